This is an optimization exercise on Yosys and OpenROAD, whose aim is small area, a short achievable clock period and few clock cycles, not a production implementation. Where RTL was checked, it was by simulation tests only, not by an equivalence proof against the original. Runs are listed by start time; runs that overlapped did not see each other's results, and the first one shown may already differ from the original design. The series may have gaps, and a smaller design here may also do less where the tests do not look. For run 5, only the layout was checked, not whether the RTL still works. Power and IR drop assume default switching activity.

===== flow/run.sh =====
#!/bin/bash
# synth_recipe.tcl (not shown) runs the flow's synth.tcl, then flattens the netlist and writes it again
# the make line also repeats each setting of config.mk as NAME=value (left out here)
make -C /OpenROAD-flow-scripts/flow DESIGN_CONFIG=/design/flow/config.mk WORK_HOME=/design/flow/orfs CLKGATE_MAP_FILE= SYNTH_SCRIPT=/design/flow/synth_recipe.tcl finish

===== flow/config.mk =====
export PLATFORM = sky130hd
export DESIGN_NAME = fblc_dec
export DESIGN_NICKNAME = fblc_dec
export VERILOG_FILES = /design/flow/design.v
export SDC_FILE = /design/flow/constraint.sdc
export NUM_CORES = 4
export LEC_CHECK = 0
export CAP_MARGIN = 20
export CELL_PAD_IN_SITES_DETAIL_PLACEMENT = 1
export CELL_PAD_IN_SITES_GLOBAL_PLACEMENT = 2
export CORE_MARGIN = 2
export CORE_UTILIZATION = 30
export GPL_ROUTABILITY_DRIVEN = 1
export PLACE_DENSITY = 0.45
export SLEW_MARGIN = 20

===== flow/constraint.sdc =====
create_clock -name core_clock -period 8.0 [get_ports {clk}]
set_input_delay 1.6000 -clock core_clock [delete_from_list [all_inputs] [get_ports {clk}]]
set_output_delay 1.6000 -clock core_clock [all_outputs]
set_load 0.01 [all_outputs]

===== flow/design.v =====
module fblc_dec (
    input  wire        clk,
    input  wire        rst_n,
    input  wire        in_valid,
    input  wire [7:0]  in_data,
    input  wire        in_last,
    output wire        in_ready,
    output wire        out_valid,
    input  wire        out_ready,
    output wire [15:0] out_syms,
    output wire [3:0]  out_count,
    output reg         done_valid,
    output reg  [3:0]  done_detail,
    output reg  [31:0] done_bitoff,
    output reg  [31:0] done_bytes
);
    localparam FN = 9;       
    localparam [3:0] P_HDR   = 4'd0,
                     P_TOK   = 4'd1,
                     P_G2    = 4'd2,
                     P_LITD  = 4'd3,
                     P_SPRE  = 4'd4,
                     P_SVOFF = 4'd5,
                     P_SRSYM = 4'd6,
                     P_SGZ   = 4'd7,
                     P_SGB   = 4'd8,
                     P_SEND  = 4'd9,
                     P_ISS   = 4'd10,
                     P_SKIP  = 4'd11,
                     P_FIN   = 4'd12;
    localparam [1:0] K_LIT = 2'd0, K_RUN = 2'd1, K_VERT = 2'd2, K_HIST = 2'd3;
    integer i;
    reg [3:0]  pst;
    reg [3:0]  hcnt;
    reg        he1, he2, he3, he4, he5, hhr;
    reg        hlo6;             
    reg [1:0]  htop;             
    reg [2:0]  hm;               
    reg [23:0] hlines;
    reg [2:0]  wm;               
    reg [31:0] bb;
    reg [5:0]  bn;
    reg        dend;             
    reg [31:0] bitpos;
    reg [31:0] tstart;
    reg [31:0] rem;
    reg [7:0]  col;
    reg [8:0]  pp;               
    reg [9:0]  fill;             
    reg [1:0]  kind;
    reg [1:0]  tsym;
    reg [2:0]  vof;
    reg [9:0]  hdist;
    reg [23:0] litl;
    reg        pre1;
    reg [1:0]  fcnt;
    reg        gdist;
    reg [4:0]  gz;
    reg [4:0]  gleft;
    reg [23:0] gval;
    reg [2:0]  ecnt;
    reg [3:0]  detail;
    reg        pend;             
    wire [8:0] wid = {wm, 6'd0};
    reg        cv;
    reg        ccopy;            
    reg        cvert;
    reg [23:0] cleft;
    reg [8:0]  cq;
    reg signed [10:0] clo;       
    reg signed [10:0] chi;       
    reg [2:0]  crep;             
    reg [15:0] clit;
    reg [8:0]  ep;               
    reg        ov;
    reg [15:0] osyms;
    reg [3:0]  ocnt;
    assign out_valid = ov;
    assign out_syms  = osyms;
    assign out_count = ocnt;
    reg [1023:0] hist;           
    wire       ofree  = !ov || out_ready;
    wire       emit   = cv && ofree;
    wire [3:0] ecount = (cleft[23:3] != 21'd0) ? 4'd8 : {1'b0, cleft[2:0]};
    wire       elast  = (cleft[23:4] == 20'd0) && (cleft[3:0] <= 4'd8);
    wire       cfree  = !cv || (emit && elast);
    wire       done_fire = pend && !cv && ofree;
    reg [15:0] rd;
    reg [15:0] win;
    reg [15:0] wmk;
    reg [15:0] cpy;
    reg [15:0] esyms;
    reg [5:0]  ra;
    reg [2:0]  rk;
    reg [3:0]  ln;
    always @(*) begin
        for (i = 0; i < 8; i = i + 1) begin
            ra = cq[8:3] + ((i < cq[2:0]) ? 6'd1 : 6'd0);
            rd[2*i +: 2] = hist[2*(8*ra + i) +: 2];
        end
        for (i = 0; i < 8; i = i + 1) begin
            rk = cq[2:0] + i;
            ln = i;
            win[2*i +: 2] = rd[2*rk +: 2];
            wmk[2*i +: 2] = ($signed({7'd0, ln}) >= clo && (!cvert || $signed({7'd0, ln}) < chi))
                            ? win[2*i +: 2] : 2'd0;
        end
        for (i = 0; i < 8; i = i + 1) begin
            case (crep)
                3'd1: cpy[2*i +: 2] = wmk[1:0];
                3'd2: cpy[2*i +: 2] = wmk[2*(i % 2) +: 2];
                3'd3: cpy[2*i +: 2] = wmk[2*(i % 3) +: 2];
                3'd4: cpy[2*i +: 2] = wmk[2*(i % 4) +: 2];
                3'd5: cpy[2*i +: 2] = wmk[2*(i % 5) +: 2];
                3'd6: cpy[2*i +: 2] = wmk[2*(i % 6) +: 2];
                3'd7: cpy[2*i +: 2] = wmk[2*(i % 7) +: 2];
                default: cpy[2*i +: 2] = wmk[2*i +: 2];
            endcase
        end
        esyms = ccopy ? cpy : clit;
    end
    reg [7:0]  wen;
    reg [47:0] wa;
    reg [15:0] wd;
    reg [2:0]  wk;
    always @(*) begin
        for (i = 0; i < 8; i = i + 1) begin
            wk = i[2:0] - ep[2:0];
            wa[6*i +: 6] = ep[8:3] + ((i < ep[2:0]) ? 6'd1 : 6'd0);
            wd[2*i +: 2] = esyms[2*wk +: 2];
            wen[i] = emit && ({1'b0, wk} < ecount);
        end
    end
    genvar gw, gb;
    generate
        for (gw = 0; gw < 64; gw = gw + 1) begin : g_word
            for (gb = 0; gb < 8; gb = gb + 1) begin : g_bank
                always @(posedge clk)
                    if (wen[gb] && wa[6*gb +: 6] == gw)
                        hist[2*(8*gw+gb) +: 2] <= wd[2*gb +: 2];
            end
        end
    endgenerate
    wire [1:0] pre = bb[31:30];
    reg [2:0]  g0;
    reg [31:0] sw;
    reg [3:0]  gzc;              
    reg        gbig;             
    reg [9:0]  gv;
    reg [5:0]  gneed;            
    always @(*) begin
        if (pst == P_G2)        g0 = 3'd0;
        else if (pre == K_RUN)  g0 = 3'd4;
        else if (pre == K_VERT) g0 = 3'd5;
        else                    g0 = 3'd2;
        sw = bb << g0;
        gzc  = 4'd0;
        gbig = 1'b1;
        for (i = FN; i >= 0; i = i - 1)
            if (sw[31-i]) begin
                gzc  = i;
                gbig = 1'b0;
            end
        gv = 10'd0;
        for (i = 0; i <= FN; i = i + 1)
            if (gzc == i) gv = (sw >> (31 - 2*i)) & ((32'd1 << (i+1)) - 1);
        gneed = g0 + 2*gzc + 1;
    end
    wire       genough   = (gneed <= bn);
    wire [8:0] line_left = wid - {1'b0, col};
    wire       fv_rem    = (rem[31:10] == 22'd0) && (gv > rem[9:0]);
    wire       fv_line   = ({1'b0, gv} > {1'b0, line_left});
    wire       fv_dist   = (gv > 10'd512);
    wire       fast_bits = !gbig && genough;
    wire       fast_bad  = fast_bits && (pre == K_HIST ? fv_dist : (fv_rem || (pre == K_VERT && fv_line)));
    wire       tok_v7    = (pre == K_VERT) && (bb[29:27] == 3'b111);
    wire       tok_serial = tok_v7 ? (bn >= 6'd5 || dend)
                                   : (fast_bad || (gbig && bn >= {3'd0, g0} + 6'd10) || (dend && !fast_bits));
    wire       g2_serial = (fast_bits && fv_rem) || (gbig && bn >= 6'd10) || (dend && !fast_bits);
    wire       sbit   = bb[31];
    wire       shave  = (bn != 6'd0);
    wire [23:0] gnew_z = 24'd1 << gz;
    wire [23:0] gnew_b = gval | ({23'd0, sbit} << (gleft - 5'd1));
    wire [23:0] gcand  = (pst == P_SGZ) ? gnew_z : gnew_b;
    wire       g_e9 = gdist && (gcand > 24'd512);
    wire       g_e7 = !gdist && ({8'd0, gcand} > rem);
    wire       g_e8 = !gdist && (kind == K_VERT) && (gcand > {15'd0, line_left});
    wire       g_err = g_e9 || g_e7 || g_e8;
    wire [3:0] g_det = g_e9 ? 4'd9 : g_e7 ? 4'd7 : 4'd8;
    wire [3:0]  lnum  = (litl[23:3] != 21'd0) ? 4'd8 : {1'b0, litl[2:0]};
    wire [15:0] ldata;
    genvar gl;
    generate
        for (gl = 0; gl < 8; gl = gl + 1) begin : g_lit
            assign ldata[2*gl +: 2] = bb[31-2*gl -: 2];
        end
    endgenerate
    wire end_ok = (bn >= 6'd5) && (bb[31:27] == 5'b10111);
    wire can_iss = cfree && (!pend || done_fire);
    reg        iss;              
    reg        upd;              
    reg [1:0]  ikind;
    reg [23:0] iL;
    reg [2:0]  iv;
    reg [1:0]  isym;
    reg [5:0]  cons;             
    always @(*) begin
        iss   = 1'b0;
        upd   = 1'b0;
        ikind = kind;
        iL    = {14'd0, gv};
        iv    = vof;
        isym  = tsym;
        cons  = 6'd0;
        case (pst)
            P_TOK: begin
                ikind = pre;
                iv    = bb[29:27];
                isym  = bb[29:28];
                if (rem == 32'd0) begin
                    if (end_ok) cons = 6'd5;
                end else if (!tok_v7 && fast_bits && !fast_bad) begin
                    if (pre == K_HIST) begin
                        cons = gneed;
                    end else if (pre == K_LIT) begin
                        cons = gneed;
                    end else if (can_iss) begin
                        cons = gneed;
                        upd  = 1'b1;
                        iss  = 1'b1;
                    end
                end
            end
            P_G2: begin
                ikind = K_HIST;
                if (fast_bits && !fv_rem && can_iss) begin
                    cons = gneed;
                    upd  = 1'b1;
                    iss  = 1'b1;
                end
            end
            P_LITD: begin
                ikind = K_LIT;
                iL    = {20'd0, lnum};
                if ({1'b0, lnum, 1'b0} <= {1'b0, bn} && can_iss) begin
                    cons = {1'b0, lnum, 1'b0};
                    upd  = 1'b1;
                    iss  = 1'b1;
                end
            end
            P_ISS: begin
                iL = gval;
                if (kind == K_LIT) begin
                end else if (can_iss) begin
                    upd = 1'b1;
                    iss = 1'b1;
                end
            end
            P_SPRE, P_SVOFF, P_SRSYM, P_SGZ, P_SGB, P_SEND: begin
                if (shave) cons = 6'd1;
            end
            default: ;
        endcase
    end
    function [1:0] mod3_18(input [17:0] x);
        reg [4:0] s;
        reg [2:0] t;
        integer k;
        begin
            s = 5'd0;
            for (k = 0; k < 9; k = k + 1) s = s + {3'd0, x[2*k +: 2]};
            t = {1'b0, s[1:0]} + {1'b0, s[3:2]} + {2'b0, s[4]};
            case (t)
                3'd0, 3'd3, 3'd6: mod3_18 = 2'd0;
                3'd1, 3'd4, 3'd7: mod3_18 = 2'd1;
                default:          mod3_18 = 2'd2;
            endcase
        end
    endfunction
    reg [7:0] lmod;
    always @(*) begin
        case (wm)
            3'd2:    lmod = {1'b0, iL[6:0]};
            3'd3:    lmod = {mod3_18(iL[23:6]), iL[5:0]};
            3'd4:    lmod = iL[7:0];
            default: lmod = {2'b0, iL[5:0]};
        endcase
    end
    wire [8:0] csum   = {1'b0, col} + {1'b0, lmod};
    wire [8:0] colnxt = (csum >= wid) ? csum - wid : csum;
    wire [10:0] fsum    = {1'b0, fill} + ((iL[23:10] != 14'd0) ? 11'd1024 : {1'b0, iL[9:0]});
    wire [9:0]  fillnxt = (fsum >= 11'd512) ? 10'd512 : fsum[9:0];
    wire [8:0]  vd    = wid + 9'd3 - {6'd0, iv};                         
    wire signed [10:0] vs   = $signed({3'd0, col}) + $signed({8'd0, iv}) - 11'sd3;
    wire signed [10:0] vlo1 = -vs;
    wire signed [10:0] vlo2 = $signed({2'd0, vd}) - $signed({1'b0, fill});
    wire signed [10:0] hlo  = $signed({1'b0, hdist}) - $signed({1'b0, fill});
    wire        hfire  = (pst == P_HDR) && in_valid;
    wire        h_e5f  = he5 || (in_data != 8'd0);
    wire [3:0]  h_det  = he1 ? 4'd1 : he2 ? 4'd2 : he3 ? 4'd3 : he4 ? 4'd4 : h_e5f ? 4'd5 : 4'd0;
    wire [25:0] hlm    = (hm == 3'd1) ? {2'd0, hlines} :
                         (hm == 3'd2) ? {1'b0, hlines, 1'b0} :
                         (hm == 3'd3) ? ({2'd0, hlines} + {1'b0, hlines, 1'b0}) :
                                        {hlines, 2'b0};
    wire        body_st = (pst != P_HDR) && (pst != P_FIN) && (pst != P_SKIP);
    assign in_ready = (pst == P_HDR) || (pst == P_SKIP && !dend) ||
                      (body_st && !dend && bn <= 6'd24);
    wire        bfire = body_st && in_valid && in_ready;
    wire [5:0]  bnc   = bn - cons;
    wire [31:0] bsh   = bb << cons;
    wire [31:0] bput  = {in_data, 24'd0} >> bnc;
    localparam [4:0] END_PAT = 5'b10111;
    always @(posedge clk) begin
        if (!rst_n) begin
            pst    <= P_HDR;
            hcnt   <= 4'd0;
            he1 <= 1'b0; he2 <= 1'b0; he3 <= 1'b0; he4 <= 1'b0; he5 <= 1'b0; hhr <= 1'b0;
            hlo6   <= 1'b0;
            htop   <= 2'd0;
            hm     <= 3'd0;
            hlines <= 24'd0;
            wm     <= 3'd0;
            bb     <= 32'd0;
            bn     <= 6'd0;
            dend   <= 1'b0;
            bitpos <= 32'd0;
            tstart <= 32'd0;
            rem    <= 32'd0;
            col    <= 8'd0;
            pp     <= 9'd0;
            fill   <= 10'd0;
            kind   <= 2'd0;
            tsym   <= 2'd0;
            vof    <= 3'd0;
            hdist   <= 10'd0;
            litl   <= 24'd0;
            pre1   <= 1'b0;
            fcnt   <= 2'd0;
            gdist  <= 1'b0;
            gz     <= 5'd0;
            gleft  <= 5'd0;
            gval   <= 24'd0;
            ecnt   <= 3'd0;
            detail <= 4'd0;
            pend   <= 1'b0;
            done_valid  <= 1'b0;
            done_detail <= 4'd0;
            done_bitoff <= 32'd0;
            done_bytes  <= 32'd0;
            cv     <= 1'b0;
            ccopy  <= 1'b0;
            cvert  <= 1'b0;
            cleft  <= 24'd0;
            cq     <= 9'd0;
            clo    <= 11'sd0;
            chi    <= 11'sd0;
            crep   <= 3'd0;
            clit   <= 16'd0;
            ep     <= 9'd0;
            ov     <= 1'b0;
            osyms  <= 16'd0;
            ocnt   <= 4'd0;
        end else begin
            done_valid <= done_fire;
            if (done_fire) pend <= 1'b0;
            if (emit) begin
                ov    <= 1'b1;
                osyms <= esyms;
                ocnt  <= ecount;
                ep    <= ep + {5'd0, ecount};
                cq    <= cq + {5'd0, ecount};
                cleft <= cleft - {20'd0, ecount};
                if (clo > 11'sd0) clo <= clo - $signed({7'd0, ecount});
                if (chi > 11'sd0) chi <= chi - $signed({7'd0, ecount});
                if (elast) cv <= 1'b0;
            end else if (out_ready) begin
                ov <= 1'b0;
            end
            if (iss) begin
                cv <= 1'b1;
                case (ikind)
                    K_RUN: begin
                        ccopy <= 1'b0;
                        cvert <= 1'b0;
                        cleft <= iL;
                        clit  <= {8{isym}};
                    end
                    K_LIT: begin
                        ccopy <= 1'b0;
                        cvert <= 1'b0;
                        cleft <= iL;
                        clit  <= ldata;
                    end
                    K_VERT: begin
                        ccopy <= 1'b1;
                        cvert <= 1'b1;
                        cleft <= iL;
                        cq    <= pp - vd;
                        clo   <= (vlo1 > vlo2) ? vlo1 : vlo2;
                        chi   <= $signed({2'd0, wid}) - vs;
                        crep  <= 3'd0;
                    end
                    default: begin
                        ccopy <= 1'b1;
                        cvert <= 1'b0;
                        cleft <= iL;
                        cq    <= pp - hdist[8:0];
                        clo   <= hlo;
                        chi   <= 11'sd0;
                        crep  <= (hdist < 10'd8) ? hdist[2:0] : 3'd0;
                    end
                endcase
            end
            if (upd) begin
                rem  <= rem - {8'd0, iL};
                col  <= colnxt[7:0];
                pp   <= pp + iL[8:0];
                fill <= fillnxt;
            end
            bitpos <= bitpos + {26'd0, cons};
            if (body_st) begin
                bb <= bsh | (bfire ? bput : 32'd0);
                bn <= bnc + (bfire ? 6'd8 : 6'd0);
                if (bfire && in_last) dend <= 1'b1;
            end
            case (pst)
            P_HDR: begin
                if (hfire) begin
                    hcnt <= hcnt + 1'b1;
                    case (hcnt)
                        4'd0:  begin
                                   he1 <= (in_data != 8'h46);
                                   he2 <= 1'b0; he3 <= 1'b0; he4 <= 1'b0; he5 <= 1'b0;
                               end
                        4'd1:  he1 <= he1 || (in_data != 8'h42);
                        4'd2:  he1 <= he1 || (in_data != 8'h01);
                        4'd3:  he2 <= (in_data != 8'h02);
                        4'd4:  begin hlo6 <= (in_data[5:0] != 6'd0); htop <= in_data[7:6]; end
                        4'd5:  begin
                                   he3 <= hlo6 || !((in_data == 8'd0 && htop != 2'd0) ||
                                                    (in_data == 8'd1 && htop == 2'd0));
                                   hm  <= (in_data == 8'd1) ? 3'd4 : {1'b0, htop};
                               end
                        4'd6:  begin hhr <= in_data[0]; he5 <= (in_data[7:1] != 7'd0); end
                        4'd7:  he5 <= he5 || (in_data != 8'd0);
                        4'd8:  hlines[7:0]   <= in_data;
                        4'd9:  hlines[15:8]  <= in_data;
                        4'd10: hlines[23:16] <= in_data;
                        4'd11: he4 <= (in_data != 8'd0) || (hlines == 24'd0);
                        4'd12, 4'd13, 4'd14: he5 <= he5 || (in_data != 8'd0);
                        default: ;
                    endcase
                    if (hcnt == 4'd15) begin
                        bitpos <= 32'd0;
                        bb     <= 32'd0;
                        bn     <= 6'd0;
                        dend   <= in_last;
                        if (h_det != 4'd0) begin
                            detail <= h_det;
                            pst    <= P_SKIP;
                        end else begin
                            wm   <= hm;
                            col  <= 8'd0;
                            rem  <= {hlm, 6'd0};
                            if (hhr || hm != wm) fill <= 10'd0;
                            pst  <= P_TOK;
                        end
                    end else if (in_last) begin
                        detail <= 4'd13;
                        pst    <= P_FIN;
                    end
                end
            end
            P_TOK: begin
                tstart <= bitpos;
                kind   <= pre;
                vof    <= bb[29:27];
                tsym   <= bb[29:28];
                fcnt   <= 2'd0;
                ecnt   <= 3'd0;
                gz     <= 5'd0;
                gdist  <= 1'b0;
                if (rem == 32'd0) begin
                    if (end_ok) begin
                        detail <= 4'd0;
                        pst    <= P_SKIP;
                    end else if (bn >= 6'd5 || dend) begin
                        pst <= P_SEND;
                    end
                end else if (cons != 6'd0) begin
                    if (pre == K_HIST) begin
                        hdist <= gv;
                        pst  <= P_G2;
                    end else if (pre == K_LIT) begin
                        litl <= {14'd0, gv};
                        pst  <= P_LITD;
                    end
                end else if (tok_serial) begin
                    pst <= P_SPRE;
                end
            end
            P_G2: begin
                gz    <= 5'd0;
                gdist <= 1'b0;
                if (iss) begin
                    pst <= P_TOK;
                end else if (g2_serial) begin
                    pst <= P_SGZ;
                end
            end
            P_LITD: begin
                if (iss) begin
                    litl <= litl - {20'd0, lnum};
                    if (litl == {20'd0, lnum}) pst <= P_TOK;
                end else if (dend && {1'b0, lnum, 1'b0} > {1'b0, bn}) begin
                    detail <= 4'd12;
                    pst    <= P_SKIP;
                end
            end
            P_ISS: begin
                if (kind == K_LIT) begin
                    litl <= gval;
                    pst  <= P_LITD;
                end else if (iss) begin
                    pst <= P_TOK;
                end
            end
            P_SPRE: begin
                if (!shave) begin
                    if (dend) begin detail <= 4'd12; pst <= P_SKIP; end
                end else if (fcnt == 2'd0) begin
                    pre1 <= sbit;
                    fcnt <= 2'd1;
                end else begin
                    fcnt <= 2'd0;
                    kind <= {pre1, sbit};
                    case ({pre1, sbit})
                        K_LIT:  pst <= P_SGZ;
                        K_RUN:  pst <= P_SRSYM;
                        K_VERT: pst <= P_SVOFF;
                        default: begin gdist <= 1'b1; pst <= P_SGZ; end
                    endcase
                end
            end
            P_SVOFF: begin
                if (!shave) begin
                    if (dend) begin detail <= 4'd12; pst <= P_SKIP; end
                end else begin
                    vof <= {vof[1:0], sbit};
                    if (fcnt == 2'd2) begin
                        fcnt <= 2'd0;
                        if ({vof[1:0], sbit} == 3'b111) begin
                            detail <= 4'd11;
                            pst    <= P_SKIP;
                        end else begin
                            pst <= P_SGZ;
                        end
                    end else begin
                        fcnt <= fcnt + 1'b1;
                    end
                end
            end
            P_SRSYM: begin
                if (!shave) begin
                    if (dend) begin detail <= 4'd12; pst <= P_SKIP; end
                end else begin
                    tsym <= {tsym[0], sbit};
                    if (fcnt == 2'd1) begin
                        fcnt <= 2'd0;
                        pst  <= P_SGZ;
                    end else begin
                        fcnt <= fcnt + 1'b1;
                    end
                end
            end
            P_SGZ: begin
                if (!shave) begin
                    if (dend) begin detail <= 4'd12; pst <= P_SKIP; end
                end else if (!sbit) begin
                    if (gz == 5'd23) begin
                        detail <= 4'd6;
                        pst    <= P_SKIP;
                    end else begin
                        gz <= gz + 1'b1;
                    end
                end else begin
                    gval  <= gnew_z;
                    gleft <= gz;
                    if (g_err) begin
                        detail <= g_det;
                        pst    <= P_SKIP;
                    end else if (gz == 5'd0) begin
                        if (gdist) begin
                            hdist  <= gnew_z[9:0];
                            gdist <= 1'b0;
                            pst   <= P_G2;
                        end else begin
                            pst <= P_ISS;
                        end
                    end else begin
                        pst <= P_SGB;
                    end
                end
            end
            P_SGB: begin
                if (!shave) begin
                    if (dend) begin detail <= 4'd12; pst <= P_SKIP; end
                end else begin
                    gval  <= gnew_b;
                    gleft <= gleft - 1'b1;
                    if (g_err) begin
                        detail <= g_det;
                        pst    <= P_SKIP;
                    end else if (gleft == 5'd1) begin
                        gz <= 5'd0;
                        if (gdist) begin
                            hdist  <= gnew_b[9:0];
                            gdist <= 1'b0;
                            pst   <= P_G2;
                        end else begin
                            pst <= P_ISS;
                        end
                    end
                end
            end
            P_SEND: begin
                if (!shave) begin
                    if (dend) begin detail <= 4'd12; pst <= P_SKIP; end
                end else if (sbit != END_PAT[3'd4 - ecnt]) begin
                    detail <= 4'd10;
                    pst    <= P_SKIP;
                end else if (ecnt == 3'd4) begin
                    detail <= 4'd0;
                    pst    <= P_SKIP;
                end else begin
                    ecnt <= ecnt + 1'b1;
                end
            end
            P_SKIP: begin
                bb <= 32'd0;
                bn <= 6'd0;
                if (dend || (in_valid && in_last)) pst <= P_FIN;
            end
            P_FIN: begin
                if (!pend) begin
                    pend        <= 1'b1;
                    done_detail <= detail;
                    done_bitoff <= (detail >= 4'd6 && detail <= 4'd12) ? tstart : 32'd0;
                    done_bytes  <= (detail == 4'd0) ? 32'd16 + ((tstart + 32'd12) >> 3) : 32'd0;
                    if (detail != 4'd0) fill <= 10'd0;
                    detail <= 4'd0;
                    hcnt   <= 4'd0;
                    dend   <= 1'b0;
                    bb     <= 32'd0;
                    bn     <= 6'd0;
                    pst    <= P_HDR;
                end
            end
            default: pst <= P_HDR;
            endcase
        end
    end
endmodule

==> impl_metrics.py, run 1 <==
metrics = {
    "pwr": {
        "totalPowerFinal_mw": 36.3,
        "cellLeakagePower_nw": 35.3,
        "vdd_ir_drop_max_mv": 0.332,
        "p_per_area_nw_per_um2": 364,
    },
    "grt": {
        "grt_pass1_vias": 66198,
        "grt_usage_pct": 21.8,
        "grt-ovfl-total": 0,
        "grt_antenna_before_repair": 7,
        "grt_pass1_wl_mm": 457,
        "grt_max_degree": 116,
    },
    "timing": {
        "fin_crit_ns": 9.10,
        "skew_ns": 0.0863,
        "slew_headroom_pct": 25.5,
        "layout_setup_ws_ns": -1.10,
        "drv_slew": 0,
        "fmax_ghz": 0.110,
        "rsz0062_at_grt": "true",
        "tns_ns": -15.86,
        "hold_viol": 0,
        "worst_pin_slew_ns": 1.10,
        "final-setup-viol-count": 93,
        "holdWs_ns": 0.450,
        "timing.final.crit_share_pct": 114,
    },
    "floorplan": {
        "die_w_um": 527,
        "coreArea_um2": 271000,
        "die-area_um2": 277000,
        "dieHeight_um": 527,
        "start_util_pct": 30.2,
        "io_pins": 104,
        "rows": 191,
    },
    "yosys": {
        "synth_largest_area_cell": "edfxtp_1",
        "yosys_warnings": 1,
        "synth_mux_area_share_pct": 12.0,
        "synth_top_area_share_pct": 37.5,
        "synth_cell_types": 113,
        "synthAdderAreaFrac_pct": 5.73,
        "netlist_area_um2": 81900,
        "yosysSeqAreaShare_pct": 49.0,
        "synth_area_leaders": "edfxtp_1, dfxtp_1, mux4_2",
        "synth_comb_area_leader": "simple AND/OR/NAND/NOR gates",
        "ys_ff_latch": 1494,
        "async_flop_share_pct": 0,
        "syn_area_per_cell_um2": 10.7,
        "synth_edf_count": 1024,
        "synth-compound-area-share_pct": 12.8,
        "synth_xor_area_share_pct": 3.32,
        "syn_inst": 7645,
        "synth-simple-area-share_pct": 13.7,
        "synthFlopType": "edfxtp_1",
    },
    "critical_path": {
        "cpPeakStageDelay_ns": 0.56,
        "critPathCaptureType": "flop",
        "crit_path_start_kind": "flop",
        "cp_slowest_cell": "or4b_4",
        "reg2reg_slack_ns": -1.10,
        "cp_max_fo": 6,
        "cp.arrival_ns": 9.80,
        "r2r-start": "pst[3]",
        "r2r_end": "col[7]",
        "critPathKind": "flop to flop",
        "cp.required_ns": 8.70,
        "r2r_cells": 39,
    },
    "finish": {
        "area_delta_synth_final_pct": 21.4,
        "nets": 8538,
        "final_layout_size_suffix_gt1_share_pct": 20.2,
    },
    "min_path": {
        "hold_path_end": "done_bytes[7]",
        "min_from": "done_bytes[7]",
        "hold_class": "flop to flop",
        "hold_depth": 2,
    },
    "drt": {
        "num_vias": 62495,
        "wire_per_inst_um": 26.2,
        "routed_via_density": 5.26,
        "drtIter0Drc": 3625,
        "drtAntennaViolNets": 0,
        "drt-pass1-iter-count": 5,
        "drt-total-wl_mm": 311,
        "drc": 0,
    },
    "status": {
        "status": "complete, but fails checks",
        "violations": "setup timing",
    },
    "cts": {
        "hold_buffers": 0,
        "clk_pin_slew_ns": 0.06,
        "root_buffer": "clkbuf_16",
        "cts_tree": "done",
        "insertion_delay_ns": 0.88,
        "clock_sinks": 1494,
        "htreeDepth": 4,
        "cts_buffers": 185,
        "cts.path.max_buffers": 4,
    },
    "flow_run": {
        "cap_violations": 0,
    },
    "placed_design": {
        "gp_congestion": 0.834,
        "portBuffers": 101,
        "pre_cts_ws_ns": -1.48,
        "place_hpwl_mm": 224,
    },
}
==> cell type report <==
type	instances	area [µm²]
diodes	3	7.51
clock buffers	237	4940
clock inverters	86	900
fillers	29393	172000
inverters	264	1020
multi-input cells	5445	41000
flip-flops and latches	1494	40200
well taps	3570	4470
repair buffers	779	6960
==> routing by layer <==
metal | GRT usage [%] | part of all wire (%) | up-vias
met3 | 1.84 | 2.8 | 314
met2 | 37.1 | 49 | 881
met5 | 0 | 0 | -
met4 | 4.67 | 2.2 | 0
li1 | - | - | 29297
met1 | 30.2 | 46 | 32003
==> cells by family after synthesis <==
| kind of cell | count (synthesis) |
|---|---|
| AO/OA/AOI/OAI | 1624 |
| XOR/XNOR | 311 |
| adder cells (fa/ha/maj) | 356 |
| buffers and inverters | 711 |
| flip-flops | 1494 |
| multiplexers | 559 |
| other | 2 |
| AND/OR/NAND/NOR | 2588 |
==> how the worst max path moves through the flow <==
stage / slack [ns] / startpoint / endpoint
finish: -1.10 / pst[3] / col[7]
global placement: -1.37 / pst[3] / col[6]
floorplan: -0.94 / pst[0] / col[6]
detailed placement: -1.48 / pst[3] / col[7]
CTS: -1.13 / pst[3] / col[7]
global route: -1.51 / pst[3] / col[7]
==> worst max-delay path: cells and delay by family (launching register included) <==
| kind | cells | cell delay, ns |
|---|---|---|
| XOR/XNOR | 2 | 0.27 |
| AND/OR/NAND/NOR | 4 | 0.91 |
| adder cells (fa/ha/maj) | 10 | 4.05 |
| AO/OA/AOI/OAI | 14 | 2.44 |
| flip-flops | 1 | 0.32 |
| buffers and inverters | 8 | 0.67 |
| multiplexers | 1 | 0.31 |
==> synthesized netlist by cell type (all sizes together) (32+ instances only) <==
cell type / number
a211oi: 125
a21o: 104
a21oi: 538
a22o: 45
a22oi: 62
a31oi: 45
and3: 39
buf: 91
clkbuf: 356
dfxtp: 470
edfxtp: 1024
fa: 32
ha: 324
inv: 254
mux2: 32
mux2i: 189
mux4: 338
nand2: 846
nand2b: 62
nand3: 172
nand4: 34
nor2: 1024
nor2b: 60
nor3: 157
nor4: 35
o211ai: 37
o21ai: 320
o22ai: 34
or3: 44
xnor2: 157
xor2: 154
==> registers in the layout, indices dropped and copies added, names as in the netlist, 10 cells and up <==
| name | count |
|---|---|
| bb | 32 |
| bitpos | 32 |
| chi | 11 |
| cleft | 24 |
| clit | 16 |
| clo | 11 |
| done_bitoff | 32 |
| done_bytes | 30 |
| fill | 10 |
| gval | 24 |
| hdist | 10 |
| hist | 1024 |
| hlines | 24 |
| litl | 24 |
| osyms | 16 |
| rem | 32 |
| tstart | 32 |
==> stage by stage <==
stage	instances	util [%]	cell area, µm²
CTS	11821	36.1	98000
global placement	11442	33.5	90700
global route	11876	36.7	99500
detailed placement	11443	33.5	90800
finish	11878	36.7	99500
floorplan	7650	-	82200
==> where the power goes <==
| part | switching (mW) | internal, mW | leakage [nW] | total, mW |
|---|---|---|---|---|
| Sequential | 0.232 | 8.64 | 13.8 | 8.87 |
| Clock | 3.46 | 4.87 | 2.86 | 8.32 |
| Combinational | 10.5 | 8.57 | 18.7 | 19.1 |
==> placed cells by master, fill, tap and decap left out, types with 39 or more instances in the layout <==
master,netlist,routed
a211oi_1,123,105
nor3_1,157,142
and3_1,39,39
mux4_2,338,338
a22o_1,45,45
clkbuf_16,0,191
edfxtp_1,1024,1024
buf_6,5,43
inv_1,247,239
nand3_1,172,162
clkbuf_1,356,40
o21ai_0,306,262
clkdlybuf4s50_1,0,100
buf_4,4,581
xnor2_1,157,148
nand2_1,845,833
xor2_1,154,153
nand2b_1,62,59
dfxtp_1,470,464
ha_1,324,310
buf_12,1,40
a21o_1,104,104
nor2_1,1022,998
a22oi_1,61,52
a21oi_1,536,493
nor2b_1,60,55
mux2i_1,188,170
==> timing repair <==
action	4_1_cts	5_1_grt
endpoints found under the hold margin	0	0
gates cloned	1	9
resized for setup	225	232
pin swaps	60	113
setup buffers	58	50
endpoints found under the setup margin	76	258
Testbench counts, summed over its fixed seeds: cycles 9,764.
==> run 2, diff against run 1 <==
--- a/flow/design.v
+++ b/flow/design.v
@@ -13,4 +13,4 @@
     output reg  [3:0]  done_detail,
-    output reg  [31:0] done_bitoff,
-    output reg  [31:0] done_bytes
+    output wire [31:0] done_bitoff,
+    output wire [31:0] done_bytes
 );
@@ -39,2 +39,5 @@
     reg [23:0] hlines;
+    reg        hfull;            
+    reg        h13;              
+    reg        hlast;            
     reg [2:0]  wm;               
@@ -53,3 +56,2 @@
     reg [9:0]  hdist;
-    reg [23:0] litl;
     reg        pre1;
@@ -62,2 +64,7 @@
     reg [3:0]  detail;
+    reg [31:0] st_val;           
+    reg        st_off;
+    reg        st_ok;
+    assign done_bitoff = st_off ? st_val : 32'd0;
+    assign done_bytes  = st_ok  ? st_val : 32'd0;
     reg        pend;             
@@ -68,3 +75,6 @@
     reg [23:0] cleft;
-    reg [8:0]  cq;
+    reg        cge8;             
+    reg        cle8;             
+    reg [2:0]  cq0;              
+    reg [5:0]  cqw0, cqw1;       
     reg signed [10:0] clo;       
@@ -83,17 +93,22 @@
     wire       emit   = cv && ofree;
-    wire [3:0] ecount = (cleft[23:3] != 21'd0) ? 4'd8 : {1'b0, cleft[2:0]};
-    wire       elast  = (cleft[23:4] == 20'd0) && (cleft[3:0] <= 4'd8);
+    wire [3:0] ecount = cge8 ? 4'd8 : {1'b0, cleft[2:0]};
+    wire       elast  = cle8;
+    wire [8:0] cqn    = {cqw0, cq0} + {5'd0, ecount};
     wire       cfree  = !cv || (emit && elast);
     wire       done_fire = pend && !cv && ofree;
-    reg [15:0] rd;
-    reg [15:0] win;
-    reg [15:0] wmk;
-    reg [15:0] cpy;
-    reg [15:0] esyms;
+    reg [15:0] rd;               
+    reg [2:0]  rsel [0:7];       
+    reg [7:0]  rmk;              
+    reg [15:0] wdc;              
+    reg [15:0] wdl;              
+    reg [15:0] esyms;            
+    reg [15:0] wd;               
     reg [5:0]  ra;
-    reg [2:0]  rk;
+    reg [2:0]  kk;
     reg [3:0]  ln;
+    reg [2:0]  wk;
+    reg [2:0]  ek;
     always @(*) begin
         for (i = 0; i < 8; i = i + 1) begin
-            ra = cq[8:3] + ((i < cq[2:0]) ? 6'd1 : 6'd0);
+            ra = (i < cq0) ? cqw1 : cqw0;
             rd[2*i +: 2] = hist[2*(8*ra + i) +: 2];
@@ -101,33 +116,39 @@
         for (i = 0; i < 8; i = i + 1) begin
-            rk = cq[2:0] + i;
-            ln = i;
-            win[2*i +: 2] = rd[2*rk +: 2];
-            wmk[2*i +: 2] = ($signed({7'd0, ln}) >= clo && (!cvert || $signed({7'd0, ln}) < chi))
-                            ? win[2*i +: 2] : 2'd0;
-        end
-        for (i = 0; i < 8; i = i + 1) begin
             case (crep)
-                3'd1: cpy[2*i +: 2] = wmk[1:0];
-                3'd2: cpy[2*i +: 2] = wmk[2*(i % 2) +: 2];
-                3'd3: cpy[2*i +: 2] = wmk[2*(i % 3) +: 2];
-                3'd4: cpy[2*i +: 2] = wmk[2*(i % 4) +: 2];
-                3'd5: cpy[2*i +: 2] = wmk[2*(i % 5) +: 2];
-                3'd6: cpy[2*i +: 2] = wmk[2*(i % 6) +: 2];
-                3'd7: cpy[2*i +: 2] = wmk[2*(i % 7) +: 2];
-                default: cpy[2*i +: 2] = wmk[2*i +: 2];
+                3'd1: kk = 3'd0;
+                3'd2: kk = i % 2;
+                3'd3: kk = i % 3;
+                3'd4: kk = i % 4;
+                3'd5: kk = i % 5;
+                3'd6: kk = i % 6;
+                3'd7: kk = i % 7;
+                default: kk = i;
             endcase
+            ln = {1'b0, kk};
+            rsel[i] = cq0 + kk;
+            rmk[i]  = ($signed({7'd0, ln}) >= clo) && (!cvert || $signed({7'd0, i[3:0]}) < chi);
+        end
+        for (i = 0; i < 8; i = i + 1) begin
+            wk = i[2:0] - ep[2:0];
+            wdc[2*i +: 2] = rmk[wk] ? rd[2*rsel[wk] +: 2] : 2'd0;
+            wdl[2*i +: 2] = clit[2*wk +: 2];
+        end
+        wd = ccopy ? wdc : wdl;
+        for (i = 0; i < 8; i = i + 1) begin
+            ek = ep[2:0] + i[2:0];
+            esyms[2*i +: 2] = wd[2*ek +: 2];
         end
-        esyms = ccopy ? cpy : clit;
     end
-    reg [7:0]  wen;
-    reg [47:0] wa;
-    reg [15:0] wd;
-    reg [2:0]  wk;
+    reg [7:0]  wm0, wm1;         
+    reg [63:0] woh0, woh1;       
+    reg [2:0]  mk;
     always @(*) begin
         for (i = 0; i < 8; i = i + 1) begin
-            wk = i[2:0] - ep[2:0];
-            wa[6*i +: 6] = ep[8:3] + ((i < ep[2:0]) ? 6'd1 : 6'd0);
-            wd[2*i +: 2] = esyms[2*wk +: 2];
-            wen[i] = emit && ({1'b0, wk} < ecount);
+            mk = i[2:0] - ep[2:0];
+            wm0[i] = emit && ({1'b0, mk} < ecount) && (i >= ep[2:0]);
+            wm1[i] = emit && ({1'b0, mk} < ecount) && (i < ep[2:0]);
         end
+        for (i = 0; i < 64; i = i + 1)
+            woh0[i] = (ep[8:3] == i);
+        woh1 = {woh0[62:0], woh0[63]};
     end
@@ -138,3 +159,3 @@
                 always @(posedge clk)
-                    if (wen[gb] && wa[6*gb +: 6] == gw)
+                    if ((woh0[gw] && wm0[gb]) || (woh1[gw] && wm1[gb]))
                         hist[2*(8*gw+gb) +: 2] <= wd[2*gb +: 2];
@@ -144,4 +165,27 @@
     wire [1:0] pre = bb[31:30];
+    function [15:0] gdec(input [20:0] x);    
+        reg [3:0] z;
+        reg       big;
+        reg [9:0] v;
+        integer k;
+        begin
+            z   = 4'd0;
+            big = 1'b1;
+            for (k = FN; k >= 0; k = k - 1)
+                if (x[20-k]) begin
+                    z   = k;
+                    big = 1'b0;
+                end
+            v = 10'd0;
+            for (k = 0; k <= FN; k = k + 1)
+                if (z == k) v = (x >> (20 - 2*k)) & ((21'd1 << (k+1)) - 1);
+            gdec = {big, z, 1'b0, v};
+        end
+    endfunction
+    wire [15:0] gd0 = gdec(bb[31:11]);
+    wire [15:0] gd2 = gdec(bb[29:9]);
+    wire [15:0] gd4 = gdec(bb[27:7]);
+    wire [15:0] gd5 = gdec(bb[26:6]);
     reg [2:0]  g0;
-    reg [31:0] sw;
+    reg [15:0] gsel;
     reg [3:0]  gzc;              
@@ -151,17 +195,9 @@
     always @(*) begin
-        if (pst == P_G2)        g0 = 3'd0;
-        else if (pre == K_RUN)  g0 = 3'd4;
-        else if (pre == K_VERT) g0 = 3'd5;
-        else                    g0 = 3'd2;
-        sw = bb << g0;
-        gzc  = 4'd0;
-        gbig = 1'b1;
-        for (i = FN; i >= 0; i = i - 1)
-            if (sw[31-i]) begin
-                gzc  = i;
-                gbig = 1'b0;
-            end
-        gv = 10'd0;
-        for (i = 0; i <= FN; i = i + 1)
-            if (gzc == i) gv = (sw >> (31 - 2*i)) & ((32'd1 << (i+1)) - 1);
+        if (pst == P_G2)        begin g0 = 3'd0; gsel = gd0; end
+        else if (pre == K_RUN)  begin g0 = 3'd4; gsel = gd4; end
+        else if (pre == K_VERT) begin g0 = 3'd5; gsel = gd5; end
+        else                    begin g0 = 3'd2; gsel = gd2; end
+        gbig  = gsel[15];
+        gzc   = gsel[14:11];
+        gv    = gsel[9:0];
         gneed = g0 + 2*gzc + 1;
@@ -189,3 +225,3 @@
     wire [3:0] g_det = g_e9 ? 4'd9 : g_e7 ? 4'd7 : 4'd8;
-    wire [3:0]  lnum  = (litl[23:3] != 21'd0) ? 4'd8 : {1'b0, litl[2:0]};
+    wire [3:0]  lnum  = (gval[23:3] != 21'd0) ? 4'd8 : {1'b0, gval[2:0]};    
     wire [15:0] ldata;
@@ -279,10 +315,20 @@
     endfunction
-    reg [7:0] lmod;
+    wire [9:0] iLf = (pst == P_LITD) ? {6'd0, lnum} : gv;
+    reg  [7:0] lmod;
     always @(*) begin
-        case (wm)
-            3'd2:    lmod = {1'b0, iL[6:0]};
-            3'd3:    lmod = {mod3_18(iL[23:6]), iL[5:0]};
-            3'd4:    lmod = iL[7:0];
-            default: lmod = {2'b0, iL[5:0]};
-        endcase
+        if (pst == P_ISS) begin
+            case (wm)
+                3'd2:    lmod = {1'b0, gval[6:0]};
+                3'd3:    lmod = {mod3_18(gval[23:6]), gval[5:0]};
+                3'd4:    lmod = gval[7:0];
+                default: lmod = {2'b0, gval[5:0]};
+            endcase
+        end else begin
+            case (wm)
+                3'd2:    lmod = {1'b0, iLf[6:0]};
+                3'd3:    lmod = {mod3_18({14'd0, iLf[9:6]}), iLf[5:0]};
+                3'd4:    lmod = iLf[7:0];
+                default: lmod = {2'b0, iLf[5:0]};
+            endcase
+        end
     end
@@ -296,6 +342,8 @@
     wire signed [10:0] vlo2 = $signed({2'd0, vd}) - $signed({1'b0, fill});
+    wire [8:0]  cqv  = pp - vd;
+    wire [8:0]  cqh  = pp - hdist[8:0];
     wire signed [10:0] hlo  = $signed({1'b0, hdist}) - $signed({1'b0, fill});
-    wire        hfire  = (pst == P_HDR) && in_valid;
-    wire        h_e5f  = he5 || (in_data != 8'd0);
-    wire [3:0]  h_det  = he1 ? 4'd1 : he2 ? 4'd2 : he3 ? 4'd3 : he4 ? 4'd4 : h_e5f ? 4'd5 : 4'd0;
+    wire        hacc   = !hfull && (pst == P_HDR || dend);
+    wire        hfire  = hacc && in_valid;
+    wire [3:0]  h_det  = he1 ? 4'd1 : he2 ? 4'd2 : he3 ? 4'd3 : he4 ? 4'd4 : he5 ? 4'd5 : 4'd0;
     wire [25:0] hlm    = (hm == 3'd1) ? {2'd0, hlines} :
@@ -305,5 +353,5 @@
     wire        body_st = (pst != P_HDR) && (pst != P_FIN) && (pst != P_SKIP);
-    assign in_ready = (pst == P_HDR) || (pst == P_SKIP && !dend) ||
+    assign in_ready = hacc || (pst == P_SKIP && !dend) ||
                       (body_st && !dend && bn <= 6'd24);
-    wire        bfire = body_st && in_valid && in_ready;
+    wire        bfire = body_st && in_valid && !dend && bn <= 6'd24;
     wire [5:0]  bnc   = bn - cons;
@@ -321,2 +369,5 @@
             hlines <= 24'd0;
+            hfull  <= 1'b0;
+            h13    <= 1'b0;
+            hlast  <= 1'b0;
             wm     <= 3'd0;
@@ -335,3 +386,2 @@
             hdist   <= 10'd0;
-            litl   <= 24'd0;
             pre1   <= 1'b0;
@@ -347,4 +397,5 @@
             done_detail <= 4'd0;
-            done_bitoff <= 32'd0;
-            done_bytes  <= 32'd0;
+            st_val      <= 32'd0;
+            st_off      <= 1'b0;
+            st_ok       <= 1'b0;
             cv     <= 1'b0;
@@ -353,3 +404,7 @@
             cleft  <= 24'd0;
-            cq     <= 9'd0;
+            cge8   <= 1'b0;
+            cle8   <= 1'b0;
+            cq0    <= 3'd0;
+            cqw0   <= 6'd0;
+            cqw1   <= 6'd0;
             clo    <= 11'sd0;
@@ -370,4 +425,7 @@
                 ep    <= ep + {5'd0, ecount};
-                cq    <= cq + {5'd0, ecount};
+                {cqw0, cq0} <= cqn;
+                cqw1  <= cqn[8:3] + 6'd1;
                 cleft <= cleft - {20'd0, ecount};
+                cge8  <= (cleft - {20'd0, ecount}) >= 24'd8;
+                cle8  <= (cleft - {20'd0, ecount}) <= 24'd8;
                 if (clo > 11'sd0) clo <= clo - $signed({7'd0, ecount});
@@ -385,2 +443,4 @@
                         cleft <= iL;
+                        cge8  <= iL >= 24'd8;
+                        cle8  <= iL <= 24'd8;
                         clit  <= {8{isym}};
@@ -391,2 +451,4 @@
                         cleft <= iL;
+                        cge8  <= iL >= 24'd8;
+                        cle8  <= iL <= 24'd8;
                         clit  <= ldata;
@@ -397,3 +459,6 @@
                         cleft <= iL;
-                        cq    <= pp - vd;
+                        cge8  <= iL >= 24'd8;
+                        cle8  <= iL <= 24'd8;
+                        {cqw0, cq0} <= pp - vd;
+                        cqw1  <= cqv[8:3] + 6'd1;
                         clo   <= (vlo1 > vlo2) ? vlo1 : vlo2;
@@ -406,3 +471,6 @@
                         cleft <= iL;
-                        cq    <= pp - hdist[8:0];
+                        cge8  <= iL >= 24'd8;
+                        cle8  <= iL <= 24'd8;
+                        {cqw0, cq0} <= pp - hdist[8:0];
+                        cqw1  <= cqh[8:3] + 6'd1;
                         clo   <= hlo;
@@ -425,47 +493,52 @@
             end
+            if (hfire) begin
+                hcnt <= hcnt + 1'b1;
+                case (hcnt)
+                    4'd0:  begin
+                               he1 <= (in_data != 8'h46);
+                               he2 <= 1'b0; he3 <= 1'b0; he4 <= 1'b0; he5 <= 1'b0;
+                           end
+                    4'd1:  he1 <= he1 || (in_data != 8'h42);
+                    4'd2:  he1 <= he1 || (in_data != 8'h01);
+                    4'd3:  he2 <= (in_data != 8'h02);
+                    4'd4:  begin hlo6 <= (in_data[5:0] != 6'd0); htop <= in_data[7:6]; end
+                    4'd5:  begin
+                               he3 <= hlo6 || !((in_data == 8'd0 && htop != 2'd0) ||
+                                                (in_data == 8'd1 && htop == 2'd0));
+                               hm  <= (in_data == 8'd1) ? 3'd4 : {1'b0, htop};
+                           end
+                    4'd6:  begin hhr <= in_data[0]; he5 <= (in_data[7:1] != 7'd0); end
+                    4'd8:  hlines[7:0]   <= in_data;
+                    4'd9:  hlines[15:8]  <= in_data;
+                    4'd10: hlines[23:16] <= in_data;
+                    4'd11: he4 <= (in_data != 8'd0) || (hlines == 24'd0);
+                    default: he5 <= he5 || (in_data != 8'd0);      
+                endcase
+                if (hcnt == 4'd15 || in_last) begin
+                    hfull <= 1'b1;
+                    h13   <= (hcnt != 4'd15);
+                    hlast <= in_last;
+                end
+            end
             case (pst)
             P_HDR: begin
-                if (hfire) begin
-                    hcnt <= hcnt + 1'b1;
-                    case (hcnt)
-                        4'd0:  begin
-                                   he1 <= (in_data != 8'h46);
-                                   he2 <= 1'b0; he3 <= 1'b0; he4 <= 1'b0; he5 <= 1'b0;
-                               end
-                        4'd1:  he1 <= he1 || (in_data != 8'h42);
-                        4'd2:  he1 <= he1 || (in_data != 8'h01);
-                        4'd3:  he2 <= (in_data != 8'h02);
-                        4'd4:  begin hlo6 <= (in_data[5:0] != 6'd0); htop <= in_data[7:6]; end
-                        4'd5:  begin
-                                   he3 <= hlo6 || !((in_data == 8'd0 && htop != 2'd0) ||
-                                                    (in_data == 8'd1 && htop == 2'd0));
-                                   hm  <= (in_data == 8'd1) ? 3'd4 : {1'b0, htop};
-                               end
-                        4'd6:  begin hhr <= in_data[0]; he5 <= (in_data[7:1] != 7'd0); end
-                        4'd7:  he5 <= he5 || (in_data != 8'd0);
-                        4'd8:  hlines[7:0]   <= in_data;
-                        4'd9:  hlines[15:8]  <= in_data;
-                        4'd10: hlines[23:16] <= in_data;
-                        4'd11: he4 <= (in_data != 8'd0) || (hlines == 24'd0);
-                        4'd12, 4'd13, 4'd14: he5 <= he5 || (in_data != 8'd0);
-                        default: ;
-                    endcase
-                    if (hcnt == 4'd15) begin
-                        bitpos <= 32'd0;
-                        bb     <= 32'd0;
-                        bn     <= 6'd0;
-                        dend   <= in_last;
-                        if (h_det != 4'd0) begin
-                            detail <= h_det;
-                            pst    <= P_SKIP;
-                        end else begin
-                            wm   <= hm;
-                            col  <= 8'd0;
-                            rem  <= {hlm, 6'd0};
-                            if (hhr || hm != wm) fill <= 10'd0;
-                            pst  <= P_TOK;
-                        end
-                    end else if (in_last) begin
+                if (hfull) begin
+                    hfull  <= 1'b0;
+                    hcnt   <= 4'd0;
+                    bitpos <= 32'd0;
+                    bb     <= 32'd0;
+                    bn     <= 6'd0;
+                    dend   <= hlast;
+                    if (h13) begin
                         detail <= 4'd13;
                         pst    <= P_FIN;
+                    end else if (h_det != 4'd0) begin
+                        detail <= h_det;
+                        pst    <= P_SKIP;
+                    end else begin
+                        wm   <= hm;
+                        col  <= 8'd0;
+                        rem  <= {hlm, 6'd0};
+                        if (hhr || hm != wm) fill <= 10'd0;
+                        pst  <= P_TOK;
                     end
@@ -494,3 +567,3 @@
                     end else if (pre == K_LIT) begin
-                        litl <= {14'd0, gv};
+                        gval <= {14'd0, gv};
                         pst  <= P_LITD;
@@ -512,4 +585,4 @@
                 if (iss) begin
-                    litl <= litl - {20'd0, lnum};
-                    if (litl == {20'd0, lnum}) pst <= P_TOK;
+                    gval <= gval - {20'd0, lnum};
+                    if (gval == {20'd0, lnum}) pst <= P_TOK;
                 end else if (dend && {1'b0, lnum, 1'b0} > {1'b0, bn}) begin
@@ -521,3 +594,2 @@
                 if (kind == K_LIT) begin
-                    litl <= gval;
                     pst  <= P_LITD;
@@ -641,2 +713,3 @@
                 bn <= 6'd0;
+                if (!dend && in_valid && in_last) dend <= 1'b1;
                 if (dend || (in_valid && in_last)) pst <= P_FIN;
@@ -647,7 +720,7 @@
                     done_detail <= detail;
-                    done_bitoff <= (detail >= 4'd6 && detail <= 4'd12) ? tstart : 32'd0;
-                    done_bytes  <= (detail == 4'd0) ? 32'd16 + ((tstart + 32'd12) >> 3) : 32'd0;
+                    st_val      <= (detail == 4'd0) ? 32'd16 + ((tstart + 32'd12) >> 3) : tstart;
+                    st_off      <= (detail >= 4'd6 && detail <= 4'd12);
+                    st_ok       <= (detail == 4'd0);
                     if (detail != 4'd0) fill <= 10'd0;
                     detail <= 4'd0;
-                    hcnt   <= 4'd0;
                     dend   <= 1'b0;
==> impl_metrics.py, run 2 <==
metrics = {
    "finish": {
        "multi_input_area_um2": 44100,
        "final_layout_size_suffix_gt1_share_pct": 13.9,
        "area_delta_synth_final_pct": 14.6,
        "final.fill_count": 31188,
        "layout_common_cells": "edfxtp_1, nor2_1, nand2_1, a21oi_1, o22ai_1",
        "seq_area_um2": 39400,
        "largest_register_ffs": 1024,
        "nets": 8668,
        "largest-register": "hist",
        "layout_commonest_cell": "edfxtp_1",
    },
    "critical_path": {
        "critPathKind": "flop to flop",
        "cp.required_ns": 8.74,
        "cp_slowest_cell": "fa_1",
        "crit_start": "bb[22]",
        "cp.arrival_ns": 8.30,
        "r2r_cells": 28,
        "reg2reg_slack_ns": 0.44,
        "crit_cells": 28,
        "cp.buffers_inverters": 4,
        "r2r-start": "bb[22]",
        "crit_path_start_kind": "flop",
        "crit_top_cell": "o21a_1",
        "cp_max_fo": 10,
        "r2r_end": "bb[23]",
        "critical_path.endpoint": "bb[23]",
        "critPathCaptureType": "flop",
        "cpPeakStageDelay_ns": 0.70,
        "crit_family": "compound AO/OA/AOI/OAI gates",
    },
    "placed_design": {
        "gp_congestion": 0.855,
        "place_hpwl_mm": 263,
        "portBuffers": 103,
    },
    "grt": {
        "grt_usage_pct": 25.2,
        "busiest_layer": "met2",
        "grt-ovfl-total": 0,
        "grt_use_met1_pct": 32.7,
        "grt_max_degree": 130,
        "grt_antenna_before_repair": 11,
        "grt_pass1_vias": 72537,
        "grt_use_met3_pct": 2.32,
        "grt_pass1_wl_mm": 542,
        "grt_use_met2_pct": 43.9,
    },
    "yosys": {
        "synth_area_leaders": "edfxtp_1, dfxtp_1, mux4_2",
        "synth_top_area_share_pct": 35.6,
        "syn_inst": 8268,
        "syn_area_per_cell_um2": 10.4,
        "yosys_warnings": 2,
        "ys_ff_latch": 1453,
        "synthFlopType": "edfxtp_1",
        "synth_cell_types": 97,
        "ys_top_cells_by_count": "edfxtp_1, nor2_1, nand2_1, clkbuf_1, a21oi_1",
        "async_flop_share_pct": 0,
        "yosysSeqAreaShare_pct": 45.6,
        "synth_largest_area_cell": "edfxtp_1",
        "netlist_area_um2": 86300,
        "synth_edf_count": 1024,
        "synth.most_common_cell": "edfxtp_1",
    },
    "drt": {
        "drtAntennaViolNets": 0,
        "num_vias": 69481,
        "routed_via_density": 5.70,
        "drtIter0Drc": 4824,
        "wire_per_inst_um": 31.0,
        "drc": 0,
        "drt-total-wl_mm": 377,
        "drt-pass1-iter-count": 7,
    },
    "timing": {
        "final-setup-viol-count": 0,
        "fmax_ghz": 0.132,
        "tns_ns": 0,
        "skew_ns": 0.109,
        "fin_crit_ns": 7.56,
        "rsz0062_at_grt": "false",
        "drv_slew": 0,
        "worst_pin_slew_ns": 1.13,
        "slew_headroom_pct": 24.1,
        "hold_viol": 0,
        "timing.final.crit_share_pct": 94.5,
    },
    "cts": {
        "clock_sinks": 1453,
        "insertion_delay_ns": 0.90,
        "htreeDepth": 4,
        "cts_buffers": 185,
        "root_buffer": "clkbuf_16",
        "cts_tree": "done",
        "clk_pin_slew_ns": 0.06,
        "cts.path.max_buffers": 4,
        "hold_buffers": 0,
    },
    "floorplan": {
        "die-area_um2": 292000,
        "start_util_pct": 30.2,
        "rows": 196,
        "coreArea_um2": 286000,
        "die_w_um": 540,
        "dieHeight_um": 540,
        "io_pins": 104,
    },
    "pwr": {
        "totalPowerFinal_mw": 39.1,
        "p_per_area_nw_per_um2": 395,
        "cellLeakagePower_nw": 34.6,
        "vdd_ir_drop_max_mv": 0.320,
    },
    "flow_run": {
        "cap_violations": 0,
    },
    "min_path": {
        "hold_class": "flop to flop",
    },
    "status": {
        "status": "timing/DRC/antenna clean",
    },
}
## run 2: cell types whose count changed in the layout (fill, tap and decap cells not counted), sizes merged, moves of 38 or more
cell / delta
a31oi: +38
buf: -328
mux2i: +129
nor2b: +65
and2: +66
o22ai: +463
nand2: -182
dfxtp: -41
a211oi: +38
nor2: -251
## run 2: kinds of logic after synthesis
group / share of synthesized area (%)
simple gates: 12.3
other cells: 0.00870
fa+ha+maj: 5.88
buf+inv: 4.13
xor+xnor: 2.87
compound gates: 16.9
flops: 45.6
mux: 12.3
## run 2: how the worst min path moves through the flow
stage / from / end / depth (start not counted)
6_report: ocnt[0] / ocnt[0] / 2
5_1_grt: ocnt[2] / ocnt[2] / 2
4_1_cts: bitpos[0] / tstart[0] / 2
3_5_place_dp: ocnt[0] / ocnt[0] / 2
3_3_place_gp: ocnt[0] / ocnt[0] / 2
2_1_floorplan: st_val[31] / st_val[31] / 2
## run 2: per-layer routing
metal  vias to the layer above  part of all wire, %
met5                         -                    0
met4                         0                  3.7
met3                       486                  3.6
met2                      1566                   49
met1                     36000                   43
li1                      31429                    -
## run 2: power by group
part	switching, mW	internal (mW)
registers	0.561	9.07
logic	13.5	7.42
clock network	3.54	4.98
## run 2: layout make-up
cell class,instances,share of cell area [%]
flip-flops and latches,1453,39.8
repair buffers,447,3.75
well taps,3762,4.76
clock inverters,86,0.970
diodes,4,0.0101
inverters,288,1.10
multi-input cells,5897,44.5
clock buffers,243,5.09
## run 2: stage by stage
stage | hold WS, ns | area [µm²] | utilization, % | worst slack [ns] | instances
2_1_floorplan | 0.436 | 86300 | - | 0.832 | 8271
3_3_place_gp | 0.450 | 92800 | 32.5 | 0.211 | 11845
3_5_place_dp | 0.452 | 92800 | 32.5 | 0.238 | 11846
4_1_cts | 0.459 | 98800 | 34.6 | 0.201 | 12175
5_1_grt | 0.490 | 98900 | 34.6 | 0.0265 | 12178
6_report | 0.458 | 98900 | 34.6 | 0.440 | 12180
## run 2: worst reg2reg max path, delay by kind of cell (launching register included)
kind / cells / cell delay (ns)
AO/OA/AOI/OAI: 15 / 3.62
adder cells (fa/ha/maj): 4 / 1.78
multiplexers: 2 / 0.65
flip-flops: 1 / 0.52
buffers and inverters: 4 / 0.45
AND/OR/NAND/NOR: 3 / 0.43
## run 2: repair_timing
item,CTS,global route
endpoints found under the setup margin,0,32
resized for setup,0,12
setup buffers,0,1
Testbench counts for the RTL of run 2, summed over its fixed seeds: cycles 9,342.
==> run 3, diff against run 2 <==
--- a/flow/config.mk
+++ b/flow/config.mk
@@ -7,2 +7,3 @@
 export LEC_CHECK = 0
+export ABC_CLOCK_PERIOD_IN_PS = 5000
 export CAP_MARGIN = 20
@@ -14,2 +15,3 @@
 export PLACE_DENSITY = 0.45
+export SETUP_SLACK_MARGIN = 2.0
 export SLEW_MARGIN = 20
==> impl_metrics.py, run 3 <==
metrics = {
    "critical_path": {
        "critPathKind": "flop to flop",
        "cp.arrival_ns": 7.60,
        "critical_path.endpoint": "col[6]",
        "r2r-start": "gval[6]",
        "crit_path_start_kind": "flop",
        "critPathCaptureType": "flop",
        "r2r_cells": 25,
        "crit_start": "gval[6]",
        "r2r_end": "col[6]",
        "cp.required_ns": 8.78,
        "cp_max_fo": 4,
        "reg2reg_slack_ns": 1.18,
    },
    "pwr": {
        "vdd_ir_drop_max_mv": 0.442,
        "p_per_area_nw_per_um2": 426,
        "cellLeakagePower_nw": 36.8,
    },
    "timing": {
        "drv_slew": 0,
        "fmax_ghz": 0.147,
        "worst_pin_slew_ns": 1.22,
        "fin_crit_ns": 6.82,
        "timing.final.crit_share_pct": 85.3,
        "skew_ns": 0.122,
        "tns_ns": 0,
        "hold_viol": 0,
        "final-setup-viol-count": 0,
        "rsz0062_at_grt": "true",
        "slew_headroom_pct": 18.5,
    },
    "yosys": {
        "synth_edf_count": 1024,
        "async_flop_share_pct": 0,
        "synthFlopType": "edfxtp_1",
        "syn_inst": 8268,
        "synth.most_common_cell": "edfxtp_1",
        "yosys_warnings": 2,
        "synth_largest_area_cell": "edfxtp_1",
        "syn_area_per_cell_um2": 10.4,
        "synth_top_area_share_pct": 35.6,
        "ys_top_cells_by_count": "edfxtp_1, nor2_1, nand2_1, clkbuf_1, a21oi_1",
        "netlist_area_um2": 86300,
        "ys_ff_latch": 1453,
        "yosysSeqAreaShare_pct": 45.6,
        "synth_cell_types": 97,
        "synth_area_leaders": "edfxtp_1, dfxtp_1, mux4_2",
    },
    "placed_design": {
        "portBuffers": 103,
        "place_area_um2": 93300,
        "dp_cells": 11845,
        "gp_congestion": 0.863,
        "place_hpwl_mm": 267,
    },
    "cts": {
        "hold_buffers": 0,
        "htreeDepth": 4,
        "cts.path.max_buffers": 4,
        "clock_sinks": 1453,
        "clk_pin_slew_ns": 0.06,
        "cts_buffers": 189,
        "root_buffer": "clkbuf_16",
        "insertion_delay_ns": 0.92,
        "cts_tree": "done",
    },
    "floorplan": {
        "die-area_um2": 292000,
        "start_util_pct": 30.2,
        "io_pins": 104,
        "rows": 196,
        "coreArea_um2": 286000,
        "die_w_um": 540,
        "dieHeight_um": 540,
    },
    "grt": {
        "grt_max_degree": 94,
        "grt-ovfl-total": 0,
        "grt_pass1_wl_mm": 559,
        "grt_antenna_before_repair": 13,
        "grt_usage_pct": 26.1,
        "grt_pass1_vias": 74611,
    },
    "drt": {
        "wire_per_inst_um": 31.5,
        "drt-pass1-iter-count": 5,
        "num_vias": 70909,
        "drc": 0,
        "drtIter0Drc": 4803,
        "routed_via_density": 5.69,
        "drtAntennaViolNets": 0,
        "drt-total-wl_mm": 393,
    },
    "finish": {
        "layout.cells.non_filler": 12471,
        "final_layout_size_suffix_gt1_share_pct": 21.1,
        "fin_area_um2": 105000,
        "layout_commonest_cell": "edfxtp_1",
        "largest-register": "hist",
        "largest_register_ffs": 1024,
        "final.fill_count": 30897,
        "layout_common_cells": "edfxtp_1, nor2_1, nand2_1, o22ai_1, buf_4",
        "nets": 8953,
        "area_delta_synth_final_pct": 21.1,
    },
    "flow_run": {
        "cap_violations": 0,
    },
    "min_path": {
        "hold_depth": 2,
        "hold_class": "flop to flop",
    },
    "status": {
        "status": "timing/DRC/antenna clean",
    },
}
## run 3: cell counts after synthesis
No cell type changed its count.
## run 3: logic make-up (layout without fill, tap and decap cells)
logic type / after synthesis / count (layout) / share of synthesized area, %
compound gates: 2248 / 2248 / 16.9
xor+xnor: 283 / 284 / 2.87
fa+ha+maj: 383 / 383 / 5.88
buf+inv: 921 / 1351 / 4.13
flops: 1453 / 1453 / 45.6
mux: 669 / 670 / 12.3
other cells: 2 / 9 / 0.00870
simple gates: 2309 / 2311 / 12.3
## run 3: layout make-up
| type | count | area (µm²) | share of cell area (%) |
|---|---|---|---|
| multi-input combinational | 5901 | 46600 | 44.6 |
| sequential | 1453 | 39400 | 37.7 |
| timing repair buffer | 724 | 6690 | 6.40 |
| clock buffer | 247 | 5010 | 4.79 |
| tap | 3762 | 4710 | 4.50 |
| inverter | 288 | 1130 | 1.08 |
| clock inverter | 92 | 938 | 0.898 |
| antenna | 4 | 10.0 | 0.00958 |
## run 3: per-stage QoR
step	hold slack (ns)	util [%]	setup WS [ns]	power (mW)
floorplan	0.436	-	1.51	23.3
global placement	0.451	32.6	0.152	31.1
detailed placement	0.451	32.6	0.169	31.1
CTS	0.456	36.0	1.08	43.3
global route	0.480	36.6	0.829	47.0
finish	0.447	36.6	1.18	44.5
## run 3: worst min-delay path by stage
stage,endpoint,startpoint,slack [ns]
3_5_place_dp,ocnt[3],ocnt[3],0.45
6_report,tstart[11],bitpos[11],0.45
4_1_cts,tstart[11],bitpos[11],0.46
2_1_floorplan,st_val[31],st_val[31],0.44
5_1_grt,done_detail[1],done_detail[1],0.48
3_3_place_gp,done_detail[0],done_detail[0],0.45
## run 3: metal layers
layer	wire [µm]	track usage, %	vias up	part of all wire, %
met5	0	0	-	0
met4	17200	10.6	0	4.4
met3	13500	2.47	562	3.4
met2	196000	45.7	1565	50
met1	166000	32.9	36770	42
li1	-	-	32012	-
## run 3: worst max-delay path, cell delays in order (launching register included)
cell	delay, ns
dfxtp_4	0.36
fa_1	0.53
fa_1	0.52
inv_1	0.05
fa_1	0.50
fa_1	0.43
fa_2	0.36
fa_2	0.36
inv_1	0.06
a21o_1	0.12
a21oi_2	0.06
fa_2	0.33
fa_2	0.58
or3b_4	0.39
a21oi_2	0.15
o21ai_1	0.07
a21oi_1	0.18
ha_1	0.29
xnor2_2	0.22
ha_4	0.25
a21oi_2	0.18
o41ai_4	0.10
a21oi_2	0.22
mux2i_1	0.21
nor2_1	0.05
a211oi_1	0.16
## run 3: power breakdown
group,leakage [nW],total [mW],internal [mW],switching (mW)
clock network,2.89,8.39,4.84,3.56
registers,13.0,9.74,9.08,0.658
logic,20.9,26.4,10.6,15.8
## run 3: what timing repair did
item	CTS	global route
pin swaps	144	104
setup buffers	192	77
gates cloned	9	4
gates resized for setup	470	210
setup endpoints to repair	1173	461
==> run 4, diff against run 3 <==
--- a/flow/design.v
+++ b/flow/design.v
@@ -17,2 +17,3 @@
     localparam FN = 9;       
+    localparam FD = 4;       
     localparam [3:0] P_HDR   = 4'd0,
@@ -45,7 +46,10 @@
     reg [5:0]  bn;
-    reg        dend;             
-    reg [31:0] bitpos;
+    reg        iend;             
+    reg [8:0]  fq [0:FD-1];      
+    reg [2:0]  fn;
+    wire       dend = iend && (fn == 3'd0);    
+    reg [28:0] btk;              
     reg [31:0] tstart;
     reg [31:0] rem;
-    reg [7:0]  col;
+    reg [8:0]  colu;             
     reg [8:0]  pp;               
@@ -193,3 +197,2 @@
     reg [9:0]  gv;
-    reg [5:0]  gneed;            
     always @(*) begin
@@ -202,6 +205,9 @@
         gv    = gsel[9:0];
-        gneed = g0 + 2*gzc + 1;
     end
-    wire       genough   = (gneed <= bn);
+    wire [6:0] bno       = {1'b0, bn} - {4'd0, g0} - 7'd1;
+    wire       genough   = !bno[6] && ({2'b0, gzc, 1'b0} <= bno[5:0]);
+    wire [8:0] colr      = colu - wid;
+    wire [7:0] col       = colr[8] ? colu[7:0] : colr[7:0];
     wire [8:0] line_left = wid - {1'b0, col};
+    wire       rem_z     = (rem == 32'd0);
     wire       fv_rem    = (rem[31:10] == 22'd0) && (gv > rem[9:0]);
@@ -226,2 +232,6 @@
     wire [3:0]  lnum  = (gval[23:3] != 21'd0) ? 4'd8 : {1'b0, gval[2:0]};    
+    wire [15:0] lsrc  = (pst == P_LITD) ? bb[31:16] :
+                        (gzc[1:0] == 2'd0) ? bb[28:13] :
+                        (gzc[1:0] == 2'd1) ? bb[26:11] :
+                        (gzc[1:0] == 2'd2) ? bb[24:9] : bb[22:7];
     wire [15:0] ldata;
@@ -230,5 +240,7 @@
         for (gl = 0; gl < 8; gl = gl + 1) begin : g_lit
-            assign ldata[2*gl +: 2] = bb[31-2*gl -: 2];
+            assign ldata[2*gl +: 2] = lsrc[15-2*gl -: 2];
         end
     endgenerate
+    wire [5:0]  lneed = {1'b0, gzc[1:0], 1'b0} + {1'b0, gv[3:0], 1'b0} + 6'd3;
+    wire        lwhole = (gv <= 10'd8) && (lneed <= bn);
     wire end_ok = (bn >= 6'd5) && (bb[31:27] == 5'b10111);
@@ -241,3 +253,5 @@
     reg [1:0]  isym;
-    reg [5:0]  cons;             
+    reg        acc;              
+    reg [2:0]  sa;               
+    reg [3:0]  sz;               
     always @(*) begin
@@ -249,3 +263,5 @@
         isym  = tsym;
-        cons  = 6'd0;
+        acc   = 1'b0;
+        sa    = g0 + 3'd1;
+        sz    = gzc;
         case (pst)
@@ -255,11 +271,16 @@
                 isym  = bb[29:28];
-                if (rem == 32'd0) begin
-                    if (end_ok) cons = 6'd5;
+                if (rem_z) begin
+                    sa  = 3'd5;
+                    sz  = 4'd0;
+                    acc = end_ok;
                 end else if (!tok_v7 && fast_bits && !fast_bad) begin
-                    if (pre == K_HIST) begin
-                        cons = gneed;
-                    end else if (pre == K_LIT) begin
-                        cons = gneed;
+                    if (pre == K_LIT && lwhole && can_iss) begin
+                        acc  = 1'b1;
+                        upd  = 1'b1;
+                        iss  = 1'b1;
+                        sz   = gzc + gv[3:0];
+                    end else if (pre == K_HIST || pre == K_LIT) begin
+                        acc = 1'b1;
                     end else if (can_iss) begin
-                        cons = gneed;
+                        acc  = 1'b1;
                         upd  = 1'b1;
@@ -272,3 +293,3 @@
                 if (fast_bits && !fv_rem && can_iss) begin
-                    cons = gneed;
+                    acc  = 1'b1;
                     upd  = 1'b1;
@@ -280,4 +301,6 @@
                 iL    = {20'd0, lnum};
+                sa    = 3'd0;
+                sz    = lnum;
                 if ({1'b0, lnum, 1'b0} <= {1'b0, bn} && can_iss) begin
-                    cons = {1'b0, lnum, 1'b0};
+                    acc  = 1'b1;
                     upd  = 1'b1;
@@ -295,3 +318,5 @@
             P_SPRE, P_SVOFF, P_SRSYM, P_SGZ, P_SGB, P_SEND: begin
-                if (shave) cons = 6'd1;
+                sa  = 3'd1;
+                sz  = 4'd0;
+                acc = shave;
             end
@@ -334,5 +359,8 @@
     end
-    wire [8:0] csum   = {1'b0, col} + {1'b0, lmod};
-    wire [8:0] colnxt = (csum >= wid) ? csum - wid : csum;
-    wire [10:0] fsum    = {1'b0, fill} + ((iL[23:10] != 14'd0) ? 11'd1024 : {1'b0, iL[9:0]});
+    wire [8:0] colnxt = {1'b0, col} + {1'b0, lmod};
+    wire [10:0] fsum    = {1'b0, fill} + ((pst == P_ISS) ? ((gval[23:10] != 14'd0) ? 11'd1024 : {1'b0, gval[9:0]})
+                                                         : {1'b0, iLf});
+    wire [10:0] rlo     = {1'b0, rem[9:0]} - {1'b0, iLf};
+    wire [21:0] rhim1   = rem[31:10] - 22'd1;
+    wire [31:0] rem_fast = {rlo[10] ? rhim1 : rem[31:10], rlo[9:0]};
     wire [9:0]  fillnxt = (fsum >= 11'd512) ? 10'd512 : fsum[9:0];
@@ -345,3 +373,3 @@
     wire signed [10:0] hlo  = $signed({1'b0, hdist}) - $signed({1'b0, fill});
-    wire        hacc   = !hfull && (pst == P_HDR || dend);
+    wire        hacc   = !hfull && (pst == P_HDR || iend);
     wire        hfire  = hacc && in_valid;
@@ -353,8 +381,11 @@
     wire        body_st = (pst != P_HDR) && (pst != P_FIN) && (pst != P_SKIP);
-    assign in_ready = hacc || (pst == P_SKIP && !dend) ||
-                      (body_st && !dend && bn <= 6'd24);
-    wire        bfire = body_st && in_valid && !dend && bn <= 6'd24;
-    wire [5:0]  bnc   = bn - cons;
-    wire [31:0] bsh   = bb << cons;
-    wire [31:0] bput  = {in_data, 24'd0} >> bnc;
+    assign in_ready = hacc || (pst == P_SKIP && !iend) ||
+                      (body_st && !iend && fn != FD);
+    wire        ffire = body_st && in_valid && !iend && fn != FD;
+    wire        bfire = body_st && fn != 3'd0 && bn <= 6'd24;
+    wire [31:0] bba   = bb | (bfire ? ({fq[0][7:0], 24'd0} >> bn) : 32'd0);
+    wire [5:0]  bnf   = bn + (bfire ? 6'd8 : 6'd0);
+    wire [31:0] bsa   = bba << sa;
+    wire [31:0] bsz   = bsa << {sz, 1'b0};
+    wire [5:0]  bna   = bnf - {3'd0, sa} - {1'b0, sz, 1'b0};
     localparam [4:0] END_PAT = 5'b10111;
@@ -375,7 +406,9 @@
             bn     <= 6'd0;
-            dend   <= 1'b0;
-            bitpos <= 32'd0;
+            iend   <= 1'b0;
+            fn     <= 3'd0;
+            for (i = 0; i < FD; i = i + 1) fq[i] <= 9'd0;
+            btk    <= 29'd0;
             tstart <= 32'd0;
             rem    <= 32'd0;
-            col    <= 8'd0;
+            colu   <= 9'd0;
             pp     <= 9'd0;
@@ -482,12 +515,21 @@
             if (upd) begin
-                rem  <= rem - {8'd0, iL};
-                col  <= colnxt[7:0];
-                pp   <= pp + iL[8:0];
+                rem  <= (pst == P_ISS) ? rem - {8'd0, gval} : rem_fast;
+                colu <= colnxt;
+                pp   <= pp + ((pst == P_ISS) ? gval[8:0] : iLf[8:0]);
                 fill <= fillnxt;
             end
-            bitpos <= bitpos + {26'd0, cons};
             if (body_st) begin
-                bb <= bsh | (bfire ? bput : 32'd0);
-                bn <= bnc + (bfire ? 6'd8 : 6'd0);
-                if (bfire && in_last) dend <= 1'b1;
+                bb <= acc ? bsz : bba;
+                bn <= acc ? bna : bnf;
+                if (bfire) btk <= btk + 29'd1;
+                if (ffire && in_last) iend <= 1'b1;
+                for (i = 0; i < FD; i = i + 1) begin
+                    if (bfire) begin
+                        if (ffire && i == fn - 1) fq[i] <= {in_last, in_data};
+                        else if (i < FD - 1)      fq[i] <= fq[i+1];
+                    end else if (ffire && i == fn) begin
+                        fq[i] <= {in_last, in_data};
+                    end
+                end
+                fn <= fn + {2'd0, ffire} - {2'd0, bfire};
             end
@@ -527,6 +569,6 @@
                     hcnt   <= 4'd0;
-                    bitpos <= 32'd0;
+                    btk    <= 29'd0;
                     bb     <= 32'd0;
                     bn     <= 6'd0;
-                    dend   <= hlast;
+                    iend   <= hlast;
                     if (h13) begin
@@ -539,3 +581,3 @@
                         wm   <= hm;
-                        col  <= 8'd0;
+                        colu <= 9'd0;
                         rem  <= {hlm, 6'd0};
@@ -547,3 +589,3 @@
             P_TOK: begin
-                tstart <= bitpos;
+                tstart <= {btk, 3'd0} - {26'd0, bn};
                 kind   <= pre;
@@ -555,3 +597,3 @@
                 gdist  <= 1'b0;
-                if (rem == 32'd0) begin
+                if (rem_z) begin
                     if (end_ok) begin
@@ -562,3 +604,3 @@
                     end
-                end else if (cons != 6'd0) begin
+                end else if (acc) begin
                     if (pre == K_HIST) begin
@@ -566,3 +608,3 @@
                         pst  <= P_G2;
-                    end else if (pre == K_LIT) begin
+                    end else if (pre == K_LIT && !iss) begin
                         gval <= {14'd0, gv};
@@ -713,4 +755,5 @@
                 bn <= 6'd0;
-                if (!dend && in_valid && in_last) dend <= 1'b1;
-                if (dend || (in_valid && in_last)) pst <= P_FIN;
+                fn <= 3'd0;
+                if (!iend && in_valid && in_last) iend <= 1'b1;
+                if (iend || (in_valid && in_last)) pst <= P_FIN;
             end
@@ -725,3 +768,3 @@
                     detail <= 4'd0;
-                    dend   <= 1'b0;
+                    iend   <= 1'b0;
                     bb     <= 32'd0;
==> impl_metrics.py, run 4 <==
metrics = {
    "timing": {
        "fmax_ghz": 0.137,
        "tns_ns": 0,
        "hold_viol": 0,
        "final-setup-viol-count": 0,
        "fin_crit_ns": 7.28,
        "rsz0062_at_grt": "true",
        "timing.final.crit_share_pct": 91.0,
        "holdWs_ns": 0.460,
        "layout_setup_ws_ns": 0.717,
        "drv_slew": 0,
        "slew_headroom_pct": 18.1,
        "skew_ns": 0.107,
        "worst_pin_slew_ns": 1.20,
    },
    "status": {
        "status": "timing/DRC/antenna clean",
    },
    "drt": {
        "drc": 0,
        "drtAntennaViolNets": 0,
        "drt-pass1-iter-count": 7,
        "drtIter0Drc": 5811,
        "wire_per_inst_um": 32.6,
        "num_vias": 77188,
        "routed_via_density": 5.79,
        "drt-total-wl_mm": 435,
    },
    "flow_run": {
        "cap_violations": 0,
    },
    "cts": {
        "insertion_delay_ns": 0.92,
        "clk_pin_slew_ns": 0.06,
        "cts.path.max_buffers": 4,
        "hold_buffers": 0,
        "clock_sinks": 1486,
        "cts_buffers": 187,
        "root_buffer": "clkbuf_16",
        "cts_tree": "done",
        "htreeDepth": 4,
    },
    "grt": {
        "grt_max_degree": 72,
        "grt_pass1_vias": 80399,
        "grt_pass1_wl_mm": 615,
        "grt_usage_pct": 27.3,
        "grt_antenna_before_repair": 20,
        "grt-ovfl-total": 0,
    },
    "yosys": {
        "syn_area_per_cell_um2": 10.2,
        "ys_ff_latch": 1486,
        "ys_top_cells_by_count": "edfxtp_1, nor2_1, nand2_1, a21oi_1, clkbuf_1",
        "synth_edf_count": 1024,
        "synth.most_common_cell": "edfxtp_1",
        "async_flop_share_pct": 0,
        "netlist_area_um2": 91600,
        "synth_area_leaders": "edfxtp_1, dfxtp_1, mux4_2",
        "yosysSeqAreaShare_pct": 43.7,
        "synth_top_area_share_pct": 33.6,
        "synth_largest_area_cell": "edfxtp_1",
        "synth_cell_types": 120,
        "yosys_warnings": 3,
        "syn_inst": 8996,
        "synthFlopType": "edfxtp_1",
    },
    "critical_path": {
        "critical_path.endpoint": "bb[19]",
        "r2r-start": "bb[26]",
        "r2r_end": "bb[19]",
        "crit_path_start_kind": "flop",
        "crit_start": "bb[26]",
        "r2r_cells": 43,
        "critPathCaptureType": "flop",
        "critPathKind": "flop to flop",
        "cp.arrival_ns": 8.06,
        "reg2reg_slack_ns": 0.72,
        "cp_max_fo": 7,
        "crit_top_cell": "buf_6",
        "cp.required_ns": 8.78,
        "cp_slowest_cell": "or4_4",
        "cpPeakStageDelay_ns": 0.55,
    },
    "finish": {
        "largest_register_ffs": 1024,
        "area_delta_synth_final_pct": 18.9,
        "postLayoutCoreUtil_pct": 35.9,
        "final_layout_size_suffix_gt1_share_pct": 18.8,
        "layout_commonest_cell": "edfxtp_1",
        "layout_common_cells": "edfxtp_1, nor2_1, nand2_1, a21oi_1, o22ai_1",
        "largest-register": "hist",
        "nets": 9628,
    },
    "floorplan": {
        "die_w_um": 557,
        "coreArea_um2": 303000,
        "io_pins": 104,
        "die-area_um2": 310000,
        "rows": 202,
        "start_util_pct": 30.2,
        "dieHeight_um": 557,
    },
    "placed_design": {
        "gp_congestion": 0.896,
        "place_hpwl_mm": 304,
        "portBuffers": 103,
        "pre_cts_ws_ns": 0.217,
    },
    "min_path": {
        "hold_class": "flop to flop",
    },
    "pwr": {
        "totalPowerFinal_mw": 41.2,
        "vdd_ir_drop_max_mv": 0.243,
        "cellLeakagePower_nw": 38.7,
        "p_per_area_nw_per_um2": 378,
    },
}
## run 4: cell count changes after synthesis, moves of 37 or more
cell | previous run | this run
nand2_1 | 664 | 785
inv_1 | 274 | 311
nor2_1 | 771 | 826
o21ai_0 | 313 | 410
nor3_1 | 140 | 177
mux2i_1 | 318 | 364
## run 4: how the worst min path moves through the flow
| stage | startpoint | endpoint | slack, ns | cells after the start |
|---|---|---|---|---|
| after detailed placement | ocnt[3] | ocnt[3] | 0.46 | 2 |
| final | ocnt[3] | ocnt[3] | 0.46 | 2 |
| after floorplan | fq[1][5] | fq[1][5] | 0.43 | 2 |
| after global placement | fq[1][5] | fq[1][5] | 0.44 | 2 |
| after global routing | hhr | hhr | 0.49 | 2 |
| after CTS | ocnt[3] | ocnt[3] | 0.47 | 2 |
## run 4: area by class of cell
type / count / area (µm²)
sequential: 1486 / 40000
tap: 3978 / 4980
inverter: 330 / 1280
antenna: 6 / 15.0
multi-input combinational: 6511 / 50100
timing repair buffer: 683 / 6140
fill: 33165 / 194000
clock inverter: 102 / 1230
clock buffer: 237 / 5030
## run 4: cell families after synthesis
logic type,synth area share [%]
adders and majority gates,6.07
buffers and inverters,4.25
other,0.00820
and+or+nand+nor,13.0
AOI/OAI and AO/OA,17.5
muxes,12.7
DFF,43.7
xor gates and xnor gates,2.80
## run 4: timing repair
item,4_1_cts,5_1_grt
gates cloned,9,2
pin swaps,67,63
resized for setup,315,138
setup endpoints to repair,1231,596
setup buffers,85,48
## run 4: worst max-delay path, delay by kind of cell, from the launching register on
kind | cells | cell delay (ns)
mux | 1 | 0.18
fa+ha+maj | 4 | 0.96
buf+inv | 19 | 2.16
flops | 1 | 0.37
simple gates | 6 | 1.39
compound gates | 13 | 2.10
## run 4: per-stage QoR
stage / instances / area (µm²)
2_1_floorplan: 8997 / 91800
3_3_place_gp: 12841 / 99200
3_5_place_dp: 12843 / 99300
4_1_cts: 13276 / 108000
5_1_grt: 13329 / 109000
6_report: 13333 / 109000
## run 4: where the power goes
part	total (mW)	internal (mW)	switching, mW
clock network	8.86	5.15	3.71
registers	10.1	9.46	0.685
logic	22.2	8.19	14.0
total	41.2	22.8	18.4
## run 4: routing by layer
layer / vias up / GRT usage [%] / share of wire (%)
li1: 34507 / - / -
met1: 40302 / 34.9 / 43
met2: 1804 / 48.1 / 50
met3: 571 / 2.65 / 3.8
met4: 4 / 8.82 / 3.7
met5: - / 0 / 0.0055
Testbench counts for the RTL of run 4, summed over its fixed seeds: cycles 9,047.
==> run 5, diff against run 4 <==
--- a/flow/design.v
+++ b/flow/design.v
@@ -311,3 +311,3 @@
                 iL = gval;
-                if (kind == K_LIT) begin
+                if (kind == K_LIT || !issw) begin
                 end else if (can_iss) begin
@@ -342,10 +342,15 @@
     reg  [7:0] lmod;
+    reg  [7:0] lms;              
+    reg        issw;
+    always @(posedge clk) begin
+        case (wm)
+            3'd2:    lms <= {1'b0, gval[6:0]};
+            3'd3:    lms <= {mod3_18(gval[23:6]), gval[5:0]};
+            3'd4:    lms <= gval[7:0];
+            default: lms <= {2'b0, gval[5:0]};
+        endcase
+    end
     always @(*) begin
         if (pst == P_ISS) begin
-            case (wm)
-                3'd2:    lmod = {1'b0, gval[6:0]};
-                3'd3:    lmod = {mod3_18(gval[23:6]), gval[5:0]};
-                3'd4:    lmod = gval[7:0];
-                default: lmod = {2'b0, gval[5:0]};
-            endcase
+            lmod = lms;
         end else begin
@@ -428,2 +433,3 @@
             pend   <= 1'b0;
+            issw   <= 1'b0;
             done_valid  <= 1'b0;
@@ -635,6 +641,9 @@
             P_ISS: begin
+                issw <= 1'b1;
                 if (kind == K_LIT) begin
+                    issw <= 1'b0;
                     pst  <= P_LITD;
                 end else if (iss) begin
-                    pst <= P_TOK;
+                    issw <= 1'b0;
+                    pst  <= P_TOK;
                 end
--- a/flow/config.mk
+++ b/flow/config.mk
@@ -15,3 +15,3 @@
 export PLACE_DENSITY = 0.45
-export SETUP_SLACK_MARGIN = 2.0
+export SETUP_SLACK_MARGIN = 3.0
 export SLEW_MARGIN = 20
==> impl_metrics.py, run 5 <==
metrics = {
    "timing": {
        "skew_ns": 0.0935,
        "layout_setup_ws_ns": 0.843,
        "worst_pin_slew_ns": 1.15,
        "holdWs_ns": 0.463,
        "fmax_ghz": 0.140,
        "fin_crit_ns": 7.16,
        "tns_ns": 0,
        "rsz0062_at_grt": "true",
        "drv_slew": 0,
        "slew_headroom_pct": 20.8,
        "final-setup-viol-count": 0,
        "timing.final.crit_share_pct": 89.5,
        "hold_viol": 0,
    },
    "finish": {
        "largest-register": "hist",
        "nets": 9810,
        "layout_common_cells": "edfxtp_1, nor2_1, nand2_1, buf_4, a21oi_1",
        "fin_area_um2": 113000,
        "layout_commonest_cell": "edfxtp_1",
        "final_layout_size_suffix_gt1_share_pct": 23.2,
        "largest_register_ffs": 1024,
        "area_delta_synth_final_pct": 23.4,
    },
    "pwr": {
        "vdd_ir_drop_max_mv": 0.276,
        "cellLeakagePower_nw": 40.1,
        "totalPowerFinal_mw": 46.6,
        "p_per_area_nw_per_um2": 411,
    },
    "yosys": {
        "synth-simple-area-share_pct": 13.0,
        "syn_area_per_cell_um2": 10.2,
        "synth_mux_area_share_pct": 12.2,
        "synth.most_common_cell": "edfxtp_1",
        "synth_xor_area_share_pct": 2.92,
        "yosysSeqAreaShare_pct": 43.7,
        "synth_top_area_share_pct": 33.5,
        "synth_edf_count": 1024,
        "synthFlopType": "edfxtp_1",
        "async_flop_share_pct": 0,
        "synth-compound-area-share_pct": 17.8,
        "ys_ff_latch": 1495,
        "synthAdderAreaFrac_pct": 5.96,
        "synth_area_leaders": "edfxtp_1, dfxtp_1, mux4_2",
        "synth_largest_area_cell": "edfxtp_1",
        "synth_comb_area_leader": "compound AO/OA/AOI/OAI gates",
        "ys_top_cells_by_count": "edfxtp_1, nand2_1, nor2_1, a21oi_1, clkbuf_1",
        "yosys_warnings": 3,
        "synth_cell_types": 128,
        "syn_inst": 9008,
        "netlist_area_um2": 91900,
    },
    "placed_design": {
        "pre_cts_ws_ns": -0.0628,
        "gp_congestion": 0.893,
        "place_hpwl_mm": 297,
        "portBuffers": 103,
        "place_area_um2": 99600,
    },
    "drt": {
        "drtAntennaViolNets": 0,
        "wire_per_inst_um": 32.3,
        "num_vias": 78043,
        "drt-pass1-iter-count": 6,
        "routed_via_density": 5.72,
        "drt-total-wl_mm": 441,
        "drc": 0,
        "drtIter0Drc": 5936,
    },
    "critical_path": {
        "cp_slowest_cell": "or4_4",
        "crit_path_start_kind": "flop",
        "cp.arrival_ns": 7.84,
        "critPathCaptureType": "flop",
        "critPathKind": "flop to flop",
        "cpPeakStageDelay_ns": 0.55,
        "r2r-start": "bb[26]",
        "crit_top_cell": "ha_4",
        "cp.required_ns": 8.68,
        "crit_start": "bb[26]",
        "cp_max_fo": 6,
        "cp.buffers_inverters": 6,
        "crit_family": "simple AND/OR/NAND/NOR gates",
    },
    "grt": {
        "grt_pass1_vias": 79609,
        "grt-ovfl-total": 0,
        "grt_pass1_wl_mm": 610,
        "grt_max_degree": 153,
        "grt_usage_pct": 27.0,
        "grt_antenna_before_repair": 16,
    },
    "cts": {
        "cts.path.max_buffers": 4,
        "insertion_delay_ns": 0.88,
        "cts_tree": "done",
        "root_buffer": "clkbuf_16",
        "clock_sinks": 1495,
        "htreeDepth": 4,
        "clk_pin_slew_ns": 0.07,
        "cts_buffers": 190,
    },
    "min_path": {
        "hold_class": "flop to flop",
        "min_from": "done_detail[2]",
    },
    "floorplan": {
        "io_pins": 104,
        "coreArea_um2": 305000,
        "start_util_pct": 30.1,
        "die-area_um2": 311000,
        "dieHeight_um": 558,
        "rows": 203,
        "die_w_um": 558,
    },
    "flow_run": {
        "cap_violations": 0,
    },
    "status": {
        "status": "timing/DRC/antenna clean",
    },
}
==> run 5: cell count changes in the layout (fill, tap and decap cells not counted), sizes merged, moves of 29 or more <==
| cell | before | now |
|---|---|---|
| buf | 576 | 736 |
| nor2 | 831 | 765 |
| o21ai | 444 | 383 |
| a211oi | 183 | 224 |
| a21oi | 566 | 603 |
| a31oi | 99 | 70 |
==> run 5: worst paths after layout <==
path               endpoint  slack [ns]  depth (start not counted)
max reg2reg           bn[5]        0.84                         37
max                   bn[5]        0.84                         37
min reg2reg  done_detail[2]        0.46                          2
min          done_detail[2]        0.46                          2
==> run 5: timing repair <==
action,in CTS,in global routing
setup endpoints to repair,1405,1428
gates resized for setup,234,538
setup buffers,101,287
pin swaps,82,166
hold buffers,0,0
gates cloned,13,26
==> run 5: logic make-up after synthesis <==
family / Yosys count
AND/OR/NAND/NOR: 2542
AO/OA/AOI/OAI: 2498
flip-flops: 1495
buffers and inverters: 1024
multiplexers: 729
adder cells (fa/ha/maj): 412
XOR/XNOR: 306
other: 2
==> run 5: per-stage QoR <==
stage               cells  utilization (%)
finish              13643             37.2
global route        13638             37.2
CTS                 13323             35.4
detailed placement  12867             32.6
global placement    12867             32.6
floorplan            9008                -
==> run 5: worst min-delay path, cell delays in order, from the launching register on <==
cell     delay, ns
dfxtp_1       0.31
nand2_1       0.05
a21oi_1       0.05
==> run 5: area by class of cell <==
cell class                 count  area [µm²]
fill                       33277      192000
multi-input combinational   6503       52000
sequential                  1495       40200
timing repair buffer         855        8390
tap                         4100        5130
clock buffer                 237        5090
inverter                     340        1340
clock inverter               105        1270
antenna                        7        17.5
timing repair inverter         1        7.51
==> run 5: metal layers <==
| metal | global-route usage [%] | share of wire (%) | vias to the layer above |
|---|---|---|---|
| met3 | 3.22 | 4.6 | 549 |
| met1 | 36.7 | 45 | 40663 |
| li1 | - | - | 34931 |
| met4 | 8.32 | 3.5 | 4 |
| met5 | 0 | 0.0048 | - |
| met2 | 44.8 | 47 | 1896 |
==> run 5: report_power, final <==
group,switching (mW),total (mW),internal [mW]
Combinational,16.9,27.8,11.0
Sequential,0.606,9.77,9.16
Clock,3.69,9.00,5.32
Total,21.2,46.6,25.4
==> run 6, diff against run 5 <==
--- a/flow/design.v
+++ b/flow/design.v
@@ -68,7 +68,6 @@
     reg [3:0]  detail;
-    reg [31:0] st_val;           
     reg        st_off;
     reg        st_ok;
-    assign done_bitoff = st_off ? st_val : 32'd0;
-    assign done_bytes  = st_ok  ? st_val : 32'd0;
+    assign done_bitoff = st_off ? tstart : 32'd0;
+    assign done_bytes  = st_ok  ? 32'd16 + ((tstart + 32'd12) >> 3) : 32'd0;
     reg        pend;             
@@ -102,2 +101,21 @@
     wire       done_fire = pend && !cv && ofree;
+    reg        wv;
+    reg [8:0]  wep;              
+    reg [3:0]  wcnt;
+    reg [15:0] wdr;              
+    reg [7:0]  wm0, wm1;         
+    reg [63:0] woh0, woh1;       
+    reg [47:0] wab;              
+    reg [2:0]  mk;
+    always @(*) begin
+        for (i = 0; i < 8; i = i + 1) begin
+            mk = i[2:0] - wep[2:0];
+            wm0[i] = wv && ({1'b0, mk} < wcnt) && (i >= wep[2:0]);
+            wm1[i] = wv && ({1'b0, mk} < wcnt) && (i < wep[2:0]);
+            wab[6*i +: 6] = wep[8:3] + ((i < wep[2:0]) ? 6'd1 : 6'd0);
+        end
+        for (i = 0; i < 64; i = i + 1)
+            woh0[i] = (wep[8:3] == i);
+        woh1 = {woh0[62:0], woh0[63]};
+    end
     reg [15:0] rd;               
@@ -105,2 +123,3 @@
     reg [7:0]  rmk;              
+    reg [15:0] cpy;              
     reg [15:0] wdc;              
@@ -113,3 +132,2 @@
     reg [2:0]  wk;
-    reg [2:0]  ek;
     always @(*) begin
@@ -117,3 +135,4 @@
             ra = (i < cq0) ? cqw1 : cqw0;
-            rd[2*i +: 2] = hist[2*(8*ra + i) +: 2];
+            rd[2*i +: 2] = ((wm0[i] || wm1[i]) && wab[6*i +: 6] == ra) ? wdr[2*i +: 2]
+                                                                    : hist[2*(8*ra + i) +: 2];
         end
@@ -133,2 +152,3 @@
             rmk[i]  = ($signed({7'd0, ln}) >= clo) && (!cvert || $signed({7'd0, i[3:0]}) < chi);
+            cpy[2*i +: 2] = rmk[i] ? rd[2*rsel[i] +: 2] : 2'd0;
         end
@@ -139,20 +159,4 @@
         end
-        wd = ccopy ? wdc : wdl;
-        for (i = 0; i < 8; i = i + 1) begin
-            ek = ep[2:0] + i[2:0];
-            esyms[2*i +: 2] = wd[2*ek +: 2];
-        end
-    end
-    reg [7:0]  wm0, wm1;         
-    reg [63:0] woh0, woh1;       
-    reg [2:0]  mk;
-    always @(*) begin
-        for (i = 0; i < 8; i = i + 1) begin
-            mk = i[2:0] - ep[2:0];
-            wm0[i] = emit && ({1'b0, mk} < ecount) && (i >= ep[2:0]);
-            wm1[i] = emit && ({1'b0, mk} < ecount) && (i < ep[2:0]);
-        end
-        for (i = 0; i < 64; i = i + 1)
-            woh0[i] = (ep[8:3] == i);
-        woh1 = {woh0[62:0], woh0[63]};
+        wd    = ccopy ? wdc : wdl;
+        esyms = ccopy ? cpy : clit;
     end
@@ -164,3 +168,3 @@
                     if ((woh0[gw] && wm0[gb]) || (woh1[gw] && wm1[gb]))
-                        hist[2*(8*gw+gb) +: 2] <= wd[2*gb +: 2];
+                        hist[2*(8*gw+gb) +: 2] <= wdr[2*gb +: 2];
             end
@@ -232,6 +236,3 @@
     wire [3:0]  lnum  = (gval[23:3] != 21'd0) ? 4'd8 : {1'b0, gval[2:0]};    
-    wire [15:0] lsrc  = (pst == P_LITD) ? bb[31:16] :
-                        (gzc[1:0] == 2'd0) ? bb[28:13] :
-                        (gzc[1:0] == 2'd1) ? bb[26:11] :
-                        (gzc[1:0] == 2'd2) ? bb[24:9] : bb[22:7];
+    wire [15:0] lsrc  = bb[31:16];
     wire [15:0] ldata;
@@ -243,4 +244,2 @@
     endgenerate
-    wire [5:0]  lneed = {1'b0, gzc[1:0], 1'b0} + {1'b0, gv[3:0], 1'b0} + 6'd3;
-    wire        lwhole = (gv <= 10'd8) && (lneed <= bn);
     wire end_ok = (bn >= 6'd5) && (bb[31:27] == 5'b10111);
@@ -271,3 +270,5 @@
                 isym  = bb[29:28];
-                if (rem_z) begin
+                if (pend) begin
+                    acc = 1'b0;
+                end else if (rem_z) begin
                     sa  = 3'd5;
@@ -276,8 +277,3 @@
                 end else if (!tok_v7 && fast_bits && !fast_bad) begin
-                    if (pre == K_LIT && lwhole && can_iss) begin
-                        acc  = 1'b1;
-                        upd  = 1'b1;
-                        iss  = 1'b1;
-                        sz   = gzc + gv[3:0];
-                    end else if (pre == K_HIST || pre == K_LIT) begin
+                    if (pre == K_HIST || pre == K_LIT) begin
                         acc = 1'b1;
@@ -371,7 +367,12 @@
     wire [9:0]  fillnxt = (fsum >= 11'd512) ? 10'd512 : fsum[9:0];
-    wire [8:0]  vd    = wid + 9'd3 - {6'd0, iv};                         
-    wire signed [10:0] vs   = $signed({3'd0, col}) + $signed({8'd0, iv}) - 11'sd3;
-    wire signed [10:0] vlo1 = -vs;
-    wire signed [10:0] vlo2 = $signed({2'd0, vd}) - $signed({1'b0, fill});
-    wire [8:0]  cqv  = pp - vd;
+    wire [8:0]  vd3   = wid + 9'd3;
+    wire [8:0]  pvd   = pp - vd3;
+    wire signed [10:0] vl1b = 11'sd3 - $signed({3'd0, col});                       
+    wire signed [10:0] vl2b = $signed({2'd0, vd3}) - $signed({1'b0, fill});       
+    wire signed [10:0] vhib = $signed({2'd0, line_left}) + 11'sd3;                
+    wire [8:0]  vd    = vd3 - {6'd0, iv};
+    wire signed [10:0] vlo1 = vl1b - $signed({8'd0, iv});
+    wire signed [10:0] vlo2 = vl2b - $signed({8'd0, iv});
+    wire signed [10:0] vhi  = vhib - $signed({8'd0, iv});
+    wire [8:0]  cqv  = pvd + {6'd0, iv};
     wire [8:0]  cqh  = pp - hdist[8:0];
@@ -394,3 +395,4 @@
     wire [31:0] bsz   = bsa << {sz, 1'b0};
-    wire [5:0]  bna   = bnf - {3'd0, sa} - {1'b0, sz, 1'b0};
+    wire [5:0]  bnsa  = bnf - {3'd0, sa};
+    wire [5:0]  bna   = bnsa - {1'b0, sz, 1'b0};
     localparam [4:0] END_PAT = 5'b10111;
@@ -436,3 +438,2 @@
             done_detail <= 4'd0;
-            st_val      <= 32'd0;
             st_off      <= 1'b0;
@@ -454,2 +455,6 @@
             ov     <= 1'b0;
+            wv     <= 1'b0;
+            wep    <= 9'd0;
+            wcnt   <= 4'd0;
+            wdr    <= 16'd0;
             osyms  <= 16'd0;
@@ -459,3 +464,7 @@
             if (done_fire) pend <= 1'b0;
+            wv <= emit;
             if (emit) begin
+                wep   <= ep;
+                wcnt  <= ecount;
+                wdr   <= wd;
                 ov    <= 1'b1;
@@ -500,6 +509,6 @@
                         cle8  <= iL <= 24'd8;
-                        {cqw0, cq0} <= pp - vd;
+                        {cqw0, cq0} <= cqv;
                         cqw1  <= cqv[8:3] + 6'd1;
                         clo   <= (vlo1 > vlo2) ? vlo1 : vlo2;
-                        chi   <= $signed({2'd0, wid}) - vs;
+                        chi   <= vhi;
                         crep  <= 3'd0;
@@ -512,3 +521,3 @@
                         cle8  <= iL <= 24'd8;
-                        {cqw0, cq0} <= pp - hdist[8:0];
+                        {cqw0, cq0} <= cqh;
                         cqw1  <= cqh[8:3] + 6'd1;
@@ -603,3 +612,5 @@
                 gdist  <= 1'b0;
-                if (rem_z) begin
+                if (pend) begin
+                    tstart <= tstart;
+                end else if (rem_z) begin
                     if (end_ok) begin
@@ -614,3 +625,3 @@
                         pst  <= P_G2;
-                    end else if (pre == K_LIT && !iss) begin
+                    end else if (pre == K_LIT) begin
                         gval <= {14'd0, gv};
@@ -772,3 +783,2 @@
                     done_detail <= detail;
-                    st_val      <= (detail == 4'd0) ? 32'd16 + ((tstart + 32'd12) >> 3) : tstart;
                     st_off      <= (detail >= 4'd6 && detail <= 4'd12);
--- a/flow/config.mk
+++ b/flow/config.mk
@@ -15,3 +15,3 @@
 export PLACE_DENSITY = 0.45
-export SETUP_SLACK_MARGIN = 3.0
+export SETUP_SLACK_MARGIN = 2.0
 export SLEW_MARGIN = 20
==> impl_metrics.py, run 6 <==
metrics = {
    "finish": {
        "fin_area_um2": 109000,
        "largest-register": "hist",
        "postLayoutCoreUtil_pct": 34.9,
        "layout_commonest_cell": "nor2_1",
        "final.fill_count": 34849,
        "nets": 10202,
        "largest_register_ffs": 1024,
        "final_layout_size_suffix_gt1_share_pct": 14.2,
        "area_delta_synth_final_pct": 15.6,
        "layout_common_cells": "nor2_1, edfxtp_1, nand2_1, a21oi_1, dfxtp_1",
    },
    "drt": {
        "drt-total-wl_mm": 435,
        "drtIter0Drc": 5987,
        "routed_via_density": 5.69,
        "num_vias": 80062,
        "drtAntennaViolNets": 0,
        "drc": 0,
        "wire_per_inst_um": 30.9,
        "drt-pass1-iter-count": 7,
    },
    "critical_path": {
        "cp.arrival_ns": 6.57,
        "cp.required_ns": 8.75,
        "crit_path_start_kind": "flop",
        "critPathCaptureType": "flop",
        "r2r_cells": 24,
        "cp_max_fo": 6,
        "critPathKind": "flop to flop",
    },
    "timing": {
        "hold_viol": 0,
        "final-setup-viol-count": 0,
        "slew_headroom_pct": 21.6,
        "timing.final.crit_share_pct": 72.6,
        "rsz0062_at_grt": "true",
        "skew_ns": 0.133,
        "drv_slew": 0,
        "tns_ns": 0,
        "worst_pin_slew_ns": 1.17,
        "layout_setup_ws_ns": 2.19,
        "fin_crit_ns": 5.81,
        "fmax_ghz": 0.172,
    },
    "yosys": {
        "yosysSeqAreaShare_pct": 42.5,
        "syn_inst": 9793,
        "synth_cell_types": 119,
        "yosys_warnings": 3,
        "synth_largest_area_cell": "edfxtp_1",
        "synth_area_leaders": "edfxtp_1, dfxtp_1, mux4_2",
        "syn_area_per_cell_um2": 9.61,
        "ys_top_cells_by_count": "nor2_1, edfxtp_1, nand2_1, a21oi_1, clkbuf_1",
        "synthFlopType": "edfxtp_1",
        "async_flop_share_pct": 0,
        "synth_top_area_share_pct": 32.7,
        "synth.most_common_cell": "nor2_1",
        "ys_ff_latch": 1489,
        "netlist_area_um2": 94100,
        "synth_edf_count": 1024,
    },
    "pwr": {
        "cellLeakagePower_nw": 39.2,
        "p_per_area_nw_per_um2": 407,
        "totalPowerFinal_mw": 44.3,
        "vdd_ir_drop_max_mv": 0.375,
    },
    "cts": {
        "root_buffer": "clkbuf_16",
        "htreeDepth": 4,
        "clock_sinks": 1489,
        "insertion_delay_ns": 0.93,
        "cts.path.max_buffers": 4,
        "cts_tree": "done",
        "hold_buffers": 0,
        "cts_buffers": 192,
        "clk_pin_slew_ns": 0.06,
    },
    "placed_design": {
        "pre_cts_ws_ns": 0.620,
        "place_area_um2": 101000,
        "portBuffers": 101,
        "gp_congestion": 0.885,
        "place_hpwl_mm": 310,
    },
    "flow_run": {
        "cap_violations": 0,
    },
    "grt": {
        "grt_usage_pct": 26.7,
        "grt_pass1_vias": 83748,
        "grt_antenna_before_repair": 11,
        "grt_max_degree": 135,
        "grt-ovfl-total": 0,
        "grt_pass1_wl_mm": 623,
    },
    "min_path": {
        "hold_class": "flop to flop",
        "hold_depth": 2,
    },
    "floorplan": {
        "coreArea_um2": 312000,
        "rows": 205,
        "dieHeight_um": 564,
        "die_w_um": 564,
        "start_util_pct": 30.2,
        "die-area_um2": 318000,
        "io_pins": 104,
    },
    "status": {
        "status": "timing/DRC/antenna clean",
    },
}
run 6: repair_timing:
action                                  CTS  global route
pin swaps                                15            33
gates resized for setup                 131           162
cloned                                    1             1
hold endpoints to repair                  0             0
endpoints found under the setup margin  252           229
setup buffers                            31            30
run 6: worst max-delay path: stages, from the launching register on:
cell and delay, ns:
dfxtp_1 0.42, or4_1 0.60, or4_4 0.51, nor4_4 0.21, buf_4 0.20, inv_1 0.13
nor2_1 0.42, a21oi_2 0.14, inv_1 0.10, fa_2 0.22, nor2b_1 0.06, o21ai_2 0.18
a21boi_2 0.09, o21ai_2 0.25, a21boi_2 0.10, o21ai_1 0.14, nand2b_1 0.14, a311o_2 0.50
nor4_4 0.22, buf_4 0.19, nand3_1 0.10, xnor2_1 0.18, a21oi_1 0.07, or4_1 0.41
o311ai_0 0.11
run 6: logic make-up (layout without fill, tap and decap cells):
logic type	count (synthesis)	count (layout)	synth area share, %
other cells	2	15	0.00798
simple gates	3154	3155	15.2
fa+ha+maj	426	426	5.99
flops	1489	1489	42.5
xor+xnor	378	378	3.52
mux	649	649	10.5
compound gates	2587	2587	17.7
buf+inv	1108	1229	4.63
run 6: final cells by class:
type	instances	area (µm²)	share of cell area, %
Tap cell	4140	5180	4.76
Timing Repair Buffer	529	4550	4.19
Multi-Input combinational cell	7199	51300	47.1
Clock inverter	100	1100	1.01
Sequential cell	1489	40100	36.9
Clock buffer	248	5180	4.76
Antenna cell	11	27.5	0.0253
Inverter	352	1360	1.25
run 6: power by group:
group          internal (mW)  switching (mW)
Combinational           9.37            16.2
Sequential              9.05           0.830
Clock                   5.18            3.66
run 6: path summary, 6_finish.rpt:
check                                  to  slack, ns      start
worst max-delay path              rem[23]       2.19   gval[15]
worst min-delay path            tstart[0]       0.46  tstart[0]
worst max register to register    rem[23]       2.19   gval[15]
worst min register to register  tstart[0]       0.46  tstart[0]
run 6: routing by layer:
layer | up-vias | part of all wire, % | track usage (%)
met5 | - | 0 | 0
met4 | 0 | 4.0 | 9.37
met3 | 638 | 3.3 | 2.28
met2 | 1851 | 51 | 48.4
met1 | 41164 | 42 | 32.9
li1 | 36409 | - | -
run 6: metrics by stage:
step | cells | hold WS, ns
2_1_floorplan | 9795 | 0.329
3_3_place_gp | 13646 | 0.453
3_5_place_dp | 13646 | 0.453
4_1_cts | 14026 | 0.461
5_1_grt | 14064 | 0.485
6_report | 14068 | 0.459
Testbench counts for the RTL of run 6, summed over its fixed seeds: cycles 9,125.
==> run 7, diff against run 6 <==
--- a/flow/design.v
+++ b/flow/design.v
@@ -88,7 +88,3 @@
     reg        ov;
-    reg [15:0] osyms;
-    reg [3:0]  ocnt;
     assign out_valid = ov;
-    assign out_syms  = osyms;
-    assign out_count = ocnt;
     reg [1023:0] hist;           
@@ -109,2 +105,12 @@
     reg [2:0]  mk;
+    reg [15:0] osyms;
+    reg [2:0]  ok;
+    always @(*) begin
+        for (i = 0; i < 8; i = i + 1) begin
+            ok = wep[2:0] + i[2:0];
+            osyms[2*i +: 2] = wdr[2*ok +: 2];
+        end
+    end
+    assign out_syms  = osyms;
+    assign out_count = wcnt;
     always @(*) begin
@@ -123,6 +129,4 @@
     reg [7:0]  rmk;              
-    reg [15:0] cpy;              
     reg [15:0] wdc;              
     reg [15:0] wdl;              
-    reg [15:0] esyms;            
     reg [15:0] wd;               
@@ -152,3 +156,2 @@
             rmk[i]  = ($signed({7'd0, ln}) >= clo) && (!cvert || $signed({7'd0, i[3:0]}) < chi);
-            cpy[2*i +: 2] = rmk[i] ? rd[2*rsel[i] +: 2] : 2'd0;
         end
@@ -160,3 +163,2 @@
         wd    = ccopy ? wdc : wdl;
-        esyms = ccopy ? cpy : clit;
     end
@@ -192,6 +194,2 @@
     endfunction
-    wire [15:0] gd0 = gdec(bb[31:11]);
-    wire [15:0] gd2 = gdec(bb[29:9]);
-    wire [15:0] gd4 = gdec(bb[27:7]);
-    wire [15:0] gd5 = gdec(bb[26:6]);
     reg [2:0]  g0;
@@ -201,7 +199,10 @@
     reg [9:0]  gv;
+    reg [31:0] gsw;
     always @(*) begin
-        if (pst == P_G2)        begin g0 = 3'd0; gsel = gd0; end
-        else if (pre == K_RUN)  begin g0 = 3'd4; gsel = gd4; end
-        else if (pre == K_VERT) begin g0 = 3'd5; gsel = gd5; end
-        else                    begin g0 = 3'd2; gsel = gd2; end
+        if (pst == P_G2)        g0 = 3'd0;
+        else if (pre == K_RUN)  g0 = 3'd4;
+        else if (pre == K_VERT) g0 = 3'd5;
+        else                    g0 = 3'd2;
+        gsw  = bb << g0;
+        gsel = gdec(gsw[31:11]);
         gbig  = gsel[15];
@@ -459,4 +460,2 @@
             wdr    <= 16'd0;
-            osyms  <= 16'd0;
-            ocnt   <= 4'd0;
         end else begin
@@ -470,4 +469,2 @@
                 ov    <= 1'b1;
-                osyms <= esyms;
-                ocnt  <= ecount;
                 ep    <= ep + {5'd0, ecount};
==> impl_metrics.py, run 7 <==
metrics = {
    "drt": {
        "drt-total-wl_mm": 418,
        "drtAntennaViolNets": 0,
        "drc": 0,
        "wire_per_inst_um": 31.1,
        "drtIter0Drc": 5250,
        "num_vias": 76007,
        "routed_via_density": 5.65,
        "drt-pass1-iter-count": 7,
    },
    "floorplan": {
        "die-area_um2": 310000,
        "coreArea_um2": 303000,
        "dieHeight_um": 557,
        "die_w_um": 557,
        "io_pins": 104,
        "start_util_pct": 30.2,
        "rows": 202,
    },
    "timing": {
        "worst_pin_slew_ns": 1.13,
        "fin_crit_ns": 6.31,
        "timing.final.crit_share_pct": 78.9,
        "final-setup-viol-count": 0,
        "skew_ns": 0.0894,
        "drv_slew": 0,
        "fmax_ghz": 0.158,
        "tns_ns": 0,
        "slew_headroom_pct": 22.2,
        "hold_viol": 0,
        "rsz0062_at_grt": "true",
    },
    "cts": {
        "clock_sinks": 1473,
        "cts.path.max_buffers": 4,
        "cts_tree": "done",
        "cts_buffers": 186,
        "htreeDepth": 4,
        "insertion_delay_ns": 0.92,
        "root_buffer": "clkbuf_16",
        "clk_pin_slew_ns": 0.06,
    },
    "critical_path": {
        "critPathKind": "flop to flop",
        "cpPeakStageDelay_ns": 0.66,
        "cp.arrival_ns": 7.04,
        "crit_family": "compound AO/OA/AOI/OAI gates",
        "reg2reg_slack_ns": 1.69,
        "cp.required_ns": 8.73,
        "critPathCaptureType": "flop",
        "crit_top_cell": "buf_6",
        "critical_path.endpoint": "gval[23]",
        "r2r_end": "gval[23]",
        "crit_path_start_kind": "flop",
        "r2r_cells": 30,
        "crit_start": "pst[2]",
        "crit_cells": 30,
        "r2r-start": "pst[2]",
        "cp_slowest_cell": "or4b_4",
        "cp_max_fo": 7,
        "cp.buffers_inverters": 6,
    },
    "finish": {
        "layout_common_cells": "edfxtp_1, nor2_1, nand2_1, a21oi_1, dfxtp_1",
        "largest-register": "hist",
        "final_layout_size_suffix_gt1_share_pct": 18.3,
        "area_delta_synth_final_pct": 19.4,
        "layout_commonest_cell": "edfxtp_1",
        "largest_register_ffs": 1024,
        "layout.cells.non_filler": 13447,
        "nets": 9755,
    },
    "status": {
        "status": "timing/DRC/antenna clean",
    },
    "pwr": {
        "cellLeakagePower_nw": 38.5,
        "vdd_ir_drop_max_mv": 0.401,
        "p_per_area_nw_per_um2": 454,
    },
    "yosys": {
        "ys_ff_latch": 1473,
        "netlist_area_um2": 91600,
        "syn_area_per_cell_um2": 9.93,
        "synth.most_common_cell": "edfxtp_1",
        "synth_edf_count": 1024,
        "synthFlopType": "edfxtp_1",
        "syn_inst": 9222,
        "synth_area_leaders": "edfxtp_1, dfxtp_1, mux4_2",
        "ys_top_cells_by_count": "edfxtp_1, nor2_1, nand2_1, a21oi_1, clkbuf_1",
        "async_flop_share_pct": 0,
        "synth_cell_types": 99,
        "yosys_warnings": 3,
        "yosysSeqAreaShare_pct": 43.4,
        "synth_largest_area_cell": "edfxtp_1",
        "synth_top_area_share_pct": 33.6,
    },
    "placed_design": {
        "gp_congestion": 0.844,
        "portBuffers": 101,
        "dp_cells": 12887,
        "place_hpwl_mm": 287,
    },
    "grt": {
        "grt_usage_pct": 26.1,
        "grt_pass1_wl_mm": 592,
        "grt-ovfl-total": 0,
        "grt_pass1_vias": 79218,
        "grt_max_degree": 103,
        "grt_antenna_before_repair": 9,
    },
    "min_path": {
        "hold_class": "flop to flop",
    },
    "flow_run": {
        "cap_violations": 0,
    },
}
[run 7: cell count changes after synthesis, moves of 31 or more]
cell	change
buf_2	-39
nand2_1	-146
a211oi_1	+47
mux4_2	+31
nor2b_1	+33
nor2_1	-137
mux2i_1	+66
a21oi_1	-66
[run 7: layer usage]
layer | track usage [%] | wire [µm]
met1 | 33.3 | 180000
met2 | 46.1 | 210000
met3 | 2.26 | 14000
met4 | 8.60 | 14800
met5 | 0 | 23
[run 7: metrics by stage]
| stage | cell area (µm²) | total power [mW] | hold WS (ns) | utilization, % | worst slack [ns] |
|---|---|---|---|---|---|
| finish | 109000 | 49.6 | 0.459 | 36.1 | 1.69 |
| global route | 109000 | 52.6 | 0.475 | 36.1 | 1.54 |
| CTS | 107000 | 47.4 | 0.462 | 35.2 | 1.83 |
| detailed placement | 97800 | 35.0 | 0.455 | 32.2 | 0.420 |
| global placement | 97700 | 34.9 | 0.448 | 32.2 | 0.422 |
| floorplan | 91700 | 26.0 | 0.329 | - | 1.97 |
[run 7: cells by family after synthesis]
kind of cell	share of synthesized area, %
multiplexers	12.2
AND/OR/NAND/NOR	13.6
flip-flops	43.4
adder cells (fa/ha/maj)	6.17
AO/OA/AOI/OAI	16.7
buffers and inverters	4.38
other	0.00820
XOR/XNOR	3.51
[run 7: layout make-up]
type,count,area (µm²)
Antenna cell,4,10.0
Sequential cell,1473,39800
Fill cell,33288,194000
Clock inverter,109,1210
Timing Repair Buffer,594,6080
Multi-Input combinational cell,6711,51000
Inverter,349,1340
Clock buffer,229,4990
Tap cell,3978,4980
[run 7: how the worst min path moves through the flow]
stage	from	end	cells after the start
floorplan	gval[1]	lms[1]	0
global placement	tstart[1]	tstart[1]	2
detailed placement	done_detail[1]	done_detail[1]	2
CTS	done_detail[1]	done_detail[1]	2
global route	tstart[0]	tstart[0]	2
finish	done_detail[1]	done_detail[1]	2
[run 7: worst register-to-register path, delay by kind of cell (launching register included)]
family,cells,cell delay (ns)
compound gates,18,3.48
fa+ha+maj,1,0.23
buf+inv,6,0.85
simple gates,5,1.26
flops,1,0.37
[run 7: what timing repair did]
| item | 4_1_cts | 5_1_grt |
|---|---|---|
| endpoints found under the setup margin | 244 | 244 |
| setup buffers | 103 | 68 |
| hold buffers | 0 | 0 |
| gates resized for setup | 351 | 351 |
| cloned | 19 | 25 |
| pin swaps | 96 | 173 |
[run 7: report_power, final]
group / switching, mW / total [mW] / internal (mW)
Sequential: 0.880 / 10.0 / 9.13
Clock: 3.64 / 8.75 / 5.11
Combinational: 18.5 / 30.8 / 12.4
Total: 23.0 / 49.6 / 26.6
Testbench counts for the RTL of run 7, summed over its fixed seeds: cycles 9,125.
==> run 8, diff against run 7 <==
--- a/flow/design.v
+++ b/flow/design.v
@@ -34,2 +34,4 @@
     reg [3:0]  pst;
+    reg [3:0]  pst_n;
+    reg        ftok, fg2, flit, fiss;    
     reg [3:0]  hcnt;
@@ -82,2 +84,7 @@
     reg [5:0]  cqw0, cqw1;       
+    reg [7:0]  cqlo;             
+    function [7:0] below(input [2:0] c);
+        integer b;
+        for (b = 0; b < 8; b = b + 1) below[b] = (b < c);
+    endfunction
     reg signed [10:0] clo;       
@@ -138,3 +145,3 @@
         for (i = 0; i < 8; i = i + 1) begin
-            ra = (i < cq0) ? cqw1 : cqw0;
+            ra = cqlo[i] ? cqw1 : cqw0;
             rd[2*i +: 2] = ((wm0[i] || wm1[i]) && wab[6*i +: 6] == ra) ? wdr[2*i +: 2]
@@ -175,23 +182,7 @@
     wire [1:0] pre = bb[31:30];
-    function [15:0] gdec(input [20:0] x);    
-        reg [3:0] z;
-        reg       big;
-        reg [9:0] v;
-        integer k;
-        begin
-            z   = 4'd0;
-            big = 1'b1;
-            for (k = FN; k >= 0; k = k - 1)
-                if (x[20-k]) begin
-                    z   = k;
-                    big = 1'b0;
-                end
-            v = 10'd0;
-            for (k = 0; k <= FN; k = k + 1)
-                if (z == k) v = (x >> (20 - 2*k)) & ((21'd1 << (k+1)) - 1);
-            gdec = {big, z, 1'b0, v};
-        end
-    endfunction
     reg [2:0]  g0;
-    reg [15:0] gsel;
+    reg [31:0] gsw;
+    reg [20:0] gx;               
+    reg [9:0]  zoh;              
+    reg [9:0]  zen;              
     reg [3:0]  gzc;              
@@ -199,5 +190,6 @@
     reg [9:0]  gv;
-    reg [31:0] gsw;
+    reg        genough;
+    integer    k;
     always @(*) begin
-        if (pst == P_G2)        g0 = 3'd0;
+        if (fg2)                g0 = 3'd0;
         else if (pre == K_RUN)  g0 = 3'd4;
@@ -205,10 +197,15 @@
         else                    g0 = 3'd2;
-        gsw  = bb << g0;
-        gsel = gdec(gsw[31:11]);
-        gbig  = gsel[15];
-        gzc   = gsel[14:11];
-        gv    = gsel[9:0];
+        gsw = bb << g0;
+        gx  = gsw[31:11];
+        gbig = (gx[20:20-FN] == 10'd0);
+        gv   = 10'd0;
+        gzc  = 4'd0;
+        for (k = 0; k <= FN; k = k + 1) begin
+            zoh[k] = gx[20-k] && ((k == 0) || ((gx >> (21-k)) == 21'd0));
+            gv     = gv | ({10{zoh[k]}} & ((gx >> (20 - 2*k)) & ((21'd1 << (k+1)) - 1)));
+            gzc    = gzc | ({4{zoh[k]}} & k);
+            zen[k] = ({3'd0, g0} + 2*k + 1 <= bn);
+        end
+        genough = |(zoh & zen);
     end
-    wire [6:0] bno       = {1'b0, bn} - {4'd0, g0} - 7'd1;
-    wire       genough   = !bno[6] && ({2'b0, gzc, 1'b0} <= bno[5:0]);
     wire [8:0] colr      = colu - wid;
@@ -266,4 +263,3 @@
         sz    = gzc;
-        case (pst)
-            P_TOK: begin
+        if (ftok) begin
                 ikind = pre;
@@ -286,4 +282,3 @@
                 end
-            end
-            P_G2: begin
+        end else if (fg2) begin
                 ikind = K_HIST;
@@ -294,4 +289,3 @@
                 end
-            end
-            P_LITD: begin
+        end else if (flit) begin
                 ikind = K_LIT;
@@ -305,4 +299,3 @@
                 end
-            end
-            P_ISS: begin
+        end else if (fiss) begin
                 iL = gval;
@@ -313,10 +306,8 @@
                 end
-            end
-            P_SPRE, P_SVOFF, P_SRSYM, P_SGZ, P_SGB, P_SEND: begin
-                sa  = 3'd1;
-                sz  = 4'd0;
-                acc = shave;
-            end
-            default: ;
-        endcase
+        end else if (pst == P_SPRE || pst == P_SVOFF || pst == P_SRSYM ||
+                     pst == P_SGZ  || pst == P_SGB   || pst == P_SEND) begin
+            sa  = 3'd1;
+            sz  = 4'd0;
+            acc = shave;
+        end
     end
@@ -337,3 +328,3 @@
     endfunction
-    wire [9:0] iLf = (pst == P_LITD) ? {6'd0, lnum} : gv;
+    wire [9:0] iLf = flit ? {6'd0, lnum} : gv;
     reg  [7:0] lmod;
@@ -350,3 +341,3 @@
     always @(*) begin
-        if (pst == P_ISS) begin
+        if (fiss) begin
             lmod = lms;
@@ -362,3 +353,3 @@
     wire [8:0] colnxt = {1'b0, col} + {1'b0, lmod};
-    wire [10:0] fsum    = {1'b0, fill} + ((pst == P_ISS) ? ((gval[23:10] != 14'd0) ? 11'd1024 : {1'b0, gval[9:0]})
+    wire [10:0] fsum    = {1'b0, fill} + (fiss ? ((gval[23:10] != 14'd0) ? 11'd1024 : {1'b0, gval[9:0]})
                                                          : {1'b0, iLf});
@@ -400,4 +391,9 @@
     always @(posedge clk) begin
+        pst_n = pst;
         if (!rst_n) begin
             pst    <= P_HDR;
+            ftok   <= 1'b0;
+            fg2    <= 1'b0;
+            flit   <= 1'b0;
+            fiss   <= 1'b0;
             hcnt   <= 4'd0;
@@ -448,2 +444,3 @@
             cq0    <= 3'd0;
+            cqlo   <= 8'd0;
             cqw0   <= 6'd0;
@@ -471,2 +468,3 @@
                 {cqw0, cq0} <= cqn;
+                cqlo  <= below(cqn[2:0]);
                 cqw1  <= cqn[8:3] + 6'd1;
@@ -507,2 +505,3 @@
                         {cqw0, cq0} <= cqv;
+                        cqlo  <= below(cqv[2:0]);
                         cqw1  <= cqv[8:3] + 6'd1;
@@ -519,2 +518,3 @@
                         {cqw0, cq0} <= cqh;
+                        cqlo  <= below(cqh[2:0]);
                         cqw1  <= cqh[8:3] + 6'd1;
@@ -527,5 +527,5 @@
             if (upd) begin
-                rem  <= (pst == P_ISS) ? rem - {8'd0, gval} : rem_fast;
+                rem  <= fiss ? rem - {8'd0, gval} : rem_fast;
                 colu <= colnxt;
-                pp   <= pp + ((pst == P_ISS) ? gval[8:0] : iLf[8:0]);
+                pp   <= pp + (fiss ? gval[8:0] : iLf[8:0]);
                 fill <= fillnxt;
@@ -587,6 +587,6 @@
                         detail <= 4'd13;
-                        pst    <= P_FIN;
+                        pst_n     = P_FIN;
                     end else if (h_det != 4'd0) begin
                         detail <= h_det;
-                        pst    <= P_SKIP;
+                        pst_n     = P_SKIP;
                     end else begin
@@ -596,3 +596,3 @@
                         if (hhr || hm != wm) fill <= 10'd0;
-                        pst  <= P_TOK;
+                        pst_n   = P_TOK;
                     end
@@ -614,5 +614,5 @@
                         detail <= 4'd0;
-                        pst    <= P_SKIP;
+                        pst_n     = P_SKIP;
                     end else if (bn >= 6'd5 || dend) begin
-                        pst <= P_SEND;
+                        pst_n  = P_SEND;
                     end
@@ -621,9 +621,9 @@
                         hdist <= gv;
-                        pst  <= P_G2;
+                        pst_n   = P_G2;
                     end else if (pre == K_LIT) begin
                         gval <= {14'd0, gv};
-                        pst  <= P_LITD;
+                        pst_n   = P_LITD;
                     end
                 end else if (tok_serial) begin
-                    pst <= P_SPRE;
+                    pst_n  = P_SPRE;
                 end
@@ -634,5 +634,5 @@
                 if (iss) begin
-                    pst <= P_TOK;
+                    pst_n  = P_TOK;
                 end else if (g2_serial) begin
-                    pst <= P_SGZ;
+                    pst_n  = P_SGZ;
                 end
@@ -642,6 +642,6 @@
                     gval <= gval - {20'd0, lnum};
-                    if (gval == {20'd0, lnum}) pst <= P_TOK;
+                    if (gval == {20'd0, lnum}) pst_n  = P_TOK;
                 end else if (dend && {1'b0, lnum, 1'b0} > {1'b0, bn}) begin
                     detail <= 4'd12;
-                    pst    <= P_SKIP;
+                    pst_n     = P_SKIP;
                 end
@@ -652,6 +652,6 @@
                     issw <= 1'b0;
-                    pst  <= P_LITD;
+                    pst_n   = P_LITD;
                 end else if (iss) begin
                     issw <= 1'b0;
-                    pst  <= P_TOK;
+                    pst_n   = P_TOK;
                 end
@@ -660,3 +660,3 @@
                 if (!shave) begin
-                    if (dend) begin detail <= 4'd12; pst <= P_SKIP; end
+                    if (dend) begin detail <= 4'd12; pst_n  = P_SKIP; end
                 end else if (fcnt == 2'd0) begin
@@ -668,6 +668,6 @@
                     case ({pre1, sbit})
-                        K_LIT:  pst <= P_SGZ;
-                        K_RUN:  pst <= P_SRSYM;
-                        K_VERT: pst <= P_SVOFF;
-                        default: begin gdist <= 1'b1; pst <= P_SGZ; end
+                        K_LIT:  pst_n  = P_SGZ;
+                        K_RUN:  pst_n  = P_SRSYM;
+                        K_VERT: pst_n  = P_SVOFF;
+                        default: begin gdist <= 1'b1; pst_n  = P_SGZ; end
                     endcase
@@ -677,3 +677,3 @@
                 if (!shave) begin
-                    if (dend) begin detail <= 4'd12; pst <= P_SKIP; end
+                    if (dend) begin detail <= 4'd12; pst_n  = P_SKIP; end
                 end else begin
@@ -684,5 +684,5 @@
                             detail <= 4'd11;
-                            pst    <= P_SKIP;
+                            pst_n     = P_SKIP;
                         end else begin
-                            pst <= P_SGZ;
+                            pst_n  = P_SGZ;
                         end
@@ -695,3 +695,3 @@
                 if (!shave) begin
-                    if (dend) begin detail <= 4'd12; pst <= P_SKIP; end
+                    if (dend) begin detail <= 4'd12; pst_n  = P_SKIP; end
                 end else begin
@@ -700,3 +700,3 @@
                         fcnt <= 2'd0;
-                        pst  <= P_SGZ;
+                        pst_n   = P_SGZ;
                     end else begin
@@ -708,3 +708,3 @@
                 if (!shave) begin
-                    if (dend) begin detail <= 4'd12; pst <= P_SKIP; end
+                    if (dend) begin detail <= 4'd12; pst_n  = P_SKIP; end
                 end else if (!sbit) begin
@@ -712,3 +712,3 @@
                         detail <= 4'd6;
-                        pst    <= P_SKIP;
+                        pst_n     = P_SKIP;
                     end else begin
@@ -721,3 +721,3 @@
                         detail <= g_det;
-                        pst    <= P_SKIP;
+                        pst_n     = P_SKIP;
                     end else if (gz == 5'd0) begin
@@ -726,8 +726,8 @@
                             gdist <= 1'b0;
-                            pst   <= P_G2;
+                            pst_n    = P_G2;
                         end else begin
-                            pst <= P_ISS;
+                            pst_n  = P_ISS;
                         end
                     end else begin
-                        pst <= P_SGB;
+                        pst_n  = P_SGB;
                     end
@@ -737,3 +737,3 @@
                 if (!shave) begin
-                    if (dend) begin detail <= 4'd12; pst <= P_SKIP; end
+                    if (dend) begin detail <= 4'd12; pst_n  = P_SKIP; end
                 end else begin
@@ -743,3 +743,3 @@
                         detail <= g_det;
-                        pst    <= P_SKIP;
+                        pst_n     = P_SKIP;
                     end else if (gleft == 5'd1) begin
@@ -749,5 +749,5 @@
                             gdist <= 1'b0;
-                            pst   <= P_G2;
+                            pst_n    = P_G2;
                         end else begin
-                            pst <= P_ISS;
+                            pst_n  = P_ISS;
                         end
@@ -758,9 +758,9 @@
                 if (!shave) begin
-                    if (dend) begin detail <= 4'd12; pst <= P_SKIP; end
+                    if (dend) begin detail <= 4'd12; pst_n  = P_SKIP; end
                 end else if (sbit != END_PAT[3'd4 - ecnt]) begin
                     detail <= 4'd10;
-                    pst    <= P_SKIP;
+                    pst_n     = P_SKIP;
                 end else if (ecnt == 3'd4) begin
                     detail <= 4'd0;
-                    pst    <= P_SKIP;
+                    pst_n     = P_SKIP;
                 end else begin
@@ -774,3 +774,3 @@
                 if (!iend && in_valid && in_last) iend <= 1'b1;
-                if (iend || (in_valid && in_last)) pst <= P_FIN;
+                if (iend || (in_valid && in_last)) pst_n  = P_FIN;
             end
@@ -787,7 +787,12 @@
                     bn     <= 6'd0;
-                    pst    <= P_HDR;
+                    pst_n     = P_HDR;
                 end
             end
-            default: pst <= P_HDR;
+            default: pst_n  = P_HDR;
             endcase
+            pst  <= pst_n;
+            ftok <= (pst_n == P_TOK);
+            fg2  <= (pst_n == P_G2);
+            flit <= (pst_n == P_LITD);
+            fiss <= (pst_n == P_ISS);
         end
--- a/flow/config.mk
+++ b/flow/config.mk
@@ -15,3 +15,3 @@
 export PLACE_DENSITY = 0.45
-export SETUP_SLACK_MARGIN = 2.0
+export SETUP_SLACK_MARGIN = 2.5
 export SLEW_MARGIN = 20
==> impl_metrics.py, run 8 <==
metrics = {
    "status": {
        "status": "timing/DRC/antenna clean",
    },
    "drt": {
        "routed_via_density": 5.62,
        "drt-met1-wl_mm": 187,
        "wl_met3_mm": 14.4,
        "wire_per_inst_um": 31.6,
        "dr_wl_met2_mm": 217,
        "drt-total-wl_mm": 434,
        "drt-pass1-iter-count": 7,
        "drtIter0Drc": 5206,
        "dr.max_layer_used": "met4",
        "drtAntennaViolNets": 0,
        "num_vias": 77157,
        "drc": 0,
    },
    "cts": {
        "insertion_delay_ns": 0.89,
        "clock_sinks": 1485,
        "cts_tree": "done",
        "cts.path.max_buffers": 4,
        "hold_buffers": 0,
        "htreeDepth": 4,
        "cts_buffers": 191,
        "root_buffer": "clkbuf_16",
        "clk_pin_slew_ns": 0.06,
    },
    "timing": {
        "fin_crit_ns": 6.06,
        "worst_pin_slew_ns": 1.26,
        "tns_ns": 0,
        "timing.final.crit_share_pct": 75.8,
        "slew_headroom_pct": 14.9,
        "rsz0062_at_grt": "true",
        "holdWs_ns": 0.454,
        "hold_viol": 0,
        "skew_ns": 0.0705,
        "drv_slew": 0,
        "final-setup-viol-count": 0,
        "fmax_ghz": 0.165,
    },
    "critical_path": {
        "cpPeakStageDelay_ns": 0.48,
        "r2r_cells": 31,
        "crit_start": "bb[31]",
        "critPathCaptureType": "flop",
        "cp_slowest_cell": "a2111o_2",
        "crit_path_start_kind": "flop",
        "cp.required_ns": 8.76,
        "cp.arrival_ns": 6.82,
        "cp_max_fo": 11,
        "r2r-start": "bb[31]",
        "r2r_end": "gval[23]",
        "critPathKind": "flop to flop",
        "reg2reg_slack_ns": 1.94,
    },
    "yosys": {
        "synth_edf_count": 1024,
        "synthFlopType": "edfxtp_1",
        "synth_largest_area_cell": "edfxtp_1",
        "async_flop_share_pct": 0,
        "syn_area_per_cell_um2": 10.1,
        "synth_area_leaders": "edfxtp_1, dfxtp_1, mux4_2",
        "ys_top_cells_by_count": "edfxtp_1, nor2_1, nand2_1, a21oi_1, clkbuf_1",
        "syn_inst": 9176,
        "yosysSeqAreaShare_pct": 43.0,
        "synth_cell_types": 109,
        "ys_ff_latch": 1485,
        "synth.most_common_cell": "edfxtp_1",
        "yosys_warnings": 3,
        "netlist_area_um2": 93100,
        "synth_top_area_share_pct": 33.0,
    },
    "pwr": {
        "pwr-share-clk_pct": 21.3,
        "swShare_pct": 43.8,
        "p_per_area_nw_per_um2": 368,
        "vdd_ir_drop_max_mv": 0.278,
        "sequentialPowerShare_pct": 24.1,
        "combPwrFrac_pct": 54.6,
        "p_sw_mw": 18.3,
        "intPower_mw": 23.5,
        "cellLeakagePower_nw": 40.4,
    },
    "floorplan": {
        "io_pins": 104,
        "die_w_um": 561,
        "dieHeight_um": 561,
        "die-area_um2": 315000,
        "start_util_pct": 30.1,
        "coreArea_um2": 309000,
        "rows": 204,
    },
    "grt": {
        "grt_pass1_vias": 80679,
        "grt_pass1_wl_mm": 618,
        "grt-ovfl-total": 0,
        "grt_usage_pct": 26.8,
        "grt_max_degree": 139,
        "grt_antenna_before_repair": 8,
    },
    "finish": {
        "nets": 9888,
        "area_delta_synth_final_pct": 22.0,
        "largest_register_ffs": 1024,
        "largest-register": "hist",
        "final_layout_size_suffix_gt1_share_pct": 21.1,
        "layout_common_cells": "edfxtp_1, nor2_1, nand2_1, a21oi_1, mux2i_1",
        "layout.cells.non_filler": 13717,
        "final.fill_count": 33629,
        "layout_commonest_cell": "edfxtp_1",
    },
    "min_path": {
        "hold_depth": 2,
        "hold_class": "flop to flop",
        "min_from": "hhr",
        "hold_path_end": "hhr",
    },
    "placed_design": {
        "place_hpwl_mm": 301,
        "gp_congestion": 0.841,
        "dp_cells": 13039,
        "portBuffers": 101,
    },
    "flow_run": {
        "cap_violations": 0,
    },
}
run 8: cell count changes after synthesis, moves of 16 or more:
cell,change
o211ai_1,-20
a22oi_1,+27
clkbuf_1,-24
a211oi_1,-42
o22ai_1,-22
mux2i_1,+97
nand2b_1,-18
mux4_2,+44
xnor2_1,+16
nand2_1,-131
xor2_1,-21
a31oi_1,-29
run 8: timing repair:
action | 4_1_cts | 5_1_grt
cloned | 43 | 6
gates resized for setup | 619 | 331
setup endpoints to repair | 274 | 263
setup buffers | 202 | 70
pin swaps | 212 | 155
run 8: per-stage QoR:
step	utilization, %	area [µm²]	total power, mW	setup WS (ns)
2_1_floorplan	-	93300	21.5	2.38
3_3_place_gp	32.3	99700	28.1	0.757
3_5_place_dp	32.3	99700	28.2	0.617
4_1_cts	36.0	111000	40.7	2.01
5_1_grt	36.8	114000	43.8	1.78
6_report	36.8	114000	41.7	1.94
run 8: logic make-up after synthesis:
| group | synth area share [%] |
|---|---|
| other | 0.00807 |
| and+or+nand+nor | 12.8 |
| adders and majority gates | 6.22 |
| DFF | 43.0 |
| AOI/OAI and AO/OA | 16.2 |
| buffers and inverters | 4.28 |
| muxes | 14.1 |
| xor gates and xnor gates | 3.41 |
run 8: area by class of cell:
type / instances / area, µm² / share of cell area [%]
Multi-Input combinational cell: 6668 / 53100 / 46.7
Sequential cell: 1485 / 40000 / 35.3
Timing Repair Buffer: 726 / 7520 / 6.63
Tap cell: 4120 / 5150 / 4.54
Clock buffer: 239 / 5130 / 4.52
Inverter: 365 / 1430 / 1.26
Clock inverter: 109 / 1190 / 1.05
Antenna cell: 5 / 12.5 / 0.0110
run 8: power by group through the flow:
stage	logic, mW	clock network [mW]	registers (mW)
finish	22.8	8.88	10.0
global placement	18.0	0	10.2
CTS	21.6	9.10	10.0
floorplan	11.4	0	10.0
detailed placement	18.0	0	10.2
global route	24.3	9.38	10.1
run 8: worst max path at each step:
stage / endpoint / slack, ns
global route: gval[23] / 1.78
floorplan: rem[27] / 2.38
finish: gval[23] / 1.94
CTS: done_bytes[26] / 2.01
global placement: chi[2] / 0.76
detailed placement: chi[2] / 0.62
run 8: routing by layer:
layer | vias up | track usage, %
met4 | 0 | 8.34
met5 | - | 0
met1 | 40114 | 34.5
met2 | 1575 | 47.5
met3 | 496 | 2.42
li1 | 34972 | -
run 8: critical path, delay by kind of cell (launching register included):
family,cells,cell delay (ns)
flip-flops,1,0.44
buffers and inverters,13,1.77
multiplexers,1,0.20
AND/OR/NAND/NOR,5,0.54
AO/OA/AOI/OAI,10,2.51
adder cells (fa/ha/maj),2,0.47
Testbench counts for the RTL of run 8, summed over its fixed seeds: cycles 9,125.
==> run 9, diff against run 8 <==
--- a/flow/design.v
+++ b/flow/design.v
@@ -182,29 +182,44 @@
     wire [1:0] pre = bb[31:30];
+    function [15:0] gdec(input [20:0] x, input [5:0] avail);
+        reg [9:0] zoh;
+        reg [9:0] v;
+        reg [3:0] z;
+        reg       en;
+        integer j;
+        begin
+            v  = 10'd0;
+            z  = 4'd0;
+            en = 1'b0;
+            for (j = 0; j <= FN; j = j + 1) begin
+                zoh[j] = x[20-j] && ((j == 0) || ((x >> (21-j)) == 21'd0));
+                v      = v | ({10{zoh[j]}} & ((x >> (20 - 2*j)) & ((21'd1 << (j+1)) - 1)));
+                z      = z | ({4{zoh[j]}} & j);
+                en     = en | (zoh[j] && (2*j + 1 <= avail));
+            end
+            gdec = {(x[20:20-FN] == 10'd0), en, z, v};
+        end
+    endfunction
+    wire [5:0]  av2 = (bn >= 6'd2) ? bn - 6'd2 : 6'd0;
+    wire [5:0]  av4 = (bn >= 6'd4) ? bn - 6'd4 : 6'd0;
+    wire [5:0]  av5 = (bn >= 6'd5) ? bn - 6'd5 : 6'd0;
+    wire [15:0] gd0 = gdec(bb[31:11], bn);
+    wire [15:0] gd2 = gdec(bb[29:9],  av2);
+    wire [15:0] gd4 = gdec(bb[27:7],  av4);
+    wire [15:0] gd5 = gdec(bb[26:6],  av5);
     reg [2:0]  g0;
-    reg [31:0] gsw;
-    reg [20:0] gx;               
-    reg [9:0]  zoh;              
-    reg [9:0]  zen;              
+    reg [15:0] gsel;
     reg [3:0]  gzc;              
     reg        gbig;             
+    reg        genough;          
     reg [9:0]  gv;
-    reg        genough;
     integer    k;
     always @(*) begin
-        if (fg2)                g0 = 3'd0;
-        else if (pre == K_RUN)  g0 = 3'd4;
-        else if (pre == K_VERT) g0 = 3'd5;
-        else                    g0 = 3'd2;
-        gsw = bb << g0;
-        gx  = gsw[31:11];
-        gbig = (gx[20:20-FN] == 10'd0);
-        gv   = 10'd0;
-        gzc  = 4'd0;
-        for (k = 0; k <= FN; k = k + 1) begin
-            zoh[k] = gx[20-k] && ((k == 0) || ((gx >> (21-k)) == 21'd0));
-            gv     = gv | ({10{zoh[k]}} & ((gx >> (20 - 2*k)) & ((21'd1 << (k+1)) - 1)));
-            gzc    = gzc | ({4{zoh[k]}} & k);
-            zen[k] = ({3'd0, g0} + 2*k + 1 <= bn);
-        end
-        genough = |(zoh & zen);
+        if (fg2)                begin g0 = 3'd0; gsel = gd0; end
+        else if (pre == K_RUN)  begin g0 = 3'd4; gsel = gd4; end
+        else if (pre == K_VERT) begin g0 = 3'd5; gsel = gd5; end
+        else                    begin g0 = 3'd2; gsel = gd2; end
+        gbig    = gsel[15];
+        genough = gsel[14];
+        gzc     = gsel[13:10];
+        gv      = gsel[9:0];
     end
@@ -218,3 +233,15 @@
     wire       fast_bits = !gbig && genough;
-    wire       fast_bad  = fast_bits && (pre == K_HIST ? fv_dist : (fv_rem || (pre == K_VERT && fv_line)));
+    wire       tok_bad   = (pre == K_HIST) ? fv_dist : (fv_rem || (pre == K_VERT && fv_line));
+    wire       fast_bad  = fast_bits && tok_bad;
+    reg  [9:0] sm7;
+    wire [9:0] x7 = gv ^ rem[9:0];
+    wire [9:0] x8 = gv ^ {1'b0, line_left};
+    always @(*) begin
+        sm7 = x7;
+        for (k = 1; k < 10; k = k + 1) sm7 = sm7 | (sm7 >> 1);
+    end
+    wire       e8first = fv_line && (!fv_rem || ((x8 & ~sm7) != 10'd0));
+    wire [3:0] tok_det = (pre == K_HIST) ? 4'd9 : (pre == K_VERT && e8first) ? 4'd8 : 4'd7;
+    reg        perr;
+    reg  [3:0] perr_det;
     wire       tok_v7    = (pre == K_VERT) && (bb[29:27] == 3'b111);
@@ -263,3 +290,4 @@
         sz    = gzc;
-        if (ftok) begin
+        if (perr) begin
+        end else if (ftok) begin
                 ikind = pre;
@@ -273,3 +301,3 @@
                     acc = end_ok;
-                end else if (!tok_v7 && fast_bits && !fast_bad) begin
+                end else if (!tok_v7 && fast_bits) begin
                     if (pre == K_HIST || pre == K_LIT) begin
@@ -284,3 +312,3 @@
                 ikind = K_HIST;
-                if (fast_bits && !fv_rem && can_iss) begin
+                if (fast_bits && can_iss) begin
                     acc  = 1'b1;
@@ -432,2 +460,4 @@
             pend   <= 1'b0;
+            perr   <= 1'b0;
+            perr_det <= 4'd0;
             issw   <= 1'b0;
@@ -576,2 +606,8 @@
             end
+            perr     <= acc && ((ftok && !rem_z && tok_bad) || (fg2 && fv_rem));
+            perr_det <= fg2 ? 4'd7 : tok_det;
+            if (perr) begin
+                detail <= perr_det;
+                pst_n   = P_SKIP;
+            end else
             case (pst)
==> impl_metrics.py, run 9 <==
metrics = {
    "finish": {
        "layout.cells.non_filler": 13993,
        "largest-register": "hist",
        "fin_area_um2": 110000,
        "area_delta_synth_final_pct": 15.0,
        "layout_common_cells": "nor2_1, edfxtp_1, nand2_1, a21oi_1, o22ai_1",
        "final_layout_size_suffix_gt1_share_pct": 14.8,
        "nets": 10127,
        "largest_register_ffs": 1024,
        "final.fill_count": 34971,
    },
    "cts": {
        "clk_pin_slew_ns": 0.06,
        "htreeDepth": 4,
        "clock_sinks": 1489,
        "insertion_delay_ns": 0.91,
        "cts_buffers": 189,
        "root_buffer": "clkbuf_16",
        "cts_tree": "done",
        "hold_buffers": 0,
        "cts.path.max_buffers": 4,
    },
    "pwr": {
        "cellLeakagePower_nw": 37.0,
        "vdd_ir_drop_max_mv": 0.334,
        "p_per_area_nw_per_um2": 371,
    },
    "flow_run": {
        "cap_violations": 0,
    },
    "timing": {
        "hold_viol": 0,
        "drv_slew": 0,
        "worst_pin_slew_ns": 1.14,
        "fin_crit_ns": 5.46,
        "final-setup-viol-count": 0,
        "timing.final.crit_share_pct": 68.2,
        "rsz0062_at_grt": "true",
        "skew_ns": 0.107,
        "slew_headroom_pct": 23.6,
        "fmax_ghz": 0.183,
        "layout_setup_ws_ns": 2.54,
        "tns_ns": 0,
    },
    "grt": {
        "grt_pass1_vias": 83564,
        "grt_antenna_before_repair": 15,
        "grt-ovfl-total": 0,
        "grt_usage_pct": 26.9,
        "grt_max_degree": 94,
        "grt_pass1_wl_mm": 636,
    },
    "drt": {
        "drtAntennaViolNets": 0,
        "drtIter0Drc": 5825,
        "wire_per_inst_um": 32.0,
        "drt-total-wl_mm": 447,
        "drc": 0,
        "num_vias": 80697,
        "drt-pass1-iter-count": 6,
        "routed_via_density": 5.77,
    },
    "yosys": {
        "synth_top_area_share_pct": 32.3,
        "synth_largest_area_cell": "edfxtp_1",
        "syn_inst": 9747,
        "ys_top_cells_by_count": "nor2_1, edfxtp_1, nand2_1, a21oi_1, clkbuf_1",
        "synth_edf_count": 1024,
        "synth_cell_types": 105,
        "ys_ff_latch": 1489,
        "synthFlopType": "edfxtp_1",
        "syn_area_per_cell_um2": 9.77,
        "netlist_area_um2": 95200,
        "synth.most_common_cell": "nor2_1",
        "async_flop_share_pct": 0,
        "yosys_warnings": 3,
        "synth_area_leaders": "edfxtp_1, dfxtp_1, mux4_2",
        "yosysSeqAreaShare_pct": 42.1,
    },
    "placed_design": {
        "place_hpwl_mm": 322,
        "dp_cells": 13554,
        "pre_cts_ws_ns": 1.13,
        "portBuffers": 101,
        "place_area_um2": 101000,
        "gp_congestion": 0.904,
    },
    "critical_path": {
        "critPathCaptureType": "output pin",
        "cp.arrival_ns": 3.86,
        "critPathKind": "flop to output pin",
        "cp.required_ns": 6.40,
        "reg2reg_slack_ns": 2.67,
        "cp_max_fo": 6,
        "crit_path_start_kind": "flop",
    },
    "floorplan": {
        "coreArea_um2": 315000,
        "die-area_um2": 322000,
        "start_util_pct": 30.2,
        "die_w_um": 567,
        "rows": 206,
        "dieHeight_um": 567,
        "io_pins": 104,
    },
    "status": {
        "status": "timing/DRC/antenna clean",
    },
    "min_path": {
        "hold_class": "flop to flop",
    },
}
[run 9: final timing paths]
path	start	end	depth (start not counted)
worst min register to register	ep[8]	wep[8]	2
worst min-delay path	ep[8]	wep[8]	2
worst max-delay path	tstart[2]	done_bytes[24]	16
worst max register to register	bn[0]	bb[31]	17
[run 9: power by group]
part | total [mW] | internal, mW | switching [mW]
sequential | 9.55 | 8.80 | 0.744
clock | 8.60 | 4.94 | 3.66
combinational | 22.5 | 7.83 | 14.7
[run 9: layer usage]
layer  vias to the layer above  global-route usage, %  wire length, µm
met3                       626                   2.37            15600
met5                         -                      0                0
li1                      36404                      -                -
met1                     41812                   34.7           194000
met2                      1855                   46.8           219000
met4                         0                   9.89            18700
[run 9: cell families (layout without fill, tap and decap cells)]
logic type               Yosys count  after routing  share of synthesized area [%]
AND/OR/NAND/NOR                 3005           3008                           14.5
AO/OA/AOI/OAI                   2544           2545                           17.1
flip-flops                      1489           1489                           42.1
buffers and inverters           1107           1179                           4.54
multiplexers                     795            795                           12.4
adder cells (fa/ha/maj)          433            433                           5.99
XOR/XNOR                         372            372                           3.42
other                              2             12                        0.00789
[run 9: area by class of cell]
| class | instances | area [µm²] | area share, % |
|---|---|---|---|
| well taps | 4160 | 5200 | 4.75 |
| repair buffers | 489 | 4080 | 3.72 |
| multi-input cells | 7157 | 52700 | 48.1 |
| clock inverters | 92 | 953 | 0.870 |
| inverters | 359 | 1390 | 1.27 |
| flip-flops and latches | 1489 | 40200 | 36.7 |
| diodes | 8 | 20.0 | 0.0183 |
| clock buffers | 239 | 5080 | 4.64 |
[run 9: timing repair]
item                                   CTS  global route
setup endpoints to repair              149           106
setup buffers                           37            55
pin swaps                               27            54
gates resized for setup                215           160
endpoints found under the hold margin    0             0
cloned                                   2             3
[run 9: worst max-delay path, cell delays in order (launching register included)]
cell       delay (ns)
dfxtp_4          0.36
inv_2            0.07
ha_4             0.13
and4b_2          0.29
nor4b_4          0.29
o21ai_2          0.10
a21bo_2          0.25
a2111oi_4        0.21
buf_4            0.18
nor3b_4          0.18
and3_4           0.22
nand2b_4         0.08
o21a_1           0.19
nor2b_1          0.14
xnor2_1          0.13
nor2_1           0.06
buf_2            0.16
[run 9: per-stage QoR]
step / total power [mW] / hold WS (ns) / utilization [%]
after floorplan: 22.6 / 0.329 / -
after global routing: 42.8 / 0.455 / 34.7
after CTS: 39.9 / 0.434 / 34.4
after global placement: 30.4 / 0.461 / 32.2
final: 40.7 / 0.424 / 34.7
after detailed placement: 30.4 / 0.456 / 32.2
Testbench counts for the RTL of run 9, summed over its fixed seeds: cycles 9,125.
==> run 10, diff against run 9 <==
--- a/flow/design.v
+++ b/flow/design.v
@@ -341,15 +341,16 @@
     end
-    function [1:0] mod3_18(input [17:0] x);
-        reg [4:0] s;
+    function [1:0] madd3(input [1:0] a, input [1:0] b);
         reg [2:0] t;
+        begin
+            t = {1'b0, a} + {1'b0, b};
+            madd3 = (t >= 3'd3) ? t - 3'd3 : t[1:0];
+        end
+    endfunction
+    function [1:0] mod3_18(input [17:0] x);
+        reg [1:0] r [0:8];
         integer k;
         begin
-            s = 5'd0;
-            for (k = 0; k < 9; k = k + 1) s = s + {3'd0, x[2*k +: 2]};
-            t = {1'b0, s[1:0]} + {1'b0, s[3:2]} + {2'b0, s[4]};
-            case (t)
-                3'd0, 3'd3, 3'd6: mod3_18 = 2'd0;
-                3'd1, 3'd4, 3'd7: mod3_18 = 2'd1;
-                default:          mod3_18 = 2'd2;
-            endcase
+            for (k = 0; k < 9; k = k + 1) r[k] = (x[2*k +: 2] == 2'd3) ? 2'd0 : x[2*k +: 2];
+            mod3_18 = madd3(madd3(madd3(r[0], r[1]), madd3(r[2], r[3])),
+                            madd3(madd3(r[4], r[5]), madd3(madd3(r[6], r[7]), r[8])));
         end
@@ -381,4 +382,5 @@
     wire [8:0] colnxt = {1'b0, col} + {1'b0, lmod};
-    wire [10:0] fsum    = {1'b0, fill} + (fiss ? ((gval[23:10] != 14'd0) ? 11'd1024 : {1'b0, gval[9:0]})
-                                                         : {1'b0, iLf});
+    wire [9:0]  froom   = 10'd512 - fill;
+    wire [23:0] fL      = fiss ? gval : {14'd0, iLf};
+    wire [9:0]  fsum    = fill + fL[9:0];
     wire [10:0] rlo     = {1'b0, rem[9:0]} - {1'b0, iLf};
@@ -386,3 +388,3 @@
     wire [31:0] rem_fast = {rlo[10] ? rhim1 : rem[31:10], rlo[9:0]};
-    wire [9:0]  fillnxt = (fsum >= 11'd512) ? 10'd512 : fsum[9:0];
+    wire [9:0]  fillnxt = (fL >= {14'd0, froom}) ? 10'd512 : fsum;
     wire [8:0]  vd3   = wid + 9'd3;
--- a/flow/config.mk
+++ b/flow/config.mk
@@ -7,3 +7,3 @@
 export LEC_CHECK = 0
-export ABC_CLOCK_PERIOD_IN_PS = 5000
+export ABC_AREA = 1
 export CAP_MARGIN = 20
==> impl_metrics.py, run 10 <==
metrics = {
    "status": {
        "status": "timing/DRC/antenna clean",
    },
    "critical_path": {
        "cp.required_ns": 6.40,
        "r2r-start": "gval[18]",
        "critPathCaptureType": "output pin",
        "cpPeakStageDelay_ns": 0.37,
        "crit_start": "tstart[3]",
        "cp_cell_sequence": "inv_2 -> ha_4 -> nor2_4 -> nand2_2 -> nor2_4 -> buf_6 -> nand2_8 -> nor3_4 -> buf_4 -> inv_1 -> nor4_4 -> nand3_1 -> nor4_1 -> xor2_1 -> nor2_1 -> nand3_1 -> nor2_1 -> nand3_1 -> nor2_1 -> nor3b_2 -> buf_2",
        "cp_slowest_cell": "xor2_1",
        "cp.arrival_ns": 4.16,
        "critPathKind": "flop to output pin",
        "cp.buffers_inverters": 5,
        "cp_max_fo": 4,
        "reg2reg_slack_ns": 2.30,
        "crit_family": "simple AND/OR/NAND/NOR gates",
        "crit_path_start_kind": "flop",
    },
    "timing": {
        "rsz0062_at_grt": "true",
        "final-setup-viol-count": 0,
        "fin_crit_ns": 5.76,
        "slew_headroom_pct": 18.9,
        "drv_slew": 0,
        "skew_ns": 0.0882,
        "worst_pin_slew_ns": 1.21,
        "tns_ns": 0,
        "fmax_ghz": 0.174,
        "timing.final.crit_share_pct": 71.9,
        "hold_viol": 0,
    },
    "yosys": {
        "syn_area_per_cell_um2": 7.80,
        "synth_edf_count": 1024,
        "synth_cell_types": 82,
        "ys_top_cells_by_count": "nand2_1, nor2_1, o21ai_0, inv_1, edfxtp_1",
        "synth-simple-area-share_pct": 20.4,
        "synth_mux_area_share_pct": 0.146,
        "synth_comb_area_leader": "compound AO/OA/AOI/OAI gates",
        "synth_area_leaders": "edfxtp_1, dfxtp_1, nand2_1",
        "synthAdderAreaFrac_pct": 6.11,
        "synthFlopType": "edfxtp_1",
        "synth_xor_area_share_pct": 2.42,
        "synth.most_common_cell": "nand2_1",
        "netlist_area_um2": 95700,
        "yosysSeqAreaShare_pct": 41.9,
        "synth-compound-area-share_pct": 21.2,
        "async_flop_share_pct": 0,
        "syn_inst": 12258,
        "synth_largest_area_cell": "edfxtp_1",
        "ys_ff_latch": 1489,
        "yosys_warnings": 5,
        "synth_top_area_share_pct": 32.1,
    },
    "placed_design": {
        "gp_congestion": 0.901,
        "dp_cells": 16072,
        "place_hpwl_mm": 344,
        "portBuffers": 101,
    },
    "floorplan": {
        "rows": 207,
        "io_pins": 104,
        "die-area_um2": 323000,
        "dieHeight_um": 569,
        "coreArea_um2": 318000,
        "die_w_um": 569,
        "start_util_pct": 30.1,
    },
    "grt": {
        "grt_use_met2_pct": 51.6,
        "grt_use_met3_pct": 3.04,
        "busiest_layer": "met2",
        "grt_pass1_vias": 95293,
        "grt_antenna_before_repair": 16,
        "grt_use_met1_pct": 36.0,
        "grt_max_degree": 77,
        "grt-ovfl-total": 0,
        "grt_usage_pct": 28.9,
        "grt_pass1_wl_mm": 693,
    },
    "pwr": {
        "p_sw_mw": 24.3,
        "cellLeakagePower_nw": 42.1,
        "sequentialPowerShare_pct": 21.3,
        "swShare_pct": 51.3,
        "p_per_area_nw_per_um2": 429,
        "pwr-share-clk_pct": 18.9,
        "totalPowerFinal_mw": 47.3,
        "intPower_mw": 23.0,
        "combPwrFrac_pct": 59.8,
        "vdd_ir_drop_max_mv": 0.752,
    },
    "finish": {
        "postLayoutCoreUtil_pct": 34.7,
        "layout_commonest_cell": "nand2_1",
        "nets": 12711,
        "area_delta_synth_final_pct": 15.2,
        "final_layout_size_suffix_gt1_share_pct": 9.82,
        "largest_register_ffs": 1024,
        "final.fill_count": 37662,
        "layout.cells.non_filler": 16588,
        "largest-register": "hist",
        "layout_common_cells": "nand2_1, nor2_1, o21ai_0, inv_1, edfxtp_1",
    },
    "drt": {
        "num_vias": 92943,
        "drtIter0Drc": 6661,
        "drtAntennaViolNets": 0,
        "wire_per_inst_um": 29.1,
        "drc": 0,
        "drt-pass1-iter-count": 6,
        "routed_via_density": 5.60,
        "drt-total-wl_mm": 483,
    },
    "min_path": {
        "hold_class": "flop to flop",
        "min_from": "gval[5]",
    },
    "cts": {
        "cts.path.max_buffers": 4,
        "cts_tree": "done",
        "clk_pin_slew_ns": 0.06,
        "insertion_delay_ns": 0.89,
        "root_buffer": "clkbuf_16",
        "cts_buffers": 189,
        "htreeDepth": 4,
        "clock_sinks": 1489,
    },
    "flow_run": {
        "cap_violations": 0,
    },
}
run 10: cell families (layout without fill, tap and decap cells):
logic type / count (synthesis) / after routing
other: 2 / 14
buffers and inverters: 1958 / 2093
muxes: 14 / 14
DFF: 1489 / 1489
AOI/OAI and AO/OA: 3456 / 3456
and+or+nand+nor: 4629 / 4632
adders and majority gates: 447 / 447
xor gates and xnor gates: 263 / 263
run 10: path summary, 6_finish.rpt:
path	end	depth (start not counted)
setup reg to reg	lms[6]	34
hold reg to reg	lms[5]	0
setup / recovery	done_bytes[28]	21
hold / removal	lms[5]	0
run 10: power by group through the flow:
stage	logic (mW)	clock network, mW	registers (mW)
3_5_place_dp	26.5	0	10.2
4_1_cts	27.5	9.15	10.1
2_1_floorplan	16.5	0	9.97
6_report	28.3	8.95	10.1
3_3_place_gp	26.2	0	10.2
5_1_grt	31.3	9.41	10.1
run 10: per-layer routing:
metal | vias up | share of wire [%] | wire length [µm]
li1 | 43100 | - | -
met1 | 47085 | 43 | 206000
met2 | 2104 | 50 | 240000
met3 | 652 | 3.7 | 17800
met4 | 2 | 3.9 | 18800
met5 | - | 0.025 | 121
run 10: cell type report:
cell class                 count  area (µm²)  area share, %
inverter                    1271        4860           4.41
timing repair buffer         484        4030           3.66
tap                         4180        5230           4.74
sequential                  1489       40100           36.4
clock inverter                95        1190           1.08
antenna                       10        25.0         0.0227
multi-input combinational   8816       49700           45.0
clock buffer                 243        5100           4.63
run 10: stage by stage:
step | worst slack, ns | cell area (µm²) | hold slack (ns)
after floorplan | 2.51 | 95700 | 0.369
after global placement | 1.36 | 101000 | 0.428
after detailed placement | 1.26 | 101000 | 0.436
after CTS | 2.07 | 109000 | 0.443
after global routing | 1.96 | 110000 | 0.450
final | 2.24 | 110000 | 0.443
run 10: repair_timing:
action,4_1_cts,5_1_grt
gates cloned,1,2
gates resized for setup,235,231
hold buffers,0,0
setup buffers,94,69
pin swaps,37,76
setup endpoints to repair,186,148
run 10: worst reg2reg max path, delay by kind of cell, from the launching register on:
family	cells	cell delay, ns
XOR/XNOR	3	0.37
AO/OA/AOI/OAI	2	0.32
flip-flops	1	0.36
adder cells (fa/ha/maj)	12	3.30
AND/OR/NAND/NOR	6	0.65
buffers and inverters	11	0.58
Testbench counts for the RTL of run 10, summed over its fixed seeds: cycles 9,125.
==> run 11, diff against run 10 <==
--- a/flow/design.v
+++ b/flow/design.v
@@ -17,3 +17,3 @@
     localparam FN = 9;       
-    localparam FD = 4;       
+    localparam FD = 7;       
     localparam [3:0] P_HDR   = 4'd0,
@@ -652,3 +652,3 @@
                         detail <= 4'd0;
-                        pst_n     = P_SKIP;
+                        pst_n     = dend ? P_FIN : P_SKIP;
                     end else if (bn >= 6'd5 || dend) begin
--- a/flow/config.mk
+++ b/flow/config.mk
@@ -7,3 +7,2 @@
 export LEC_CHECK = 0
-export ABC_AREA = 1
 export CAP_MARGIN = 20
@@ -15,3 +14,3 @@
 export PLACE_DENSITY = 0.45
-export SETUP_SLACK_MARGIN = 2.5
+export SETUP_SLACK_MARGIN = 3.0
 export SLEW_MARGIN = 20
==> impl_metrics.py, run 11 <==
metrics = {
    "finish": {
        "final_layout_size_suffix_gt1_share_pct": 18.0,
        "seq_area_um2": 40700,
        "reg.largest.list": "hist x1024, fq x56",
        "area_delta_synth_final_pct": 18.6,
        "multi_input_area_um2": 55500,
        "largest_register_ffs": 1024,
        "postLayoutCoreUtil_pct": 35.8,
        "largest-register": "hist",
        "final.fill_count": 35711,
        "layout_commonest_cell": "nor2_1",
        "layout_common_cells": "nor2_1, edfxtp_1, nand2_1, a21oi_1, buf_4",
        "nets": 10711,
    },
    "cts": {
        "clk_pin_slew_ns": 0.06,
        "cts_tree": "done",
        "cts_buffers": 193,
        "clock_sinks": 1513,
        "cts.path.max_buffers": 4,
        "insertion_delay_ns": 0.94,
        "htreeDepth": 4,
        "root_buffer": "clkbuf_16",
        "hold_buffers": 0,
    },
    "timing": {
        "fin_crit_ns": 6.03,
        "fmax_ghz": 0.166,
        "skew_ns": 0.0960,
        "timing.final.crit_share_pct": 75.4,
        "drv_slew": 0,
        "final-setup-viol-count": 0,
        "rsz0062_at_grt": "true",
        "layout_setup_ws_ns": 1.97,
        "hold_viol": 0,
        "tns_ns": 0,
        "slew_headroom_pct": 20.5,
        "worst_pin_slew_ns": 1.19,
    },
    "critical_path": {
        "crit_path_start_kind": "flop",
        "cp_slowest_cell": "or4b_4",
        "cp.buffers_inverters": 3,
        "critPathCaptureType": "output pin",
        "crit_family": "simple AND/OR/NAND/NOR gates",
        "r2r_end": "lms[6]",
        "cp.required_ns": 6.40,
        "reg2reg_slack_ns": 2.38,
        "crit_start": "tstart[3]",
        "r2r_cells": 34,
        "cp_cell_sequence": "inv_2 -> ha_4 -> and4b_4 -> or4b_4 -> a21bo_4 -> a221o_1 -> or2_1 -> a211o_1 -> or3_4 -> nor2_4 -> nand2_4 -> buf_4 -> xnor2_2 -> nor2_1 -> buf_2",
        "r2r-start": "gval[20]",
        "cp.arrival_ns": 4.43,
        "critPathKind": "flop to output pin",
        "cp_max_fo": 5,
        "cpPeakStageDelay_ns": 0.49,
    },
    "yosys": {
        "synth_comb_area_leader": "compound AO/OA/AOI/OAI gates",
        "netlist_area_um2": 97000,
        "synth_edf_count": 1024,
        "yosysSeqAreaShare_pct": 41.8,
        "synth_mux_area_share_pct": 10.8,
        "ys_top_cells_by_count": "nor2_1, edfxtp_1, nand2_1, a21oi_1, clkbuf_1",
        "synth_top_area_share_pct": 31.7,
        "synth-simple-area-share_pct": 15.4,
        "async_flop_share_pct": 0,
        "synth_area_leaders": "edfxtp_1, dfxtp_1, mux4_2",
        "synth_xor_area_share_pct": 3.46,
        "syn_inst": 10151,
        "synth_largest_area_cell": "edfxtp_1",
        "syn_area_per_cell_um2": 9.56,
        "synth-compound-area-share_pct": 18.0,
        "synth_cell_types": 112,
        "yosys_warnings": 5,
        "synth.most_common_cell": "nor2_1",
        "ys_ff_latch": 1513,
        "synthFlopType": "edfxtp_1",
        "synthAdderAreaFrac_pct": 6.05,
    },
    "drt": {
        "routed_via_density": 5.75,
        "wire_per_inst_um": 31.8,
        "num_vias": 84663,
        "drt-total-wl_mm": 468,
        "drtIter0Drc": 6143,
        "drtAntennaViolNets": 0,
        "drt-pass1-iter-count": 7,
        "drc": 0,
    },
    "status": {
        "status": "timing/DRC/antenna clean",
    },
    "floorplan": {
        "rows": 208,
        "die-area_um2": 328000,
        "die_w_um": 573,
        "dieHeight_um": 573,
        "io_pins": 104,
        "coreArea_um2": 321000,
        "start_util_pct": 30.2,
    },
    "placed_design": {
        "pre_cts_ws_ns": 0.817,
        "gp_congestion": 0.876,
        "portBuffers": 101,
        "place_hpwl_mm": 331,
    },
    "pwr": {
        "totalPowerFinal_mw": 40.0,
        "cellLeakagePower_nw": 39.5,
        "vdd_ir_drop_max_mv": 0.464,
        "p_per_area_nw_per_um2": 348,
    },
    "grt": {
        "grt_use_met3_pct": 2.86,
        "grt-ovfl-total": 0,
        "grt_antenna_before_repair": 9,
        "grt_pass1_wl_mm": 663,
        "grt_use_met2_pct": 48.8,
        "grt_pass1_vias": 87037,
        "grt_usage_pct": 27.8,
        "grt_max_degree": 96,
        "grt_use_met1_pct": 35.2,
        "busiest_layer": "met2",
    },
    "min_path": {
        "min_from": "hm[0]",
        "hold_depth": 2,
        "hold_class": "flop to flop",
        "hold_path_end": "hm[0]",
    },
    "flow_run": {
        "cap_violations": 0,
    },
}
-- run 11: cell types whose count changed after synthesis, sizes merged, moves of 91 or more --
cell	before	now
a21o	9	101
a21oi	677	780
a22oi	18	133
inv	1249	351
mux2i	14	416
mux4	0	234
nand2	1847	914
nand3	848	270
nor2	1571	1185
o211ai	166	75
o21ai	1391	387
o221ai	194	40
o22ai	644	401
xnor2	72	235
-- run 11: cell families after synthesis --
group           Yosys count
fa+ha+maj               450
compound gates         2691
simple gates           3258
other cells               2
mux                     738
xor+xnor                383
buf+inv                1116
flops                  1513
-- run 11: through the flow --
stage / hold WS, ns / cell area (µm²) / instances
2_1_floorplan: 0.353 / 97100 / 10154
3_3_place_gp: 0.439 / 103000 / 14076
3_5_place_dp: 0.453 / 103000 / 14077
4_1_cts: 0.461 / 112000 / 14561
5_1_grt: 0.492 / 115000 / 14710
6_report: 0.462 / 115000 / 14714
-- run 11: metal layers --
metal,wire [µm],vias up
li1,-,38195
met1,200000,43794
met2,232000,2008
met3,17600,662
met4,19500,4
met5,27,-
-- run 11: how the worst max path moves through the flow --
stage,endpoint,cells after the start
after global placement,rem[25],22
after floorplan,lms[6],35
after global routing,done_bytes[27],15
after detailed placement,rem[25],22
final,done_bytes[25],15
after CTS,done_bytes[27],15
-- run 11: repair_timing --
| action | 4_1_cts | 5_1_grt |
|---|---|---|
| setup buffers | 136 | 142 |
| pin swaps | 99 | 175 |
| setup endpoints to repair | 312 | 194 |
| cloned | 2 | 4 |
| gates resized for setup | 529 | 344 |
-- run 11: cell type report --
cell class | count | share of cell area [%]
diodes | 6 | 0.0130
clock buffers | 241 | 4.48
clock inverters | 105 | 0.989
inverters | 361 | 1.26
multi-input cells | 7527 | 48.2
flip-flops and latches | 1513 | 35.4
well taps | 4305 | 4.68
repair buffers | 656 | 4.99
-- run 11: worst reg2reg max path, delay by kind of cell (launching register included) --
| family | cells | cell delay (ns) |
|---|---|---|
| AO/OA/AOI/OAI | 5 | 0.41 |
| adder cells (fa/ha/maj) | 12 | 3.39 |
| buffers and inverters | 7 | 0.30 |
| flip-flops | 1 | 0.37 |
| AND/OR/NAND/NOR | 10 | 1.08 |
-- run 11: power breakdown --
part / internal, mW / leakage, nW / switching (mW)
Combinational: 8.04 / 23.9 / 13.3
Clock: 5.18 / 3.06 / 3.78
Sequential: 9.03 / 12.5 / 0.742
Testbench counts for the RTL of run 11, summed over its fixed seeds: cycles 8,918.
==> run 12, diff against run 11 <==
--- a/flow/design.v
+++ b/flow/design.v
@@ -51,3 +51,5 @@
     reg [2:0]  fn;
-    wire       dend = iend && (fn == 3'd0);    
+    reg        nxt;              
+    reg        nend;             
+    wire       dend = iend && (nxt || fn == 3'd0);    
     reg [28:0] btk;              
@@ -329,3 +331,3 @@
                 iL = gval;
-                if (kind == K_LIT || !issw) begin
+                if (kind == K_LIT) begin
                 end else if (can_iss) begin
@@ -359,15 +361,11 @@
     reg  [7:0] lmod;
-    reg  [7:0] lms;              
-    reg        issw;
-    always @(posedge clk) begin
-        case (wm)
-            3'd2:    lms <= {1'b0, gval[6:0]};
-            3'd3:    lms <= {mod3_18(gval[23:6]), gval[5:0]};
-            3'd4:    lms <= gval[7:0];
-            default: lms <= {2'b0, gval[5:0]};
-        endcase
-    end
+    reg  [1:0] gm3;              
     always @(*) begin
         if (fiss) begin
-            lmod = lms;
+            case (wm)
+                3'd2:    lmod = {1'b0, gval[6:0]};
+                3'd3:    lmod = {gm3, gval[5:0]};
+                3'd4:    lmod = gval[7:0];
+                default: lmod = {2'b0, gval[5:0]};
+            endcase
         end else begin
@@ -409,6 +407,10 @@
     wire        body_st = (pst != P_HDR) && (pst != P_FIN) && (pst != P_SKIP);
+    wire        pre_ok = hfull && !h13 && !hlast && iend && (nxt || fn == 3'd0) && !nend &&
+                         fn != FD && pst != P_SKIP;
     assign in_ready = hacc || (pst == P_SKIP && !iend) ||
-                      (body_st && !iend && fn != FD);
+                      (body_st && !iend && fn != FD) || pre_ok;
     wire        ffire = body_st && in_valid && !iend && fn != FD;
-    wire        bfire = body_st && fn != 3'd0 && bn <= 6'd24;
+    wire        pfire = pre_ok && in_valid;
+    wire        qpush = ffire || pfire;
+    wire        bfire = body_st && !nxt && fn != 3'd0 && bn <= 6'd24;
     wire [31:0] bba   = bb | (bfire ? ({fq[0][7:0], 24'd0} >> bn) : 32'd0);
@@ -420,2 +422,27 @@
     localparam [4:0] END_PAT = 5'b10111;
+    task dispatch;
+        begin
+            hfull  <= 1'b0;
+            hcnt   <= 4'd0;
+            btk    <= 29'd0;
+            bb     <= 32'd0;
+            bn     <= 6'd0;
+            iend   <= hlast || nend || (pfire && in_last);
+            nxt    <= 1'b0;
+            nend   <= 1'b0;
+            if (h13) begin
+                detail <= 4'd13;
+                pst_n     = P_FIN;
+            end else if (h_det != 4'd0) begin
+                detail <= h_det;
+                pst_n     = P_SKIP;
+            end else begin
+                wm   <= hm;
+                colu <= 9'd0;
+                rem  <= {hlm, 6'd0};
+                if (hhr || hm != wm) fill <= 10'd0;
+                pst_n   = P_TOK;
+            end
+        end
+    endtask
     always @(posedge clk) begin
@@ -441,2 +468,4 @@
             iend   <= 1'b0;
+            nxt    <= 1'b0;
+            nend   <= 1'b0;
             fn     <= 3'd0;
@@ -464,3 +493,3 @@
             perr_det <= 4'd0;
-            issw   <= 1'b0;
+            gm3    <= 2'd0;
             done_valid  <= 1'b0;
@@ -569,11 +598,15 @@
                 if (ffire && in_last) iend <= 1'b1;
-                for (i = 0; i < FD; i = i + 1) begin
-                    if (bfire) begin
-                        if (ffire && i == fn - 1) fq[i] <= {in_last, in_data};
-                        else if (i < FD - 1)      fq[i] <= fq[i+1];
-                    end else if (ffire && i == fn) begin
-                        fq[i] <= {in_last, in_data};
-                    end
+            end
+            for (i = 0; i < FD; i = i + 1) begin
+                if (bfire) begin
+                    if (qpush && i == fn - 1) fq[i] <= {in_last, in_data};
+                    else if (i < FD - 1)      fq[i] <= fq[i+1];
+                end else if (qpush && i == fn) begin
+                    fq[i] <= {in_last, in_data};
                 end
-                fn <= fn + {2'd0, ffire} - {2'd0, bfire};
+            end
+            fn <= fn + {2'd0, qpush} - {2'd0, bfire};
+            if (pfire) begin
+                nxt <= 1'b1;
+                if (in_last) nend <= 1'b1;
             end
@@ -616,23 +649,3 @@
             P_HDR: begin
-                if (hfull) begin
-                    hfull  <= 1'b0;
-                    hcnt   <= 4'd0;
-                    btk    <= 29'd0;
-                    bb     <= 32'd0;
-                    bn     <= 6'd0;
-                    iend   <= hlast;
-                    if (h13) begin
-                        detail <= 4'd13;
-                        pst_n     = P_FIN;
-                    end else if (h_det != 4'd0) begin
-                        detail <= h_det;
-                        pst_n     = P_SKIP;
-                    end else begin
-                        wm   <= hm;
-                        colu <= 9'd0;
-                        rem  <= {hlm, 6'd0};
-                        if (hhr || hm != wm) fill <= 10'd0;
-                        pst_n   = P_TOK;
-                    end
-                end
+                if (hfull) dispatch;
             end
@@ -687,8 +700,5 @@
             P_ISS: begin
-                issw <= 1'b1;
                 if (kind == K_LIT) begin
-                    issw <= 1'b0;
                     pst_n   = P_LITD;
                 end else if (iss) begin
-                    issw <= 1'b0;
                     pst_n   = P_TOK;
@@ -756,2 +766,3 @@
                     gval  <= gnew_z;
+                    gm3   <= (gz < 5'd6) ? 2'd0 : gz[0] ? 2'd2 : 2'd1;    
                     gleft <= gz;
@@ -778,2 +789,3 @@
                     gval  <= gnew_b;
+                    if (sbit && gleft > 5'd6) gm3 <= madd3(gm3, gleft[0] ? 2'd1 : 2'd2);    
                     gleft <= gleft - 1'b1;
@@ -810,3 +822,3 @@
                 bn <= 6'd0;
-                fn <= 3'd0;
+                if (!nxt) fn <= 3'd0;
                 if (!iend && in_valid && in_last) iend <= 1'b1;
@@ -825,3 +837,4 @@
                     bn     <= 6'd0;
-                    pst_n     = P_HDR;
+                    if (hfull) dispatch;
+                    else       pst_n = P_HDR;
                 end
--- a/flow/config.mk
+++ b/flow/config.mk
@@ -14,3 +14,3 @@
 export PLACE_DENSITY = 0.45
-export SETUP_SLACK_MARGIN = 3.0
+export SETUP_SLACK_MARGIN = 2.5
 export SLEW_MARGIN = 20
==> impl_metrics.py, run 12 <==
metrics = {
    "status": {
        "status": "timing/DRC/antenna clean",
    },
    "yosys": {
        "synth_largest_area_cell": "edfxtp_1",
        "ys_ff_latch": 1508,
        "ys_top_cells_by_count": "nor2_1, edfxtp_1, nand2_1, a21oi_1, clkbuf_1",
        "async_flop_share_pct": 0,
        "synth_cell_types": 129,
        "syn_area_per_cell_um2": 9.74,
        "netlist_area_um2": 96500,
        "synth_area_leaders": "edfxtp_1, dfxtp_1, mux4_2",
        "synthFlopType": "edfxtp_1",
        "synth.most_common_cell": "nor2_1",
        "syn_inst": 9909,
        "yosysSeqAreaShare_pct": 41.9,
        "synth_edf_count": 1024,
        "synth_top_area_share_pct": 31.9,
        "yosys_warnings": 4,
    },
    "drt": {
        "drtIter0Drc": 5771,
        "drt-total-wl_mm": 457,
        "drtAntennaViolNets": 0,
        "num_vias": 82088,
        "drt-pass1-iter-count": 7,
        "drc": 0,
        "routed_via_density": 5.72,
        "wire_per_inst_um": 31.9,
    },
    "critical_path": {
        "cp_max_fo": 5,
        "reg2reg_slack_ns": 2.62,
        "critPathKind": "flop to output pin",
        "cp.required_ns": 6.40,
        "r2r_cells": 22,
        "cp.arrival_ns": 4.14,
        "critPathCaptureType": "output pin",
        "cp.buffers_inverters": 2,
        "cp_slowest_cell": "or3_4",
        "crit_path_start_kind": "flop",
        "r2r-start": "bb[24]",
        "cp_cell_sequence": "inv_4 -> ha_4 -> nand4b_1 -> or2_4 -> or3_4 -> nor2_4 -> nand2_2 -> xor2_2 -> or4_4 -> or3_4 -> a211oi_4 -> xnor2_1 -> nor2_1 -> buf_2",
        "r2r_end": "rem[21]",
        "cpPeakStageDelay_ns": 0.46,
        "crit_top_cell": "or3_4",
        "crit_family": "simple AND/OR/NAND/NOR gates",
    },
    "grt": {
        "grt_usage_pct": 27.3,
        "grt_use_met3_pct": 2.46,
        "grt-ovfl-total": 0,
        "grt_pass1_wl_mm": 650,
        "grt_antenna_before_repair": 16,
        "grt_use_met2_pct": 47.5,
        "grt_max_degree": 133,
        "busiest_layer": "met2",
        "grt_use_met1_pct": 35.2,
        "grt_pass1_vias": 85328,
    },
    "cts": {
        "root_buffer": "clkbuf_16",
        "cts.path.max_buffers": 4,
        "hold_buffers": 0,
        "cts_buffers": 193,
        "insertion_delay_ns": 0.93,
        "cts_tree": "done",
        "htreeDepth": 4,
        "clk_pin_slew_ns": 0.06,
        "clock_sinks": 1508,
    },
    "floorplan": {
        "start_util_pct": 30.1,
        "rows": 208,
        "dieHeight_um": 571,
        "io_pins": 104,
        "coreArea_um2": 321000,
        "die_w_um": 571,
        "die-area_um2": 326000,
    },
    "finish": {
        "final.fill_count": 35771,
        "layout_commonest_cell": "nor2_1",
        "layout_common_cells": "nor2_1, edfxtp_1, nand2_1, a21oi_1",
        "area_delta_synth_final_pct": 15.4,
        "largest_register_ffs": 1024,
        "nets": 10328,
        "largest-register": "hist",
        "fin_area_um2": 111000,
        "final_layout_size_suffix_gt1_share_pct": 15.7,
        "reg.largest.list": "hist x1024, fq x56",
    },
    "placed_design": {
        "gp_congestion": 0.892,
        "place_hpwl_mm": 327,
        "portBuffers": 101,
        "place_area_um2": 103000,
    },
    "min_path": {
        "min_from": "tstart[0]",
        "hold_path_end": "tstart[0]",
        "hold_class": "flop to flop",
        "hold_depth": 2,
    },
    "pwr": {
        "cellLeakagePower_nw": 38.9,
        "vdd_ir_drop_max_mv": 0.411,
        "p_per_area_nw_per_um2": 399,
    },
    "timing": {
        "slew_headroom_pct": 20.2,
        "fin_crit_ns": 5.74,
        "tns_ns": 0,
        "skew_ns": 0.105,
        "rsz0062_at_grt": "true",
        "worst_pin_slew_ns": 1.19,
        "timing.final.crit_share_pct": 71.8,
        "final-setup-viol-count": 0,
        "fmax_ghz": 0.174,
        "hold_viol": 0,
        "drv_slew": 0,
    },
    "flow_run": {
        "cap_violations": 0,
    },
}
run 12: cell count changes after synthesis, sizes merged, moves of 25 or more:
cell,before,now
a22oi,133,54
nand2,914,875
nand3,270,209
a32oi,46,17
mux2i,416,347
nor3,205,245
o22ai,401,429
a21oi,780,754
nor2,1185,1100
o21ai,387,412
nand2b,73,98
nand4,97,72
mux4,234,303
run 12: layout make-up:
| class | count | area (µm²) | share of cell area (%) |
|---|---|---|---|
| timing repair buffer | 527 | 4360 | 3.92 |
| antenna | 6 | 15.0 | 0.0135 |
| inverter | 336 | 1290 | 1.16 |
| sequential | 1508 | 40600 | 36.4 |
| clock inverter | 96 | 933 | 0.838 |
| tap | 4305 | 5390 | 4.83 |
| multi-input combinational | 7322 | 53600 | 48.1 |
| clock buffer | 251 | 5300 | 4.76 |
run 12: worst max path at each step:
stage | slack (ns) | cells past startpoint | start | to
after detailed placement | 1.11 | 19 | gleft[0] | hdist[2]
after global routing | 2.09 | 14 | tstart[2] | done_bytes[26]
final | 2.26 | 14 | tstart[2] | done_bytes[26]
after CTS | 2.18 | 14 | tstart[2] | done_bytes[26]
after global placement | 1.11 | 20 | bb[28] | rem[27]
after floorplan | 2.51 | 27 | bb[31] | rem[27]
run 12: cell families (layout without fill, tap and decap cells):
kind of cell / after synthesis / after routing / share of synthesized area (%)
AND/OR/NAND/NOR: 3164 / 3166 / 15.4
AO/OA/AOI/OAI: 2630 / 2630 / 17.5
flip-flops: 1508 / 1508 / 41.9
buffers and inverters: 1083 / 1210 / 4.52
multiplexers: 719 / 719 / 11.5
adder cells (fa/ha/maj): 428 / 428 / 5.75
XOR/XNOR: 375 / 375 / 3.41
other: 2 / 10 / 0.00778
run 12: metrics by stage:
stage               cells  worst slack [ns]  hold slack, ns  util, %  power (mW)
floorplan            9911              2.51           0.431        -        24.5
global placement    13857              1.11           0.443     32.0        33.1
detailed placement  13859              1.11           0.455     32.0        33.1
CTS                 14293              2.18           0.464     34.4        43.7
global route        14347              2.09           0.493     34.8        47.0
finish              14351              2.26           0.464     34.8        44.4
run 12: worst reg2reg max path, stage by stage, from the launching register on:
cell and delay [ns]:
dfxtp_4 0.42, buf_4 0.22, or4_4 0.51, nor3_4 0.23
a311o_1 0.28, a221oi_2 0.10, nor4_4 0.41, buf_6 0.20
mux2i_2 0.09, ha_1 0.36, nor2b_4 0.15, o21ai_2 0.16
a21boi_2 0.09, o21a_1 0.22, o41ai_2 0.23, buf_4 0.21
o21ai_4 0.06, or3_4 0.42, or3_1 0.35, nor4_1 0.19
a21oi_1 0.07, o221ai_1 0.19, o2bb2ai_1 0.15
run 12: what timing repair did:
item / CTS / global route
endpoints found under the setup margin: 214 / 153
cloned: 2 / 0
pin swaps: 49 / 54
gates resized for setup: 245 / 151
setup buffers: 85 / 51
run 12: power by group:
part | internal (mW) | switching (mW)
Sequential | 9.11 | 0.860
Clock | 5.08 | 3.76
Combinational | 9.12 | 16.5
Total | 23.3 | 21.1
run 12: layer usage:
metal | vias up | share of wire [%]
li1 | 37192 | -
met1 | 42402 | 43
met2 | 1851 | 49
met3 | 639 | 3.4
met4 | 4 | 4.0
met5 | - | 0.0055
Testbench counts for the RTL of run 12, summed over its fixed seeds: cycles 8,857.
==> run 13, diff against run 12 <==
--- a/flow/config.mk
+++ b/flow/config.mk
@@ -11,5 +11,5 @@
 export CORE_MARGIN = 2
-export CORE_UTILIZATION = 30
+export CORE_UTILIZATION = 40
 export GPL_ROUTABILITY_DRIVEN = 1
-export PLACE_DENSITY = 0.45
+export PLACE_DENSITY = 0.55
 export SETUP_SLACK_MARGIN = 2.5
==> impl_metrics.py, run 13 <==
metrics = {
    "yosys": {
        "synth_largest_area_cell": "edfxtp_1",
        "synth.most_common_cell": "nor2_1",
        "yosys_warnings": 4,
        "ys_top_cells_by_count": "nor2_1, edfxtp_1, nand2_1, a21oi_1, clkbuf_1",
        "syn_inst": 9909,
        "ys_ff_latch": 1508,
        "syn_area_per_cell_um2": 9.74,
        "async_flop_share_pct": 0,
        "yosysSeqAreaShare_pct": 41.9,
        "synth_area_leaders": "edfxtp_1, dfxtp_1, mux4_2",
        "netlist_area_um2": 96500,
        "synth_edf_count": 1024,
        "synth_cell_types": 129,
        "synth_top_area_share_pct": 31.9,
        "synthFlopType": "edfxtp_1",
    },
    "placed_design": {
        "portBuffers": 101,
        "dp_cells": 12758,
        "place_hpwl_mm": 296,
        "pre_cts_ws_ns": 1.11,
        "gp_congestion": 0.928,
    },
    "drt": {
        "routed_via_density": 6.30,
        "num_vias": 83523,
        "wire_per_inst_um": 31.1,
        "drtAntennaViolNets": 0,
        "drt-pass1-iter-count": 7,
        "drtIter0Drc": 7538,
        "drt-total-wl_mm": 412,
        "drc": 0,
    },
    "finish": {
        "final_layout_size_suffix_gt1_share_pct": 15.4,
        "nets": 10356,
        "layout_commonest_cell": "nor2_1",
        "final.fill_count": 26250,
        "layout_common_cells": "nor2_1, edfxtp_1, nand2_1, a21oi_1, buf_4",
        "reg.largest.list": "hist x1024, fq x56",
        "largest_register_ffs": 1024,
        "layout.cells.non_filler": 13262,
        "largest-register": "hist",
        "area_delta_synth_final_pct": 14.1,
    },
    "cts": {
        "clock_sinks": 1508,
        "insertion_delay_ns": 0.88,
        "clk_pin_slew_ns": 0.06,
        "htreeDepth": 4,
        "root_buffer": "clkbuf_16",
        "cts_buffers": 178,
        "hold_buffers": 0,
        "cts_tree": "done",
        "cts.path.max_buffers": 3,
    },
    "timing": {
        "drv_slew": 0,
        "slew_headroom_pct": 18.8,
        "hold_viol": 0,
        "layout_setup_ws_ns": 2.17,
        "worst_pin_slew_ns": 1.21,
        "fin_crit_ns": 5.83,
        "timing.final.crit_share_pct": 72.8,
        "final-setup-viol-count": 0,
        "tns_ns": 0,
        "fmax_ghz": 0.172,
        "rsz0062_at_grt": "true",
        "skew_ns": 0.0798,
    },
    "grt": {
        "grt_pass1_wl_mm": 596,
        "grt_pass1_vias": 85190,
        "grt_antenna_before_repair": 12,
        "grt-ovfl-total": 0,
        "grt_max_degree": 125,
        "grt_usage_pct": 32.7,
    },
    "min_path": {
        "hold_path_end": "tstart[0]",
        "hold_class": "flop to flop",
        "hold_depth": 2,
        "min_from": "tstart[0]",
    },
    "critical_path": {
        "critPathCaptureType": "output pin",
        "cpPeakStageDelay_ns": 0.51,
        "r2r_cells": 26,
        "crit_start": "tstart[2]",
        "r2r_end": "rem[13]",
        "critPathKind": "flop to output pin",
        "cp_slowest_cell": "or4_4",
        "crit_family": "simple AND/OR/NAND/NOR gates",
        "cp.buffers_inverters": 2,
        "cp.required_ns": 6.40,
        "cp.arrival_ns": 4.23,
        "r2r-start": "bb[30]",
        "crit_top_cell": "nand2_2",
        "cp_max_fo": 5,
        "reg2reg_slack_ns": 2.59,
        "cp_cell_sequence": "inv_4 -> ha_4 -> nand4b_1 -> or2_4 -> nor3_4 -> nand2_2 -> xnor2_2 -> nand2_2 -> or4_4 -> or3_4 -> o21a_1 -> nor3_1 -> buf_2",
        "crit_path_start_kind": "flop",
    },
    "pwr": {
        "cellLeakagePower_nw": 39.1,
        "vdd_ir_drop_max_mv": 0.496,
        "p_per_area_nw_per_um2": 393,
    },
    "floorplan": {
        "die_w_um": 495,
        "io_pins": 104,
        "die-area_um2": 245000,
        "dieHeight_um": 495,
        "start_util_pct": 40.2,
        "rows": 180,
        "coreArea_um2": 240000,
    },
    "status": {
        "status": "timing/DRC/antenna clean",
    },
    "flow_run": {
        "cap_violations": 0,
    },
}
run 13: through the flow:
step           cell area, µm²  util (%)  power, mW  hold WS (ns)
3_3_place_gp           101000      42.1       32.0         0.444
5_1_grt                110000      45.8       45.5         0.493
4_1_cts                109000      45.2       41.9         0.473
2_1_floorplan           96500         -       24.5         0.431
6_report               110000      45.8       43.2         0.470
3_5_place_dp           101000      42.1       32.2         0.465
run 13: per-layer routing:
metal / wire [µm] / track usage (%)
met3: 21300 / 4.08
met2: 200000 / 55.3
met4: 23100 / 16.1
met5: 18 / 0
met1: 168000 / 41.3
run 13: cells by family after synthesis:
logic type	count (synthesis)	share of synthesized area [%]
mux	719	11.5
other cells	2	0.00778
buf+inv	1083	4.52
flops	1508	41.9
fa+ha+maj	428	5.75
xor+xnor	375	3.41
simple gates	3164	15.4
compound gates	2630	17.5
run 13: worst max path at each step:
| stage | to | slack, ns | cells after the start |
|---|---|---|---|
| 6_report | done_bytes[27] | 2.17 | 13 |
| 3_3_place_gp | rem[27] | 1.21 | 25 |
| 4_1_cts | done_bytes[26] | 2.18 | 14 |
| 2_1_floorplan | rem[27] | 2.51 | 27 |
| 3_5_place_dp | rem[27] | 1.11 | 25 |
| 5_1_grt | done_bytes[26] | 2.05 | 14 |
run 13: layout make-up:
type                            count  area [µm²]  area share, %
Clock inverter                    114        1570           1.43
Antenna cell                        9        22.5         0.0204
Multi-Input combinational cell   7320       53200           48.3
Sequential cell                  1508       40500           36.8
Timing Repair Buffer              572        4760           4.32
Clock buffer                      218        4740           4.30
Inverter                          336        1300           1.18
Tap cell                         3185        3990           3.62
run 13: power breakdown:
group          leakage [nW]  total [mW]  internal [mW]  switching (mW)
Clock                  3.06        8.81           5.13            3.67
Sequential             13.4        9.94           9.11           0.836
Combinational          22.7        24.5           8.99            15.5
run 13: repair_timing:
action,in CTS,in global routing
setup endpoints to repair,202,108
gates cloned,0,2
setup buffers,60,100
resized for setup,192,164
pin swaps,36,57
run 13: worst min-delay path: stages, from the launching register on:
cell	delay, ns
dfxtp_1	0.31
nand2_1	0.05
a21oi_1	0.06
==> run 14, diff against run 13 <==
--- a/flow/design.v
+++ b/flow/design.v
@@ -540,48 +540,25 @@
             end
-            if (iss) begin
-                cv <= 1'b1;
-                case (ikind)
-                    K_RUN: begin
-                        ccopy <= 1'b0;
-                        cvert <= 1'b0;
-                        cleft <= iL;
-                        cge8  <= iL >= 24'd8;
-                        cle8  <= iL <= 24'd8;
-                        clit  <= {8{isym}};
-                    end
-                    K_LIT: begin
-                        ccopy <= 1'b0;
-                        cvert <= 1'b0;
-                        cleft <= iL;
-                        cge8  <= iL >= 24'd8;
-                        cle8  <= iL <= 24'd8;
-                        clit  <= ldata;
-                    end
-                    K_VERT: begin
-                        ccopy <= 1'b1;
-                        cvert <= 1'b1;
-                        cleft <= iL;
-                        cge8  <= iL >= 24'd8;
-                        cle8  <= iL <= 24'd8;
-                        {cqw0, cq0} <= cqv;
-                        cqlo  <= below(cqv[2:0]);
-                        cqw1  <= cqv[8:3] + 6'd1;
-                        clo   <= (vlo1 > vlo2) ? vlo1 : vlo2;
-                        chi   <= vhi;
-                        crep  <= 3'd0;
-                    end
-                    default: begin
-                        ccopy <= 1'b1;
-                        cvert <= 1'b0;
-                        cleft <= iL;
-                        cge8  <= iL >= 24'd8;
-                        cle8  <= iL <= 24'd8;
-                        {cqw0, cq0} <= cqh;
-                        cqlo  <= below(cqh[2:0]);
-                        cqw1  <= cqh[8:3] + 6'd1;
-                        clo   <= hlo;
-                        chi   <= 11'sd0;
-                        crep  <= (hdist < 10'd8) ? hdist[2:0] : 3'd0;
-                    end
-                endcase
+            if (iss) cv <= 1'b1;
+            if (cfree) begin
+                ccopy <= ikind[1];
+                cvert <= (ikind == K_VERT);
+                cleft <= iL;
+                cge8  <= iL >= 24'd8;
+                cle8  <= iL <= 24'd8;
+                clit  <= (ikind == K_LIT) ? ldata : {8{isym}};
+                if (ikind == K_VERT) begin
+                    {cqw0, cq0} <= cqv;
+                    cqlo  <= below(cqv[2:0]);
+                    cqw1  <= cqv[8:3] + 6'd1;
+                    clo   <= (vlo1 > vlo2) ? vlo1 : vlo2;
+                    chi   <= vhi;
+                    crep  <= 3'd0;
+                end else begin
+                    {cqw0, cq0} <= cqh;
+                    cqlo  <= below(cqh[2:0]);
+                    cqw1  <= cqh[8:3] + 6'd1;
+                    clo   <= hlo;
+                    chi   <= 11'sd0;
+                    crep  <= (hdist < 10'd8) ? hdist[2:0] : 3'd0;
+                end
             end
--- a/flow/config.mk
+++ b/flow/config.mk
@@ -11,5 +11,5 @@
 export CORE_MARGIN = 2
-export CORE_UTILIZATION = 40
+export CORE_UTILIZATION = 30
 export GPL_ROUTABILITY_DRIVEN = 1
-export PLACE_DENSITY = 0.55
+export PLACE_DENSITY = 0.45
 export SETUP_SLACK_MARGIN = 2.5
==> impl_metrics.py, run 14 <==
metrics = {
    "grt": {
        "grt_usage_pct": 27.4,
        "grt_pass1_wl_mm": 650,
        "grt-ovfl-total": 0,
        "grt_pass1_vias": 85375,
        "grt_antenna_before_repair": 16,
        "grt_max_degree": 107,
    },
    "timing": {
        "fmax_ghz": 0.184,
        "hold_viol": 0,
        "timing.final.crit_share_pct": 68.1,
        "layout_setup_ws_ns": 2.55,
        "holdWs_ns": 0.411,
        "slew_headroom_pct": 20.5,
        "skew_ns": 0.103,
        "drv_slew": 0,
        "fin_crit_ns": 5.45,
        "rsz0062_at_grt": "true",
        "worst_pin_slew_ns": 1.16,
        "tns_ns": 0,
        "final-setup-viol-count": 0,
    },
    "finish": {
        "layout_common_cells": "nor2_1, edfxtp_1, nand2_1, a21oi_1, dfxtp_1",
        "seq_area_um2": 40500,
        "multi_input_area_um2": 53500,
        "final_layout_size_suffix_gt1_share_pct": 15.5,
        "area_delta_synth_final_pct": 15.4,
        "layout_commonest_cell": "nor2_1",
        "largest-register": "hist",
        "layout.cells.non_filler": 14202,
        "nets": 10306,
        "reg.largest.list": "hist x1024, fq x56",
        "postLayoutCoreUtil_pct": 34.9,
        "final.fill_count": 35437,
        "largest_register_ffs": 1024,
    },
    "critical_path": {
        "cp_cell_sequence": "buf_12 -> or4b_2 -> o21ai_1 -> a221oi_1 -> a2111oi_2 -> o21a_2 -> mux2i_2 -> ha_1 -> nor2b_1 -> o21ai_2 -> a21boi_2 -> o21ai_2 -> a21boi_2 -> o2111ai_2 -> nand4_1 -> nor3_2 -> a31oi_4 -> nor3_4 -> mux2_4 -> o22a_1",
        "cp.required_ns": 8.76,
        "crit_path_start_kind": "flop",
        "r2r_end": "rem[29]",
        "critPathKind": "flop to flop",
        "r2r-start": "bb[28]",
        "cp_max_fo": 24,
        "cp.arrival_ns": 6.21,
        "cpPeakStageDelay_ns": 0.68,
        "r2r_cells": 20,
        "reg2reg_slack_ns": 2.55,
        "cp_slowest_cell": "or4b_2",
        "critPathCaptureType": "flop",
    },
    "yosys": {
        "netlist_area_um2": 96200,
        "syn_inst": 9920,
        "yosys_warnings": 4,
        "synth_edf_count": 1024,
        "ys_top_cells_by_count": "nor2_1, edfxtp_1, nand2_1, a21oi_1, clkbuf_1",
        "syn_area_per_cell_um2": 9.70,
        "synth.most_common_cell": "nor2_1",
        "yosysSeqAreaShare_pct": 42.0,
        "async_flop_share_pct": 0,
        "synth_top_area_share_pct": 31.9,
        "synth_largest_area_cell": "edfxtp_1",
        "synth_cell_types": 122,
        "synth_area_leaders": "edfxtp_1, dfxtp_1, mux4_2",
        "ys_ff_latch": 1506,
        "synthFlopType": "edfxtp_1",
    },
    "min_path": {
        "hold_class": "flop to flop",
        "hold_depth": 2,
        "hold_path_end": "wep[8]",
        "min_from": "ep[8]",
    },
    "floorplan": {
        "die-area_um2": 325000,
        "rows": 207,
        "io_pins": 104,
        "die_w_um": 570,
        "start_util_pct": 30.2,
        "dieHeight_um": 570,
        "coreArea_um2": 319000,
    },
    "drt": {
        "drt-total-wl_mm": 457,
        "drtAntennaViolNets": 0,
        "wire_per_inst_um": 32.2,
        "drc": 0,
        "drtIter0Drc": 6433,
        "drt-pass1-iter-count": 7,
        "routed_via_density": 5.78,
        "num_vias": 82032,
    },
    "placed_design": {
        "place_hpwl_mm": 330,
        "portBuffers": 101,
        "pre_cts_ws_ns": 0.770,
        "dp_cells": 13737,
        "gp_congestion": 0.888,
    },
    "pwr": {
        "swShare_pct": 47.3,
        "intPower_mw": 24.5,
        "pwr-share-clk_pct": 19.0,
        "p_sw_mw": 22.0,
        "p_per_area_nw_per_um2": 419,
        "sequentialPowerShare_pct": 21.9,
        "vdd_ir_drop_max_mv": 0.385,
        "cellLeakagePower_nw": 38.4,
        "combPwrFrac_pct": 59.2,
    },
    "cts": {
        "clk_pin_slew_ns": 0.06,
        "htreeDepth": 4,
        "root_buffer": "clkbuf_16",
        "cts_tree": "done",
        "cts.path.max_buffers": 4,
        "cts_buffers": 195,
        "hold_buffers": 0,
        "insertion_delay_ns": 0.91,
        "clock_sinks": 1506,
    },
    "status": {
        "status": "timing/DRC/antenna clean",
    },
    "flow_run": {
        "cap_violations": 0,
    },
}
[run 14: changes by cell type after synthesis, moves of 36 or more]
cell,change
a211oi_1,+38
a31oi_1,+39
nor2_1,+74
nor3_1,-36
o211ai_1,-42
o22ai_1,-48
[run 14: routing by layer]
layer	vias to the layer above	GRT usage, %	part of all wire, %
met1	42616	35.3	43
li1	37061	-	-
met3	566	2.48	3.5
met4	2	8.45	3.4
met2	1787	48.3	50
met5	-	0	0.0028
[run 14: power groups by stage]
stage / clock network [mW] / registers, mW / logic [mW]
global placement: 0 / 10.3 / 25.8
floorplan: 0 / 10.2 / 16.3
global route: 9.31 / 10.2 / 29.8
detailed placement: 0 / 10.3 / 25.8
finish: 8.82 / 10.2 / 27.5
CTS: 9.05 / 10.1 / 26.6
[run 14: cell type report]
cell class | count | area share [%]
clock buffers | 248 | 4.64
clock inverters | 97 | 0.950
diodes | 6 | 0.0135
inverters | 355 | 1.23
repair buffers | 504 | 3.81
well taps | 4180 | 4.71
flip-flops and latches | 1506 | 36.5
multi-input cells | 7306 | 48.2
[run 14: cells by family after synthesis]
kind of cell | count (synthesis) | share of synthesized area, %
AO/OA/AOI/OAI | 2688 | 17.9
flip-flops | 1506 | 42.0
buffers and inverters | 1112 | 4.61
AND/OR/NAND/NOR | 3120 | 15.0
multiplexers | 712 | 11.5
XOR/XNOR | 354 | 3.22
adder cells (fa/ha/maj) | 426 | 5.74
other | 2 | 0.00780
[run 14: stage by stage]
stage               total power [mW]  instance area, µm²
floorplan                       26.5               96300
global placement                36.1              102000
detailed placement              36.1              102000
CTS                             45.8              110000
global route                    49.3              111000
finish                          46.5              111000
[run 14: worst max-delay path: cells and delay by family (launching register included)]
kind,cells,cell delay [ns]
AND/OR/NAND/NOR,5,1.70
multiplexers,2,0.45
buffers and inverters,1,0.23
adder cells (fa/ha/maj),1,0.37
AO/OA/AOI/OAI,11,2.14
flip-flops,1,0.44
[run 14: how the worst max path moves through the flow]
stage / slack [ns] / to / startpoint
after floorplan: 2.82 / clo[0] / bb[29]
after global placement: 0.71 / rem[29] / bb[26]
after detailed placement: 0.77 / rem[29] / bb[26]
after global routing: 2.31 / rem[29] / bb[28]
final: 2.55 / rem[29] / bb[28]
after CTS: 2.45 / hdist[9] / gleft[0]
[run 14: repair_timing]
item,in CTS,in global routing
cloned,1,4
pin swaps,31,64
setup buffers,42,65
resized for setup,231,210
endpoints found under the setup margin,195,139
Testbench counts for the RTL of run 14, summed over its fixed seeds: cycles 8,857.
==> run 15, diff against run 14 <==
--- a/flow/config.mk
+++ b/flow/config.mk
@@ -14,3 +14,3 @@
 export PLACE_DENSITY = 0.45
-export SETUP_SLACK_MARGIN = 2.5
+export SETUP_SLACK_MARGIN = 2.75
 export SLEW_MARGIN = 20
==> impl_metrics.py, run 15 <==
metrics = {
    "status": {
        "status": "timing/DRC/antenna clean",
    },
    "drt": {
        "drt-pass1-iter-count": 6,
        "drc": 0,
        "wire_per_inst_um": 32.3,
        "drtAntennaViolNets": 0,
        "drt-met1-wl_mm": 199,
        "routed_via_density": 5.79,
        "wl_met3_mm": 16.2,
        "drt-total-wl_mm": 461,
        "dr.max_layer_used": "met5",
        "drtIter0Drc": 6660,
        "num_vias": 82526,
        "dr_wl_met2_mm": 229,
    },
    "timing": {
        "slew_headroom_pct": 15.7,
        "hold_viol": 0,
        "tns_ns": 0,
        "final-setup-viol-count": 0,
        "worst_pin_slew_ns": 1.26,
        "rsz0062_at_grt": "true",
        "fin_crit_ns": 5.42,
        "drv_slew": 0,
        "timing.final.crit_share_pct": 67.8,
        "fmax_ghz": 0.184,
        "skew_ns": 0.101,
    },
    "finish": {
        "reg.largest.list": "hist x1024, fq x56",
        "layout_commonest_cell": "nor2_1",
        "largest-register": "hist",
        "final.fill_count": 35312,
        "largest_register_ffs": 1024,
        "nets": 10366,
        "layout.cells.non_filler": 14261,
        "fin_area_um2": 112000,
        "layout_common_cells": "nor2_1, edfxtp_1, nand2_1, a21oi_1, dfxtp_1",
        "seq_area_um2": 40500,
        "area_delta_synth_final_pct": 16.8,
        "multi_input_area_um2": 54300,
        "final_layout_size_suffix_gt1_share_pct": 17.1,
    },
    "cts": {
        "cts_buffers": 195,
        "clock_sinks": 1506,
        "root_buffer": "clkbuf_16",
        "clk_pin_slew_ns": 0.06,
        "cts.path.max_buffers": 4,
        "htreeDepth": 4,
        "hold_buffers": 0,
        "insertion_delay_ns": 0.92,
        "cts_tree": "done",
    },
    "critical_path": {
        "cp_max_fo": 4,
        "crit_family": "simple AND/OR/NAND/NOR gates",
        "critPathKind": "flop to output pin",
        "cp.buffers_inverters": 2,
        "cp_slowest_cell": "or4b_4",
        "cpPeakStageDelay_ns": 0.49,
        "cp.required_ns": 6.40,
        "crit_path_start_kind": "flop",
        "cp_cell_sequence": "o2111ai_2 -> buf_4 -> or2_4 -> or3_4 -> or4b_4 -> a21oi_2 -> a31oi_2 -> or3_4 -> nor2_4 -> nand2_2 -> xnor2_1 -> nor2_1 -> buf_2",
        "critPathCaptureType": "output pin",
        "cp.arrival_ns": 3.82,
        "crit_top_cell": "or3_4",
    },
    "placed_design": {
        "dp_cells": 13737,
        "place_area_um2": 102000,
        "gp_congestion": 0.888,
        "portBuffers": 101,
        "place_hpwl_mm": 330,
    },
    "flow_run": {
        "cap_violations": 0,
    },
    "yosys": {
        "syn_inst": 9920,
        "synth_largest_area_cell": "edfxtp_1",
        "synth_cell_types": 122,
        "synth_edf_count": 1024,
        "netlist_area_um2": 96200,
        "synth_area_leaders": "edfxtp_1, dfxtp_1, mux4_2",
        "ys_ff_latch": 1506,
        "synth_top_area_share_pct": 31.9,
        "async_flop_share_pct": 0,
        "yosysSeqAreaShare_pct": 42.0,
        "synth.most_common_cell": "nor2_1",
        "yosys_warnings": 4,
        "syn_area_per_cell_um2": 9.70,
        "synthFlopType": "edfxtp_1",
        "ys_top_cells_by_count": "nor2_1, edfxtp_1, nand2_1, a21oi_1, clkbuf_1",
    },
    "floorplan": {
        "coreArea_um2": 319000,
        "dieHeight_um": 570,
        "die_w_um": 570,
        "io_pins": 104,
        "start_util_pct": 30.2,
        "rows": 207,
        "die-area_um2": 325000,
    },
    "pwr": {
        "p_per_area_nw_per_um2": 424,
        "vdd_ir_drop_max_mv": 0.464,
        "cellLeakagePower_nw": 38.9,
    },
    "min_path": {
        "hold_class": "flop to flop",
    },
    "grt": {
        "grt_max_degree": 107,
        "grt_antenna_before_repair": 15,
        "grt_pass1_vias": 85777,
        "grt_usage_pct": 27.6,
        "grt-ovfl-total": 0,
        "grt_pass1_wl_mm": 654,
    },
}
run 15: what timing repair did:
action / CTS / global route
gates cloned: 6 / 3
endpoints found under the setup margin: 219 / 156
hold endpoints to repair: 0 / 0
pin swaps: 74 / 143
resized for setup: 370 / 274
setup buffers: 83 / 81
run 15: report_power, final:
part,switching [mW],internal [mW]
Clock,3.72,5.10
Sequential,0.769,9.41
Combinational,18.0,10.8
run 15: area by class of cell:
cell class,instances,share of cell area (%)
diodes,5,0.0111
clock buffers,248,4.58
clock inverters,97,0.938
inverters,355,1.24
multi-input cells,7307,48.3
flip-flops and latches,1506,36.1
well taps,4180,4.65
repair buffers,563,4.24
run 15: worst reg2reg max path, delay by kind of cell, from the launching register on:
family	cells	cell delay (ns)
AO/OA/AOI/OAI	12	1.98
AND/OR/NAND/NOR	5	1.60
buffers and inverters	3	0.52
adder cells (fa/ha/maj)	1	0.40
flip-flops	1	0.37
multiplexers	1	0.37
run 15: kinds of logic (layout without fill, tap and decap cells):
logic type,after synthesis,in the layout,share of synthesized area (%)
simple gates,3120,3122,15.0
compound gates,2688,2689,17.9
flops,1506,1506,42.0
buf+inv,1112,1263,4.61
mux,712,712,11.5
fa+ha+maj,426,426,5.74
xor+xnor,354,354,3.22
other cells,2,9,0.00780
run 15: final timing paths:
check,startpoint,end,slack (ns),cells past startpoint
min,ep[8],wep[8],0.41,2
min reg2reg,ep[8],wep[8],0.41,2
max reg2reg,bb[26],rem[29],2.68,22
max,tstart[2],done_bytes[27],2.58,13
run 15: metrics by stage:
step / hold slack (ns) / util, % / worst slack, ns / total power, mW
3_3_place_gp: 0.458 / 32.1 / 0.715 / 36.1
5_1_grt: 0.443 / 35.3 / 2.41 / 50.5
2_1_floorplan: 0.437 / - / 2.82 / 26.5
6_report: 0.414 / 35.3 / 2.58 / 47.7
4_1_cts: 0.419 / 34.7 / 2.49 / 46.6
3_5_place_dp: 0.463 / 32.1 / 0.770 / 36.1
run 15: routing by layer:
layer / vias up / GRT usage, %
li1: 37174 / -
met1: 42899 / 35.5
met2: 1881 / 48.6
met3: 570 / 2.46
met4: 2 / 8.49
met5: - / 0
==> run 16, diff against run 15 <==
--- a/flow/design.v
+++ b/flow/design.v
@@ -393,4 +393,4 @@
     wire [8:0]  vd    = vd3 - {6'd0, iv};
-    wire signed [10:0] vlo1 = vl1b - $signed({8'd0, iv});
-    wire signed [10:0] vlo2 = vl2b - $signed({8'd0, iv});
+    wire signed [10:0] vlob = (vl1b > vl2b) ? vl1b : vl2b;
+    wire signed [10:0] vlo  = vlob - $signed({8'd0, iv});                          
     wire signed [10:0] vhi  = vhib - $signed({8'd0, iv});
@@ -552,3 +552,3 @@
                     cqw1  <= cqv[8:3] + 6'd1;
-                    clo   <= (vlo1 > vlo2) ? vlo1 : vlo2;
+                    clo   <= vlo;
                     chi   <= vhi;
--- a/flow/config.mk
+++ b/flow/config.mk
@@ -14,3 +14,3 @@
 export PLACE_DENSITY = 0.45
-export SETUP_SLACK_MARGIN = 2.75
+export SETUP_SLACK_MARGIN = 2.5
 export SLEW_MARGIN = 20
==> impl_metrics.py, run 16 <==
metrics = {
    "floorplan": {
        "start_util_pct": 30.1,
        "coreArea_um2": 318000,
        "dieHeight_um": 569,
        "die-area_um2": 324000,
        "die_w_um": 569,
        "io_pins": 104,
        "rows": 207,
    },
    "pwr": {
        "swShare_pct": 46.8,
        "p_per_area_nw_per_um2": 389,
        "pwr-share-clk_pct": 20.8,
        "sequentialPowerShare_pct": 22.2,
        "combPwrFrac_pct": 57.0,
        "p_sw_mw": 20.4,
        "intPower_mw": 23.2,
        "vdd_ir_drop_max_mv": 0.265,
        "cellLeakagePower_nw": 40.6,
    },
    "cts": {
        "insertion_delay_ns": 0.95,
        "htreeDepth": 4,
        "cts_buffers": 195,
        "root_buffer": "clkbuf_16",
        "cts.path.max_buffers": 4,
        "cts_tree": "done",
        "clock_sinks": 1506,
        "hold_buffers": 0,
        "clk_pin_slew_ns": 0.06,
    },
    "finish": {
        "final.fill_count": 35235,
        "layout_common_cells": "nor2_1, edfxtp_1, nand2_1, a21oi_1, buf_4",
        "largest-register": "hist",
        "final_layout_size_suffix_gt1_share_pct": 17.1,
        "multi_input_area_um2": 53400,
        "layout.cells.non_filler": 14211,
        "reg.largest.list": "hist x1024, fq x56",
        "nets": 10281,
        "seq_area_um2": 40500,
        "area_delta_synth_final_pct": 17.0,
        "layout_commonest_cell": "nor2_1",
        "largest_register_ffs": 1024,
    },
    "min_path": {
        "min_from": "cqw0[2]",
        "hold_class": "flop to flop",
    },
    "yosys": {
        "yosysSeqAreaShare_pct": 42.1,
        "synthFlopType": "edfxtp_1",
        "syn_inst": 9801,
        "ys_ff_latch": 1506,
        "yosys_warnings": 4,
        "synth.most_common_cell": "nor2_1",
        "synth_largest_area_cell": "edfxtp_1",
        "synth_cell_types": 104,
        "synth_area_leaders": "edfxtp_1, dfxtp_1, mux4_2",
        "ys_top_cells_by_count": "nor2_1, edfxtp_1, nand2_1, a21oi_1, clkbuf_1",
        "syn_area_per_cell_um2": 9.78,
        "netlist_area_um2": 95800,
        "synth_top_area_share_pct": 32.1,
        "async_flop_share_pct": 0,
        "synth_edf_count": 1024,
    },
    "drt": {
        "drtIter0Drc": 7230,
        "routed_via_density": 5.83,
        "drt-total-wl_mm": 460,
        "drt-pass1-iter-count": 6,
        "drtAntennaViolNets": 0,
        "drc": 0,
        "num_vias": 82884,
        "wire_per_inst_um": 32.3,
    },
    "critical_path": {
        "crit_path_start_kind": "flop",
        "critPathCaptureType": "output pin",
        "crit_top_cell": "or3_4",
        "cp_cell_sequence": "inv_2 -> ha_4 -> nand4b_1 -> buf_6 -> or3_4 -> xnor2_2 -> a31oi_1 -> nor3b_2 -> nor3b_4 -> inv_2 -> or3_4 -> or3_4 -> xnor2_1 -> nor2_1 -> buf_2",
        "crit_start": "tstart[3]",
        "cpPeakStageDelay_ns": 0.38,
        "r2r-start": "bb[30]",
        "cp_slowest_cell": "or3_4",
        "crit_family": "simple AND/OR/NAND/NOR gates",
        "cp.required_ns": 6.40,
        "cp_max_fo": 4,
        "cp.buffers_inverters": 4,
        "critPathKind": "flop to output pin",
        "cp.arrival_ns": 4.04,
        "reg2reg_slack_ns": 2.57,
    },
    "grt": {
        "grt_pass1_vias": 84063,
        "grt-ovfl-total": 0,
        "grt_antenna_before_repair": 29,
        "grt_usage_pct": 27.5,
        "grt_max_degree": 79,
        "grt_pass1_wl_mm": 649,
    },
    "placed_design": {
        "portBuffers": 101,
        "place_hpwl_mm": 329,
        "gp_congestion": 0.891,
        "dp_cells": 13657,
    },
    "timing": {
        "tns_ns": 0,
        "fmax_ghz": 0.177,
        "worst_pin_slew_ns": 1.24,
        "final-setup-viol-count": 0,
        "rsz0062_at_grt": "true",
        "skew_ns": 0.117,
        "slew_headroom_pct": 14.6,
        "hold_viol": 0,
        "drv_slew": 0,
        "timing.final.crit_share_pct": 70.5,
        "fin_crit_ns": 5.64,
    },
    "status": {
        "status": "timing/DRC/antenna clean",
    },
    "flow_run": {
        "cap_violations": 0,
    },
}
run 16: cell types whose count changed after synthesis, sizes merged, moves of 29 or more:
cell | previous run | this run
nor2 | 1170 | 1132
and2 | 114 | 78
a21oi | 778 | 728
a211oi | 232 | 168
a31oi | 128 | 86
inv | 348 | 319
mux2i | 344 | 467
nand2 | 841 | 775
run 16: area by class of cell:
cell class / count / area share (%)
antenna: 14 / 0.0312
sequential: 1506 / 36.1
clock inverter: 108 / 1.09
multi-input combinational: 7210 / 47.7
clock buffer: 249 / 4.71
timing repair buffer: 613 / 4.53
inverter: 331 / 1.17
tap: 4180 / 4.66
run 16: worst register-to-register path, delay by kind of cell (launching register included):
| kind | cells | cell delay, ns |
|---|---|---|
| adder cells (fa/ha/maj) | 2 | 0.59 |
| flip-flops | 1 | 0.32 |
| AO/OA/AOI/OAI | 12 | 2.39 |
| AND/OR/NAND/NOR | 5 | 1.32 |
| buffers and inverters | 4 | 0.74 |
run 16: what timing repair did:
item	4_1_cts	5_1_grt
gates cloned	1	1
setup buffers	97	82
gates resized for setup	317	198
setup endpoints to repair	178	116
pin swaps	55	100
run 16: power by group through the flow:
stage | clock network, mW | registers, mW | logic [mW]
6_report | 9.09 | 9.68 | 24.9
5_1_grt | 9.58 | 9.74 | 26.6
4_1_cts | 9.32 | 9.66 | 24.1
3_5_place_dp | 0 | 9.81 | 22.9
3_3_place_gp | 0 | 9.80 | 22.8
2_1_floorplan | 0 | 9.52 | 14.3
run 16: worst paths after layout:
check,cells after the start,endpoint
setup / recovery,15,done_bytes[27]
hold / removal,2,cqw0[2]
setup reg to reg,23,rem[18]
hold reg to reg,2,cqw0[2]
run 16: kinds of logic (layout without fill, tap and decap cells):
kind of cell / after synthesis / after routing / share of synthesized area [%]
other cells: 2 / 19 / 0.00784
flops: 1506 / 1506 / 42.1
xor+xnor: 351 / 351 / 3.21
compound gates: 2589 / 2590 / 17.3
simple gates: 3001 / 3001 / 14.4
buf+inv: 1089 / 1301 / 4.43
mux: 850 / 850 / 12.9
fa+ha+maj: 413 / 413 / 5.58
run 16: per-stage QoR:
| stage | util [%] | area (µm²) | hold WS, ns | setup slack [ns] | total power, mW |
|---|---|---|---|---|---|
| after floorplan | - | 95900 | 0.432 | 2.52 | 23.8 |
| final | 35.3 | 112000 | 0.463 | 2.36 | 43.7 |
| after global routing | 35.2 | 112000 | 0.482 | 2.19 | 45.9 |
| after CTS | 34.8 | 111000 | 0.465 | 2.23 | 43.0 |
| after detailed placement | 32.1 | 102000 | 0.451 | 0.384 | 32.7 |
| after global placement | 32.1 | 102000 | 0.442 | 0.417 | 32.6 |
run 16: per-layer routing:
metal,part of all wire (%),vias up,track usage [%]
met3,6.1,467,4.23
met1,47,43065,39.7
met2,44,2336,42.6
met5,0.0028,-,0
li1,-,37014,-
met4,2.8,2,7.14
Testbench counts for the RTL of run 16, summed over its fixed seeds: cycles 8,857.
==> run 17, diff against run 16 <==
--- a/flow/config.mk
+++ b/flow/config.mk
@@ -14,3 +14,3 @@
 export PLACE_DENSITY = 0.45
-export SETUP_SLACK_MARGIN = 2.5
+export SETUP_SLACK_MARGIN = 2.75
 export SLEW_MARGIN = 20
==> impl_metrics.py, run 17 <==
metrics = {
    "grt": {
        "grt_max_degree": 130,
        "grt_usage_pct": 27.8,
        "grt-ovfl-total": 0,
        "grt_pass1_vias": 84527,
        "grt_antenna_before_repair": 41,
        "grt_pass1_wl_mm": 654,
    },
    "finish": {
        "largest-register": "hist",
        "seq_area_um2": 40500,
        "final_layout_size_suffix_gt1_share_pct": 18.9,
        "layout.cells.non_filler": 14303,
        "layout_commonest_cell": "nor2_1",
        "reg.largest.list": "hist x1024, fq x56",
        "layout_common_cells": "nor2_1, edfxtp_1, nand2_1, a21oi_1, buf_4",
        "nets": 10373,
        "area_delta_synth_final_pct": 18.8,
        "largest_register_ffs": 1024,
        "fin_area_um2": 114000,
        "multi_input_area_um2": 54200,
        "final.fill_count": 35171,
    },
    "floorplan": {
        "die-area_um2": 324000,
        "start_util_pct": 30.1,
        "die_w_um": 569,
        "io_pins": 104,
        "rows": 207,
        "coreArea_um2": 318000,
        "dieHeight_um": 569,
    },
    "cts": {
        "clock_sinks": 1506,
        "clk_pin_slew_ns": 0.06,
        "htreeDepth": 4,
        "root_buffer": "clkbuf_16",
        "cts.path.max_buffers": 4,
        "insertion_delay_ns": 0.95,
        "cts_buffers": 194,
        "hold_buffers": 0,
        "cts_tree": "done",
    },
    "placed_design": {
        "pre_cts_ws_ns": 0.970,
        "dp_cells": 13655,
        "gp_congestion": 0.872,
        "portBuffers": 101,
        "place_area_um2": 102000,
        "place_hpwl_mm": 331,
    },
    "timing": {
        "rsz0062_at_grt": "true",
        "layout_setup_ws_ns": 2.37,
        "hold_viol": 0,
        "tns_ns": 0,
        "fin_crit_ns": 5.63,
        "timing.final.crit_share_pct": 70.3,
        "final-setup-viol-count": 0,
        "fmax_ghz": 0.178,
        "skew_ns": 0.122,
        "slew_headroom_pct": 15.2,
        "drv_slew": 0,
        "worst_pin_slew_ns": 1.27,
    },
    "critical_path": {
        "critPathCaptureType": "output pin",
        "cp.arrival_ns": 4.03,
        "critPathKind": "flop to output pin",
        "cp.required_ns": 6.40,
        "cp_max_fo": 5,
        "crit_path_start_kind": "flop",
    },
    "drt": {
        "drt-total-wl_mm": 464,
        "drtIter0Drc": 7283,
        "drtAntennaViolNets": 0,
        "drt-pass1-iter-count": 6,
        "wire_per_inst_um": 32.5,
        "routed_via_density": 5.83,
        "drc": 0,
        "num_vias": 83398,
    },
    "yosys": {
        "synth_largest_area_cell": "edfxtp_1",
        "syn_area_per_cell_um2": 9.78,
        "ys_ff_latch": 1506,
        "synthFlopType": "edfxtp_1",
        "synth_area_leaders": "edfxtp_1, dfxtp_1, mux4_2",
        "yosysSeqAreaShare_pct": 42.1,
        "netlist_area_um2": 95800,
        "synth.most_common_cell": "nor2_1",
        "async_flop_share_pct": 0,
        "syn_inst": 9801,
        "synth_edf_count": 1024,
        "synthAdderAreaFrac_pct": 5.58,
        "synth_xor_area_share_pct": 3.21,
        "synth_comb_area_leader": "compound AO/OA/AOI/OAI gates",
        "ys_top_cells_by_count": "nor2_1, edfxtp_1, nand2_1, a21oi_1, clkbuf_1",
        "synth_cell_types": 104,
        "synth_mux_area_share_pct": 12.9,
        "synth-simple-area-share_pct": 14.4,
        "synth_top_area_share_pct": 32.1,
        "synth-compound-area-share_pct": 17.3,
        "yosys_warnings": 4,
    },
    "pwr": {
        "cellLeakagePower_nw": 41.2,
        "vdd_ir_drop_max_mv": 0.321,
        "p_per_area_nw_per_um2": 393,
    },
    "flow_run": {
        "cap_violations": 0,
    },
    "min_path": {
        "hold_class": "flop to flop",
    },
    "status": {
        "status": "timing/DRC/antenna clean",
    },
}
run 17: logic make-up after synthesis:
| group | after synthesis |
|---|---|
| AO/OA/AOI/OAI | 2589 |
| XOR/XNOR | 351 |
| adder cells (fa/ha/maj) | 413 |
| buffers and inverters | 1089 |
| flip-flops | 1506 |
| multiplexers | 850 |
| other | 2 |
| AND/OR/NAND/NOR | 3001 |
run 17: area by class of cell:
type | instances | share of cell area (%)
tap | 4180 | 4.59
sequential | 1506 | 35.6
multi-input combinational | 7211 | 47.6
clock inverter | 113 | 1.19
antenna | 13 | 0.0286
clock buffer | 244 | 4.57
inverter | 331 | 1.15
timing repair buffer | 705 | 5.28
run 17: what timing repair did:
item,4_1_cts,5_1_grt
setup buffers,160,109
resized for setup,484,267
pin swaps,101,141
endpoints found under the setup margin,195,138
gates cloned,4,3
run 17: path summary, 6_finish.rpt:
| kind | from | end | slack (ns) | cells after the start |
|---|---|---|---|---|
| setup / recovery | tstart[2] | done_bytes[27] | 2.37 | 15 |
| hold / removal | ep[8] | wep[8] | 0.43 | 2 |
| setup reg to reg | bb[27] | rem[31] | 2.69 | 24 |
| hold reg to reg | ep[8] | wep[8] | 0.43 | 2 |
run 17: report_power, final:
group	switching, mW	internal (mW)
Clock	3.84	5.35
Sequential	0.809	8.96
Combinational	16.1	9.67
run 17: critical path: stages (launching register included):
cell and delay [ns]:
dfxtp_4 0.38, inv_4 0.04, ha_4 0.16, nand4b_1 0.18, buf_6 0.16, or3_4 0.35
xnor2_2 0.13, a31oi_1 0.10, nor3b_2 0.22, nor3b_4 0.28, inv_2 0.09, or3_4 0.35
or3_4 0.36, xnor2_1 0.14, nor2_1 0.12, buf_2 0.15
run 17: stage by stage:
step / hold WS (ns) / util, % / total power [mW]
after global placement: 0.451 / 32.1 / 32.6
after detailed placement: 0.454 / 32.1 / 32.7
final: 0.425 / 35.8 / 44.8
after CTS: 0.441 / 35.1 / 43.3
after global routing: 0.478 / 35.8 / 47.0
after floorplan: 0.432 / - / 23.8
run 17: per-layer routing:
metal	up-vias	part of all wire, %	wire [µm]	global-route usage [%]
met2	2481	44	202000	42.2
met1	43223	48	223000	41.7
li1	37177	-	-	-
met3	511	6.0	28000	3.33
met5	-	0.0084	39	0
met4	6	2.5	11400	6.54

-- re-timing with driven ports --
Ports are ideal in the flow. The routed layouts listed here were re-timed in OpenROAD. Step 1, drivers: a clkbuf_16 drives clk and a buf_2 each remaining input, both assumed. Step 2 adds t to the input delays and takes it off the output delays; t is the mean of the earliest and latest rising clock arrival at the registers after step 1. Input paths then give back, and output paths get back, about the clock's delay inside the block. Slacks: no drivers / after step 1 / after step 2; pairs: no drivers / after step 1.
run | t (ns) | setup slack, ns | clock arrival spread, ns
run 1 | 0.932 | -1.097 / -1.097 / -1.097 | 0.087 / 0.087
run 2 | 0.942 | 0.440 / 0.440 / 0.440 | 0.109 / 0.109
run 3 | 0.949 | 1.179 / 1.179 / 1.179 | 0.123 / 0.123
run 4 | 0.988 | 0.717 / 0.717 / 0.717 | 0.109 / 0.109
run 5 | 0.953 | 0.843 / 0.843 / 0.843 | 0.140 / 0.140
run 6 | 0.960 | 2.188 / 2.188 / 2.188 | 0.134 / 0.134
run 7 | 0.973 | 1.687 / 1.687 / 1.687 | 0.096 / 0.096
run 8 | 0.950 | 1.939 / 1.939 / 1.939 | 0.080 / 0.080
run 9 | 0.951 | 2.542 / 2.441 / 2.655 | 0.113 / 0.112
run 10 | 0.969 | 2.245 / 2.137 / 2.299 | 0.123 / 0.122
run 11 | 0.983 | 1.968 / 1.867 / 2.385 | 0.107 / 0.107
run 12 | 0.974 | 2.260 / 2.158 / 1.934 | 0.108 / 0.108
run 13 | 0.938 | 2.173 / 2.077 / 2.024 | 0.092 / 0.092
run 14 | 0.970 | 2.555 / 2.481 / 2.555 | 0.114 / 0.114
run 15 | 0.975 | 2.578 / 2.475 / 2.682 | 0.108 / 0.107
run 16 | 0.991 | 2.358 / 2.260 / 2.214 | 0.127 / 0.127
run 17 | 0.982 | 2.372 / 2.269 / 2.445 | 0.136 / 0.136
For run 12, which loses most, drivers alone change the setup slack by -0.102 ns; drivers and shift together by -0.326 ns.
